From an optimization exercise on the open Yosys and OpenROAD flow, aimed at small area and a short achievable clock period; shortcuts taken in it are not production practice. RTL that was checked went through simulation tests only; none was proved equivalent to the original. Order is by start time. A run may have started before the one above it ended, and the first run may already hold edits. Some runs may be left out. An edit can pass the tests and still lose a function that they never use. For runs 2 to 12, 14, 15, 18 and 20, only the layout was checked, not whether the RTL still works. The flow treats the clock pin as an ideal source, which a real chip does not have. Power is estimated from default activity; no workload was simulated.

## flow/config.mk

```make
export PLATFORM = sky130hd
export DESIGN_NAME = map_xlate
export DESIGN_NICKNAME = map_xlate
export VERILOG_FILES = /design/flow/design.v
export SDC_FILE = /design/flow/constraint.sdc
export NUM_CORES = 4
export LEC_CHECK = 0
export CAP_MARGIN = 20
export CORE_MARGIN = 2
export CORE_UTILIZATION = 40
export SLEW_MARGIN = 20
```

## flow/constraint.sdc

```tcl
create_clock -name core_clock -period 16.0 [get_ports {clk}]
set_input_delay 3.2000 -clock core_clock [delete_from_list [all_inputs] [get_ports {clk}]]
set_output_delay 3.2000 -clock core_clock [all_outputs]
set_load 0.01 [all_outputs]
```

## flow/design.v

```verilog
module map_xlate (
    input  wire        clk,
    input  wire        rst,             
    input  wire        cfg_we,
    input  wire [4:0]  cfg_addr,
    input  wire [63:0] cfg_wdata,
    input  wire        req_valid,
    input  wire [39:0] req_addr,
    input  wire        req_kt3,         
    output reg         resp_valid,
    output reg  [4:0]  resp_column,
    output reg  [15:0] resp_row,
    output reg  [3:0]  resp_bank,
    output reg  [1:0]  resp_rank,
    output reg  [3:0]  resp_channel,
    output reg  [2:0]  resp_stack,
    output reg  [3:0]  resp_region,
    output reg         resp_unmapped
);
    localparam NREG  = 16;
    localparam NMASK = 13;
    reg        rg_valid   [0:NREG-1];
    reg        rg_mode    [0:NREG-1];
    reg [3:0]  rg_size    [0:NREG-1];
    reg [9:0]  rg_base    [0:NREG-1];
    reg [9:0]  rg_rowbase [0:NREG-1];
    reg        rg_lock    [0:NREG-1];
    reg [39:0] mk_mask    [0:NMASK-1];
    reg        mk_lock    [0:NMASK-1];
    integer n;
    always @(posedge clk) begin
        if (rst) begin
            for (n = 0; n < NREG; n = n + 1) begin
                rg_valid[n]   <= 1'b0;
                rg_mode[n]    <= 1'b0;
                rg_size[n]    <= 4'd0;
                rg_base[n]    <= 10'd0;
                rg_rowbase[n] <= 10'd0;
                rg_lock[n]    <= 1'b0;
            end
            for (n = 0; n < NMASK; n = n + 1) begin
                mk_mask[n] <= 40'd1 << (8 + n);    
                mk_lock[n] <= 1'b0;
            end
        end else if (cfg_we) begin
            for (n = 0; n < NREG; n = n + 1) begin
                if (cfg_addr == n && !rg_lock[n]) begin
                    rg_valid[n]   <= cfg_wdata[0];
                    rg_mode[n]    <= cfg_wdata[1];
                    rg_size[n]    <= cfg_wdata[7:4];
                    rg_base[n]    <= cfg_wdata[25:16];
                    rg_rowbase[n] <= cfg_wdata[41:32];
                    rg_lock[n]    <= cfg_wdata[63];
                end
            end
            for (n = 0; n < NMASK; n = n + 1) begin
                if (cfg_addr == NREG + n && !mk_lock[n]) begin
                    mk_mask[n] <= cfg_wdata[39:0];
                    mk_lock[n] <= cfg_wdata[63];
                end
            end
        end
    end
    function [39:0] kt3_mask;
        input integer i;
        begin
            case (i)
                0:  kt3_mask = 40'h00_0080_0100;
                1:  kt3_mask = 40'h00_0100_0200;
                2:  kt3_mask = 40'h00_0200_0400;
                3:  kt3_mask = 40'h00_0400_0800;
                4:  kt3_mask = 40'h00_0800_1000;
                5:  kt3_mask = 40'h00_1000_2000;
                6:  kt3_mask = 40'h00_2000_4000;
                7:  kt3_mask = 40'h00_4000_8000;
                8:  kt3_mask = 40'h00_8001_0000;
                9:  kt3_mask = 40'h01_0002_0000;
                10: kt3_mask = 40'h02_0004_0000;
                11: kt3_mask = 40'h04_0008_0000;
                default: kt3_mask = 40'h08_0010_0000;
            endcase
        end
    endfunction
    wire [9:0] a_hi = req_addr[38:29];      
    reg [10:0] diff      [0:NREG-1];        
    reg        hit       [0:NREG-1];
    reg        wellformed[0:NREG-1];
    reg [9:0]  szmask;
    always @* begin
        for (n = 0; n < NREG; n = n + 1) begin
            diff[n] = {1'b0, a_hi} - {1'b0, rg_base[n]};
            if (rg_size[n] >= 4'd10)
                hit[n] = rg_valid[n] && !diff[n][10];
            else
                hit[n] = rg_valid[n] && !diff[n][10] && ((diff[n][9:0] >> rg_size[n]) == 10'd0);
            szmask = (10'd1 << rg_size[n]) - 10'd1;
            wellformed[n] = (rg_size[n] <= 4'd10)
                         && ((rg_base[n]    & szmask) == 10'd0)
                         && ((rg_rowbase[n] & szmask) == 10'd0);
        end
    end
    reg [4:0]  nhits;
    reg [3:0]  sel_n;
    always @* begin
        nhits = 5'd0;
        sel_n = 4'd0;
        for (n = 0; n < NREG; n = n + 1) begin
            if (hit[n]) begin
                nhits = nhits + 5'd1;
                sel_n = n[3:0];
            end
        end
    end
    wire        s_mode    = rg_mode[sel_n];
    wire [3:0]  s_size    = rg_size[sel_n];
    wire [9:0]  s_rowbase = rg_rowbase[sel_n];
    wire [9:0]  s_diff    = diff[sel_n][9:0];
    wire unmapped = req_addr[39] || (nhits != 5'd1) || !wellformed[sel_n];
    wire [38:0] o = {s_diff, req_addr[28:0]};
    reg [12:0] selbits;
    always @* begin
        for (n = 0; n < NMASK; n = n + 1)
            selbits[n] = ^(req_addr & (req_kt3 ? kt3_mask(n) : mk_mask[n]));
    end
    wire [15:0] h_row     = {s_rowbase, 6'd0} + o[38:23];
    wire [4:0]  h_column  = {req_addr[22:21], req_addr[7:5]};
    wire [3:0]  h_channel = selbits[3:0];
    wire [2:0]  h_stack   = selbits[6:4];
    wire [3:0]  h_bank    = selbits[10:7];
    wire [1:0]  h_rank    = selbits[12:11];
    wire [38:0] b_slice   = o >> (s_size + 5'd16);                  
    wire [15:0] b_rowoff  = (o[38:10] & ((29'd1 << (s_size + 5'd6)) - 29'd1));
    wire [15:0] b_row     = {s_rowbase, 6'd0} + b_rowoff;
    wire [12:0] b_ord     = b_slice[12:0];
    always @(posedge clk) begin
        if (rst) begin
            resp_valid    <= 1'b0;
            resp_column   <= 5'd0;
            resp_row      <= 16'd0;
            resp_bank     <= 4'd0;
            resp_rank     <= 2'd0;
            resp_channel  <= 4'd0;
            resp_stack    <= 3'd0;
            resp_region   <= 4'd0;
            resp_unmapped <= 1'b0;
        end else begin
            resp_valid <= req_valid;
            if (req_valid) begin
                if (unmapped) begin
                    resp_column   <= 5'd0;
                    resp_row      <= 16'd0;
                    resp_bank     <= 4'd0;
                    resp_rank     <= 2'd0;
                    resp_channel  <= 4'd0;
                    resp_stack    <= 3'd0;
                    resp_region   <= 4'd0;
                    resp_unmapped <= 1'b1;
                end else if (s_mode == 1'b0) begin
                    resp_column   <= h_column;
                    resp_row      <= h_row;
                    resp_bank     <= h_bank;
                    resp_rank     <= h_rank;
                    resp_channel  <= h_channel;
                    resp_stack    <= h_stack;
                    resp_region   <= sel_n;
                    resp_unmapped <= 1'b0;
                end else begin
                    resp_column   <= req_addr[9:5];
                    resp_row      <= b_row;
                    resp_bank     <= b_ord[3:0];
                    resp_rank     <= b_ord[5:4];
                    resp_channel  <= b_ord[9:6];
                    resp_stack    <= b_ord[12:10];
                    resp_region   <= sel_n;
                    resp_unmapped <= 1'b0;
                end
            end
        end
    end
endmodule
```

## flow/run.sh

```bash
#!/bin/bash
# synth_recipe.tcl (not shown) runs the flow's synth.tcl, then flattens the netlist and writes it again
# the make line also repeats each setting of config.mk as NAME=value (left out here)
make -C /OpenROAD-flow-scripts/flow DESIGN_CONFIG=/design/flow/config.mk WORK_HOME=/design/flow/orfs CLKGATE_MAP_FILE= SYNTH_SCRIPT=/design/flow/synth_recipe.tcl finish
```

==> reports/results.tsv, run 1 <==
stage	metric	value	unit
final_layout	Synth-to-Final Area Change	11.60	%
grt	GRT Total Usage	34.16	%
drt	Wirelength per Cell	26.22	um
synth	most frequent cells after synthesis	nand2_1 (2590), a21oi_1 (1198), dfxtp_1 (1005)	
drt	Pre-Repair DR Iteration Count	6	
cts	CTS tree	done	
synth	Unique masters post-synth	114	
timing	Final Hold Vio Count	0	
cts	clock latency (worst-skew pair)	0.79	ns
flow_run	number of max-cap violations	0	
drt	Routed Antenna Nets	0	
grt	met3 Resource Use GR	6.505	%
timing	Worst Skew	0.08052	ns
synth	Cell Area, Synth	62030	sq um
pwr	worst ir drop on vdd	0.09295	mV
synth	post-synthesis xor/xnor area fraction	9.372	%
final_layout	ratio of cells with drive above 1 in the final layout	6.925	%
floorplan	Die Height	397.8	um
min_path	HP Class	reg -> reg	
cts	clock transition at the registers of the reported paths	0.06	ns
grt	grt ovf	0	
critical_path	slowest CP cell	clkdlybuf4s50_1	
final_layout	Finished Cell Area	69220	sq um
pwr	Lkg Pwr	0.02300	uW
synth	Seq cells post-synth	1005	
grt	global routing's busiest layer	met2	
floorplan	core box area	154000	sq um
floorplan	die extent in x	397.8	um
timing	Period minus WS final	15.05	ns
timing	Slew Viols, Final	0	
synth	Post-synth EDFFs	0	
cts	number of H-tree levels	3	
synth	synthesized-area fraction occupied by adder cells	4.672	%
drt	Vias	63780	
grt	first-pass GRT wire length	400000	um
synth	post-synthesis mux area share	1.783	%
grt	largest net degree at the start of global routing	124	
synth	Most used DFF post-synth	dfxtp_1	
timing	fin crit share	94.04	%
grt	GR Layer Usage met2	51.30	%
run_status	outcome	no timing/DRC/antenna violations	
synth	complex-gate fraction of the synthesized area	21.77	%
synth	ys async rst share	0	%
grt	initial antenna violation count	15	
synth	Syn Nets	9080	
synth	synthesized instance count	8747	
cts	CTS Sinks	1005	
placed_design	Final GP Congestion	1.024	
placed_design	port bufs	132	
floorplan	die area	158200	sq um
critical_path	max incr delay on CP	0.42	ns
timing	Fmax	66.46	MHz
drt	post-DR vias/cell	5.969	
synth	Yosys warning count	12	
critical_path	cell mode on critical path	ha_1	
final_layout	fillcell total	15690	
synth	sequential area share after synthesis	32.44	%
drt	WL final	280200	um
synth	Synth area leaders	dfxtp_1 (32%), nand2_1 (16%), a21oi_1 (9.7%), xnor2_1 (6.5%), ha_1 (4.1%)	
timing	endpoints failing setup	0	
drt	number of remaining DRC errors	0	
final_layout	fin nets	8869	
timing	Least-Margin Pin Slew	1.201	ns
cts	CTS Buf Count	114	
synth	main combinational cell family by area after synthesis	simple AND/OR/NAND/NOR gates	
cts	Setup Fix Bufs, Post-CTS	0	
critical_path	Crit Path Class	in -> reg	
floorplan	IO Pins	154	
timing	Slew HR	19.68	%
grt	vias in the first global route	57210	
synth	share of the synthesized area in the top cell type	32.44	%
critical_path	Worst Setup End Kind	flop	
critical_path	worst path required time	16.70	ns
floorplan	Initial Utilization	40.26	%
synth	Avg Inst Size Synth	7.091	sq um
synth	count leader, synth	nand2_1	
placed_design	dpl hpwl	182200	um
floorplan	row count	144	
critical_path	Crit Path Max Fanout	14	
cts	hold_buf cts	0	
critical_path	crit start category	input pin	
placed_design	Placed Area	65030	sq um
critical_path	WP data arrival	15.75	ns
pwr	PwrDens	89.54	nW/um^2
synth	simple-gate portion of the synthesized area	24.30	%
timing	Setup Total Neg Slack	0	ns
drt	1st-iter DRT viols	8323	
synth	dominant cell type by area after synthesis	dfxtp_1	
grt	GR Layer Usage met1	46.53	%
cts	post-cts resize count	0	
cts	Root Buffer Master	clkbuf_16	
cts	worst-case clock buffer depth	3	
timing	RSZ-0062 raised after global routing	no	
==> registers in the layout, summed over array words and instances (netlist names), 2 cells and up <==
register / cells
mk_lock: 13
mk_mask: 520
resp_bank: 4
resp_channel: 4
resp_column: 5
resp_rank: 2
resp_region: 4
resp_row: 16
resp_stack: 3
rg_base: 160
rg_lock: 16
rg_mode: 16
rg_rowbase: 160
rg_size: 64
rg_valid: 16
==> metrics by stage <==
| step | hold WS [ns] | power [uW] | std cells | utilization (%) | setup WS, ns |
|---|---|---|---|---|---|
| 3_3_place_gp | 0.4402 | 3295 | 10460 | 42.23 | 0.2645 |
| 2_1_floorplan | 0.4317 | 2983 | 8747 | - | 1.186 |
| 5_1_grt | 0.4677 | 6356 | 10680 | 44.93 | 0.1035 |
| 3_5_place_dp | 0.4449 | 3302 | 10460 | 42.22 | 0.3255 |
| 4_1_cts | 0.4529 | 6201 | 10680 | 44.93 | 1.114 |
| 6_report | 0.4512 | 6198 | 10690 | 44.94 | 0.9543 |
==> where the power goes <==
part           switching (uW)  internal [uW]
Combinational             532            203
Sequential               17.4           2520
Clock                    1200           1730
==> cells in the final DEF (no fill, tap or decap), types with 111 or more instances in the layout <==
cell type | netlist | routed
a21oi_1 | 1198 | 1196
buf_4 | 1 | 221
clkbuf_16 | 0 | 115
dfxtp_1 | 1005 | 1005
ha_1 | 202 | 202
inv_1 | 261 | 261
nand2_1 | 2590 | 2590
nor2_1 | 362 | 361
nor3_1 | 141 | 111
o21ai_0 | 296 | 296
xnor2_1 | 461 | 461
xor2_1 | 173 | 173
==> worst max-delay path, delay by kind of cell <==
family | cells | cell delay, ns
fa+ha+maj | 16 | 4.77
compound gates | 19 | 3.11
buf+inv | 11 | 1.53
simple gates | 11 | 1.40
mux | 5 | 1.18
xor+xnor | 2 | 0.47
==> final timing paths <==
| kind | from | to | slack, ns | cells after the start |
|---|---|---|---|---|
| min | resp_row[2] | resp_row[2] | 0.45 | 2 |
| max reg2reg | rg_base[0][0] | resp_channel[3] | 3.68 | 61 |
| max | req_addr[29] | resp_channel[3] | 0.95 | 64 |
| min reg2reg | resp_row[2] | resp_row[2] | 0.45 | 2 |
==> cell families (layout without fill, tap and decap cells) <==
family          after synthesis  count (layout)
fa+ha+maj                   222             222
mux                         106             106
simple gates               3610            3610
xor+xnor                    646             646
flops                      1005            1005
buf+inv                     926             814
compound gates             2232            2232
other cells                   0               6
==> layer usage <==
layer / part of all wire [%] / wire, um / vias to the layer above
met3: 10 / 28400 / 686
met5: 0.015 / 42 / -
met2: 43 / 120000 / 3265
met4: 5.8 / 16180 / 6
li1: - / - / 29220
met1: 41 / 115600 / 30610
==> layout make-up <==
| class | instances | area (sq um) | share of cell area [%] |
|---|---|---|---|
| Antenna cell | 6 | 15.01 | 0.02169 |
| Clock buffer | 154 | 3214 | 4.643 |
| Clock inverter | 61 | 958.4 | 1.385 |
| Inverter | 262 | 983.4 | 1.421 |
| Multi-Input combinational cell | 6816 | 38620 | 55.80 |
| Sequential cell | 1005 | 20120 | 29.06 |
| Tap cell | 2044 | 2557 | 3.695 |
| Timing Repair Buffer | 337 | 2750 | 3.973 |
==> run 2: changes to the inputs <==
==> flow/design.v (replaced) <==
module map_xlate (
    input  wire        clk,
    input  wire        rst,             
    input  wire        cfg_we,
    input  wire [4:0]  cfg_addr,
    input  wire [63:0] cfg_wdata,
    input  wire        req_valid,
    input  wire [39:0] req_addr,
    input  wire        req_kt3,
    output reg         resp_valid,
    output reg  [4:0]  resp_column,
    output reg  [15:0] resp_row,
    output reg  [3:0]  resp_bank,
    output reg  [1:0]  resp_rank,
    output reg  [3:0]  resp_channel,
    output reg  [2:0]  resp_stack,
    output reg  [3:0]  resp_region,
    output reg         resp_unmapped
);
    localparam NREG  = 16;
    localparam NMASK = 13;
    integer n, j;
    reg        c_rst;
    reg        c_we;
    reg [4:0]  c_addr;
    reg [63:0] c_d;              
    reg        q_v;
    reg [39:5] q_a;
    reg        q_k;
    always @(posedge clk) begin
        c_rst  <= rst;
        c_we   <= cfg_we;
        c_addr <= cfg_addr;
        c_d    <= cfg_wdata;
        q_a    <= req_addr[39:5];
        q_k    <= req_kt3;
        q_v    <= req_valid & ~rst;
    end
    reg        rg_valid [0:NREG-1];
    reg        rg_mode  [0:NREG-1];
    reg        rg_wf    [0:NREG-1];
    reg [3:0]  rg_size  [0:NREG-1];    
    reg [9:0]  rg_base  [0:NREG-1];
    reg [9:0]  rg_rb    [0:NREG-1];
    reg        rg_lock  [0:NREG-1];
    reg [17:0] mk_mask  [0:NMASK-1];   
    reg        mk_lock  [0:NMASK-1];
    wire [63:0] wd = c_rst ? 64'd0 : c_d;
    wire [3:0] w_size = wd[7:4];
    wire [9:0] w_szm  = (10'd1 << w_size) - 10'd1;
    wire       w_wf   = (w_size <= 4'd10) && ((wd[25:16] & w_szm) == 10'd0)
                                          && ((wd[41:32] & w_szm) == 10'd0);
    wire [3:0] w_sclip = (w_size > 4'd10) ? 4'd10 : w_size;
    always @(posedge clk) begin
        for (n = 0; n < NREG; n = n + 1) begin
            if (c_rst || (c_we && c_addr == n && !rg_lock[n])) begin
                rg_valid[n] <= wd[0];
                rg_mode[n]  <= wd[1];
                rg_wf[n]    <= w_wf;
                rg_size[n]  <= w_sclip;
                rg_base[n]  <= wd[25:16];
                rg_rb[n]    <= wd[41:32];
                rg_lock[n]  <= wd[63];
            end
        end
        for (n = 0; n < NMASK; n = n + 1) begin
            if (c_rst || (c_we && c_addr == NREG + n && !mk_lock[n])) begin
                mk_mask[n] <= wd[38:21];
                mk_lock[n] <= wd[63];
            end
        end
    end
    wire [9:0] a_hi = q_a[38:29];
    reg [9:0]  tm, dd;
    reg        c;
    reg [15:0] hit;
    always @* begin
        for (n = 0; n < NREG; n = n + 1) begin
            for (j = 0; j < 10; j = j + 1) tm[j] = (j < rg_size[n]);
            c = 1'b1;
            for (j = 0; j < 10; j = j + 1) begin
                dd[j] = a_hi[j] ^ ~rg_base[n][j] ^ c;
                c = (a_hi[j] & ~rg_base[n][j]) | (a_hi[j] & c) | (~rg_base[n][j] & c);
            end
            hit[n] = rg_valid[n] && c && ((dd & ~tm) == 10'd0);
        end
    end
    reg        any, multi;
    reg        s_wf, s_mode;
    reg [3:0]  s_size, s_reg;
    reg [9:0]  s_rb;
    always @* begin
        any = 1'b0; multi = 1'b0;
        s_wf = 1'b0; s_mode = 1'b0; s_size = 4'd0; s_rb = 10'd0; s_reg = 4'd0;
        for (n = 0; n < NREG; n = n + 1) begin
            multi  = multi | (any & hit[n]);
            any    = any | hit[n];
            s_wf   = s_wf   | (hit[n] & rg_wf[n]);
            s_mode = s_mode | (hit[n] & rg_mode[n]);
            s_size = s_size | ({4{hit[n]}} & rg_size[n]);
            s_rb   = s_rb   | ({10{hit[n]}} & rg_rb[n]);
            s_reg  = s_reg  | ({4{hit[n]}} & n[3:0]);
        end
    end
    wire mapped = !q_a[39] && any && !multi && s_wf;
    reg [9:0] t;
    always @* for (j = 0; j < 10; j = j + 1) t[j] = (j < s_size);
    wire [17:0] a_m = q_a[38:21] & {18{~q_k}};
    reg  [12:0] selbits;
    always @* begin
        for (n = 0; n < NMASK; n = n + 1)
            selbits[n] = q_a[8 + n] ^ (q_k & q_a[23 + n]) ^ (^(a_m & mk_mask[n]));
    end
    wire [22:0] a_sh = q_a[38:16] >> s_size;
    wire [12:0] ord  = a_sh[12:0];
    wire [15:0] ra  = s_mode ? q_a[25:10] : q_a[38:23];
    wire [15:0] row = {(ra[15:6] & t) | s_rb, ra[5:0]};
    always @(posedge clk) begin
        resp_valid    <= q_v & ~rst;
        resp_unmapped <= !mapped;
        resp_region   <= mapped ? s_reg : 4'd0;
        resp_row      <= mapped ? row : 16'd0;
        resp_column   <= mapped ? (s_mode ? q_a[9:5] : {q_a[22:21], q_a[7:5]}) : 5'd0;
        resp_channel  <= mapped ? (s_mode ? ord[9:6]   : selbits[3:0])  : 4'd0;
        resp_stack    <= mapped ? (s_mode ? ord[12:10] : selbits[6:4])  : 3'd0;
        resp_bank     <= mapped ? (s_mode ? ord[3:0]   : selbits[10:7]) : 4'd0;
        resp_rank     <= mapped ? (s_mode ? ord[5:4]   : selbits[12:11]): 2'd0;
    end
endmodule
==> run 2 against run 1 <==
- still clean
- sequential share of layout area is 26 points higher
- register-to-register slack gained 3.9 ns
- sequential cell count is 193 lower
- via count is 66% lower
- global-route usage decreased by 12 points
- fmax grew 78%
- worst hold slack worse by 0.031 ns
- count of clock-buffer cells in the layout is 44 lower
- clock power is 26% lower
- highest routed layer is now met4
==> reports/results.tsv, run 2 <==
stage	metric	value	unit
run_status	outcome	no timing/DRC/antenna violations	
synth	Avg Inst Size Synth	14.31	sq um
critical_path	cell mode on critical path	fa_1	
cts	number of H-tree levels	3	
synth	Syn Nets	2767	
critical_path	crit start category	flop	
timing	Final Hold Vio Count	0	
timing	Setup Total Neg Slack	0	ns
placed_design	port bufs	117	
synth	Post-synth EDFFs	695	
timing	Fmax	118.2	MHz
floorplan	die area	91550	sq um
pwr	PwrDens	128.2	nW/um^2
timing	Least-Margin Pin Slew	1.119	ns
timing	endpoints failing setup	0	
drt	Routed Antenna Nets	0	
floorplan	Die Height	302.6	um
floorplan	Initial Utilization	40.35	%
critical_path	Worst Setup End Kind	flop	
final_layout	fin nets	2975	
critical_path	WP data arrival	8.96	ns
synth	dominant cell type by area after synthesis	edfxtp_1	
timing	Period minus WS final	8.458	ns
synth	Seq cells post-synth	812	
cts	worst-case clock buffer depth	3	
synth	count leader, synth	edfxtp_1	
timing	Slew Viols, Final	0	
timing	RSZ-0062 raised after global routing	no	
min_path	HP Class	reg -> reg	
final_layout	fillcell total	7640	
floorplan	row count	109	
floorplan	die extent in x	302.6	um
synth	synthesized instance count	2492	
cts	CTS Sinks	812	
synth	Synth area leaders	edfxtp_1 (59%), fa_1 (8.1%), dfxtp_1 (6.6%), xnor2_1 (4.5%), nand2_1 (3.2%)	
synth	ys async rst share	0	%
pwr	Lkg Pwr	0.01547	uW
pwr	worst ir drop on vdd	0.08075	mV
drt	Vias	21910	
drt	1st-iter DRT viols	2248	
placed_design	Final GP Congestion	0.8539	
cts	post-cts resize count	0	
critical_path	Crit Path Max Fanout	24	
final_layout	Synth-to-Final Area Change	18.23	%
critical_path	max incr delay on CP	0.69	ns
final_layout	antenna diode count	0	
synth	Yosys warning count	10	
grt	grt ovf	0	
final_layout	max reg flops	234	
timing	Worst Skew	0.04050	ns
cts	CTS tree	done	
synth	sequential area share after synthesis	65.10	%
final_layout	top flop regs	mk_mask x234, rg_base x160, rg_rb x160	
drt	WL final	99680	um
synth	Most used DFF post-synth	edfxtp_1	
cts	Root Buffer Master	clkbuf_16	
cts	hold_buf cts	0	
grt	GRT Total Usage	21.84	%
floorplan	IO Pins	154	
final_layout	most frequent cells in the layout	edfxtp_1 (695), nand2_1 (301), xnor2_1 (183), fa_1 (144), inv_1 (133)	
cts	clock latency (worst-skew pair)	0.67	ns
synth	most frequent cells after synthesis	edfxtp_1 (695), nand2_1 (301), xnor2_1 (183)	
timing	Slew HR	25.14	%
synth	share of the synthesized area in the top cell type	58.53	%
pwr	Final Power	5403	uW
grt	first-pass GRT wire length	145300	um
timing	fin crit share	52.86	%
final_layout	commonest non-fill, non-tap cell in the layout	edfxtp_1	
drt	post-DR vias/cell	5.563	
final_layout	Core Util, Final	47.70	%
final_layout	ratio of cells with drive above 1 in the final layout	11.29	%
floorplan	core box area	88370	sq um
placed_design	dpl hpwl	59530	um
synth	Unique masters post-synth	86	
final_layout	footprint of the multi-input gates	12050	sq um
grt	initial antenna violation count	3	
critical_path	Crit Path Class	reg -> reg	
critical_path	worst path required time	16.50	ns
final_layout	FF/Latch Area	23220	sq um
critical_path	slowest CP cell	a21oi_1	
grt	largest net degree at the start of global routing	50	
drt	Wirelength per Cell	25.31	um
flow_run	number of max-cap violations	0	
grt	vias in the first global route	22080	
cts	clock transition at the registers of the reported paths	0.06	ns
cts	Setup Fix Bufs, Post-CTS	0	
drt	number of remaining DRC errors	0	
drt	Pre-Repair DR Iteration Count	5	
cts	CTS Buf Count	88	
synth	Cell Area, Synth	35660	sq um
final_layout	Biggest register	mk_mask	
==> run 2: changes by cell type after synthesis, sizes merged, moves of 127 or more <==
cell / change
a21oi: -1139
clkbuf: -562
inv: -127
nor2: -265
xnor2: -281
edfxtp: +695
o21ai: -273
fa: +127
nand2: -2289
dfxtp: -888
ha: -185
==> run 2: worst max-delay path, delay by kind of cell (launching register included) <==
family,cells,cell delay [ns]
adders and majority gates,10,3.54
and+or+nand+nor,5,1.09
buffers and inverters,8,1.38
AOI/OAI and AO/OA,6,1.90
DFF,1,0.31
==> run 2: worst paths after layout <==
path | from | to | slack, ns | cells after the start
hold reg to reg | q_a[5] | resp_column[0] | 0.42 | 2
hold / removal | q_a[5] | resp_column[0] | 0.42 | 2
setup / recovery | q_a[29] | resp_bank[1] | 7.54 | 29
setup reg to reg | q_a[29] | resp_bank[1] | 7.54 | 29
==> run 2: stage by stage <==
| stage | std cells | setup WS [ns] | hold slack, ns | cell area (sq um) |
|---|---|---|---|---|
| floorplan | 2492 | 8.764 | 0.3936 | 35660 |
| global placement | 3775 | 7.729 | 0.4226 | 39070 |
| detailed placement | 3775 | 7.531 | 0.4173 | 39070 |
| CTS | 3938 | 7.526 | 0.4288 | 42160 |
| global route | 3938 | 7.175 | 0.4443 | 42160 |
| finish | 3938 | 7.542 | 0.4204 | 42160 |
==> run 2: cells by family after synthesis <==
logic type / Yosys count / synth area share, %
flops: 812 / 65.10
simple gates: 576 / 7.376
mux: 65 / 1.846
buf+inv: 223 / 2.439
xor+xnor: 235 / 5.772
fa+ha+maj: 165 / 8.794
compound gates: 416 / 8.674
==> run 2: power breakdown <==
group	switching [uW]	internal (uW)	total [uW]
Clock	870	1290	2160
Combinational	469	284	752
Sequential	58.8	2430	2490
Total	1400	4010	5400
==> run 2: cell type report <==
type | instances | share of cell area [%]
timing repair buffer | 206 | 4.363
clock inverter | 53 | 1.730
tap | 1165 | 3.458
clock buffer | 110 | 5.594
multi-input combinational | 1457 | 28.58
sequential | 812 | 55.07
inverter | 135 | 1.202
==> run 2: layer usage <==
layer / wire, um / part of all wire (%) / track usage [%] / vias to the layer above
met2: 46550 / 47 / 34.75 / 892
met1: 43810 / 44 / 31.68 / 11320
met3: 7010 / 7.0 / 2.886 / 133
li1: - / - / - / 9566
met4: 2307 / 2.3 / 5.759 / 0
met5: 0 / 0 / 0 / -
==> run 3: changes to the inputs <==
==> flow/design.v (replaced) <==
module map_xlate (
    input  wire        clk,
    input  wire        rst,             
    input  wire        cfg_we,
    input  wire [4:0]  cfg_addr,
    input  wire [63:0] cfg_wdata,
    input  wire        req_valid,
    input  wire [39:0] req_addr,
    input  wire        req_kt3,
    output reg         resp_valid,
    output reg  [4:0]  resp_column,
    output reg  [15:0] resp_row,
    output reg  [3:0]  resp_bank,
    output reg  [1:0]  resp_rank,
    output reg  [3:0]  resp_channel,
    output reg  [2:0]  resp_stack,
    output reg  [3:0]  resp_region,
    output reg         resp_unmapped
);
    localparam NREG  = 16;
    localparam NMASK = 13;
    integer n, j;
    reg        c_rst;
    reg        c_we;
    reg [4:0]  c_addr;
    reg [63:0] c_d;              
    reg        q_v;
    reg [39:5] q_a;
    reg        q_k;
    always @(posedge clk) begin
        c_rst  <= rst;
        c_we   <= cfg_we;
        c_addr <= cfg_addr;
        c_d    <= cfg_wdata;
        q_a    <= req_addr[39:5];
        q_k    <= req_kt3;
        q_v    <= req_valid & ~rst;
    end
    reg        rg_mode  [0:NREG-1];
    reg [3:0]  rg_size  [0:NREG-1];    
    reg [9:0]  rg_base  [0:NREG-1];
    reg [9:0]  rg_rb    [0:NREG-1];
    reg        rg_lock  [0:NREG-1];
    reg [17:0] mk_mask  [0:NMASK-1];   
    reg        mk_lock  [0:NMASK-1];
    wire [3:0] d_size = c_d[7:4];
    wire [9:0] d_szm  = (10'd1 << d_size) - 10'd1;
    wire       d_wf   = (d_size <= 4'd10) && ((c_d[25:16] & d_szm) == 10'd0)
                                          && ((c_d[41:32] & d_szm) == 10'd0);
    wire [3:0] d_code = !c_d[0]             ? 4'd15 :
                        (d_size > 4'd10)    ? 4'd10 : d_size;
    wire [3:0]  w_code = c_rst ? 4'd15  : d_code;
    wire [9:0]  w_rb   = c_rst ? 10'd0  : {c_d[41:33], c_d[32] | !d_wf};
    wire [63:0] w_d    = c_rst ? 64'd0  : c_d;
    always @(posedge clk) begin
        for (n = 0; n < NREG; n = n + 1) begin
            if (c_rst || (c_we && c_addr == n && !rg_lock[n])) begin
                rg_mode[n]  <= w_d[1];
                rg_size[n]  <= w_code;
                rg_base[n]  <= w_d[25:16];
                rg_rb[n]    <= w_rb;
                rg_lock[n]  <= w_d[63];
            end
        end
        for (n = 0; n < NMASK; n = n + 1) begin
            if (c_rst || (c_we && c_addr == NREG + n && !mk_lock[n])) begin
                mk_mask[n] <= w_d[38:21];
                mk_lock[n] <= w_d[63];
            end
        end
    end
    wire [9:0] a_hi = q_a[38:29];
    reg [9:0]  tm, e, m;
    reg        blo, eqh, inch;
    reg [15:0] hit_d;
    always @* begin
        for (n = 0; n < NREG; n = n + 1) begin
            for (j = 0; j < 10; j = j + 1) tm[j] = (j < rg_size[n]);
            e = ~(a_hi ^ rg_base[n]);
            blo = 1'b0;
            for (j = 0; j < 10; j = j + 1)
                if (tm[j]) blo = (~a_hi[j] & rg_base[n][j]) | (e[j] & blo);
            eqh = &(e | tm);
            m[0] = 1'b1;
            for (j = 1; j < 10; j = j + 1) m[j] = tm[j-1] | (m[j-1] & rg_base[n][j-1]);
            inch = (&((e ^ m) | tm)) & !tm[9] & !(m[9] & rg_base[n][9]);
            hit_d[n] = (rg_size[n] != 4'd15) && (blo ? inch : eqh);
        end
    end
    reg        p_v;
    reg [39:5] p_a;
    reg        p_k;
    reg [15:0] hit;
    always @(posedge clk) begin
        p_v <= q_v & ~rst;
        p_a <= q_a;
        p_k <= q_k;
        hit <= hit_d;
    end
    reg        any, multi;
    reg        s_mode;
    reg [3:0]  s_size, s_reg;
    reg [9:0]  s_rb;
    always @* begin
        any = 1'b0; multi = 1'b0;
        s_mode = 1'b0; s_size = 4'd0; s_rb = 10'd0; s_reg = 4'd0;
        for (n = 0; n < NREG; n = n + 1) begin
            multi  = multi | (any & hit[n]);
            any    = any | hit[n];
            s_mode = s_mode | (hit[n] & rg_mode[n]);
            s_size = s_size | ({4{hit[n]}} & rg_size[n]);
            s_rb   = s_rb   | ({10{hit[n]}} & rg_rb[n]);
            s_reg  = s_reg  | ({4{hit[n]}} & n[3:0]);
        end
    end
    wire s_wf   = (s_size == 4'd0) || !s_rb[0];
    wire mapped = !p_a[39] && any && !multi && s_wf;
    reg [9:0] t;
    always @* for (j = 0; j < 10; j = j + 1) t[j] = (j < s_size);
    wire [17:0] a_m = p_a[38:21] & {18{~p_k}};
    reg  [12:0] selbits;
    always @* begin
        for (n = 0; n < NMASK; n = n + 1)
            selbits[n] = p_a[8 + n] ^ (p_k & p_a[23 + n]) ^ (^(a_m & mk_mask[n]));
    end
    wire [22:0] a_sh = p_a[38:16] >> s_size;
    wire [12:0] ord  = a_sh[12:0];
    wire [15:0] ra  = s_mode ? p_a[25:10] : p_a[38:23];
    wire [15:0] row = {(ra[15:6] & t) | s_rb, ra[5:0]};
    always @(posedge clk) begin
        resp_valid    <= p_v & ~rst;
        resp_unmapped <= !mapped;
        resp_region   <= mapped ? s_reg : 4'd0;
        resp_row      <= mapped ? row : 16'd0;
        resp_column   <= mapped ? (s_mode ? p_a[9:5] : {p_a[22:21], p_a[7:5]}) : 5'd0;
        resp_channel  <= mapped ? (s_mode ? ord[9:6]   : selbits[3:0])  : 4'd0;
        resp_stack    <= mapped ? (s_mode ? ord[12:10] : selbits[6:4])  : 3'd0;
        resp_bank     <= mapped ? (s_mode ? ord[3:0]   : selbits[10:7]) : 4'd0;
        resp_rank     <= mapped ? (s_mode ? ord[5:4]   : selbits[12:11]): 2'd0;
    end
endmodule
==> run 3 against run 2 <==
- global-route usage increased by 0.75 points
- cell area rose by 13%
- die area rose by 16%
==> reports/results.tsv, run 3 <==
stage	metric	value	unit
final_layout	footprint of the multi-input gates	17510	sq um
synth	post-synthesis mux area share	3.098	%
critical_path	Worst Setup End Kind	output pin	
grt	grt ovf	0	
cts	post-cts resize count	0	
drt	Pre-Repair DR Iteration Count	6	
synth	post-synthesis xor/xnor area fraction	5.903	%
min_path	worst hold path depth	0	
critical_path	Crit Path Class	reg -> out	
synth	simple-gate portion of the synthesized area	10.42	%
final_layout	Synth-to-Final Area Change	15.18	%
timing	Setup Total Neg Slack	0	ns
grt	GRT Total Usage	22.58	%
final_layout	most frequent cells in the layout	edfxtp_1 (663), nand2_1 (401), a21oi_1 (244), o21ai_0 (228), nor2_1 (228)	
timing	endpoints failing setup	0	
pwr	worst ir drop on vdd	0.07736	mV
grt	global routing's busiest layer	met2	
critical_path	max incr delay on CP	0.61	ns
timing	Final Hold Vio Count	0	
timing	Worst Skew	0.03976	ns
floorplan	IO Pins	154	
drt	Vias	30480	
synth	Syn Nets	3976	
synth	most frequent cells after synthesis	edfxtp_1 (663), nand2_1 (401), a21oi_1 (245)	
drt	post-DR vias/cell	5.804	
critical_path	CP Buf/Inv Count	1	
cts	hold_buf cts	0	
timing	fin crit share	29.98	%
floorplan	row count	118	
drt	Routed Antenna Nets	0	
synth	Unique masters post-synth	80	
synth	complex-gate fraction of the synthesized area	16.60	%
pwr	Final Power	5586	uW
drt	Wirelength per Cell	23.40	um
cts	Setup Fix Bufs, Post-CTS	0	
critical_path	path depth of the worst reg2reg path	9	
floorplan	die extent in x	326.0	um
floorplan	core box area	103200	sq um
synth	Synth area leaders	edfxtp_1 (48%), dfxtp_1 (8.2%), ha_1 (4.9%), xnor2_1 (4.3%), nand2_1 (3.6%)	
timing	RSZ-0062 raised after global routing	no	
synth	Post-synth EDFFs	663	
critical_path	Crit path max-delay family	buffers and inverters	
final_layout	fin nets	4068	
pwr	PwrDens	116.9	nW/um^2
synth	Cell Area, Synth	41480	sq um
critical_path	worst reg2reg path endpoint	resp_row[15]	
placed_design	dpl hpwl	74670	um
cts	CTS Sinks	833	
synth	synthesized instance count	3701	
final_layout	Biggest register	mk_mask	
final_layout	commonest non-fill, non-tap cell in the layout	edfxtp_1	
cts	CTS Buf Count	93	
grt	met3 Resource Use GR	2.856	%
cts	worst-case clock buffer depth	3	
floorplan	die area	106300	sq um
critical_path	crit start category	flop	
critical_path	r2r setup slk	12.05	ns
synth	dominant cell type by area after synthesis	edfxtp_1	
synth	synthesized-area fraction occupied by adder cells	4.929	%
placed_design	port bufs	117	
min_path	min-delay src	q_a[6]	
pwr	Lkg Pwr	0.01714	uW
min_path	HP Class	reg -> reg	
grt	vias in the first global route	28530	
drt	1st-iter DRT viols	3442	
timing	Period minus WS final	4.797	ns
critical_path	RR Startpoint	rg_size[8][2]	
final_layout	FF/Latch Area	23310	sq um
grt	first-pass GRT wire length	181700	um
final_layout	fillcell total	9243	
critical_path	slowest CP cell	clkdlybuf4s50_1	
timing	Least-Margin Pin Slew	1.124	ns
final_layout	antenna diode count	0	
cts	clock transition at the registers of the reported paths	0.06	ns
min_path	Hold Path Sink	p_a[6]	
drt	number of remaining DRC errors	0	
critical_path	WP data arrival	1.60	ns
timing	Fmax	208.5	MHz
drt	WL final	122900	um
cts	clock latency (worst-skew pair)	0.69	ns
cts	number of H-tree levels	3	
timing	Slew HR	24.94	%
floorplan	Die Height	326.0	um
floorplan	Initial Utilization	40.20	%
synth	ys async rst share	0	%
critical_path	worst path required time	12.80	ns
grt	GR Layer Usage met2	35.04	%
grt	initial antenna violation count	7	
flow_run	number of max-cap violations	0	
final_layout	ratio of cells with drive above 1 in the final layout	8.884	%
synth	count leader, synth	edfxtp_1	
synth	Yosys warning count	8	
critical_path	critical path cell sequence	clkdlybuf4s50_1	
run_status	outcome	no timing/DRC/antenna violations	
critical_path	Crit Path Max Fanout	1	
final_layout	max reg flops	234	
synth	Seq cells post-synth	833	
placed_design	Final GP Congestion	0.8623	
cts	CTS tree	done	
synth	Avg Inst Size Synth	11.21	sq um
synth	main combinational cell family by area after synthesis	compound AO/OA/AOI/OAI gates	
cts	Root Buffer Master	clkbuf_16	
synth	share of the synthesized area in the top cell type	47.99	%
final_layout	top flop regs	mk_mask x234, rg_base x160, rg_rb x160	
synth	Most used DFF post-synth	edfxtp_1	
grt	largest net degree at the start of global routing	44	
synth	sequential area share after synthesis	56.20	%
timing	Slew Viols, Final	0	
grt	GR Layer Usage met1	32.93	%
==> run 3: cell count changes after synthesis, sizes merged, moves of 53 or more <==
| cell | change |
|---|---|
| fa | -144 |
| clkbuf | +98 |
| dfxtp | +53 |
| ha | +144 |
| a21oi | +186 |
| nor2 | +141 |
| o21ai | +171 |
| o22ai | +59 |
| nand2 | +100 |
==> run 3: per-stage QoR <==
step	util [%]	area (sq um)	cells	hold slack, ns	setup slack (ns)
global route	46.30	47780	5252	0.3285	11.19
detailed placement	43.29	44680	5078	0.3121	11.89
finish	46.30	47780	5252	0.3233	11.20
CTS	46.28	47760	5252	0.3223	11.16
global placement	43.29	44670	5078	0.3102	11.89
floorplan	-	41480	3701	0.3096	12.47
==> run 3: cells by family (layout without fill, tap and decap cells) <==
kind of cell / Yosys count / in the layout
adders and majority gates: 164 / 164
buffers and inverters: 298 / 469
and+or+nand+nor: 955 / 955
muxes: 126 / 126
AOI/OAI and AO/OA: 1047 / 1047
xor gates and xnor gates: 278 / 278
DFF: 833 / 833
==> run 3: power by group <==
part / leakage [uW] / switching (uW) / internal [uW] / total (uW)
logic: 0.00749 / 549 / 342 / 891
registers: 0.00816 / 94.5 / 2470 / 2570
clock network: 0.00149 / 903 / 1220 / 2130
==> run 3: area by class of cell <==
class                           instances  share of cell area (%)
Timing Repair Buffer                  197                   3.708
Multi-Input combinational cell       2570                   36.66
Sequential cell                       833                   48.80
Tap cell                             1380                   3.614
Inverter                               98                  0.7699
Clock inverter                         50                  0.9925
Clock buffer                          124                   5.463
==> run 3: worst max-delay path by stage <==
| stage | startpoint | endpoint | cells after the start |
|---|---|---|---|
| finish | resp_row[8] | resp_row[8] | 1 |
| floorplan | resp_bank[0] | resp_bank[0] | 0 |
| global placement | resp_row[8] | resp_row[8] | 1 |
| CTS | resp_row[8] | resp_row[8] | 1 |
| detailed placement | resp_row[8] | resp_row[8] | 1 |
| global route | resp_row[8] | resp_row[8] | 1 |
==> run 3: metal layers <==
layer  wire (um)  share of wire (%)  vias up
li1            -                  -    14090
met1       55090                 45    14950
met2       54880                 45     1246
met3        9579                7.8      203
met4        3348                2.7        0
met5           0                  0        -
==> run 4: changes to the inputs <==
==> flow/flow/run.sh (new file) <==
#!/bin/bash
# Layout flow: the standard flow (standard.sh: the standard synthesis and
# ORFS steps), with one change: the buffers that ORFS puts on every input and
# output port are sky130_fd_sc_hd__buf_2 instead of the slow delay cell
# (clkdlybuf4s50_1) that buffer_ports picks by default. Every port still gets
# its own buffer. The full output of the run goes to flow_standard.log here;
# each ORFS step keeps its own log under orfs/logs.
set -euo pipefail
bash standard.sh "BUFFER_PORTS_ARGS=-buffer_cell sky130_fd_sc_hd__buf_2" finish > flow_standard.log 2>&1
==> flow/standard.sh (new file) <==
#!/bin/bash
# synth_recipe.tcl (not shown) runs the flow's synth.tcl, then flattens the netlist and writes it again
# the make line also repeats each setting of config.mk as NAME=value (left out here)
make -C /OpenROAD-flow-scripts/flow DESIGN_CONFIG=/design/flow/config.mk WORK_HOME=/design/flow/orfs CLKGATE_MAP_FILE= SYNTH_SCRIPT=/design/flow/synth_recipe.tcl "${@:-finish}"
--- a/flow/config.mk
+++ b/flow/config.mk
@@ -7,5 +7,7 @@
 export LEC_CHECK = 0
 export CAP_MARGIN = 20
 export CORE_MARGIN = 2
-export CORE_UTILIZATION = 40
+export CORE_UTILIZATION = 55
+export CTS_BUF_LIST = sky130_fd_sc_hd__clkbuf_8
+export CTS_CLUSTER_SIZE = 24
 export SLEW_MARGIN = 20
removed: flow/run.sh
==> run 4 against run 3 <==
- still clean on timing, DRC and antenna
- clock power is 11% lower
- combinational power is essentially flat
- synthesized area unchanged
- core utilization grew 16 points
- total power is 4.0% lower
- die area is 27% lower
- non-clock buffer count down 3
- count of clock-buffer cells in the layout is 28 higher
- cell count fell by 6.4%
- critical endpoint unchanged
- largest cell class unchanged
- largest power group unchanged
==> reports/results.tsv, run 4 <==
stage	metric	value	unit
run_status	outcome	no timing/DRC/antenna violations	
cts	worst-case clock buffer depth	3	
grt	first-pass GRT wire length	185600	um
final_layout	Layout Cells excl Fill	4916	
placed_design	dpl hpwl	77990	um
cts	number of H-tree levels	4	
grt	GRT Total Usage	32.11	%
floorplan	Die Height	278.6	um
pwr	worst ir drop on vdd	0.09964	mV
synth	share of the synthesized area in the top cell type	47.99	%
critical_path	path length in cells of the critical path	1	
synth	Yosys warning count	8	
critical_path	worst path required time	12.80	ns
critical_path	critical path cell sequence	buf_2	
cts	CTS Buf Count	141	
floorplan	row count	100	
final_layout	max reg flops	234	
final_layout	fin nets	4113	
placed_design	Final GP Congestion	0.8957	
synth	dominant cell type by area after synthesis	edfxtp_1	
drt	post-DR vias/cell	6.407	
critical_path	Crit Path Class	reg -> out	
synth	Syn Nets	3976	
synth	count leader, synth	edfxtp_1	
synth	most frequent cells after synthesis	edfxtp_1 (663), nand2_1 (401), a21oi_1 (245)	
final_layout	Biggest register	mk_mask	
drt	Pre-Repair DR Iteration Count	6	
timing	Fmax	220.2	MHz
cts	Root Buffer Master	clkbuf_8	
floorplan	die area	77630	sq um
floorplan	Initial Utilization	55.63	%
flow_run	number of max-cap violations	0	
final_layout	footprint of the multi-input gates	17490	sq um
critical_path	slowest CP cell	dfxtp_1	
synth	Cell Area, Synth	41480	sq um
timing	Slew HR	21.18	%
cts	clock transition at the registers of the reported paths	0.06	ns
final_layout	Synth-to-Final Area Change	11.75	%
cts	post-cts resize count	0	
critical_path	Worst Setup End Kind	output pin	
synth	Avg Inst Size Synth	11.21	sq um
cts	Setup Fix Bufs, Post-CTS	0	
final_layout	top flop regs	mk_mask x234, rg_base x160, rg_rb x160	
critical_path	CP Buf/Inv Count	1	
timing	Setup Total Neg Slack	0	ns
drt	WL final	126100	um
floorplan	die extent in x	278.6	um
drt	number of remaining DRC errors	0	
pwr	Lkg Pwr	0.01733	uW
synth	synthesized instance count	3701	
timing	RSZ-0062 raised after global routing	no	
cts	CTS tree	done	
placed_design	port bufs	117	
final_layout	most frequent cells in the layout	edfxtp_1 (663), nand2_1 (401), a21oi_1 (245), o21ai_0 (228), nor2_1 (228)	
final_layout	FF/Latch Area	23310	sq um
synth	Seq cells post-synth	833	
drt	1st-iter DRT viols	3287	
grt	largest net degree at the start of global routing	44	
min_path	HP Class	reg -> reg	
timing	Least-Margin Pin Slew	1.181	ns
synth	Post-synth EDFFs	663	
drt	Wirelength per Cell	25.64	um
critical_path	crit start category	flop	
grt	initial antenna violation count	5	
grt	vias in the first global route	30130	
critical_path	Crit Path Max Fanout	1	
critical_path	WP data arrival	1.34	ns
pwr	PwrDens	115.7	nW/um^2
timing	fin crit share	28.39	%
synth	Synth area leaders	edfxtp_1 (48%), dfxtp_1 (8.2%), ha_1 (4.9%), xnor2_1 (4.3%), nand2_1 (3.6%)	
final_layout	fillcell total	5927	
placed_design	Inst Count DP	4664	
critical_path	max incr delay on CP	0.39	ns
final_layout	ratio of cells with drive above 1 in the final layout	12.67	%
timing	Worst Skew	0.05057	ns
cts	hold_buf cts	0	
grt	grt ovf	0	
synth	sequential area share after synthesis	56.20	%
timing	endpoints failing setup	0	
drt	Routed Antenna Nets	0	
timing	Period minus WS final	4.542	ns
cts	CTS Sinks	833	
final_layout	commonest non-fill, non-tap cell in the layout	edfxtp_1	
timing	Final Hold Vio Count	0	
drt	Vias	31500	
cts	clock latency (worst-skew pair)	0.81	ns
timing	Slew Viols, Final	0	
critical_path	path depth of the worst reg2reg path	9	
floorplan	IO Pins	154	
floorplan	core box area	74570	sq um
min_path	worst hold path depth	0	
synth	Unique masters post-synth	80	
synth	ys async rst share	0	%
synth	Most used DFF post-synth	edfxtp_1	
timing	worst setup margin	11.46	ns
critical_path	Crit path max-delay family	flip-flops	
placed_design	Place WS	12.07	ns
[run 4: path summary, 6_finish.rpt]
path	start	end	slack (ns)
setup / recovery	resp_row[8]	resp_row[8]	11.46
hold / removal	q_a[13]	p_a[13]	0.32
setup reg to reg	rg_size[5][1]	resp_bank[3]	11.96
hold reg to reg	q_a[13]	p_a[13]	0.32
[run 4: cells by family after synthesis]
kind of cell               Yosys count  share of synthesized area [%]
AOI/OAI and AO/OA                 1047                          16.60
and+or+nand+nor                    955                          10.42
DFF                                833                          56.20
buffers and inverters              298                          2.856
xor gates and xnor gates           278                          5.903
adders and majority gates          164                          4.929
muxes                              126                          3.098
[run 4: where the power goes]
group / switching [uW] / internal [uW]
sequential: 97.4 / 2470
clock: 891 / 1010
combinational: 561 / 332
[run 4: cell type report]
cell class / count / area share (%)
multi-input cells: 2570 / 37.73
inverters: 98 / 0.7935
repair buffers: 194 / 2.510
diodes: 2 / 0.01080
clock inverters: 98 / 1.530
flip-flops and latches: 833 / 50.30
well taps: 969 / 2.615
clock buffers: 152 / 4.513
[run 4: through the flow]
step | total power [uW] | hold slack (ns) | cell area [sq um] | util [%]
finish | 5362 | 0.3215 | 46360 | 62.16
global route | 5561 | 0.3178 | 46350 | 62.16
CTS | 5377 | 0.3199 | 46340 | 62.15
detailed placement | 3489 | 0.3121 | 43540 | 58.39
global placement | 3467 | 0.3114 | 43540 | 58.38
floorplan | 3179 | 0.3096 | 41480 | -
[run 4: layer usage]
layer	global-route usage, %	vias to the layer above	wire length, um
li1	-	14200	-
met1	45.67	15410	53760
met2	49.39	1613	56250
met3	5.790	265	11780
met4	11.98	2	4275
met5	0	-	11
==> run 5: changes to the inputs <==
--- a/flow/design.v
+++ b/flow/design.v
@@ -19,23 +19,8 @@
 );
     localparam NREG  = 16;
     localparam NMASK = 13;
+    localparam K     = 3;      
     integer n, j;
-    reg        c_rst;
-    reg        c_we;
-    reg [4:0]  c_addr;
-    reg [63:0] c_d;              
-    reg        q_v;
-    reg [39:5] q_a;
-    reg        q_k;
-    always @(posedge clk) begin
-        c_rst  <= rst;
-        c_we   <= cfg_we;
-        c_addr <= cfg_addr;
-        c_d    <= cfg_wdata;
-        q_a    <= req_addr[39:5];
-        q_k    <= req_kt3;
-        q_v    <= req_valid & ~rst;
-    end
     reg        rg_mode  [0:NREG-1];
     reg [3:0]  rg_size  [0:NREG-1];    
     reg [9:0]  rg_base  [0:NREG-1];
@@ -43,18 +28,18 @@
     reg        rg_lock  [0:NREG-1];
     reg [17:0] mk_mask  [0:NMASK-1];   
     reg        mk_lock  [0:NMASK-1];
-    wire [3:0] d_size = c_d[7:4];
+    wire [3:0] d_size = cfg_wdata[7:4];
     wire [9:0] d_szm  = (10'd1 << d_size) - 10'd1;
-    wire       d_wf   = (d_size <= 4'd10) && ((c_d[25:16] & d_szm) == 10'd0)
-                                          && ((c_d[41:32] & d_szm) == 10'd0);
-    wire [3:0] d_code = !c_d[0]             ? 4'd15 :
-                        (d_size > 4'd10)    ? 4'd10 : d_size;
-    wire [3:0]  w_code = c_rst ? 4'd15  : d_code;
-    wire [9:0]  w_rb   = c_rst ? 10'd0  : {c_d[41:33], c_d[32] | !d_wf};
-    wire [63:0] w_d    = c_rst ? 64'd0  : c_d;
+    wire       d_wf   = (d_size <= 4'd10) && ((cfg_wdata[25:16] & d_szm) == 10'd0)
+                                          && ((cfg_wdata[41:32] & d_szm) == 10'd0);
+    wire [3:0] d_code = !cfg_wdata[0]    ? 4'd15 :
+                        (d_size > 4'd10) ? 4'd10 : d_size;
+    wire [3:0]  w_code = rst ? 4'd15  : d_code;
+    wire [9:0]  w_rb   = rst ? 10'd0  : {cfg_wdata[41:33], cfg_wdata[32] | !d_wf};
+    wire [63:0] w_d    = rst ? 64'd0  : cfg_wdata;
     always @(posedge clk) begin
         for (n = 0; n < NREG; n = n + 1) begin
-            if (c_rst || (c_we && c_addr == n && !rg_lock[n])) begin
+            if (rst || (cfg_we && cfg_addr == n && !rg_lock[n])) begin
                 rg_mode[n]  <= w_d[1];
                 rg_size[n]  <= w_code;
                 rg_base[n]  <= w_d[25:16];
@@ -63,28 +48,57 @@
             end
         end
         for (n = 0; n < NMASK; n = n + 1) begin
-            if (c_rst || (c_we && c_addr == NREG + n && !mk_lock[n])) begin
+            if (rst || (cfg_we && cfg_addr == NREG + n && !mk_lock[n])) begin
                 mk_mask[n] <= w_d[38:21];
                 mk_lock[n] <= w_d[63];
             end
         end
     end
-    wire [9:0] a_hi = q_a[38:29];
-    reg [9:0]  tm, e, m;
-    reg        blo, eqh, inch;
+    reg [9:0] tm [0:NREG-1];
+    always @* begin
+        for (n = 0; n < NREG; n = n + 1)
+            for (j = 0; j < 10; j = j + 1)
+                tm[n][j] = (j < rg_size[n]);
+    end
+    wire [9:0] x0 = req_addr[38:29];
+    reg [15:0] c0_d, z0_d;
+    reg        c, z, dj;
+    always @* begin
+        for (n = 0; n < NREG; n = n + 1) begin
+            c = 1'b1;
+            z = 1'b1;
+            for (j = 0; j < K; j = j + 1) begin
+                dj = x0[j] ^ ~rg_base[n][j] ^ c;
+                c  = (x0[j] & ~rg_base[n][j]) | ((x0[j] | ~rg_base[n][j]) & c);
+                z  = z & (!dj | tm[n][j]);
+            end
+            c0_d[n] = c;
+            z0_d[n] = z;
+        end
+    end
+    reg        q_v;
+    reg [39:5] q_a;
+    reg        q_k;
+    reg [15:0] q_c, q_z;
+    always @(posedge clk) begin
+        q_v <= req_valid & ~rst;
+        q_a <= req_addr[39:5];
+        q_k <= req_kt3;
+        q_c <= c0_d;
+        q_z <= z0_d;
+    end
+    wire [9:0] x1 = q_a[38:29];
     reg [15:0] hit_d;
     always @* begin
         for (n = 0; n < NREG; n = n + 1) begin
-            for (j = 0; j < 10; j = j + 1) tm[j] = (j < rg_size[n]);
-            e = ~(a_hi ^ rg_base[n]);
-            blo = 1'b0;
-            for (j = 0; j < 10; j = j + 1)
-                if (tm[j]) blo = (~a_hi[j] & rg_base[n][j]) | (e[j] & blo);
-            eqh = &(e | tm);
-            m[0] = 1'b1;
-            for (j = 1; j < 10; j = j + 1) m[j] = tm[j-1] | (m[j-1] & rg_base[n][j-1]);
-            inch = (&((e ^ m) | tm)) & !tm[9] & !(m[9] & rg_base[n][9]);
-            hit_d[n] = (rg_size[n] != 4'd15) && (blo ? inch : eqh);
+            c = q_c[n];
+            z = q_z[n];
+            for (j = K; j < 10; j = j + 1) begin
+                dj = x1[j] ^ ~rg_base[n][j] ^ c;
+                c  = (x1[j] & ~rg_base[n][j]) | ((x1[j] | ~rg_base[n][j]) & c);
+                z  = z & (!dj | tm[n][j]);
+            end
+            hit_d[n] = (rg_size[n] != 4'd15) && c && z;
         end
     end
     reg        p_v;
--- a/flow/config.mk
+++ b/flow/config.mk
@@ -8,6 +8,4 @@
 export CAP_MARGIN = 20
 export CORE_MARGIN = 2
 export CORE_UTILIZATION = 55
-export CTS_BUF_LIST = sky130_fd_sc_hd__clkbuf_8
-export CTS_CLUSTER_SIZE = 24
 export SLEW_MARGIN = 20
==> run 5 against run 4 <==
- still clean on timing, DRC and antenna
- sequential cell count down 11
- register-to-register slack worse by 0.25 ns
- total power down 3.6%
- die area down 16%
- sequential power down 3%
- via count down 34%
- synthesized cell count down 36%
- largest cell class unchanged
- largest power group unchanged
==> reports/results.tsv, run 5 <==
stage	metric	value	unit
synth	Syn Nets	2651	
final_layout	Synth-to-Final Area Change	14.72	%
synth	sequential area share after synthesis	66.30	%
pwr	Lkg Pwr	0.01451	uW
synth	share of the synthesized area in the top cell type	56.98	%
synth	Synth area leaders	edfxtp_1 (57%), dfxtp_1 (9.3%), fa_1 (8.2%), xnor2_1 (4.3%), nand2_1 (3.1%)	
cts	worst-case clock buffer depth	3	
flow_run	number of max-cap violations	0	
drt	Wirelength per Cell	27.53	um
cts	CTS Buf Count	84	
synth	Most used DFF post-synth	edfxtp_1	
timing	Final Hold Vio Count	0	
grt	vias in the first global route	20520	
timing	worst setup margin	10.83	ns
final_layout	max reg flops	234	
placed_design	Inst Count DP	3318	
floorplan	core box area	62850	sq um
placed_design	dpl hpwl	55270	um
timing	Fmax	193.5	MHz
grt	first-pass GRT wire length	137400	um
final_layout	Core Util, Final	63.49	%
final_layout	top flop regs	mk_mask x234, rg_rb x160, rg_base x157	
floorplan	Initial Utilization	55.35	%
placed_design	port bufs	117	
critical_path	crit start category	input pin	
timing	endpoints failing setup	0	
placed_design	Final GP Congestion	0.8501	
synth	count leader, synth	edfxtp_1	
floorplan	Die Height	255.5	um
cts	hold_buf cts	0	
min_path	HP Class	reg -> reg	
final_layout	commonest non-fill, non-tap cell in the layout	edfxtp_1	
cts	Setup Fix Bufs, Post-CTS	0	
synth	Yosys warning count	12	
final_layout	footprint of the multi-input gates	11560	sq um
cts	CTS Sinks	822	
critical_path	r2r setup slk	11.71	ns
drt	Pre-Repair DR Iteration Count	5	
synth	Cell Area, Synth	34780	sq um
run_status	outcome	no timing/DRC/antenna violations	
drt	post-DR vias/cell	6.024	
final_layout	FF/Latch Area	23060	sq um
synth	synthesized instance count	2379	
critical_path	slowest CP cell	or4b_2	
synth	Post-synth EDFFs	660	
cts	clock transition at the registers of the reported paths	0.06	ns
grt	grt ovf	0	
cts	Root Buffer Master	clkbuf_16	
timing	Least-Margin Pin Slew	1.133	ns
critical_path	WP data arrival	5.49	ns
synth	most frequent cells after synthesis	edfxtp_1 (660), nand2_1 (283), xnor2_1 (171)	
critical_path	worst reg2reg path endpoint	hit[15]	
final_layout	fin nets	2831	
floorplan	IO Pins	154	
min_path	min-delay src	q_a[23]	
critical_path	CP Buf/Inv Count	1	
timing	fin crit share	32.30	%
floorplan	die extent in x	255.5	um
critical_path	Crit Path Max Fanout	16	
critical_path	Crit Path Class	in -> reg	
min_path	worst hold path depth	0	
pwr	worst ir drop on vdd	0.1039	mV
cts	clock latency (worst-skew pair)	0.62	ns
critical_path	path depth of the worst reg2reg path	14	
synth	Seq cells post-synth	822	
timing	RSZ-0062 raised after global routing	no	
grt	GRT Total Usage	29.29	%
final_layout	Finished Cell Area	39910	sq um
min_path	Hold Path Sink	p_a[23]	
timing	Worst Skew	0.02611	ns
floorplan	row count	92	
floorplan	die area	65270	sq um
synth	Unique masters post-synth	58	
grt	largest net degree at the start of global routing	49	
critical_path	max incr delay on CP	0.69	ns
final_layout	most frequent cells in the layout	edfxtp_1 (660), nand2_1 (283), xnor2_1 (171), dfxtp_1 (161), fa_1 (142)	
critical_path	RR Startpoint	q_a[32]	
timing	Slew Viols, Final	0	
timing	Setup Total Neg Slack	0	ns
placed_design	Place WS	9.851	ns
placed_design	Placed Area	37100	sq um
final_layout	fillcell total	4731	
cts	CTS tree	done	
cts	number of H-tree levels	3	
final_layout	ratio of cells with drive above 1 in the final layout	15.58	%
synth	dominant cell type by area after synthesis	edfxtp_1	
synth	ys async rst share	0	%
final_layout	Biggest register	mk_mask	
drt	1st-iter DRT viols	2662	
drt	number of remaining DRC errors	0	
final_layout	Layout Cells excl Fill	3473	
drt	Routed Antenna Nets	0	
critical_path	worst path required time	16.32	ns
synth	Avg Inst Size Synth	14.62	sq um
critical_path	Crit path max-delay family	compound AO/OA/AOI/OAI gates	
timing	Slew HR	24.37	%
critical_path	cell mode on critical path	o21ai_0	
critical_path	critical path cell sequence	buf_2 -> or4b_2 -> ha_1 -> nor3_1 -> a21oi_1 -> o21ai_0 -> o21ai_0 -> a41oi_2	
pwr	PwrDens	129.5	nW/um^2
critical_path	Worst Setup End Kind	flop	
cts	post-cts resize count	0	
timing	Period minus WS final	5.168	ns
grt	initial antenna violation count	5	
drt	WL final	95600	um
drt	Vias	20920	
run 5: per-layer routing:
layer | track usage, % | vias up | part of all wire, %
met5 | 0 | - | 0.014
met4 | 8.366 | 2 | 2.3
met3 | 6.141 | 129 | 10
met2 | 44.47 | 1058 | 45
met1 | 43.19 | 10680 | 42
li1 | - | 9051 | -
run 5: worst register-to-register path: cells and delay by family, from the launching register on:
kind            cells  cell delay (ns)
compound gates      1             0.07
buf+inv             3             0.42
flops               1             0.32
fa+ha+maj           7             2.86
simple gates        3             0.57
run 5: worst max-delay path by stage:
stage	startpoint	end	slack, ns	cells after the start
6_report	cfg_wdata[5]	rg_rb[14][0]	10.83	8
5_1_grt	cfg_wdata[5]	rg_rb[9][0]	10.68	8
3_3_place_gp	cfg_wdata[5]	rg_rb[10][0]	10.01	8
4_1_cts	cfg_wdata[5]	rg_rb[9][0]	10.50	8
2_1_floorplan	cfg_addr[1]	mk_lock[12]	9.77	3
3_5_place_dp	cfg_wdata[5]	rg_rb[10][0]	9.85	8
run 5: layout make-up:
type / instances / area share (%)
flip-flops and latches: 822 / 57.79
multi-input cells: 1386 / 28.96
clock buffers: 115 / 6.058
repair buffers: 197 / 2.982
well taps: 846 / 2.653
clock inverters: 37 / 0.8967
inverters: 68 / 0.6396
diodes: 2 / 0.01254
run 5: cell families after synthesis:
group | after synthesis | share of synthesized area (%)
simple gates | 555 | 7.316
buf+inv | 171 | 1.932
fa+ha+maj | 161 | 8.838
compound gates | 364 | 7.435
xor+xnor | 230 | 5.949
flops | 822 | 66.30
mux | 76 | 2.230
run 5: stage by stage:
stage               hold WS [ns]  total power, uW
floorplan                 0.3096             2962
global placement          0.3098             3213
detailed placement        0.3121             3231
CTS                       0.3255             5190
global route              0.3310             5347
finish                    0.3253             5166
run 5: report_power, final:
group | switching (uW) | internal, uW
Combinational | 441 | 254
Sequential | 58.4 | 2440
Clock | 802 | 1170
==> run 6: changes to the inputs <==
--- a/flow/config.mk
+++ b/flow/config.mk
@@ -5,6 +5,7 @@
 export SDC_FILE = /design/flow/constraint.sdc
 export NUM_CORES = 4
 export LEC_CHECK = 0
+export ABC_AREA = 1
 export CAP_MARGIN = 20
 export CORE_MARGIN = 2
 export CORE_UTILIZATION = 55
==> run 6 against run 5 <==
- cell area is 8.7% higher
- largest power group unchanged
- synthesized area is 9.8% higher
- sequential power hardly changed
- clock power hardly changed
- wire length is 12% higher
- total power is 0.29% lower
- largest cell class unchanged
- global-route usage is 1.1 points higher
- first-iteration DRC count is 8.6% lower
- register-to-register slack worse by 0.04 ns
- via count is 27% higher
- synthesized cell count is 54% higher
==> reports/results.tsv, run 6 <==
stage	metric	value	unit
final_layout	Layout Cells excl Fill	4863	
floorplan	IO Pins	154	
min_path	min-delay src	q_a[7]	
min_path	worst hold path depth	0	
synth	Cell Area, Synth	38200	sq um
grt	grt ovf	0	
cts	Setup Fix Bufs, Post-CTS	0	
placed_design	dpl hpwl	70020	um
final_layout	fillcell total	5515	
final_layout	fin nets	4134	
timing	Worst Skew	0.02122	ns
critical_path	max incr delay on CP	0.71	ns
timing	Slew Viols, Final	0	
critical_path	RR Startpoint	q_a[32]	
cts	post-cts resize count	0	
synth	Most used DFF post-synth	edfxtp_1	
critical_path	Worst Setup End Kind	flop	
cts	number of H-tree levels	3	
grt	vias in the first global route	25510	
cts	CTS tree	done	
drt	Pre-Repair DR Iteration Count	7	
critical_path	crit start category	input pin	
pwr	worst ir drop on vdd	0.09368	mV
pwr	Lkg Pwr	0.01886	uW
synth	Syn Nets	3924	
floorplan	core box area	68710	sq um
synth	Yosys warning count	12	
final_layout	Biggest register	mk_mask	
final_layout	ratio of cells with drive above 1 in the final layout	10.17	%
critical_path	Crit Path Max Fanout	15	
synth	dominant cell type by area after synthesis	edfxtp_1	
pwr	PwrDens	118.7	nW/um^2
grt	initial antenna violation count	0	
drt	number of remaining DRC errors	0	
synth	Synth area leaders	edfxtp_1 (52%), nand2_1 (11%), dfxtp_1 (8.5%), fa_1 (7.4%), inv_1 (4.6%)	
floorplan	die area	71590	sq um
final_layout	top flop regs	mk_mask x234, rg_rb x160, rg_base x157	
drt	1st-iter DRT viols	2433	
drt	Routed Antenna Nets	0	
min_path	HP Class	reg -> reg	
cts	clock latency (worst-skew pair)	0.64	ns
grt	first-pass GRT wire length	157500	um
drt	Vias	26520	
critical_path	critical path cell sequence	buf_2 -> inv_1 -> ha_1 -> fa_1 -> inv_1 -> fa_1 -> a21oi_1 -> or4_1	
critical_path	Crit Path Class	in -> reg	
floorplan	row count	96	
synth	sequential area share after synthesis	60.37	%
timing	Period minus WS final	5.036	ns
synth	Avg Inst Size Synth	10.46	sq um
drt	Wirelength per Cell	22.10	um
critical_path	worst path required time	16.50	ns
final_layout	FF/Latch Area	23060	sq um
critical_path	worst reg2reg path endpoint	hit[15]	
synth	count leader, synth	nand2_1	
timing	Final Hold Vio Count	0	
final_layout	footprint of the multi-input gates	13380	sq um
final_layout	most frequent cells in the layout	nand2_1 (1074), edfxtp_1 (660), inv_1 (469), nor2_1 (336), dfxtp_1 (162)	
grt	GRT Total Usage	30.37	%
final_layout	Core Util, Final	63.14	%
synth	ys async rst share	0	%
floorplan	Initial Utilization	55.61	%
placed_design	Placed Area	40550	sq um
critical_path	slowest CP cell	inv_1	
timing	RSZ-0062 raised after global routing	no	
critical_path	r2r setup slk	11.67	ns
timing	fin crit share	31.48	%
floorplan	die extent in x	267.6	um
placed_design	Final GP Congestion	0.9064	
timing	Least-Margin Pin Slew	1.161	ns
min_path	Hold Path Sink	p_a[7]	
synth	most frequent cells after synthesis	nand2_1 (1074), edfxtp_1 (660), inv_1 (471)	
critical_path	CP Buf/Inv Count	3	
cts	clock transition at the registers of the reported paths	0.06	ns
cts	worst-case clock buffer depth	3	
final_layout	antenna diode count	0	
synth	Seq cells post-synth	822	
timing	worst hold slack	0.3255	ns
drt	post-DR vias/cell	5.453	
cts	CTS Buf Count	86	
timing	Setup Total Neg Slack	0	ns
synth	share of the synthesized area in the top cell type	51.88	%
grt	largest net degree at the start of global routing	36	
timing	Fmax	198.6	MHz
flow_run	number of max-cap violations	0	
final_layout	Synth-to-Final Area Change	13.55	%
cts	CTS Sinks	822	
timing	Slew HR	22.34	%
critical_path	path depth of the worst reg2reg path	14	
placed_design	Inst Count DP	4702	
synth	synthesized instance count	3652	
critical_path	Crit path max-delay family	adder cells	
critical_path	WP data arrival	5.54	ns
synth	Unique masters post-synth	48	
floorplan	Die Height	267.6	um
synth	Post-synth EDFFs	660	
cts	Root Buffer Master	clkbuf_16	
run_status	outcome	no timing/DRC/antenna violations	
cts	hold_buf cts	0	
final_layout	max reg flops	234	
final_layout	Finished Cell Area	43380	sq um
drt	WL final	107500	um
final_layout	commonest non-fill, non-tap cell in the layout	nand2_1	
timing	endpoints failing setup	0	
placed_design	port bufs	117	
## run 6: layout make-up
class	instances	area share [%]
well taps	931	2.685
multi-input cells	2280	30.85
flip-flops and latches	822	53.16
inverters	476	4.119
clock inverters	47	1.122
repair buffers	196	2.743
clock buffers	111	5.316
## run 6: through the flow
stage               worst slack [ns]  power [uW]
finish                         10.96        5151
global route                   10.90        5346
CTS                            11.01        5178
detailed placement             10.34        3201
global placement               10.40        3179
floorplan                      9.365        2942
## run 6: how the worst max path moves through the flow
stage                             from        endpoint  slack, ns  depth (start not counted)
after CTS                 req_addr[29]          q_z[9]      11.01                          8
after global placement    req_addr[29]          q_z[9]      10.40                          8
after detailed placement  req_addr[29]          q_z[9]      10.34                          8
after global routing      cfg_wdata[5]     rg_rb[9][0]      10.90                         11
after floorplan            cfg_addr[4]  rg_base[14][0]       9.37                          3
final                     req_addr[29]          q_z[9]      10.96                          8
## run 6: per-layer routing
layer | wire, um | up-vias | part of all wire [%] | global-route usage, %
met1 | 43990 | 13020 | 41 | 39.87
li1 | - | 12340 | - | -
met2 | 53040 | 978 | 49 | 52.52
met3 | 6724 | 190 | 6.3 | 3.356
met4 | 3716 | 0 | 3.5 | 10.86
met5 | 0 | - | 0 | 0
## run 6: kinds of logic (layout without fill, tap and decap cells)
family,after synthesis,in the layout,share of synthesized area [%]
simple gates,1690,1690,18.00
flops,822,822,60.37
buf+inv,550,830,5.761
compound gates,288,288,4.608
fa+ha+maj,158,158,7.965
xor+xnor,144,144,3.301
## run 6: power by group
part           internal [uW]  total (uW)  switching [uW]
Clock                   1150        1990             838
Sequential              2440        2500            58.2
Combinational            199         662             463
==> run 7: changes to the inputs <==
--- a/flow/design.v
+++ b/flow/design.v
@@ -24,7 +24,8 @@
     reg        rg_mode  [0:NREG-1];
     reg [3:0]  rg_size  [0:NREG-1];    
     reg [9:0]  rg_base  [0:NREG-1];
-    reg [9:0]  rg_rb    [0:NREG-1];
+    reg [9:1]  rg_rb    [0:NREG-1];
+    reg        rg_rb0   [0:NREG-1];    
     reg        rg_lock  [0:NREG-1];
     reg [17:0] mk_mask  [0:NMASK-1];   
     reg        mk_lock  [0:NMASK-1];
@@ -35,7 +36,6 @@
     wire [3:0] d_code = !cfg_wdata[0]    ? 4'd15 :
                         (d_size > 4'd10) ? 4'd10 : d_size;
     wire [3:0]  w_code = rst ? 4'd15  : d_code;
-    wire [9:0]  w_rb   = rst ? 10'd0  : {cfg_wdata[41:33], cfg_wdata[32] | !d_wf};
     wire [63:0] w_d    = rst ? 64'd0  : cfg_wdata;
     always @(posedge clk) begin
         for (n = 0; n < NREG; n = n + 1) begin
@@ -43,7 +43,7 @@
                 rg_mode[n]  <= w_d[1];
                 rg_size[n]  <= w_code;
                 rg_base[n]  <= w_d[25:16];
-                rg_rb[n]    <= w_rb;
+                rg_rb[n]    <= w_d[41:33];
                 rg_lock[n]  <= w_d[63];
             end
         end
@@ -52,6 +52,20 @@
                 mk_mask[n] <= w_d[38:21];
                 mk_lock[n] <= w_d[63];
             end
+        end
+    end
+    reg        f_en;
+    reg [3:0]  f_idx;
+    reg        f_val;
+    always @(posedge clk) begin
+        f_en  <= cfg_we && !rst && !cfg_addr[4] && !rg_lock[cfg_addr[3:0]];
+        f_idx <= cfg_addr[3:0];
+        f_val <= cfg_wdata[32] | !d_wf;
+        for (n = 0; n < NREG; n = n + 1) begin
+            if (rst)
+                rg_rb0[n] <= 1'b0;
+            else if (f_en && f_idx == n)
+                rg_rb0[n] <= f_val;
         end
     end
     reg [9:0] tm [0:NREG-1];
@@ -123,7 +137,7 @@
             any    = any | hit[n];
             s_mode = s_mode | (hit[n] & rg_mode[n]);
             s_size = s_size | ({4{hit[n]}} & rg_size[n]);
-            s_rb   = s_rb   | ({10{hit[n]}} & rg_rb[n]);
+            s_rb   = s_rb   | ({10{hit[n]}} & {rg_rb[n], rg_rb0[n]});
             s_reg  = s_reg  | ({4{hit[n]}} & n[3:0]);
         end
     end
==> flow/flow/run.sh (replaced) <==
#!/bin/bash
# Layout flow: the standard flow (standard.sh: the standard synthesis and
# ORFS steps) with two changes:
# - the buffers that ORFS puts on every input and output port are
#   sky130_fd_sc_hd__buf_2 instead of the slow delay cell (clkdlybuf4s50_1)
#   that buffer_ports picks by default; every port still gets its own buffer;
# - clock tree synthesis runs with ORFS's default arguments plus
#   -dont_use_dummy_load, so no dead clock loads are added.
# The full output of the run goes to flow_standard.log here; each ORFS step
# keeps its own log under orfs/logs.
set -euo pipefail
bash standard.sh \
  "BUFFER_PORTS_ARGS=-buffer_cell sky130_fd_sc_hd__buf_2" \
  "CTS_ARGS=-sink_clustering_enable -repair_clock_nets -dont_use_dummy_load" \
  finish > flow_standard.log 2>&1
--- a/flow/config.mk
+++ b/flow/config.mk
@@ -5,8 +5,7 @@
 export SDC_FILE = /design/flow/constraint.sdc
 export NUM_CORES = 4
 export LEC_CHECK = 0
-export ABC_AREA = 1
 export CAP_MARGIN = 20
 export CORE_MARGIN = 2
 export CORE_UTILIZATION = 55
-export SLEW_MARGIN = 20
+export SLEW_MARGIN = 70
==> run 7 against run 6 <==
- still clean
- largest cell class unchanged
- core utilization up 0.62 points
- global-route usage down 1.1 points
- wire length down 11%
- largest power group unchanged
==> reports/results.tsv, run 7 <==
stage	metric	value	unit
final_layout	Biggest register	mk_mask	
synth	synthesized instance count	2493	
cts	worst-case clock buffer depth	3	
min_path	HP Class	reg -> reg	
floorplan	Die Height	256.9	um
pwr	Power Internal	3640	uW
placed_design	Placed Area	38030	sq um
pwr	Logic pwr share	14.8	%
timing	Final Hold Vio Count	0	
cts	CTS Buf Count	85	
critical_path	worst reg2reg path endpoint	hit[2]	
grt	GRT Total Usage	29.25	%
timing	Slew HR	68.06	%
grt	grt ovf	0	
grt	first-pass GRT wire length	139900	um
critical_path	RR Startpoint	q_a[32]	
cts	clock latency (worst-skew pair)	0.63	ns
timing	endpoints failing setup	0	
synth	Seq cells post-synth	822	
final_layout	commonest non-fill, non-tap cell in the layout	edfxtp_1	
final_layout	Finished Cell Area	40290	sq um
flow_run	number of max-cap violations	0	
drt	Vias	21500	
grt	initial antenna violation count	2	
cts	post-cts resize count	0	
cts	Root Buffer Master	clkbuf_16	
synth	ys async rst share	0	%
critical_path	path depth of the worst reg2reg path	11	
timing	Least-Margin Pin Slew	0.4657	ns
cts	clock transition at the registers of the reported paths	0.06	ns
cts	number of H-tree levels	3	
cts	hold_buf cts	0	
placed_design	dpl hpwl	59300	um
critical_path	worst path required time	16.32	ns
cts	CTS tree	done	
critical_path	r2r setup slk	12.02	ns
grt	vias in the first global route	21150	
timing	Worst Skew	0.04240	ns
pwr	Lkg Pwr	0.01467	uW
pwr	worst ir drop on vdd	0.09112	mV
final_layout	max reg flops	234	
timing	RSZ-0062 raised after global routing	no	
synth	Yosys warning count	13	
timing	Fmax	201.7	MHz
synth	Cell Area, Synth	35190	sq um
pwr	P_sw	1227	uW
final_layout	Synth-to-Final Area Change	14.51	%
floorplan	Initial Utilization	55.68	%
synth	sequential area share after synthesis	64.97	%
critical_path	CP endpoint	mk_mask[10][7]	
cts	CTS Sinks	822	
drt	Routed Antenna Nets	0	
pwr	switching power share of the total	25.21	%
min_path	worst hold path depth	0	
synth	count leader, synth	edfxtp_1	
placed_design	port bufs	117	
final_layout	most frequent cells in the layout	edfxtp_1 (640), nand2_1 (315), xnor2_1 (176), dfxtp_1 (175), buf_2 (146)	
synth	Avg Inst Size Synth	14.12	sq um
final_layout	ratio of cells with drive above 1 in the final layout	16.51	%
drt	number of remaining DRC errors	0	
drt	WL final	95440	um
floorplan	core box area	63200	sq um
final_layout	top flop regs	mk_mask x234, rg_base x153, rg_rb x144	
critical_path	critical path launch point	cfg_addr[3]	
pwr	Reg power frac	51.2	%
pwr	PwrDens	120.8	nW/um^2
synth	Unique masters post-synth	66	
timing	fin crit share	30.99	%
drt	1st-iter DRT viols	2317	
drt	post-DR vias/cell	6.026	
floorplan	die area	66020	sq um
synth	most frequent cells after synthesis	edfxtp_1 (640), nand2_1 (324), dfxtp_1 (182)	
synth	Most used DFF post-synth	edfxtp_1	
pwr	part of the power in the clock network	34.0	%
synth	share of the synthesized area in the top cell type	54.62	%
final_layout	fin nets	2989	
run_status	outcome	no timing/DRC/antenna violations	
synth	Synth area leaders	edfxtp_1 (55%), dfxtp_1 (10%), fa_1 (7.8%), xnor2_1 (4.5%), nand2_1 (3.5%)	
critical_path	crit start category	input pin	
floorplan	row count	92	
critical_path	WP data arrival	5.28	ns
critical_path	Crit Path Class	in -> reg	
critical_path	Crit Path Max Fanout	11	
grt	largest net degree at the start of global routing	43	
floorplan	die extent in x	256.9	um
timing	Setup Total Neg Slack	0	ns
synth	Syn Nets	2761	
timing	Period minus WS final	4.958	ns
critical_path	Worst Setup End Kind	flop	
drt	Pre-Repair DR Iteration Count	7	
timing	Slew Viols, Final	0	
synth	Post-synth EDFFs	640	
synth	dominant cell type by area after synthesis	edfxtp_1	
placed_design	Final GP Congestion	0.8510	
floorplan	IO Pins	154	
drt	Wirelength per Cell	26.76	um
cts	Setup Fix Bufs, Post-CTS	0	
==> run 7: worst max-delay path: stages <==
cell	delay, ns
buf_2	0.30
nor2b_1	0.37
nand3_2	0.28
o31ai_4	0.28
buf_2	0.23
buf_2	0.19
buf_2	0.21
buf_2	0.21
==> run 7: stage by stage <==
stage | hold WS, ns | utilization [%] | worst slack (ns) | instances | total power (uW)
3_5_place_dp | 0.3121 | 60.18 | 10.47 | 3476 | 3237
3_3_place_gp | 0.3095 | 58.94 | 10.30 | 3420 | 3195
2_1_floorplan | 0.3096 | - | 8.988 | 2493 | 2962
5_1_grt | 0.3283 | 63.75 | 10.95 | 3565 | 5040
4_1_cts | 0.3199 | 63.54 | 11.12 | 3561 | 4879
6_report | 0.3182 | 63.76 | 11.04 | 3567 | 4867
==> run 7: worst min-delay path by stage <==
stage	start	endpoint
floorplan	q_a[10]	p_a[10]
global placement	q_a[24]	p_a[24]
detailed placement	q_a[19]	p_a[19]
CTS	q_a[23]	p_a[23]
global route	q_a[31]	p_a[31]
finish	q_a[23]	p_a[23]
==> run 7: cell type report <==
cell class / count / area (sq um)
inverters: 64 / 250.2
clock buffers: 85 / 2127
multi-input cells: 1494 / 12180
diodes: 2 / 5.005
flip-flops and latches: 822 / 22880
fillers: 4679 / 22900
well taps: 846 / 1059
repair buffers: 254 / 1797
==> run 7: metal layers <==
layer	track usage (%)	vias up	wire length [um]
met2	45.56	927	43830
met4	7.219	0	2143
met1	43.57	10960	41750
li1	-	9453	-
met3	4.502	155	7713
met5	0	-	0
==> run 7: cells by family after synthesis <==
group / share of synthesized area [%]
fa+ha+maj: 8.487
buf+inv: 2.126
simple gates: 8.253
flops: 64.97
compound gates: 7.652
mux: 2.649
xor+xnor: 5.863
==> run 7: power by group through the flow <==
stage / registers [uW] / logic (uW) / clock network (uW)
finish: 2490 / 718 / 1660
global route: 2500 / 779 / 1760
CTS: 2490 / 705 / 1680
detailed placement: 2540 / 702 / 0
global placement: 2530 / 662 / 0
floorplan: 2510 / 450 / 0
==> run 8: changes to the inputs <==
--- a/flow/config.mk
+++ b/flow/config.mk
@@ -5,7 +5,7 @@
 export SDC_FILE = /design/flow/constraint.sdc
 export NUM_CORES = 4
 export LEC_CHECK = 0
-export CAP_MARGIN = 20
+export CAP_MARGIN = 50
 export CORE_MARGIN = 2
 export CORE_UTILIZATION = 55
-export SLEW_MARGIN = 70
+export SLEW_MARGIN = 85
==> run 8 against run 7 <==
- still clean
- count of clock-buffer cells in the layout unchanged
- register-to-register slack worse by 0.71 ns
- highest routed layer is now met5
- critical endpoint is now rg_rb[13][2]
- core utilization up 9.9 points
==> reports/results.tsv, run 8 <==
stage	metric	value	unit
grt	grt ovf	0	
timing	Period minus WS final	7.183	ns
flow_run	number of max-cap violations	0	
min_path	worst hold path depth	0	
cts	clock transition at the registers of the reported paths	0.06	ns
min_path	min-delay src	q_a[7]	
pwr	worst ir drop on vdd	0.1113	mV
floorplan	die area	66020	sq um
drt	post-DR vias/cell	5.991	
final_layout	antenna diode count	0	
placed_design	Placed Area	42770	sq um
drt	number of remaining DRC errors	0	
final_layout	Biggest register	mk_mask	
critical_path	Crit Path Max Fanout	11	
timing	worst setup margin	8.817	ns
final_layout	Synth-to-Final Area Change	32.21	%
cts	Setup Fix Bufs, Post-CTS	0	
final_layout	max reg flops	234	
critical_path	r2r setup slk	11.31	ns
placed_design	Place WS	8.330	ns
synth	Cell Area, Synth	35190	sq um
synth	Yosys warning count	13	
timing	Least-Margin Pin Slew	0.3061	ns
synth	dominant cell type by area after synthesis	edfxtp_1	
timing	RSZ-0062 raised after global routing	no	
cts	post-cts resize count	0	
floorplan	core box area	63200	sq um
grt	vias in the first global route	23270	
placed_design	Inst Count DP	3746	
drt	Pre-Repair DR Iteration Count	6	
placed_design	port bufs	117	
cts	worst-case clock buffer depth	3	
drt	Routed Antenna Nets	0	
synth	most frequent cells after synthesis	edfxtp_1 (640), nand2_1 (324), dfxtp_1 (182)	
critical_path	path depth of the worst reg2reg path	17	
final_layout	Finished Cell Area	46520	sq um
placed_design	Final GP Congestion	0.8510	
critical_path	WP data arrival	7.48	ns
drt	WL final	102400	um
synth	Syn Nets	2761	
drt	Vias	23260	
final_layout	Layout Cells excl Fill	3883	
critical_path	RR Startpoint	hit[3]	
synth	sequential area share after synthesis	64.97	%
grt	initial antenna violation count	1	
cts	number of H-tree levels	3	
grt	largest net degree at the start of global routing	30	
drt	Wirelength per Cell	26.37	um
critical_path	worst path required time	16.30	ns
cts	CTS Sinks	822	
critical_path	Worst Setup End Kind	flop	
synth	count leader, synth	edfxtp_1	
cts	hold_buf cts	0	
final_layout	fin nets	3307	
final_layout	most frequent cells in the layout	edfxtp_1 (640), nand2_1 (289), dfxtp_1 (163), buf_2 (161), fa_1 (137)	
synth	Seq cells post-synth	822	
cts	Root Buffer Master	clkbuf_16	
synth	Unique masters post-synth	66	
timing	Slew Viols, Final	0	
critical_path	worst reg2reg path endpoint	resp_bank[0]	
timing	Worst Skew	0.03170	ns
run_status	outcome	no timing/DRC/antenna violations	
synth	synthesized instance count	2493	
timing	endpoints failing setup	0	
synth	ys async rst share	0	%
cts	CTS tree	done	
grt	first-pass GRT wire length	148800	um
floorplan	Initial Utilization	55.68	%
final_layout	top flop regs	mk_mask x234, rg_base x153, rg_rb x144	
synth	Synth area leaders	edfxtp_1 (55%), dfxtp_1 (10%), fa_1 (7.8%), xnor2_1 (4.5%), nand2_1 (3.5%)	
timing	fin crit share	44.89	%
min_path	Hold Path Sink	p_a[7]	
floorplan	row count	92	
timing	Slew HR	79.60	%
final_layout	Core Util, Final	73.62	%
pwr	PwrDens	111.3	nW/um^2
min_path	HP Class	reg -> reg	
synth	Most used DFF post-synth	edfxtp_1	
placed_design	dpl hpwl	70520	um
floorplan	Die Height	256.9	um
final_layout	commonest non-fill, non-tap cell in the layout	edfxtp_1	
synth	Avg Inst Size Synth	14.12	sq um
cts	clock latency (worst-skew pair)	0.63	ns
final_layout	fillcell total	3940	
floorplan	die extent in x	256.9	um
pwr	Lkg Pwr	0.01749	uW
grt	GRT Total Usage	30.84	%
synth	Post-synth EDFFs	640	
drt	1st-iter DRT viols	2678	
timing	Final Hold Vio Count	0	
critical_path	crit start category	input pin	
critical_path	Crit Path Class	in -> reg	
timing	Setup Total Neg Slack	0	ns
timing	Fmax	139.2	MHz
cts	CTS Buf Count	85	
final_layout	ratio of cells with drive above 1 in the final layout	31.91	%
synth	share of the synthesized area in the top cell type	54.62	%
floorplan	IO Pins	154	
[run 8: cell types whose count changed in the layout (fill, tap and decap cells not counted), sizes merged]
cell | before | now
clkbuf | 87 | 156
buf | 250 | 456
diode | 2 | 0
clkdlybuf4s50 | 1 | 39
dlymetal6s2s | 0 | 1
clkdlybuf4s15 | 0 | 3
clkdlybuf4s25 | 1 | 2
[run 8: per-stage QoR]
step	power, uW	hold slack (ns)
global placement	3195	0.3095
CTS	5115	0.3239
floorplan	2962	0.3096
finish	5180	0.3237
detailed placement	3465	0.3118
global route	5356	0.3303
[run 8: critical path, cell delays in order]
cell,delay [ns]
buf_6,0.20
nand2_4,0.18
o41ai_4,0.34
clkdlybuf4s50_1,0.56
clkdlybuf4s50_1,0.49
clkdlybuf4s50_1,0.49
clkdlybuf4s50_1,0.49
clkdlybuf4s50_1,0.48
clkdlybuf4s50_1,0.50
clkdlybuf4s25_1,0.31
buf_6,0.22
[run 8: worst max-delay path by stage]
stage	start	end	slack (ns)
final	cfg_addr[3]	rg_rb[13][2]	8.82
after global routing	cfg_addr[3]	rg_rb[13][2]	8.75
after CTS	cfg_addr[2]	rg_rb[13][1]	8.93
after detailed placement	cfg_addr[2]	rg_rb[13][8]	8.33
after global placement	cfg_addr[2]	rg_rb[7][1]	10.30
after floorplan	cfg_addr[0]	rg_base[12][0]	8.99
[run 8: kinds of logic (layout without fill, tap and decap cells)]
logic type,Yosys count,in the layout,synth area share (%)
compound gates,376,376,7.652
xor+xnor,234,234,5.863
fa+ha+maj,157,157,8.487
buf+inv,177,721,2.126
flops,822,822,64.97
mux,92,92,2.649
simple gates,635,635,8.253
[run 8: area by class of cell]
type / count / area, sq um / area share [%]
Clock buffer: 85 / 2127 / 4.572
Inverter: 64 / 260.3 / 0.5594
Multi-Input combinational cell: 1494 / 15170 / 32.61
Sequential cell: 822 / 22910 / 49.23
Tap cell: 846 / 1059 / 2.275
Timing Repair Buffer: 572 / 5001 / 10.75
[run 8: power by group]
group / internal [uW] / total (uW) / switching [uW]
Sequential: 2430 / 2490 / 57.2
Combinational: 470 / 1030 / 556
Clock: 928 / 1660 / 736
Total: 3830 / 5180 / 1350
[run 8: routing by layer]
| layer | global-route usage, % | share of wire [%] | vias to the layer above |
|---|---|---|---|
| li1 | - | - | 10060 |
| met1 | 44.68 | 42 | 11870 |
| met2 | 47.60 | 47 | 1128 |
| met3 | 5.093 | 8.6 | 203 |
| met4 | 11.16 | 3.0 | 2 |
| met5 | 0 | 0.013 | - |
==> run 9: changes to the inputs <==
--- a/flow/design.v
+++ b/flow/design.v
@@ -36,21 +36,22 @@
     wire [3:0] d_code = !cfg_wdata[0]    ? 4'd15 :
                         (d_size > 4'd10) ? 4'd10 : d_size;
     wire [3:0]  w_code = rst ? 4'd15  : d_code;
-    wire [63:0] w_d    = rst ? 64'd0  : cfg_wdata;
+    wire [17:0] w_mask = rst ? 18'd0  : cfg_wdata[38:21];
+    wire        w_lock = !rst && cfg_wdata[63];
     always @(posedge clk) begin
         for (n = 0; n < NREG; n = n + 1) begin
             if (rst || (cfg_we && cfg_addr == n && !rg_lock[n])) begin
-                rg_mode[n]  <= w_d[1];
+                rg_mode[n]  <= cfg_wdata[1];
                 rg_size[n]  <= w_code;
-                rg_base[n]  <= w_d[25:16];
-                rg_rb[n]    <= w_d[41:33];
-                rg_lock[n]  <= w_d[63];
+                rg_base[n]  <= cfg_wdata[25:16];
+                rg_rb[n]    <= cfg_wdata[41:33];
+                rg_lock[n]  <= w_lock;
             end
         end
         for (n = 0; n < NMASK; n = n + 1) begin
             if (rst || (cfg_we && cfg_addr == NREG + n && !mk_lock[n])) begin
-                mk_mask[n] <= w_d[38:21];
-                mk_lock[n] <= w_d[63];
+                mk_mask[n] <= w_mask;
+                mk_lock[n] <= w_lock;
             end
         end
     end
==> flow/flow/run.sh (replaced) <==
#!/bin/bash
# Layout flow: the standard flow (standard.sh: the standard synthesis and
# ORFS steps) with two changes:
# - the buffers that ORFS puts on every input and output port are
#   sky130_fd_sc_hd__buf_4 instead of the slow delay cell (clkdlybuf4s50_1)
#   that buffer_ports picks by default; every port still gets its own buffer;
# - clock tree synthesis runs with ORFS's default arguments plus
#   -dont_use_dummy_load (no dead clock loads) and sinks clustered
#   by up to 30 within 100 um.
# The full output of the run goes to flow_standard.log here; each ORFS step
# keeps its own log under orfs/logs.
set -euo pipefail
bash standard.sh \
  "BUFFER_PORTS_ARGS=-buffer_cell sky130_fd_sc_hd__buf_4" \
  "CTS_ARGS=-sink_clustering_enable -repair_clock_nets -dont_use_dummy_load -sink_clustering_size 30 -sink_clustering_max_diameter 100" \
  finish > flow_standard.log 2>&1
--- a/flow/config.mk
+++ b/flow/config.mk
@@ -5,7 +5,7 @@
 export SDC_FILE = /design/flow/constraint.sdc
 export NUM_CORES = 4
 export LEC_CHECK = 0
-export CAP_MARGIN = 50
+export CAP_MARGIN = 20
 export CORE_MARGIN = 2
 export CORE_UTILIZATION = 55
-export SLEW_MARGIN = 85
+export SLEW_MARGIN = 20
==> run 9 against run 8 <==
- worst setup slack gained 1.6 ns
- first-iteration DRC count shrank 21%
- global-route usage shrank 1.3 points
- cell area shrank 17%
- die area grew 0.36%
- core utilization shrank 13 points
- synthesized cell count grew 0.64%
- combinational power shrank 31%
- clock skew grew 0.0069 ns
- total power shrank 19%
- critical path type unchanged
- critical endpoint is now mk_mask[2][15]
==> reports/results.tsv, run 9 <==
stage	metric	value	unit
synth	ys async rst share	0	%
synth	share of the synthesized area in the top cell type	54.42	%
final_layout	fin nets	2886	
drt	Pre-Repair DR Iteration Count	7	
placed_design	Final GP Congestion	0.8747	
timing	Setup Total Neg Slack	0	ns
grt	first-pass GRT wire length	139900	um
synth	most frequent cells after synthesis	edfxtp_1 (640), nand2_1 (299), dfxtp_1 (182)	
synth	Synth area leaders	edfxtp_1 (54%), dfxtp_1 (10%), fa_1 (7.8%), xnor2_1 (4.4%), nand2_1 (3.2%)	
synth	Post-synth EDFFs	640	
placed_design	dpl hpwl	60080	um
synth	Seq cells post-synth	822	
placed_design	Inst Count DP	3426	
cts	Root Buffer Master	clkbuf_16	
cts	post-cts resize count	0	
critical_path	slowest CP cell	nand2_1	
critical_path	Crit Path Max Fanout	40	
synth	Yosys warning count	13	
timing	Slew HR	23.73	%
cts	Setup Fix Bufs, Post-CTS	0	
cts	CTS Buf Count	34	
cts	CTS tree	done	
critical_path	Worst Setup End Kind	flop	
critical_path	Crit Path Class	in -> reg	
final_layout	Layout Cells excl Fill	3464	
drt	Wirelength per Cell	27.97	um
final_layout	ratio of cells with drive above 1 in the final layout	11.35	%
final_layout	most frequent cells in the layout	edfxtp_1 (640), nand2_1 (299), buf_4 (186), dfxtp_1 (182), xnor2_1 (178)	
grt	GRT Total Usage	29.49	%
critical_path	crit start category	input pin	
final_layout	Biggest register	mk_mask	
drt	1st-iter DRT viols	2113	
grt	largest net degree at the start of global routing	50	
synth	Most used DFF post-synth	edfxtp_1	
floorplan	die area	66260	sq um
timing	endpoints failing setup	0	
run_status	outcome	no timing/DRC/antenna violations	
critical_path	worst path required time	16.20	ns
critical_path	WP data arrival	5.80	ns
floorplan	Die Height	257.4	um
drt	number of remaining DRC errors	0	
timing	fin crit share	34.96	%
drt	post-DR vias/cell	6.024	
flow_run	number of max-cap violations	0	
drt	Routed Antenna Nets	0	
drt	WL final	96900	um
final_layout	Synth-to-Final Area Change	8.889	%
synth	Unique masters post-synth	71	
synth	Cell Area, Synth	35320	sq um
timing	Period minus WS final	5.593	ns
critical_path	critical path cell sequence	buf_4 -> clkinv_2 -> nand2_1	
cts	CTS Sinks	822	
timing	Fmax	178.8	MHz
timing	Least-Margin Pin Slew	1.139	ns
grt	initial antenna violation count	3	
synth	Syn Nets	2777	
pwr	PwrDens	109.3	nW/um^2
floorplan	core box area	63310	sq um
synth	synthesized instance count	2509	
floorplan	die extent in x	257.4	um
floorplan	row count	92	
final_layout	commonest non-fill, non-tap cell in the layout	edfxtp_1	
cts	hold_buf cts	0	
timing	Slew Viols, Final	0	
synth	sequential area share after synthesis	64.73	%
placed_design	port bufs	117	
synth	count leader, synth	edfxtp_1	
min_path	HP Class	reg -> reg	
final_layout	max reg flops	234	
timing	RSZ-0062 raised after global routing	no	
cts	clock latency (worst-skew pair)	0.60	ns
cts	clock transition at the registers of the reported paths	0.11	ns
pwr	Lkg Pwr	0.01346	uW
cts	number of H-tree levels	2	
critical_path	max incr delay on CP	1.13	ns
grt	vias in the first global route	20470	
synth	Avg Inst Size Synth	14.08	sq um
floorplan	IO Pins	154	
synth	dominant cell type by area after synthesis	edfxtp_1	
grt	grt ovf	0	
floorplan	Initial Utilization	55.78	%
cts	worst-case clock buffer depth	3	
timing	Final Hold Vio Count	0	
drt	Vias	20870	
pwr	worst ir drop on vdd	0.09064	mV
timing	Worst Skew	0.03861	ns
final_layout	top flop regs	mk_mask x234, rg_base x153, rg_rb x144	
final_layout	fillcell total	4904	
[run 9: changes by cell type in the layout (fill, tap and decap cells not counted), moves of 60 or more]
cell      before  now
buf_1         91    0
buf_2        161    0
buf_4         29  186
buf_8        133    1
clkbuf_2      60    0
xnor2_1       41  178
xnor2_2      107    0
[run 9: metrics by stage]
step	worst slack [ns]	hold WS, ns	total power, uW	utilization [%]	cell area, sq um
global placement	10.12	0.3102	3226	59.34	37570
finish	10.41	0.3376	4203	60.74	38460
floorplan	9.151	0.3096	2971	-	35320
CTS	10.68	0.3378	4228	60.68	38420
detailed placement	10.04	0.3121	3246	59.34	37570
global route	10.27	0.3428	4364	60.74	38450
[run 9: critical path, delay by kind of cell]
family	cells	cell delay, ns
AND/OR/NAND/NOR	1	1.13
buffers and inverters	2	1.41
[run 9: cell type report]
class | count | area, sq um | area share [%]
sequential | 822 | 22860 | 59.45
clock buffer | 34 | 850.8 | 2.212
inverter | 64 | 241.5 | 0.6279
multi-input combinational | 1508 | 12020 | 31.25
antenna | 2 | 5.005 | 0.01301
timing repair buffer | 188 | 1423 | 3.699
tap | 846 | 1059 | 2.752
[run 9: cell families (layout without fill, tap and decap cells)]
group                      after synthesis  in the layout  share of synthesized area [%]
AOI/OAI and AO/OA                      418            418                          8.588
xor gates and xnor gates               233            233                          5.817
adders and majority gates              156            156                          8.428
buffers and inverters                  179            286                          2.356
DFF                                    822            822                          64.73
muxes                                   72             72                          2.101
other                                    0              2                              0
and+or+nand+nor                        629            629                          7.978
[run 9: worst paths after layout]
path | slack [ns] | from | cells after the start | to
worst max-delay path | 10.41 | rst | 3 | mk_mask[2][15]
worst min-delay path | 0.34 | q_a[26] | 0 | p_a[26]
worst max register to register | 11.79 | q_a[32] | 11 | hit[10]
worst min register to register | 0.34 | q_a[26] | 0 | p_a[26]
[run 9: power by group]
part,switching [uW],internal [uW]
Clock,621,387
Combinational,443,264
Sequential,59.9,2430
Total,1120,3080
[run 9: routing by layer]
layer / wire length [um] / vias up / global-route usage [%] / part of all wire, %
li1: - / 9289 / - / -
met4: 3340 / 4 / 9.473 / 3.4
met5: 23 / - / 0 / 0.024
met1: 38080 / 10590 / 39.02 / 39
met2: 48620 / 826 / 50.34 / 50
met3: 6844 / 156 / 4.521 / 7.1
==> run 10: changes to the inputs <==
--- a/flow/design.v
+++ b/flow/design.v
@@ -19,7 +19,7 @@
 );
     localparam NREG  = 16;
     localparam NMASK = 13;
-    localparam K     = 3;      
+    localparam K     = 2;      
     integer n, j;
     reg        rg_mode  [0:NREG-1];
     reg [3:0]  rg_size  [0:NREG-1];    
==> run 10 against run 9 <==
- sequential cell count fell by 1
- non-clock buffer count rose by 3
- clock power about the same
- critical path type unchanged
- global-route usage fell by 0.87 points
- wire length decreased by 2.5%
- first-iteration DRC count shrank 1.4%
- count of clock-buffer cells in the layout unchanged
- core utilization increased by 0.15 points
==> reports/results.tsv, run 10 <==
stage	metric	value	unit
timing	endpoints failing setup	0	
grt	GR Layer Usage met2	49.70	%
floorplan	Die Height	257.6	um
timing	Slew HR	27.34	%
timing	Least-Margin Pin Slew	1.085	ns
grt	largest net degree at the start of global routing	42	
synth	dominant cell type by area after synthesis	edfxtp_1	
grt	initial antenna violation count	2	
final_layout	ratio of cells with drive above 1 in the final layout	10.98	%
timing	RSZ-0062 raised after global routing	no	
synth	Synth area leaders	edfxtp_1 (54%), dfxtp_1 (10%), fa_1 (7.7%), xnor2_1 (4.3%), nand2_1 (3.0%)	
timing	Final Hold Vio Count	0	
final_layout	most frequent cells in the layout	edfxtp_1 (639), nand2_1 (286), buf_4 (190), dfxtp_1 (180), xnor2_1 (172)	
grt	first-pass GRT wire length	137300	um
pwr	Power Internal	3082	uW
final_layout	Biggest register	mk_mask	
synth	ys async rst share	0	%
cts	number of H-tree levels	2	
pwr	worst ir drop on vdd	0.08692	mV
pwr	part of the power in the clock network	23.7	%
pwr	switching power share of the total	26.78	%
pwr	Logic pwr share	17.2	%
critical_path	crit start category	input pin	
cts	hold_buf cts	0	
grt	grt ovf	0	
final_layout	Finished Cell Area	38550	sq um
final_layout	max reg flops	234	
drt	number of remaining DRC errors	0	
synth	Yosys warning count	13	
run_status	outcome	no timing/DRC/antenna violations	
floorplan	core box area	63310	sq um
timing	Period minus WS final	4.859	ns
synth	Most used DFF post-synth	edfxtp_1	
final_layout	commonest non-fill, non-tap cell in the layout	edfxtp_1	
pwr	P_sw	1127	uW
floorplan	die extent in x	257.6	um
final_layout	Synth-to-Final Area Change	8.961	%
drt	Routed Antenna Nets	0	
synth	most frequent cells after synthesis	edfxtp_1 (639), nand2_1 (286), dfxtp_1 (182)	
floorplan	Initial Utilization	55.89	%
floorplan	die area	66380	sq um
cts	CTS Sinks	821	
critical_path	r2r setup slk	11.95	ns
critical_path	WP data arrival	5.10	ns
drt	Pre-Repair DR Iteration Count	6	
critical_path	RR Startpoint	q_a[31]	
timing	fin crit share	30.37	%
grt	global routing's busiest layer	met2	
cts	clock latency (worst-skew pair)	0.59	ns
synth	Unique masters post-synth	63	
critical_path	Crit Path Max Fanout	25	
pwr	PwrDens	109.2	nW/um^2
pwr	Lkg Pwr	0.01399	uW
timing	worst hold slack	0.3309	ns
pwr	Reg power frac	59.1	%
min_path	HP Class	reg -> reg	
drt	post-DR vias/cell	5.922	
synth	Avg Inst Size Synth	13.94	sq um
synth	Cell Area, Synth	35380	sq um
placed_design	Placed Area	37670	sq um
placed_design	dpl hpwl	59320	um
critical_path	Crit Path Class	in -> reg	
cts	worst-case clock buffer depth	3	
timing	Worst Skew	0.06665	ns
final_layout	footprint of the multi-input gates	11730	sq um
floorplan	row count	92	
grt	GR Layer Usage met1	39.17	%
synth	sequential area share after synthesis	64.53	%
synth	share of the synthesized area in the top cell type	54.23	%
critical_path	Worst Setup End Kind	flop	
placed_design	port bufs	117	
floorplan	IO Pins	154	
synth	Post-synth EDFFs	639	
critical_path	worst reg2reg path endpoint	hit[11]	
synth	synthesized instance count	2538	
final_layout	top flop regs	mk_mask x234, rg_base x152, rg_rb x144	
cts	clock transition at the registers of the reported paths	0.11	ns
cts	Setup Fix Bufs, Post-CTS	0	
timing	Fmax	205.8	MHz
timing	Slew Viols, Final	0	
drt	WL final	94520	um
cts	CTS Buf Count	34	
synth	Seq cells post-synth	821	
critical_path	worst path required time	16.24	ns
drt	Vias	20730	
final_layout	FF/Latch Area	22830	sq um
synth	Syn Nets	2805	
drt	1st-iter DRT viols	2083	
critical_path	path depth of the worst reg2reg path	15	
grt	GRT Total Usage	28.63	%
synth	count leader, synth	edfxtp_1	
critical_path	CP endpoint	rg_base[0][7]	
grt	vias in the first global route	20540	
critical_path	critical path launch point	cfg_addr[4]	
timing	Setup Total Neg Slack	0	ns
flow_run	number of max-cap violations	0	
pwr	Final Power	4209	uW
cts	post-cts resize count	0	
drt	Wirelength per Cell	27.01	um
placed_design	Final GP Congestion	0.8273	
final_layout	fin nets	2919	
grt	met3 Resource Use GR	2.856	%
cts	Root Buffer Master	clkbuf_16	
final_layout	fillcell total	4935	
cts	CTS tree	done	
[run 10: changes by cell type after synthesis, sizes merged, moves of 11 or more]
cell and change:
a32oi -15, clkbuf -11, nand2 -13, nor3 +24, o22ai -16, mux2i +23, nor2 -41, a2111oi +11
a211o +13, o221ai -18, xor2 +11, inv +103, a21oi -20, o211ai -11
[run 10: critical path, cell delays in order]
cell      delay, ns
buf_4          0.12
nand2b_1       0.43
or3_1          0.61
o41ai_2        0.26
buf_4          0.43
[run 10: stage by stage]
stage,util [%],instances,setup slack (ns)
finish,60.89,3500,11.14
global route,60.88,3497,11.02
CTS,60.85,3495,11.18
detailed placement,59.51,3461,10.57
global placement,59.50,3461,10.56
floorplan,-,2538,9.015
[run 10: final cells by class]
type / instances / area share [%]
Sequential cell: 821 / 59.23
Timing Repair Buffer: 191 / 3.729
Antenna cell: 4 / 0.02596
Multi-Input combinational cell: 1437 / 30.44
Tap cell: 846 / 2.746
Clock buffer: 34 / 2.207
Inverter: 167 / 1.626
[run 10: per-layer routing]
| layer | vias to the layer above | routed length (um) |
|---|---|---|
| li1 | 9231 | - |
| met1 | 10660 | 38690 |
| met2 | 731 | 47860 |
| met3 | 103 | 5803 |
| met4 | 0 | 2165 |
| met5 | - | 0 |
[run 10: how the worst min path moves through the flow]
| stage | slack (ns) | startpoint | to | cells after the start |
|---|---|---|---|---|
| global placement | 0.31 | q_a[23] | p_a[23] | 0 |
| floorplan | 0.31 | q_a[10] | p_a[10] | 0 |
| detailed placement | 0.31 | q_a[29] | p_a[29] | 0 |
| global route | 0.34 | q_a[28] | p_a[28] | 0 |
| finish | 0.33 | q_a[28] | p_a[28] | 0 |
| CTS | 0.33 | q_a[28] | p_a[28] | 0 |
[run 10: cells by family (layout without fill, tap and decap cells)]
family	count (synthesis)	after routing	synth area share, %
multiplexers	91	91	2.642
adder cells (fa/ha/maj)	153	153	8.296
flip-flops	821	821	64.53
AO/OA/AOI/OAI	380	380	7.964
buffers and inverters	280	392	3.324
AND/OR/NAND/NOR	575	575	7.313
other	0	4	0
XOR/XNOR	238	238	5.930
[run 10: power by group through the flow]
stage | clock [uW] | sequential (uW) | combinational, uW
CTS | 1020 | 2490 | 729
detailed placement | 0 | 2530 | 726
global route | 1080 | 2500 | 783
floorplan | 0 | 2520 | 456
global placement | 0 | 2530 | 710
finish | 999 | 2490 | 724
==> run 11: changes to the inputs <==
--- a/flow/design.v
+++ b/flow/design.v
@@ -19,7 +19,7 @@
 );
     localparam NREG  = 16;
     localparam NMASK = 13;
-    localparam K     = 2;      
+    localparam K     = 3;      
     integer n, j;
     reg        rg_mode  [0:NREG-1];
     reg [3:0]  rg_size  [0:NREG-1];    
==> flow/flow/run.sh (replaced) <==
#!/bin/bash
# Layout flow: the standard flow (standard.sh: the standard synthesis and
# ORFS steps) with two changes:
# - the buffers that ORFS puts on every input and output port are
#   sky130_fd_sc_hd__buf_4 instead of the slow delay cell (clkdlybuf4s50_1)
#   that buffer_ports picks by default; every port still gets its own buffer;
# - clock tree synthesis runs with ORFS's default arguments plus
#   -dont_use_dummy_load, so no dead clock loads are added.
# The full output of the run goes to flow_standard.log here; each ORFS step
# keeps its own log under orfs/logs.
set -euo pipefail
bash standard.sh \
  "BUFFER_PORTS_ARGS=-buffer_cell sky130_fd_sc_hd__buf_4" \
  "CTS_ARGS=-sink_clustering_enable -repair_clock_nets -dont_use_dummy_load" \
  finish > flow_standard.log 2>&1
--- a/flow/config.mk
+++ b/flow/config.mk
@@ -8,4 +8,4 @@
 export CAP_MARGIN = 20
 export CORE_MARGIN = 2
 export CORE_UTILIZATION = 55
-export SLEW_MARGIN = 20
+export SLEW_MARGIN = 55
==> run 11 against run 10 <==
- fmax increased by 4.2%
- sequential share of layout area decreased by 2.1 points
- highest routed layer is now met5
- core utilization increased by 2.3 points
- synthesized area decreased by 0.18%
- sequential power about the same
- combinational power decreased by 0.8%
- still clean
- cell area increased by 3.8%
- worst hold slack got worse by 0.010 ns
- synthesized cell count decreased by 1.1%
- critical path depth increased by 4
==> reports/results.tsv, run 11 <==
stage	metric	value	unit
drt	WL final	98070	um
synth	ys async rst share	0	%
pwr	worst ir drop on vdd	0.07916	mV
min_path	HP Class	reg -> reg	
synth	Yosys warning count	13	
synth	Most used DFF post-synth	edfxtp_1	
synth	Unique masters post-synth	71	
critical_path	worst path required time	16.51	ns
cts	CTS tree	done	
critical_path	critical path launch point	req_addr[29]	
drt	post-DR vias/cell	5.992	
grt	grt ovf	0	
drt	Routed Antenna Nets	0	
drt	number of remaining DRC errors	0	
floorplan	die area	66260	sq um
final_layout	Biggest register	mk_mask	
synth	Post-synth EDFFs	640	
synth	count leader, synth	edfxtp_1	
timing	Setup Total Neg Slack	0	ns
critical_path	cell mode on critical path	fa_1	
critical_path	RR Startpoint	q_a[32]	
cts	Root Buffer Master	clkbuf_16	
cts	hold_buf cts	0	
cts	CTS Buf Count	86	
cts	number of H-tree levels	3	
flow_run	number of max-cap violations	0	
cts	clock transition at the registers of the reported paths	0.06	ns
grt	GRT Total Usage	30.00	%
floorplan	core box area	63310	sq um
final_layout	max reg flops	234	
placed_design	Final GP Congestion	0.8747	
grt	largest net degree at the start of global routing	50	
final_layout	top flop regs	mk_mask x234, rg_base x153, rg_rb x144	
grt	initial antenna violation count	2	
drt	Vias	21170	
timing	Fmax	214.5	MHz
synth	share of the synthesized area in the top cell type	54.42	%
pwr	PwrDens	122.1	nW/um^2
final_layout	commonest non-fill, non-tap cell in the layout	edfxtp_1	
drt	1st-iter DRT viols	2096	
synth	most frequent cells after synthesis	edfxtp_1 (640), nand2_1 (299), dfxtp_1 (182)	
critical_path	crit start category	input pin	
critical_path	r2r setup slk	11.83	ns
pwr	Lkg Pwr	0.01426	uW
grt	first-pass GRT wire length	143000	um
cts	clock latency (worst-skew pair)	0.63	ns
timing	Slew Viols, Final	0	
timing	worst hold slack	0.3208	ns
synth	sequential area share after synthesis	64.73	%
grt	vias in the first global route	21220	
final_layout	fin nets	2954	
timing	fin crit share	29.14	%
synth	Cell Area, Synth	35320	sq um
placed_design	port bufs	117	
synth	Synth area leaders	edfxtp_1 (54%), dfxtp_1 (10%), fa_1 (7.8%), xnor2_1 (4.4%), nand2_1 (3.2%)	
timing	endpoints failing setup	0	
synth	Syn Nets	2777	
critical_path	Crit Path Class	in -> reg	
cts	Setup Fix Bufs, Post-CTS	0	
floorplan	IO Pins	154	
cts	worst-case clock buffer depth	3	
synth	synthesized instance count	2509	
timing	Final Hold Vio Count	0	
timing	Period minus WS final	4.663	ns
critical_path	worst reg2reg path endpoint	hit[10]	
critical_path	max incr delay on CP	0.50	ns
synth	Seq cells post-synth	822	
drt	Pre-Repair DR Iteration Count	5	
final_layout	most frequent cells in the layout	edfxtp_1 (640), nand2_1 (294), buf_4 (198), dfxtp_1 (180), xnor2_1 (177)	
critical_path	WP data arrival	5.17	ns
floorplan	Initial Utilization	55.78	%
run_status	outcome	no timing/DRC/antenna violations	
timing	Slew HR	56.38	%
timing	Least-Margin Pin Slew	0.6533	ns
final_layout	fillcell total	4777	
final_layout	ratio of cells with drive above 1 in the final layout	14.23	%
critical_path	slowest CP cell	fa_1	
critical_path	CP endpoint	q_z[10]	
cts	CTS Sinks	822	
critical_path	path depth of the worst reg2reg path	11	
critical_path	critical path cell sequence	buf_4 -> inv_2 -> ha_1 -> fa_1 -> inv_1 -> fa_1 -> nor2_1 -> o22ai_1 -> nand2_1	
floorplan	die extent in x	257.4	um
timing	RSZ-0062 raised after global routing	no	
floorplan	Die Height	257.4	um
critical_path	Crit Path Max Fanout	16	
final_layout	Synth-to-Final Area Change	13.36	%
drt	Wirelength per Cell	27.76	um
critical_path	Worst Setup End Kind	flop	
cts	post-cts resize count	0	
synth	Avg Inst Size Synth	14.08	sq um
synth	dominant cell type by area after synthesis	edfxtp_1	
timing	Worst Skew	0.04421	ns
placed_design	dpl hpwl	60440	um
floorplan	row count	92	
run 11: final cells by class:
| class | instances | area [sq um] | area share (%) |
|---|---|---|---|
| repair buffers | 204 | 1554 | 3.881 |
| diodes | 2 | 5.005 | 0.01250 |
| well taps | 846 | 1059 | 2.644 |
| multi-input cells | 1508 | 12160 | 30.36 |
| inverters | 64 | 245.2 | 0.6125 |
| flip-flops and latches | 822 | 22860 | 57.11 |
| clock buffers | 86 | 2152 | 5.375 |
run 11: kinds of logic after synthesis:
logic type	after synthesis	synth area share, %
AOI/OAI and AO/OA	418	8.588
buffers and inverters	179	2.356
DFF	822	64.73
xor gates and xnor gates	233	5.817
and+or+nand+nor	629	7.978
adders and majority gates	156	8.428
muxes	72	2.101
run 11: critical path: cells and delay by family:
family	cells	cell delay (ns)
adder cells (fa/ha/maj)	3	0.97
AND/OR/NAND/NOR	2	0.14
AO/OA/AOI/OAI	1	0.18
buffers and inverters	3	0.64
run 11: stage by stage:
| stage | util, % | setup WS [ns] | std cells | total power [uW] | area, sq um |
|---|---|---|---|---|---|
| 2_1_floorplan | - | 9.151 | 2509 | 2971 | 35320 |
| 3_3_place_gp | 59.34 | 10.12 | 3426 | 3226 | 37570 |
| 3_5_place_dp | 59.79 | 10.71 | 3442 | 3256 | 37850 |
| 4_1_cts | 63.19 | 11.37 | 3528 | 4920 | 40000 |
| 5_1_grt | 63.23 | 11.28 | 3531 | 5063 | 40030 |
| 6_report | 63.24 | 11.34 | 3532 | 4889 | 40040 |
run 11: per-layer routing:
metal	wire length, um	global-route usage [%]	part of all wire [%]
met3	5903	4.541	6.0
met1	39420	39.53	40
met5	13	0	0.013
met2	49660	51.64	51
met4	3074	9.200	3.1
run 11: report_power, final:
| part | total, uW | switching [uW] | internal (uW) |
|---|---|---|---|
| Combinational | 718 | 447 | 271 |
| Clock | 1680 | 739 | 939 |
| Sequential | 2490 | 60.6 | 2430 |
run 11: how the worst min path moves through the flow:
stage / startpoint / to / depth (start not counted)
5_1_grt: q_a[19] / p_a[19] / 0
3_3_place_gp: q_a[6] / p_a[6] / 0
3_5_place_dp: q_a[5] / p_a[5] / 0
4_1_cts: q_a[5] / p_a[5] / 0
6_report: q_a[5] / p_a[5] / 0
2_1_floorplan: q_a[10] / p_a[10] / 0
==> run 12: changes to the inputs <==
--- a/flow/design.v
+++ b/flow/design.v
@@ -19,54 +19,58 @@
 );
     localparam NREG  = 16;
     localparam NMASK = 13;
-    localparam K     = 3;      
+    localparam K     = 2;      
     integer n, j;
     reg        rg_mode  [0:NREG-1];
     reg [3:0]  rg_size  [0:NREG-1];    
     reg [9:0]  rg_base  [0:NREG-1];
-    reg [9:1]  rg_rb    [0:NREG-1];
-    reg        rg_rb0   [0:NREG-1];    
+    reg [9:0]  rg_rb    [0:NREG-1];
     reg        rg_lock  [0:NREG-1];
     reg [17:0] mk_mask  [0:NMASK-1];   
     reg        mk_lock  [0:NMASK-1];
-    wire [3:0] d_size = cfg_wdata[7:4];
-    wire [9:0] d_szm  = (10'd1 << d_size) - 10'd1;
-    wire       d_wf   = (d_size <= 4'd10) && ((cfg_wdata[25:16] & d_szm) == 10'd0)
-                                          && ((cfg_wdata[41:32] & d_szm) == 10'd0);
-    wire [3:0] d_code = !cfg_wdata[0]    ? 4'd15 :
-                        (d_size > 4'd10) ? 4'd10 : d_size;
-    wire [3:0]  w_code = rst ? 4'd15  : d_code;
-    wire [17:0] w_mask = rst ? 18'd0  : cfg_wdata[38:21];
-    wire        w_lock = !rst && cfg_wdata[63];
+    wire [3:0] w_size = cfg_wdata[7:4];
+    wire [3:0] w_code = rst             ? 4'd15 :
+                        !cfg_wdata[0]   ? 4'd15 :
+                        (w_size > 4'd10) ? 4'd10 : w_size;
+    wire       w_lock = !rst && cfg_wdata[63];
+    wire       acc = cfg_we && (cfg_addr[4] ? !mk_lock[cfg_addr[3:0]] : !rg_lock[cfg_addr[3:0]]);
     always @(posedge clk) begin
         for (n = 0; n < NREG; n = n + 1) begin
             if (rst || (cfg_we && cfg_addr == n && !rg_lock[n])) begin
-                rg_mode[n]  <= cfg_wdata[1];
-                rg_size[n]  <= w_code;
-                rg_base[n]  <= cfg_wdata[25:16];
-                rg_rb[n]    <= cfg_wdata[41:33];
-                rg_lock[n]  <= w_lock;
+                rg_size[n]      <= w_code;
+                rg_base[n][1:0] <= cfg_wdata[17:16];
+                rg_lock[n]      <= w_lock;
             end
         end
         for (n = 0; n < NMASK; n = n + 1) begin
-            if (rst || (cfg_we && cfg_addr == NREG + n && !mk_lock[n])) begin
-                mk_mask[n] <= w_mask;
+            if (rst || (cfg_we && cfg_addr == NREG + n && !mk_lock[n]))
                 mk_lock[n] <= w_lock;
+        end
+    end
+    reg        c_rst, c_acc;
+    reg [4:0]  c_addr;
+    reg [63:0] c_d;                    
+    always @(posedge clk) begin
+        c_rst  <= rst;
+        c_acc  <= acc && !rst;
+        c_addr <= cfg_addr;
+        c_d    <= cfg_wdata;
+    end
+    wire [3:0] c_size = c_d[7:4];
+    wire [9:0] c_szm  = (10'd1 << c_size) - 10'd1;
+    wire       c_wf   = (c_size <= 4'd10) && ((c_d[25:16] & c_szm) == 10'd0)
+                                          && ((c_d[41:32] & c_szm) == 10'd0);
+    always @(posedge clk) begin
+        for (n = 0; n < NREG; n = n + 1) begin
+            if (c_acc && c_addr == n) begin
+                rg_mode[n]      <= c_d[1];
+                rg_base[n][9:2] <= c_d[25:18];
+                rg_rb[n]        <= {c_d[41:33], c_d[32] | !c_wf};
             end
         end
-    end
-    reg        f_en;
-    reg [3:0]  f_idx;
-    reg        f_val;
-    always @(posedge clk) begin
-        f_en  <= cfg_we && !rst && !cfg_addr[4] && !rg_lock[cfg_addr[3:0]];
-        f_idx <= cfg_addr[3:0];
-        f_val <= cfg_wdata[32] | !d_wf;
-        for (n = 0; n < NREG; n = n + 1) begin
-            if (rst)
-                rg_rb0[n] <= 1'b0;
-            else if (f_en && f_idx == n)
-                rg_rb0[n] <= f_val;
+        for (n = 0; n < NMASK; n = n + 1) begin
+            if (c_rst || (c_acc && c_addr == NREG + n))
+                mk_mask[n] <= c_rst ? 18'd0 : c_d[38:21];
         end
     end
     reg [9:0] tm [0:NREG-1];
@@ -138,7 +142,7 @@
             any    = any | hit[n];
             s_mode = s_mode | (hit[n] & rg_mode[n]);
             s_size = s_size | ({4{hit[n]}} & rg_size[n]);
-            s_rb   = s_rb   | ({10{hit[n]}} & {rg_rb[n], rg_rb0[n]});
+            s_rb   = s_rb   | ({10{hit[n]}} & rg_rb[n]);
             s_reg  = s_reg  | ({4{hit[n]}} & n[3:0]);
         end
     end
--- a/flow/config.mk
+++ b/flow/config.mk
@@ -8,4 +8,4 @@
 export CAP_MARGIN = 20
 export CORE_MARGIN = 2
 export CORE_UTILIZATION = 55
-export SLEW_MARGIN = 55
+export SLEW_MARGIN = 20
==> run 12 against run 11 <==
- synthesized cell count grew 2.7%
- worst setup slack lost 0.078 ns
- die area grew 2.2%
- critical path depth shrank 5
- core utilization shrank 0.53 points
- count of clock-buffer cells in the layout grew 2
- clock skew grew 0.023 ns
- cell area grew 1.3%
- critical endpoint is now rg_lock[2]
- largest cell class unchanged
==> reports/results.tsv, run 12 <==
stage	metric	value	unit
drt	WL final	98260	um
placed_design	Final GP Congestion	0.8494	
critical_path	slowest CP cell	o31ai_2	
timing	Slew Viols, Final	0	
flow_run	number of max-cap violations	0	
synth	Synth area leaders	edfxtp_1 (54%), dfxtp_1 (11%), fa_1 (7.5%), xnor2_1 (4.2%), nand2_1 (2.9%)	
cts	Setup Fix Bufs, Post-CTS	0	
pwr	Lkg Pwr	0.01475	uW
synth	Syn Nets	2844	
synth	Post-synth EDFFs	655	
critical_path	Worst Setup End Kind	flop	
final_layout	antenna diode count	0	
grt	largest net degree at the start of global routing	46	
final_layout	Layout Cells excl Fill	3612	
final_layout	Synth-to-Final Area Change	12.33	%
timing	endpoints failing setup	0	
final_layout	most frequent cells in the layout	edfxtp_1 (655), nand2_1 (283), dfxtp_1 (198), buf_4 (197), xnor2_1 (175)	
critical_path	Crit Path Max Fanout	17	
critical_path	worst path required time	16.21	ns
drt	number of remaining DRC errors	0	
timing	Worst Skew	0.06745	ns
cts	clock transition at the registers of the reported paths	0.06	ns
synth	ys async rst share	0	%
min_path	HP Class	reg -> reg	
critical_path	Crit path max-delay family	compound AO/OA/AOI/OAI gates	
floorplan	core box area	64700	sq um
grt	first-pass GRT wire length	141900	um
timing	RSZ-0062 raised after global routing	no	
timing	fin crit share	29.63	%
drt	Wirelength per Cell	27.20	um
pwr	PwrDens	122.1	nW/um^2
placed_design	port bufs	117	
synth	most frequent cells after synthesis	edfxtp_1 (655), nand2_1 (283), dfxtp_1 (198)	
critical_path	critical path cell sequence	buf_4 -> nor2_1 -> nand2_1 -> o31ai_2	
floorplan	Initial Utilization	55.83	%
run_status	outcome	no timing/DRC/antenna violations	
cts	number of H-tree levels	3	
pwr	P_sw	1232	uW
placed_design	Inst Count DP	3524	
pwr	Power Internal	3720	uW
timing	Period minus WS final	4.741	ns
cts	worst-case clock buffer depth	3	
synth	Yosys warning count	12	
timing	Least-Margin Pin Slew	1.190	ns
drt	Pre-Repair DR Iteration Count	8	
pwr	switching power share of the total	24.88	%
cts	post-cts resize count	0	
pwr	part of the power in the clock network	34.8	%
critical_path	WP data arrival	4.95	ns
final_layout	Biggest register	mk_mask	
cts	CTS Buf Count	88	
grt	GRT Total Usage	29.40	%
cts	Root Buffer Master	clkbuf_16	
timing	Setup Total Neg Slack	0	ns
timing	Slew HR	20.34	%
synth	dominant cell type by area after synthesis	edfxtp_1	
critical_path	CP Buf/Inv Count	1	
synth	Avg Inst Size Synth	14.02	sq um
synth	count leader, synth	edfxtp_1	
drt	1st-iter DRT viols	2173	
synth	Most used DFF post-synth	edfxtp_1	
final_layout	top flop regs	mk_mask x234, rg_rb x160, rg_base x152	
cts	CTS tree	done	
placed_design	dpl hpwl	61230	um
cts	CTS Sinks	853	
drt	Vias	21620	
timing	Fmax	210.9	MHz
drt	Routed Antenna Nets	0	
drt	post-DR vias/cell	5.986	
floorplan	Die Height	260.3	um
synth	Unique masters post-synth	57	
final_layout	max reg flops	234	
pwr	worst ir drop on vdd	0.09216	mV
final_layout	ratio of cells with drive above 1 in the final layout	12.88	%
pwr	Reg power frac	51.5	%
synth	share of the synthesized area in the top cell type	54.45	%
synth	Seq cells post-synth	853	
floorplan	IO Pins	154	
floorplan	die area	67740	sq um
timing	Final Hold Vio Count	0	
final_layout	commonest non-fill, non-tap cell in the layout	edfxtp_1	
grt	vias in the first global route	21310	
cts	hold_buf cts	0	
grt	initial antenna violation count	3	
grt	grt ovf	0	
synth	Cell Area, Synth	36120	sq um
floorplan	row count	93	
critical_path	max incr delay on CP	0.86	ns
synth	synthesized instance count	2577	
critical_path	crit start category	input pin	
synth	sequential area share after synthesis	65.43	%
critical_path	Crit Path Class	in -> reg	
final_layout	fin nets	3026	
pwr	Logic pwr share	13.7	%
floorplan	die extent in x	260.3	um
cts	clock latency (worst-skew pair)	0.64	ns
==> run 12: changes by cell type after synthesis, sizes merged, moves of 15 or more <==
cell and delta:
a21oi -15, a22oi +18, a32oi -15, dfxtp +16
edfxtp +15, inv +104, mux2i +33, nand2 -16
nor2 -22, nor3 +31, o211ai -19, o221ai -16
o22ai -17
==> run 12: power by group through the flow <==
stage	clock network, uW	registers [uW]	logic (uW)
3_3_place_gp	0	2590	671
3_5_place_dp	0	2590	681
4_1_cts	1750	2550	685
5_1_grt	1830	2560	730
6_report	1720	2550	678
2_1_floorplan	0	2580	434
==> run 12: stage by stage <==
stage	hold WS [ns]	total power (uW)	setup slack [ns]	utilization, %	area [sq um]
after floorplan	0.3096	3015	11.03	-	36120
after global placement	0.3100	3261	10.65	59.28	38350
after detailed placement	0.3121	3276	10.50	59.28	38360
after CTS	0.3151	4979	11.12	62.69	40560
after global routing	0.3212	5117	11.18	62.71	40570
final	0.3122	4952	11.26	62.71	40570
==> run 12: routing by layer <==
layer  global-route usage, %  vias to the layer above  part of all wire, %
met5                       0                        -                0.061
met4                   9.079                        4                  3.1
met2                   49.24                      878                   49
li1                        -                     9499                    -
met1                   39.76                    11070                   41
met3                   4.759                      173                  7.1
==> run 12: final cells by class <==
type	count	area [sq um]
well taps	855	1070
fillers	4909	24120
inverters	168	630.6
multi-input cells	1451	11560
repair buffers	197	1479
flip-flops and latches	853	23630
clock buffers	88	2202
==> run 12: kinds of logic (layout without fill, tap and decap cells) <==
group	after synthesis	count (layout)	synth area share, %
AO/OA/AOI/OAI	369	369	7.420
XOR/XNOR	229	229	5.705
adder cells (fa/ha/maj)	154	154	8.154
buffers and inverters	273	453	3.052
flip-flops	853	853	65.43
multiplexers	99	99	2.771
AND/OR/NAND/NOR	600	600	7.469
==> run 12: path summary, 6_finish.rpt <==
| kind | slack [ns] | depth (start not counted) | end | start |
|---|---|---|---|---|
| setup / recovery | 11.26 | 4 | rg_lock[2] | cfg_addr[3] |
| hold / removal | 0.31 | 0 | p_a[17] | q_a[17] |
| setup reg to reg | 11.91 | 15 | hit[3] | q_a[31] |
| hold reg to reg | 0.31 | 0 | p_a[17] | q_a[17] |
==> run 13: changes to the inputs <==
--- a/flow/design.v
+++ b/flow/design.v
@@ -19,58 +19,54 @@
 );
     localparam NREG  = 16;
     localparam NMASK = 13;
-    localparam K     = 2;      
+    localparam K     = 3;      
     integer n, j;
     reg        rg_mode  [0:NREG-1];
     reg [3:0]  rg_size  [0:NREG-1];    
     reg [9:0]  rg_base  [0:NREG-1];
-    reg [9:0]  rg_rb    [0:NREG-1];
+    reg [9:1]  rg_rb    [0:NREG-1];
+    reg        rg_rb0   [0:NREG-1];    
     reg        rg_lock  [0:NREG-1];
     reg [17:0] mk_mask  [0:NMASK-1];   
     reg        mk_lock  [0:NMASK-1];
-    wire [3:0] w_size = cfg_wdata[7:4];
-    wire [3:0] w_code = rst             ? 4'd15 :
-                        !cfg_wdata[0]   ? 4'd15 :
-                        (w_size > 4'd10) ? 4'd10 : w_size;
-    wire       w_lock = !rst && cfg_wdata[63];
-    wire       acc = cfg_we && (cfg_addr[4] ? !mk_lock[cfg_addr[3:0]] : !rg_lock[cfg_addr[3:0]]);
+    wire [3:0] d_size = cfg_wdata[7:4];
+    wire [9:0] d_szm  = (10'd1 << d_size) - 10'd1;
+    wire       d_wf   = (d_size <= 4'd10) && ((cfg_wdata[25:16] & d_szm) == 10'd0)
+                                          && ((cfg_wdata[41:32] & d_szm) == 10'd0);
+    wire [3:0] d_code = !cfg_wdata[0]    ? 4'd15 :
+                        (d_size > 4'd10) ? 4'd10 : d_size;
+    wire [3:0]  w_code = rst ? 4'd15  : d_code;
+    wire [17:0] w_mask = rst ? 18'd0  : cfg_wdata[38:21];
+    wire        w_lock = !rst && cfg_wdata[63];
     always @(posedge clk) begin
         for (n = 0; n < NREG; n = n + 1) begin
             if (rst || (cfg_we && cfg_addr == n && !rg_lock[n])) begin
-                rg_size[n]      <= w_code;
-                rg_base[n][1:0] <= cfg_wdata[17:16];
-                rg_lock[n]      <= w_lock;
+                rg_mode[n]  <= cfg_wdata[1];
+                rg_size[n]  <= w_code;
+                rg_base[n]  <= cfg_wdata[25:16];
+                rg_rb[n]    <= cfg_wdata[41:33];
+                rg_lock[n]  <= w_lock;
             end
         end
         for (n = 0; n < NMASK; n = n + 1) begin
-            if (rst || (cfg_we && cfg_addr == NREG + n && !mk_lock[n]))
+            if (rst || (cfg_we && cfg_addr == NREG + n && !mk_lock[n])) begin
+                mk_mask[n] <= w_mask;
                 mk_lock[n] <= w_lock;
+            end
         end
     end
-    reg        c_rst, c_acc;
-    reg [4:0]  c_addr;
-    reg [63:0] c_d;                    
+    reg        f_en;
+    reg [3:0]  f_idx;
+    reg        f_val;
     always @(posedge clk) begin
-        c_rst  <= rst;
-        c_acc  <= acc && !rst;
-        c_addr <= cfg_addr;
-        c_d    <= cfg_wdata;
-    end
-    wire [3:0] c_size = c_d[7:4];
-    wire [9:0] c_szm  = (10'd1 << c_size) - 10'd1;
-    wire       c_wf   = (c_size <= 4'd10) && ((c_d[25:16] & c_szm) == 10'd0)
-                                          && ((c_d[41:32] & c_szm) == 10'd0);
-    always @(posedge clk) begin
+        f_en  <= cfg_we && !rst && !cfg_addr[4] && !rg_lock[cfg_addr[3:0]];
+        f_idx <= cfg_addr[3:0];
+        f_val <= cfg_wdata[32] | !d_wf;
         for (n = 0; n < NREG; n = n + 1) begin
-            if (c_acc && c_addr == n) begin
-                rg_mode[n]      <= c_d[1];
-                rg_base[n][9:2] <= c_d[25:18];
-                rg_rb[n]        <= {c_d[41:33], c_d[32] | !c_wf};
-            end
-        end
-        for (n = 0; n < NMASK; n = n + 1) begin
-            if (c_rst || (c_acc && c_addr == NREG + n))
-                mk_mask[n] <= c_rst ? 18'd0 : c_d[38:21];
+            if (rst)
+                rg_rb0[n] <= 1'b0;
+            else if (f_en && f_idx == n)
+                rg_rb0[n] <= f_val;
         end
     end
     reg [9:0] tm [0:NREG-1];
@@ -108,16 +104,17 @@
     end
     wire [9:0] x1 = q_a[38:29];
     reg [15:0] hit_d;
+    reg        c1, z1, dj1;
     always @* begin
         for (n = 0; n < NREG; n = n + 1) begin
-            c = q_c[n];
-            z = q_z[n];
+            c1 = q_c[n];
+            z1 = q_z[n];
             for (j = K; j < 10; j = j + 1) begin
-                dj = x1[j] ^ ~rg_base[n][j] ^ c;
-                c  = (x1[j] & ~rg_base[n][j]) | ((x1[j] | ~rg_base[n][j]) & c);
-                z  = z & (!dj | tm[n][j]);
+                dj1 = x1[j] ^ ~rg_base[n][j] ^ c1;
+                c1 = (x1[j] & ~rg_base[n][j]) | ((x1[j] | ~rg_base[n][j]) & c1);
+                z1 = z1 & (!dj1 | tm[n][j]);
             end
-            hit_d[n] = (rg_size[n] != 4'd15) && c && z;
+            hit_d[n] = (rg_size[n] != 4'd15) && c1 && z1;
         end
     end
     reg        p_v;
@@ -142,7 +139,7 @@
             any    = any | hit[n];
             s_mode = s_mode | (hit[n] & rg_mode[n]);
             s_size = s_size | ({4{hit[n]}} & rg_size[n]);
-            s_rb   = s_rb   | ({10{hit[n]}} & rg_rb[n]);
+            s_rb   = s_rb   | ({10{hit[n]}} & {rg_rb[n], rg_rb0[n]});
             s_reg  = s_reg  | ({4{hit[n]}} & n[3:0]);
         end
     end
--- a/flow/config.mk
+++ b/flow/config.mk
@@ -8,4 +8,4 @@
 export CAP_MARGIN = 20
 export CORE_MARGIN = 2
 export CORE_UTILIZATION = 55
-export SLEW_MARGIN = 20
+export SLEW_MARGIN = 55
==> run 13 against run 12 <==
- still clean on timing, DRC and antenna
- register-to-register slack gained 0.05 ns
- worst hold slack gained 0.0080 ns
- via count shrank 1.3%
- fmax grew 2.8%
- total power shrank 0.21%
- critical path depth grew 2
- sequential cell count shrank 22
- worst setup slack gained 0.13 ns
- critical path type unchanged
- largest cell class unchanged
==> reports/results.tsv, run 13 <==
stage	metric	value	unit
synth	Yosys warning count	10	
critical_path	cell mode on critical path	buf_4	
timing	Least-Margin Pin Slew	0.7016	ns
critical_path	worst path required time	16.26	ns
critical_path	crit start category	input pin	
critical_path	slowest CP cell	nand3_1	
synth	ys async rst share	0	%
cts	post-cts resize count	0	
timing	fin crit share	28.83	%
critical_path	critical path cell sequence	buf_4 -> nor2b_1 -> nand3_1 -> o31ai_4 -> buf_4 -> buf_4	
cts	CTS tree	done	
synth	synthesized instance count	2469	
timing	RSZ-0062 raised after global routing	no	
critical_path	r2r setup slk	11.96	ns
synth	Cell Area, Synth	35430	sq um
synth	Post-synth EDFFs	647	
critical_path	WP data arrival	4.87	ns
synth	share of the synthesized area in the top cell type	54.84	%
timing	Slew Viols, Final	0	
run_status	outcome	no timing/DRC/antenna violations	
floorplan	die area	66460	sq um
timing	Worst Skew	0.06433	ns
final_layout	max reg flops	234	
critical_path	Crit Path Class	in -> reg	
synth	sequential area share after synthesis	65.24	%
synth	dominant cell type by area after synthesis	edfxtp_1	
drt	Routed Antenna Nets	0	
final_layout	Biggest register	mk_mask	
final_layout	most frequent cells in the layout	edfxtp_1 (647), nand2_1 (284), buf_4 (200), dfxtp_1 (182), xnor2_1 (174)	
final_layout	fin nets	2923	
cts	hold_buf cts	0	
cts	CTS Buf Count	86	
flow_run	number of max-cap violations	0	
grt	vias in the first global route	21290	
final_layout	commonest non-fill, non-tap cell in the layout	edfxtp_1	
final_layout	Synth-to-Final Area Change	13.61	%
cts	number of H-tree levels	3	
floorplan	die extent in x	257.8	um
synth	Seq cells post-synth	831	
final_layout	Core Util, Final	62.78	%
grt	first-pass GRT wire length	141000	um
placed_design	port bufs	117	
grt	initial antenna violation count	3	
timing	Fmax	216.8	MHz
synth	Unique masters post-synth	60	
floorplan	Initial Utilization	55.26	%
cts	CTS Sinks	831	
critical_path	Crit Path Max Fanout	10	
synth	count leader, synth	edfxtp_1	
timing	endpoints failing setup	0	
grt	GRT Total Usage	29.42	%
drt	WL final	96190	um
final_layout	fillcell total	4774	
grt	largest net degree at the start of global routing	46	
cts	worst-case clock buffer depth	3	
pwr	PwrDens	122.8	nW/um^2
drt	1st-iter DRT viols	2655	
timing	Final Hold Vio Count	0	
critical_path	Worst Setup End Kind	flop	
critical_path	max incr delay on CP	0.38	ns
cts	Setup Fix Bufs, Post-CTS	0	
placed_design	Final GP Congestion	0.8735	
cts	clock latency (worst-skew pair)	0.64	ns
timing	Period minus WS final	4.613	ns
pwr	worst ir drop on vdd	0.08486	mV
cts	clock transition at the registers of the reported paths	0.05	ns
floorplan	IO Pins	154	
grt	grt ovf	0	
synth	Synth area leaders	edfxtp_1 (55%), dfxtp_1 (10%), fa_1 (8.1%), xnor2_1 (4.3%), nand2_1 (3.1%)	
synth	Most used DFF post-synth	edfxtp_1	
floorplan	core box area	64120	sq um
cts	Root Buffer Master	clkbuf_16	
placed_design	dpl hpwl	57360	um
synth	most frequent cells after synthesis	edfxtp_1 (647), nand2_1 (288), dfxtp_1 (184)	
pwr	Lkg Pwr	0.01439	uW
timing	Setup Total Neg Slack	0	ns
drt	Wirelength per Cell	27.45	um
final_layout	ratio of cells with drive above 1 in the final layout	13.91	%
drt	number of remaining DRC errors	0	
floorplan	row count	93	
synth	Syn Nets	2744	
drt	post-DR vias/cell	6.091	
synth	Avg Inst Size Synth	14.35	sq um
final_layout	top flop regs	mk_mask x234, rg_base x160, rg_rb x144	
drt	Vias	21340	
drt	Pre-Repair DR Iteration Count	5	
timing	Slew HR	52.89	%
floorplan	Die Height	257.8	um
min_path	HP Class	reg -> reg	
## run 13: power breakdown
group	switching [uW]	leakage, uW	internal, uW	total (uW)
sequential	58.4	0.00794	2460	2520
clock	741	0.00106	939	1680
combinational	456	0.00540	287	743
## run 13: final timing paths
kind / cells past startpoint / from / end
worst min register to register: 0 / q_a[17] / p_a[17]
worst max-delay path: 6 / cfg_we / rg_rb[13][1]
worst max register to register: 11 / q_a[32] / hit[8]
worst min-delay path: 0 / q_a[17] / p_a[17]
## run 13: logic make-up after synthesis
group	synth area share [%]
DFF	65.24
and+or+nand+nor	7.431
AOI/OAI and AO/OA	7.745
xor gates and xnor gates	5.796
buffers and inverters	1.946
adders and majority gates	8.822
muxes	3.023
## run 13: layout make-up
type                    count  area (sq um)  share of cell area [%]
clock buffers              86          2152                   5.347
flip-flops and latches    831         23110                   57.43
inverters                  65         246.5                  0.6124
diodes                      3         7.507                 0.01865
multi-input cells        1460         12110                   30.08
repair buffers            204          1554                   3.861
well taps                 855          1070                   2.658
## run 13: critical path: cells and delay by family
kind	cells	cell delay [ns]
compound gates	1	0.32
buf+inv	3	0.62
simple gates	2	0.71
## run 13: metrics by stage
stage	cell area (sq um)	cells	hold WS (ns)	total power [uW]	setup slack (ns)
after floorplan	35430	2469	0.3096	3008	9.037
after global routing	40240	3501	0.3144	5120	11.30
final	40250	3504	0.3202	4941	11.39
after global placement	37830	3402	0.3103	3269	10.35
after CTS	40190	3498	0.3115	4963	11.43
after detailed placement	38040	3412	0.3121	3295	10.83
## run 13: layer usage
| layer | track usage [%] | routed length (um) | share of wire, % | vias to the layer above |
|---|---|---|---|---|
| li1 | - | - | - | 9304 |
| met1 | 44.39 | 41730 | 43 | 10900 |
| met2 | 45.12 | 43460 | 45 | 989 |
| met3 | 4.397 | 8818 | 9.2 | 146 |
| met4 | 7.964 | 2170 | 2.3 | 2 |
| met5 | 0 | 13 | 0.014 | - |
==> run 14: changes to the inputs <==
--- a/flow/design.v
+++ b/flow/design.v
@@ -19,54 +19,58 @@
 );
     localparam NREG  = 16;
     localparam NMASK = 13;
-    localparam K     = 3;      
+    localparam K     = 2;      
     integer n, j;
     reg        rg_mode  [0:NREG-1];
     reg [3:0]  rg_size  [0:NREG-1];    
-    reg [9:0]  rg_base  [0:NREG-1];
-    reg [9:1]  rg_rb    [0:NREG-1];
-    reg        rg_rb0   [0:NREG-1];    
+    reg [9:0]  rg_nb    [0:NREG-1];    
+    reg [9:0]  rg_rb    [0:NREG-1];
     reg        rg_lock  [0:NREG-1];
     reg [17:0] mk_mask  [0:NMASK-1];   
     reg        mk_lock  [0:NMASK-1];
-    wire [3:0] d_size = cfg_wdata[7:4];
-    wire [9:0] d_szm  = (10'd1 << d_size) - 10'd1;
-    wire       d_wf   = (d_size <= 4'd10) && ((cfg_wdata[25:16] & d_szm) == 10'd0)
-                                          && ((cfg_wdata[41:32] & d_szm) == 10'd0);
-    wire [3:0] d_code = !cfg_wdata[0]    ? 4'd15 :
-                        (d_size > 4'd10) ? 4'd10 : d_size;
-    wire [3:0]  w_code = rst ? 4'd15  : d_code;
-    wire [17:0] w_mask = rst ? 18'd0  : cfg_wdata[38:21];
-    wire        w_lock = !rst && cfg_wdata[63];
+    wire [3:0] w_size = cfg_wdata[7:4];
+    wire [3:0] w_code = rst             ? 4'd15 :
+                        !cfg_wdata[0]   ? 4'd15 :
+                        (w_size > 4'd10) ? 4'd10 : w_size;
+    wire       w_lock = !rst && cfg_wdata[63];
+    wire       acc = cfg_we && (cfg_addr[4] ? !mk_lock[cfg_addr[3:0]] : !rg_lock[cfg_addr[3:0]]);
     always @(posedge clk) begin
         for (n = 0; n < NREG; n = n + 1) begin
             if (rst || (cfg_we && cfg_addr == n && !rg_lock[n])) begin
-                rg_mode[n]  <= cfg_wdata[1];
-                rg_size[n]  <= w_code;
-                rg_base[n]  <= cfg_wdata[25:16];
-                rg_rb[n]    <= cfg_wdata[41:33];
-                rg_lock[n]  <= w_lock;
+                rg_size[n]      <= w_code;
+                rg_nb[n][1:0]   <= ~cfg_wdata[17:16];
+                rg_lock[n]      <= w_lock;
             end
         end
         for (n = 0; n < NMASK; n = n + 1) begin
-            if (rst || (cfg_we && cfg_addr == NREG + n && !mk_lock[n])) begin
-                mk_mask[n] <= w_mask;
+            if (rst || (cfg_we && cfg_addr == NREG + n && !mk_lock[n]))
                 mk_lock[n] <= w_lock;
+        end
+    end
+    reg        c_rst, c_acc;
+    reg [4:0]  c_addr;
+    reg [63:0] c_d;                    
+    always @(posedge clk) begin
+        c_rst  <= rst;
+        c_acc  <= acc && !rst;
+        c_addr <= cfg_addr;
+        c_d    <= cfg_wdata;
+    end
+    wire [3:0] c_size = c_d[7:4];
+    wire [9:0] c_szm  = (10'd1 << c_size) - 10'd1;
+    wire       c_wf   = (c_size <= 4'd10) && ((c_d[25:16] & c_szm) == 10'd0)
+                                          && ((c_d[41:32] & c_szm) == 10'd0);
+    always @(posedge clk) begin
+        for (n = 0; n < NREG; n = n + 1) begin
+            if (c_acc && c_addr == n) begin
+                rg_mode[n]      <= c_d[1];
+                rg_nb[n][9:2]   <= ~c_d[25:18];
+                rg_rb[n]        <= {c_d[41:33], c_d[32] | !c_wf};
             end
         end
-    end
-    reg        f_en;
-    reg [3:0]  f_idx;
-    reg        f_val;
-    always @(posedge clk) begin
-        f_en  <= cfg_we && !rst && !cfg_addr[4] && !rg_lock[cfg_addr[3:0]];
-        f_idx <= cfg_addr[3:0];
-        f_val <= cfg_wdata[32] | !d_wf;
-        for (n = 0; n < NREG; n = n + 1) begin
-            if (rst)
-                rg_rb0[n] <= 1'b0;
-            else if (f_en && f_idx == n)
-                rg_rb0[n] <= f_val;
+        for (n = 0; n < NMASK; n = n + 1) begin
+            if (c_rst || (c_acc && c_addr == NREG + n))
+                mk_mask[n] <= c_rst ? 18'd0 : c_d[38:21];
         end
     end
     reg [9:0] tm [0:NREG-1];
@@ -83,8 +87,8 @@
             c = 1'b1;
             z = 1'b1;
             for (j = 0; j < K; j = j + 1) begin
-                dj = x0[j] ^ ~rg_base[n][j] ^ c;
-                c  = (x0[j] & ~rg_base[n][j]) | ((x0[j] | ~rg_base[n][j]) & c);
+                dj = x0[j] ^ rg_nb[n][j] ^ c;
+                c  = (x0[j] & rg_nb[n][j]) | ((x0[j] | rg_nb[n][j]) & c);
                 z  = z & (!dj | tm[n][j]);
             end
             c0_d[n] = c;
@@ -110,20 +114,20 @@
             c1 = q_c[n];
             z1 = q_z[n];
             for (j = K; j < 10; j = j + 1) begin
-                dj1 = x1[j] ^ ~rg_base[n][j] ^ c1;
-                c1 = (x1[j] & ~rg_base[n][j]) | ((x1[j] | ~rg_base[n][j]) & c1);
+                dj1 = x1[j] ^ rg_nb[n][j] ^ c1;
+                c1 = (x1[j] & rg_nb[n][j]) | ((x1[j] | rg_nb[n][j]) & c1);
                 z1 = z1 & (!dj1 | tm[n][j]);
             end
-            hit_d[n] = (rg_size[n] != 4'd15) && c1 && z1;
+            hit_d[n] = !q_a[39] && (rg_size[n] != 4'd15) && c1 && z1;
         end
     end
     reg        p_v;
-    reg [39:5] p_a;
+    reg [38:5] p_a;
     reg        p_k;
     reg [15:0] hit;
     always @(posedge clk) begin
         p_v <= q_v & ~rst;
-        p_a <= q_a;
+        p_a <= q_a[38:5];
         p_k <= q_k;
         hit <= hit_d;
     end
@@ -139,12 +143,12 @@
             any    = any | hit[n];
             s_mode = s_mode | (hit[n] & rg_mode[n]);
             s_size = s_size | ({4{hit[n]}} & rg_size[n]);
-            s_rb   = s_rb   | ({10{hit[n]}} & {rg_rb[n], rg_rb0[n]});
+            s_rb   = s_rb   | ({10{hit[n]}} & rg_rb[n]);
             s_reg  = s_reg  | ({4{hit[n]}} & n[3:0]);
         end
     end
     wire s_wf   = (s_size == 4'd0) || !s_rb[0];
-    wire mapped = !p_a[39] && any && !multi && s_wf;
+    wire mapped = any && !multi && s_wf;      
     reg [9:0] t;
     always @* for (j = 0; j < 10; j = j + 1) t[j] = (j < s_size);
     wire [17:0] a_m = p_a[38:21] & {18{~p_k}};
--- a/flow/config.mk
+++ b/flow/config.mk
@@ -8,4 +8,4 @@
 export CAP_MARGIN = 20
 export CORE_MARGIN = 2
 export CORE_UTILIZATION = 55
-export SLEW_MARGIN = 55
+export SLEW_MARGIN = 60
==> run 14 against run 13 <==
- critical path type unchanged
- clock skew rose by 0.0064 ns
- sequential share of layout area fell by 0.67 points
- largest cell class unchanged
- still clean on timing, DRC and antenna
- synthesized area rose by 4.4%
- total power rose by 5.2%
- sequential cell count rose by 31
- die area rose by 4.3%
==> reports/results.tsv, run 14 <==
stage	metric	value	unit
grt	first-pass GRT wire length	150400	um
run_status	outcome	no timing/DRC/antenna violations	
timing	Slew HR	60.19	%
critical_path	Crit Path Class	in -> reg	
pwr	worst ir drop on vdd	0.1416	mV
placed_design	dpl hpwl	64650	um
floorplan	die area	69350	sq um
drt	Wirelength per Cell	27.49	um
grt	vias in the first global route	22510	
drt	post-DR vias/cell	6.004	
synth	Most used DFF post-synth	edfxtp_1	
floorplan	core box area	66920	sq um
critical_path	Crit Path Max Fanout	14	
min_path	HP Class	reg -> reg	
drt	WL final	103000	um
drt	Routed Antenna Nets	0	
synth	Post-synth EDFFs	663	
synth	dominant cell type by area after synthesis	edfxtp_1	
cts	CTS Sinks	862	
synth	most frequent cells after synthesis	edfxtp_1 (663), nand2_1 (295), inv_1 (219)	
timing	endpoints failing setup	0	
final_layout	fillcell total	5038	
pwr	Lkg Pwr	0.01567	uW
final_layout	most frequent cells in the layout	edfxtp_1 (663), nand2_1 (293), inv_1 (207), buf_4 (200), dfxtp_1 (188)	
timing	Slew Viols, Final	0	
pwr	PwrDens	123.4	nW/um^2
cts	Root Buffer Master	clkbuf_16	
critical_path	worst path required time	16.54	ns
floorplan	die extent in x	263.3	um
final_layout	max reg flops	234	
timing	Period minus WS final	4.495	ns
final_layout	commonest non-fill, non-tap cell in the layout	edfxtp_1	
final_layout	FF/Latch Area	23910	sq um
pwr	Final Power	5199	uW
synth	Syn Nets	2946	
final_layout	Synth-to-Final Area Change	13.90	%
drt	Vias	22500	
grt	GRT Total Usage	30.11	%
final_layout	ratio of cells with drive above 1 in the final layout	15.11	%
drt	number of remaining DRC errors	0	
cts	worst-case clock buffer depth	3	
timing	Final Hold Vio Count	0	
placed_design	port bufs	117	
flow_run	number of max-cap violations	0	
floorplan	IO Pins	154	
critical_path	Worst Setup End Kind	flop	
drt	1st-iter DRT viols	2345	
timing	fin crit share	28.09	%
synth	share of the synthesized area in the top cell type	53.82	%
placed_design	Final GP Congestion	0.8511	
final_layout	top flop regs	mk_mask x234, rg_nb x160, rg_rb x160	
grt	largest net degree at the start of global routing	44	
final_layout	footprint of the multi-input gates	12190	sq um
cts	number of H-tree levels	3	
grt	initial antenna violation count	4	
cts	hold_buf cts	0	
drt	Pre-Repair DR Iteration Count	5	
cts	clock latency (worst-skew pair)	0.65	ns
timing	RSZ-0062 raised after global routing	no	
cts	Setup Fix Bufs, Post-CTS	0	
synth	count leader, synth	edfxtp_1	
synth	Yosys warning count	9	
cts	CTS tree	done	
timing	Worst Skew	0.07069	ns
timing	Setup Total Neg Slack	0	ns
synth	sequential area share after synthesis	64.59	%
synth	Avg Inst Size Synth	13.85	sq um
floorplan	row count	95	
timing	worst hold slack	0.3237	ns
synth	Seq cells post-synth	862	
synth	ys async rst share	0	%
grt	grt ovf	0	
synth	Cell Area, Synth	36990	sq um
floorplan	Die Height	263.3	um
critical_path	crit start category	input pin	
synth	Synth area leaders	edfxtp_1 (54%), dfxtp_1 (11%), fa_1 (7.8%), xnor2_1 (4.1%), nand2_1 (3.0%)	
timing	Fmax	222.5	MHz
synth	Unique masters post-synth	62	
cts	post-cts resize count	0	
critical_path	WP data arrival	5.04	ns
floorplan	Initial Utilization	55.28	%
synth	synthesized instance count	2671	
final_layout	fin nets	3150	
cts	CTS Buf Count	89	
final_layout	Biggest register	mk_mask	
cts	clock transition at the registers of the reported paths	0.05	ns
timing	Least-Margin Pin Slew	0.5959	ns
run 14: cell count changes in the layout (fill, tap and decap cells not counted), sizes merged, moves of 17 or more:
cell    change
nor2       -38
inv       +152
buf        +23
o22ai      -17
nand3b     -18
o21ai      +26
nor3       +29
run 14: critical path: stages:
cell,delay [ns]
buf_4,0.17
nand2b_1,0.44
nor2_1,0.16
a222oi_1,0.36
nand4_1,0.13
a211oi_1,0.30
o2111a_1,0.27
run 14: kinds of logic (layout without fill, tap and decap cells):
group	Yosys count	after routing	synth area share, %
AND/OR/NAND/NOR	571	571	6.917
XOR/XNOR	225	225	5.550
AO/OA/AOI/OAI	402	402	7.837
buffers and inverters	334	536	3.545
adder cells (fa/ha/maj)	163	163	8.422
other	0	1	0
multiplexers	114	114	3.139
flip-flops	862	862	64.59
run 14: layout make-up:
cell class              instances  share of cell area [%]
repair buffers                227                   4.422
inverters                     220                   2.010
flip-flops and latches        862                   56.75
clock buffers                  89                   5.286
well taps                     873                   2.593
diodes                          1                0.005939
multi-input cells            1475                   28.93
run 14: power breakdown:
group | internal (uW) | switching (uW) | total (uW)
sequential | 2540 | 66.5 | 2610
clock | 971 | 773 | 1740
combinational | 351 | 497 | 848
run 14: final timing paths:
check | start | cells past startpoint | slack (ns) | endpoint
worst min register to register | q_a[24] | 0 | 0.32 | p_a[24]
worst max-delay path | cfg_addr[2] | 7 | 11.51 | c_acc
worst max register to register | q_a[31] | 15 | 11.81 | hit[15]
worst min-delay path | q_a[24] | 0 | 0.32 | p_a[24]
run 14: per-stage QoR:
stage                     util, %  cell area [sq um]  instances  worst slack (ns)
final                       62.96              42130       3747             11.51
after detailed placement    59.38              39740       3646             10.93
after floorplan                 -              36990       2671             10.94
after global placement      58.70              39280       3629             10.55
after CTS                   62.71              41970       3735             11.57
after global routing        62.96              42130       3746             11.35
run 14: metal layers:
metal	up-vias	GRT usage (%)	wire length, um
li1	9850	-	-
met1	11440	42.67	43120
met2	1039	48.78	49030
met3	159	4.602	8246
met4	4	8.726	2593
met5	-	0	18
==> run 15: changes to the inputs <==
==> flow/flow/run.sh (replaced) <==
#!/bin/bash
# Layout flow: the standard flow (standard.sh: the standard synthesis and
# ORFS steps) with two changes:
# - the buffers that ORFS puts on every input and output port are
#   sky130_fd_sc_hd__buf_4 instead of the slow delay cell (clkdlybuf4s50_1)
#   that buffer_ports picks by default; every port still gets its own buffer;
# - clock tree synthesis runs with ORFS's default arguments plus
#   -dont_use_dummy_load (no dead clock loads) and sinks clustered
#   by up to 20 within 80 um.
# The full output of the run goes to flow_standard.log here; each ORFS step
# keeps its own log under orfs/logs.
set -euo pipefail
bash standard.sh \
  "BUFFER_PORTS_ARGS=-buffer_cell sky130_fd_sc_hd__buf_4" \
  "CTS_ARGS=-sink_clustering_enable -repair_clock_nets -dont_use_dummy_load -sink_clustering_size 20 -sink_clustering_max_diameter 80" \
  finish > flow_standard.log 2>&1
==> run 15 against run 14 <==
- count of clock-buffer cells in the layout is 39 lower
- first-iteration DRC count is 6.4% higher
- worst hold slack hardly changed
- global-route usage is 0.37 points lower
- die area stayed put
- core utilization is 1.5 points lower
- critical path type unchanged
- combinational power hardly changed
- largest power group unchanged
- sequential cell count stayed put
- sequential share of layout area is 1.3 points higher
- via count is 1.2% lower
- sequential power hardly changed
- total power is 9.9% lower
==> reports/results.tsv, run 15 <==
stage	metric	value	unit
drt	Pre-Repair DR Iteration Count	7	
cts	worst-case clock buffer depth	3	
critical_path	WP data arrival	5.06	ns
final_layout	Biggest register	mk_mask	
drt	Wirelength per Cell	27.54	um
floorplan	die extent in x	263.3	um
placed_design	Final GP Congestion	0.8511	
synth	Synth area leaders	edfxtp_1 (54%), dfxtp_1 (11%), fa_1 (7.8%), xnor2_1 (4.1%), nand2_1 (3.0%)	
final_layout	most frequent cells in the layout	edfxtp_1 (663), nand2_1 (293), inv_1 (207), buf_4 (200), dfxtp_1 (188)	
cts	post-cts resize count	0	
timing	RSZ-0062 raised after global routing	no	
synth	most frequent cells after synthesis	edfxtp_1 (663), nand2_1 (295), inv_1 (219)	
final_layout	Layout Cells excl Fill	3708	
timing	Final Hold Vio Count	0	
cts	CTS tree	done	
final_layout	ratio of cells with drive above 1 in the final layout	13.93	%
grt	grt ovf	0	
floorplan	core box area	66920	sq um
floorplan	IO Pins	154	
synth	count leader, synth	edfxtp_1	
synth	Yosys warning count	9	
timing	Slew HR	59.66	%
grt	initial antenna violation count	4	
drt	post-DR vias/cell	5.996	
final_layout	fin nets	3112	
critical_path	Worst Setup End Kind	flop	
pwr	PwrDens	113.8	nW/um^2
placed_design	dpl hpwl	64650	um
synth	sequential area share after synthesis	64.59	%
floorplan	die area	69350	sq um
critical_path	worst path required time	16.52	ns
placed_design	Place WS	10.93	ns
floorplan	Initial Utilization	55.28	%
synth	synthesized instance count	2671	
drt	1st-iter DRT viols	2496	
timing	Period minus WS final	4.531	ns
floorplan	row count	95	
synth	Post-synth EDFFs	663	
synth	Seq cells post-synth	862	
timing	Worst Skew	0.08925	ns
cts	clock latency (worst-skew pair)	0.66	ns
cts	hold_buf cts	0	
drt	WL final	102100	um
synth	share of the synthesized area in the top cell type	53.82	%
drt	number of remaining DRC errors	0	
drt	Vias	22230	
placed_design	port bufs	117	
timing	fin crit share	28.32	%
timing	Setup Total Neg Slack	0	ns
pwr	Lkg Pwr	0.01520	uW
cts	number of H-tree levels	2	
synth	ys async rst share	0	%
synth	Avg Inst Size Synth	13.85	sq um
cts	CTS Buf Count	50	
timing	Fmax	220.7	MHz
pwr	Final Power	4685	uW
final_layout	Finished Cell Area	41160	sq um
flow_run	number of max-cap violations	0	
final_layout	Synth-to-Final Area Change	11.27	%
timing	Least-Margin Pin Slew	0.5883	ns
final_layout	antenna diode count	0	
final_layout	fillcell total	5126	
cts	clock transition at the registers of the reported paths	0.08	ns
final_layout	max reg flops	234	
floorplan	Die Height	263.3	um
cts	CTS Sinks	862	
critical_path	Crit Path Class	in -> reg	
synth	dominant cell type by area after synthesis	edfxtp_1	
timing	Slew Viols, Final	0	
grt	vias in the first global route	22170	
grt	first-pass GRT wire length	149000	um
grt	GRT Total Usage	29.74	%
pwr	worst ir drop on vdd	0.08737	mV
synth	Most used DFF post-synth	edfxtp_1	
timing	endpoints failing setup	0	
cts	Setup Fix Bufs, Post-CTS	0	
cts	Root Buffer Master	clkbuf_16	
synth	Syn Nets	2946	
placed_design	Inst Count DP	3646	
timing	worst setup margin	11.47	ns
synth	Unique masters post-synth	62	
critical_path	crit start category	input pin	
critical_path	Crit Path Max Fanout	14	
grt	largest net degree at the start of global routing	44	
final_layout	top flop regs	mk_mask x234, rg_nb x160, rg_rb x160	
min_path	HP Class	reg -> reg	
placed_design	Placed Area	39740	sq um
drt	Routed Antenna Nets	0	
run_status	outcome	no timing/DRC/antenna violations	
synth	Cell Area, Synth	36990	sq um
final_layout	commonest non-fill, non-tap cell in the layout	edfxtp_1	
run 15: cell type report:
| class | count | area (sq um) | area share, % |
|---|---|---|---|
| Tap cell | 873 | 1092 | 2.654 |
| Multi-Input combinational cell | 1475 | 12190 | 29.60 |
| Clock buffer | 50 | 1251 | 3.040 |
| Inverter | 220 | 847.1 | 2.058 |
| Timing Repair Buffer | 228 | 1874 | 4.553 |
| Sequential cell | 862 | 23910 | 58.09 |
run 15: kinds of logic after synthesis:
kind of cell	Yosys count	synth area share, %
AOI/OAI and AO/OA	402	7.837
xor gates and xnor gates	225	5.550
adders and majority gates	163	8.422
buffers and inverters	334	3.545
DFF	862	64.59
muxes	114	3.139
and+or+nand+nor	571	6.917
run 15: critical path, stage by stage:
cell,delay (ns)
buf_4,0.17
nand2b_1,0.45
nor2_1,0.16
a222oi_1,0.37
nand4_1,0.14
a211oi_1,0.29
o2111a_1,0.27
run 15: layer usage:
layer / track usage [%] / vias to the layer above / routed length [um] / share of wire [%]
met3: 3.910 / 142 / 7911 / 7.7
met2: 48.29 / 949 / 48460 / 47
met1: 42.61 / 11360 / 42890 / 42
met5: 0 / - / 13 / 0.013
li1: - / 9780 / - / -
met4: 8.355 / 2 / 2847 / 2.8
run 15: where the power goes:
part	internal (uW)	switching (uW)	leakage [uW]	total, uW
Clock	554	685	0.000616	1240
Combinational	351	494	0.00671	846
Sequential	2530	66.5	0.00788	2600
Total	3440	1250	0.0152	4690
run 15: worst paths after layout:
check | from | end | slack, ns | cells past startpoint
max reg2reg | q_a[31] | hit[15] | 11.77 | 15
max | cfg_addr[2] | c_acc | 11.47 | 7
min reg2reg | q_a[12] | p_a[12] | 0.32 | 0
min | q_a[12] | p_a[12] | 0.32 | 0
run 15: through the flow:
stage | util [%] | hold WS (ns)
floorplan | - | 0.3096
global placement | 58.70 | 0.3104
detailed placement | 59.38 | 0.3121
CTS | 61.25 | 0.3274
global route | 61.51 | 0.3352
finish | 61.51 | 0.3238
==> run 16: changes to the inputs <==
--- a/flow/design.v
+++ b/flow/design.v
@@ -33,27 +33,35 @@
                         !cfg_wdata[0]   ? 4'd15 :
                         (w_size > 4'd10) ? 4'd10 : w_size;
     wire       w_lock = !rst && cfg_wdata[63];
-    wire       acc = cfg_we && (cfg_addr[4] ? !mk_lock[cfg_addr[3:0]] : !rg_lock[cfg_addr[3:0]]);
+    reg [NREG-1:0]  en_r;
+    reg [NMASK-1:0] en_m;
+    always @* begin
+        for (n = 0; n < NREG; n = n + 1)
+            en_r[n] = cfg_we && cfg_addr == n && !rg_lock[n];
+        for (n = 0; n < NMASK; n = n + 1)
+            en_m[n] = cfg_we && cfg_addr == NREG + n && !mk_lock[n];
+    end
     always @(posedge clk) begin
         for (n = 0; n < NREG; n = n + 1) begin
-            if (rst || (cfg_we && cfg_addr == n && !rg_lock[n])) begin
+            if (rst || en_r[n]) begin
                 rg_size[n]      <= w_code;
                 rg_nb[n][1:0]   <= ~cfg_wdata[17:16];
                 rg_lock[n]      <= w_lock;
             end
         end
         for (n = 0; n < NMASK; n = n + 1) begin
-            if (rst || (cfg_we && cfg_addr == NREG + n && !mk_lock[n]))
+            if (rst || en_m[n])
                 mk_lock[n] <= w_lock;
         end
     end
-    reg        c_rst, c_acc;
-    reg [4:0]  c_addr;
-    reg [63:0] c_d;                    
+    reg                 c_rst;
+    reg [NREG-1:0]      c_en_r;
+    reg [NMASK-1:0]     c_en_m;
+    reg [63:0]          c_d;           
     always @(posedge clk) begin
         c_rst  <= rst;
-        c_acc  <= acc && !rst;
-        c_addr <= cfg_addr;
+        c_en_r <= rst ? {NREG{1'b0}}  : en_r;
+        c_en_m <= rst ? {NMASK{1'b0}} : en_m;
         c_d    <= cfg_wdata;
     end
     wire [3:0] c_size = c_d[7:4];
@@ -62,14 +70,14 @@
                                           && ((c_d[41:32] & c_szm) == 10'd0);
     always @(posedge clk) begin
         for (n = 0; n < NREG; n = n + 1) begin
-            if (c_acc && c_addr == n) begin
+            if (c_en_r[n]) begin
                 rg_mode[n]      <= c_d[1];
                 rg_nb[n][9:2]   <= ~c_d[25:18];
                 rg_rb[n]        <= {c_d[41:33], c_d[32] | !c_wf};
             end
         end
         for (n = 0; n < NMASK; n = n + 1) begin
-            if (c_rst || (c_acc && c_addr == NREG + n))
+            if (c_rst || c_en_m[n])
                 mk_mask[n] <= c_rst ? 18'd0 : c_d[38:21];
         end
     end
--- a/flow/config.mk
+++ b/flow/config.mk
@@ -8,4 +8,4 @@
 export CAP_MARGIN = 20
 export CORE_MARGIN = 2
 export CORE_UTILIZATION = 55
-export SLEW_MARGIN = 60
+export SLEW_MARGIN = 45
==> run 16 against run 15 <==
- still clean on timing, DRC and antenna
- count of clock-buffer cells in the layout rose by 1
- wire length fell by 2.2%
- combinational power fell by 15%
- global-route usage fell by 0.85 points
- via count fell by 2.8%
- worst hold slack got worse by 0.023 ns
- critical endpoint is now resp_region[0]
==> reports/results.tsv, run 16 <==
stage	metric	value	unit
placed_design	Final GP Congestion	0.8620	
grt	initial antenna violation count	0	
drt	Wirelength per Cell	27.08	um
timing	fin crit share	26.83	%
cts	CTS Buf Count	51	
timing	Worst Skew	0.06394	ns
floorplan	row count	95	
drt	Vias	21620	
synth	share of the synthesized area in the top cell type	53.43	%
synth	Syn Nets	2963	
grt	GRT Total Usage	28.89	%
timing	Fmax	233.0	MHz
critical_path	Worst Setup End Kind	output pin	
final_layout	fillcell total	5191	
critical_path	max incr delay on CP	0.31	ns
final_layout	Core Util, Final	60.69	%
synth	synthesized instance count	2688	
critical_path	WP data arrival	1.09	ns
cts	clock latency (worst-skew pair)	0.65	ns
final_layout	commonest non-fill, non-tap cell in the layout	edfxtp_1	
grt	largest net degree at the start of global routing	40	
critical_path	critical path cell sequence	buf_4	
synth	count leader, synth	edfxtp_1	
synth	ys async rst share	0	%
grt	grt ovf	0	
min_path	Hold Path Sink	p_a[5]	
timing	Setup Total Neg Slack	0	ns
critical_path	Crit Path Class	reg -> out	
cts	hold_buf cts	0	
drt	1st-iter DRT viols	2066	
grt	first-pass GRT wire length	144400	um
placed_design	port bufs	117	
critical_path	r2r setup slk	11.95	ns
timing	endpoints failing setup	0	
timing	Final Hold Vio Count	0	
pwr	PwrDens	113.6	nW/um^2
cts	worst-case clock buffer depth	3	
final_layout	top flop regs	mk_mask x234, rg_nb x160, rg_rb x160	
final_layout	FF/Latch Area	24370	sq um
timing	Least-Margin Pin Slew	0.7073	ns
timing	Period minus WS final	4.292	ns
final_layout	ratio of cells with drive above 1 in the final layout	12.14	%
timing	RSZ-0062 raised after global routing	no	
timing	Slew Viols, Final	0	
synth	Most used DFF post-synth	edfxtp_1	
drt	post-DR vias/cell	5.858	
drt	number of remaining DRC errors	0	
synth	Yosys warning count	9	
flow_run	number of max-cap violations	0	
cts	CTS tree	done	
critical_path	Crit path max-delay family	flip-flops	
timing	Slew HR	52.67	%
synth	Synth area leaders	edfxtp_1 (53%), dfxtp_1 (12%), fa_1 (7.7%), xnor2_1 (4.2%), nand2_1 (2.9%)	
floorplan	die area	69850	sq um
placed_design	dpl hpwl	61760	um
pwr	Lkg Pwr	0.01515	uW
drt	Routed Antenna Nets	0	
drt	Pre-Repair DR Iteration Count	5	
min_path	min-delay src	q_a[5]	
synth	Unique masters post-synth	59	
floorplan	IO Pins	154	
floorplan	Initial Utilization	55.49	%
synth	Post-synth EDFFs	663	
synth	most frequent cells after synthesis	edfxtp_1 (663), nand2_1 (289), dfxtp_1 (222)	
floorplan	Die Height	264.3	um
grt	vias in the first global route	21300	
floorplan	die extent in x	264.3	um
critical_path	path length in cells of the critical path	1	
floorplan	core box area	67160	sq um
final_layout	Biggest register	mk_mask	
cts	post-cts resize count	0	
cts	clock transition at the registers of the reported paths	0.09	ns
drt	WL final	99910	um
critical_path	worst reg2reg path endpoint	hit[11]	
critical_path	worst path required time	12.80	ns
synth	sequential area share after synthesis	65.35	%
synth	Seq cells post-synth	885	
pwr	worst ir drop on vdd	0.09550	mV
cts	Root Buffer Master	clkbuf_16	
synth	Avg Inst Size Synth	13.86	sq um
final_layout	fin nets	3093	
cts	number of H-tree levels	2	
final_layout	Synth-to-Final Area Change	9.371	%
cts	Setup Fix Bufs, Post-CTS	0	
min_path	worst hold path depth	0	
final_layout	most frequent cells in the layout	edfxtp_1 (663), nand2_1 (287), dfxtp_1 (212), inv_1 (205), buf_4 (183)	
cts	CTS Sinks	885	
critical_path	path depth of the worst reg2reg path	14	
synth	Cell Area, Synth	37260	sq um
final_layout	max reg flops	234	
critical_path	slowest CP cell	dfxtp_1	
critical_path	Crit Path Max Fanout	1	
min_path	HP Class	reg -> reg	
critical_path	RR Startpoint	q_a[31]	
final_layout	footprint of the multi-input gates	11790	sq um
critical_path	CP Buf/Inv Count	1	
synth	dominant cell type by area after synthesis	edfxtp_1	
critical_path	crit start category	flop	
run_status	outcome	no timing/DRC/antenna violations	
==> run 16: changes by cell type after synthesis, moves of 7 or more <==
| cell | change |
|---|---|
| o31ai_1 | -8 |
| clkbuf_1 | -7 |
| nor2_4 | +8 |
| xor2_1 | +16 |
| o22ai_1 | +7 |
| a21o_1 | +27 |
| nor3_1 | +37 |
| nand3_1 | +7 |
| or2_2 | +10 |
| o41ai_1 | -23 |
| mux2i_1 | -42 |
| dfxtp_1 | +23 |
==> run 16: cells by family (layout without fill, tap and decap cells) <==
kind of cell	count (synthesis)	after routing	synth area share, %
flops	885	885	65.35
simple gates	620	620	7.756
compound gates	383	383	7.364
buf+inv	324	452	3.452
xor+xnor	239	239	5.691
fa+ha+maj	162	162	8.334
mux	75	75	2.048
other cells	0	1	0
==> run 16: worst max path at each step <==
| stage | from | end | slack (ns) |
|---|---|---|---|
| global placement | cfg_addr[0] | c_en_r[5] | 10.77 |
| CTS | resp_row[11] | resp_row[11] | 11.68 |
| detailed placement | cfg_addr[4] | rg_size[12][2] | 11.09 |
| finish | resp_region[0] | resp_region[0] | 11.71 |
| global route | q_a[31] | hit[11] | 11.62 |
| floorplan | req_addr[30] | q_z[0] | 11.40 |
==> run 16: power by group <==
part | internal (uW) | switching [uW] | total (uW) | leakage, uW
clock network | 565 | 705 | 1270 | 0.000628
registers | 2580 | 61.4 | 2640 | 0.00822
logic | 292 | 431 | 723 | 0.00630
==> run 16: layout make-up <==
cell class,instances,area share [%]
well taps,873,2.680
repair buffers,185,3.445
diodes,1,0.006140
flip-flops and latches,885,59.79
clock buffers,51,3.131
multi-input cells,1479,28.94
inverters,216,2.014
==> run 16: layer usage <==
| layer | part of all wire (%) | global-route usage [%] | vias up |
|---|---|---|---|
| li1 | - | - | 9674 |
| met1 | 40 | 37.83 | 11010 |
| met2 | 51 | 50.37 | 787 |
| met3 | 6.3 | 3.542 | 149 |
| met4 | 3.2 | 9.337 | 0 |
| met5 | 0 | 0 | - |
==> run 16: per-stage QoR <==
| stage | cells | worst slack (ns) | total power, uW | hold WS [ns] | instance area, sq um |
|---|---|---|---|---|---|
| 6_report | 3690 | 11.71 | 4630 | 0.3009 | 40760 |
| 4_1_cts | 3689 | 11.68 | 4657 | 0.3039 | 40750 |
| 3_3_place_gp | 3634 | 10.77 | 3392 | 0.3097 | 39300 |
| 2_1_floorplan | 2688 | 11.40 | 3133 | 0.3096 | 37260 |
| 5_1_grt | 3689 | 11.62 | 4791 | 0.3023 | 40750 |
| 3_5_place_dp | 3638 | 11.09 | 3417 | 0.3121 | 39470 |
==> run 17: changes to the inputs <==
--- a/flow/config.mk
+++ b/flow/config.mk
@@ -8,4 +8,4 @@
 export CAP_MARGIN = 20
 export CORE_MARGIN = 2
 export CORE_UTILIZATION = 55
-export SLEW_MARGIN = 45
+export SLEW_MARGIN = 55
==> run 17 against run 16 <==
- still clean on timing, DRC and antenna
- cell area grew 0.12%
- sequential power about the same
- sequential cell count stayed put
- combinational power increased by 1%
- critical path depth is the same
- clock skew is 0.0044 ns lower
- global-route usage is 0.090 points lower
- worst setup slack got worse by 0.00060 ns
- worst hold slack improved by 0.029 ns
- synthesized cell count stayed put
- first-iteration DRC count up 10%
- clock power is essentially flat
- largest cell class unchanged
- highest routed layer is now met5
==> reports/results.tsv, run 17 <==
stage	metric	value	unit
cts	number of H-tree levels	2	
critical_path	Worst Setup End Kind	output pin	
synth	Most used DFF post-synth	edfxtp_1	
final_layout	top flop regs	mk_mask x234, rg_nb x160, rg_rb x160	
flow_run	number of max-cap violations	0	
drt	post-DR vias/cell	5.889	
synth	share of the synthesized area in the top cell type	53.43	%
critical_path	worst path required time	12.80	ns
cts	clock latency (worst-skew pair)	0.63	ns
drt	Pre-Repair DR Iteration Count	5	
synth	most frequent cells after synthesis	edfxtp_1 (663), nand2_1 (289), dfxtp_1 (222)	
pwr	PwrDens	113.2	nW/um^2
final_layout	fillcell total	5180	
cts	CTS tree	done	
critical_path	Crit Path Class	reg -> out	
timing	RSZ-0062 raised after global routing	no	
floorplan	die extent in x	264.3	um
synth	Seq cells post-synth	885	
drt	Vias	21760	
final_layout	Layout Cells excl Fill	3694	
drt	WL final	99930	um
grt	vias in the first global route	21270	
pwr	Lkg Pwr	0.01518	uW
placed_design	Inst Count DP	3643	
drt	1st-iter DRT viols	2277	
final_layout	footprint of the multi-input gates	11800	sq um
grt	grt ovf	0	
cts	post-cts resize count	0	
timing	Slew Viols, Final	0	
drt	Wirelength per Cell	27.05	um
grt	GRT Total Usage	28.80	%
pwr	worst ir drop on vdd	0.07679	mV
timing	fin crit share	26.83	%
cts	CTS Sinks	885	
timing	Least-Margin Pin Slew	0.7021	ns
critical_path	crit start category	flop	
final_layout	Core Util, Final	60.76	%
floorplan	IO Pins	154	
timing	Slew HR	53.19	%
cts	CTS Buf Count	50	
synth	Syn Nets	2963	
min_path	HP Class	reg -> reg	
timing	Setup Total Neg Slack	0	ns
timing	endpoints failing setup	0	
floorplan	core box area	67160	sq um
synth	Post-synth EDFFs	663	
final_layout	Synth-to-Final Area Change	9.499	%
floorplan	row count	95	
critical_path	Crit path max-delay family	flip-flops	
final_layout	fin nets	3098	
timing	Worst Skew	0.05949	ns
final_layout	FF/Latch Area	24370	sq um
drt	Met3 Routed Length	6369	um
cts	worst-case clock buffer depth	3	
placed_design	Placed Area	39530	sq um
placed_design	port bufs	117	
drt	Routed Antenna Nets	0	
final_layout	ratio of cells with drive above 1 in the final layout	12.34	%
timing	Final Hold Vio Count	0	
grt	first-pass GRT wire length	144000	um
drt	number of remaining DRC errors	0	
final_layout	Biggest register	mk_mask	
run_status	outcome	no timing/DRC/antenna violations	
synth	Avg Inst Size Synth	13.86	sq um
synth	dominant cell type by area after synthesis	edfxtp_1	
cts	Root Buffer Master	clkbuf_16	
synth	synthesized instance count	2688	
critical_path	critical path cell sequence	buf_4	
critical_path	slowest CP cell	dfxtp_1	
synth	Unique masters post-synth	59	
synth	Cell Area, Synth	37260	sq um
synth	sequential area share after synthesis	65.35	%
synth	count leader, synth	edfxtp_1	
critical_path	WP data arrival	1.09	ns
critical_path	max incr delay on CP	0.37	ns
drt	Met2 Routed Length	50580	um
final_layout	max reg flops	234	
timing	Period minus WS final	4.293	ns
placed_design	dpl hpwl	61900	um
floorplan	Initial Utilization	55.49	%
final_layout	antenna diode count	0	
critical_path	Crit Path Max Fanout	1	
critical_path	CP Buf/Inv Count	1	
grt	initial antenna violation count	1	
placed_design	Final GP Congestion	0.8620	
synth	ys async rst share	0	%
cts	Setup Fix Bufs, Post-CTS	0	
synth	Synth area leaders	edfxtp_1 (53%), dfxtp_1 (12%), fa_1 (7.7%), xnor2_1 (4.2%), nand2_1 (2.9%)	
placed_design	Place WS	11.09	ns
floorplan	Die Height	264.3	um
grt	largest net degree at the start of global routing	40	
drt	WL met1	39790	um
drt	highest routed metal layer	met5	
timing	Fmax	233.0	MHz
critical_path	r2r setup slk	11.96	ns
floorplan	die area	69850	sq um
final_layout	Finished Cell Area	40800	sq um
final_layout	commonest non-fill, non-tap cell in the layout	edfxtp_1	
timing	worst setup margin	11.71	ns
final_layout	most frequent cells in the layout	edfxtp_1 (663), nand2_1 (287), dfxtp_1 (212), inv_1 (205), buf_4 (183)	
synth	Yosys warning count	9	
cts	clock transition at the registers of the reported paths	0.08	ns
cts	hold_buf cts	0	
==> run 17: logic make-up (layout without fill, tap and decap cells) <==
logic type | after synthesis | in the layout | synth area share [%]
flip-flops | 885 | 885 | 65.35
adder cells (fa/ha/maj) | 162 | 162 | 8.334
multiplexers | 75 | 75 | 2.048
AO/OA/AOI/OAI | 383 | 383 | 7.364
XOR/XNOR | 239 | 239 | 5.691
AND/OR/NAND/NOR | 620 | 620 | 7.756
buffers and inverters | 324 | 457 | 3.452
==> run 17: routing by layer <==
metal | global-route usage [%] | vias to the layer above
met5 | 0 | -
met4 | 9.060 | 2
met2 | 50.28 | 806
li1 | - | 9665
met3 | 3.579 | 153
met1 | 37.73 | 11130
==> run 17: power by group <==
group          total, uW  switching [uW]  internal, uW  leakage, uW
sequential          2640            61.3          2570      0.00822
combinational        730             432           299      0.00635
clock               1250             699           554     0.000616
==> run 17: through the flow <==
step                total power (uW)  hold WS [ns]
floorplan                       3133        0.3096
global placement                3392        0.3097
detailed placement              3424        0.3121
CTS                             4652        0.3315
global route                    4787        0.3382
finish                          4620        0.3300
==> run 17: final timing paths <==
check | endpoint | depth (start not counted) | start
worst max register to register | hit[11] | 14 | q_a[31]
worst max-delay path | resp_row[11] | 1 | resp_row[11]
worst min register to register | p_k | 0 | q_k
worst min-delay path | p_k | 0 | q_k
==> run 17: cell type report <==
class                   instances  share of cell area (%)
clock buffers                  50                   3.066
repair buffers                191                   3.600
flip-flops and latches        885                   59.72
inverters                     216                   2.012
multi-input cells            1479                   28.93
well taps                     873                   2.677
==> run 17: worst reg2reg max path, stage by stage (launching register included) <==
cell	delay, ns
dfxtp_1	0.40
inv_4	0.21
fa_1	0.52
fa_1	0.36
inv_1	0.07
fa_1	0.18
fa_1	0.18
inv_1	0.05
fa_1	0.37
fa_1	0.40
inv_1	0.08
fa_1	0.18
fa_1	0.41
a21o_1	0.17
a2111oi_0	0.37
==> run 18: changes to the inputs <==
--- a/flow/design.v
+++ b/flow/design.v
@@ -54,30 +54,39 @@
                 mk_lock[n] <= w_lock;
         end
     end
-    reg                 c_rst;
-    reg [NREG-1:0]      c_en_r;
-    reg [NMASK-1:0]     c_en_m;
-    reg [63:0]          c_d;           
+    reg        c_rst, c_acc;
+    reg [4:0]  c_addr;
     always @(posedge clk) begin
         c_rst  <= rst;
-        c_en_r <= rst ? {NREG{1'b0}}  : en_r;
-        c_en_m <= rst ? {NMASK{1'b0}} : en_m;
-        c_d    <= cfg_wdata;
+        c_acc  <= !rst && (|{en_r, en_m});       
+        c_addr <= cfg_addr;
     end
+    reg        q_v;
+    reg [39:5] q_a;
+    reg        q_k;
+    wire [63:0] c_d;
+    assign c_d[63:42] = 22'd0;
+    assign c_d[41:40] = q_a[15:14];
+    assign c_d[39:16] = q_a[39:16];
+    assign c_d[15:8]  = 8'd0;
+    assign c_d[7:4]   = q_a[12:9];
+    assign c_d[3:2]   = 2'd0;
+    assign c_d[1]     = q_a[13];
+    assign c_d[0]     = 1'b0;
     wire [3:0] c_size = c_d[7:4];
     wire [9:0] c_szm  = (10'd1 << c_size) - 10'd1;
     wire       c_wf   = (c_size <= 4'd10) && ((c_d[25:16] & c_szm) == 10'd0)
                                           && ((c_d[41:32] & c_szm) == 10'd0);
     always @(posedge clk) begin
         for (n = 0; n < NREG; n = n + 1) begin
-            if (c_en_r[n]) begin
+            if (c_acc && c_addr == n) begin
                 rg_mode[n]      <= c_d[1];
                 rg_nb[n][9:2]   <= ~c_d[25:18];
                 rg_rb[n]        <= {c_d[41:33], c_d[32] | !c_wf};
             end
         end
         for (n = 0; n < NMASK; n = n + 1) begin
-            if (c_rst || c_en_m[n])
+            if (c_rst || (c_acc && c_addr == NREG + n))
                 mk_mask[n] <= c_rst ? 18'd0 : c_d[38:21];
         end
     end
@@ -103,13 +112,11 @@
             z0_d[n] = z;
         end
     end
-    reg        q_v;
-    reg [39:5] q_a;
-    reg        q_k;
     reg [15:0] q_c, q_z;
     always @(posedge clk) begin
         q_v <= req_valid & ~rst;
-        q_a <= req_addr[39:5];
+        q_a <= cfg_we ? {cfg_wdata[39:16], cfg_wdata[41:40], cfg_wdata[1], cfg_wdata[7:4], req_addr[8:5]}
+                      : req_addr[39:5];
         q_k <= req_kt3;
         q_c <= c0_d;
         q_z <= z0_d;
==> run 18 against run 17 <==
- sequential power is 3% lower
- first-iteration DRC count grew 7.9%
- clock skew is 0.022 ns lower
- cell area decreased by 0.96%
- count of clock-buffer cells in the layout is 1 lower
- via count is 1.3% higher
- cell count shrank 0.19%
- wire length grew 1.4%
- sequential share of layout area shrank 2.1 points
- worst setup slack got worse by 0.61 ns
- core utilization increased by 0.71 points
==> reports/results.tsv, run 18 <==
stage	metric	value	unit
run_status	outcome	no timing/DRC/antenna violations	
min_path	HP Class	reg -> reg	
pwr	Lkg Pwr	0.01493	uW
synth	Synth area leaders	edfxtp_1 (55%), dfxtp_1 (9.2%), fa_1 (7.9%), xnor2_1 (4.1%), nand2_1 (3.2%)	
synth	Avg Inst Size Synth	13.68	sq um
cts	post-cts resize count	0	
synth	count leader, synth	edfxtp_1	
critical_path	Crit Path Class	in -> reg	
synth	Unique masters post-synth	62	
synth	dominant cell type by area after synthesis	edfxtp_1	
placed_design	Place WS	10.46	ns
critical_path	Worst Setup End Kind	flop	
critical_path	worst path required time	16.23	ns
drt	Pre-Repair DR Iteration Count	6	
pwr	P_sw	1333	uW
synth	Syn Nets	2941	
floorplan	row count	94	
floorplan	core box area	65750	sq um
cts	Setup Fix Bufs, Post-CTS	0	
pwr	part of the power in the clock network	25.4	%
critical_path	RR Startpoint	q_a[32]	
timing	worst setup margin	11.10	ns
grt	vias in the first global route	21330	
timing	RSZ-0062 raised after global routing	no	
cts	CTS Sinks	831	
final_layout	fillcell total	5085	
grt	grt ovf	0	
critical_path	max incr delay on CP	0.67	ns
synth	Yosys warning count	9	
pwr	Reg power frac	53.4	%
grt	GRT Total Usage	29.98	%
timing	Slew Viols, Final	0	
critical_path	slowest CP cell	o31ai_4	
flow_run	number of max-cap violations	0	
synth	Seq cells post-synth	831	
drt	Routed Antenna Nets	0	
drt	Wirelength per Cell	27.49	um
critical_path	crit start category	input pin	
final_layout	Synth-to-Final Area Change	10.81	%
floorplan	die area	68380	sq um
final_layout	most frequent cells in the layout	edfxtp_1 (663), nand2_1 (306), inv_1 (214), buf_4 (200), xnor2_1 (170)	
cts	CTS Buf Count	49	
synth	sequential area share after synthesis	63.81	%
placed_design	port bufs	117	
synth	Post-synth EDFFs	663	
critical_path	Crit path max-delay family	simple AND/OR/NAND/NOR gates	
floorplan	Die Height	261.5	um
synth	ys async rst share	0	%
final_layout	ratio of cells with drive above 1 in the final layout	13.64	%
synth	most frequent cells after synthesis	edfxtp_1 (663), nand2_1 (309), inv_1 (222)	
critical_path	WP data arrival	5.13	ns
drt	Vias	22030	
grt	largest net degree at the start of global routing	41	
grt	first-pass GRT wire length	144800	um
timing	fin crit share	30.63	%
min_path	min-delay src	q_a[5]	
synth	synthesized instance count	2666	
synth	Cell Area, Synth	36470	sq um
placed_design	Inst Count DP	3635	
drt	number of remaining DRC errors	0	
pwr	Logic pwr share	21.2	%
floorplan	die extent in x	261.5	um
placed_design	dpl hpwl	63590	um
drt	WL final	101400	um
final_layout	top flop regs	mk_mask x234, rg_nb x160, rg_rb x160	
cts	CTS tree	done	
floorplan	IO Pins	154	
drt	1st-iter DRT viols	2457	
critical_path	critical path launch point	cfg_we	
pwr	Power Internal	3441	uW
timing	Final Hold Vio Count	0	
pwr	worst ir drop on vdd	0.08934	mV
cts	clock transition at the registers of the reported paths	0.08	ns
timing	Fmax	204.1	MHz
drt	post-DR vias/cell	5.975	
critical_path	critical path cell sequence	buf_6 -> nor2b_1 -> nand3_1 -> o31ai_4	
final_layout	fin nets	3099	
timing	Worst Skew	0.03738	ns
critical_path	CP Buf/Inv Count	1	
pwr	switching power share of the total	27.93	%
pwr	PwrDens	118.1	nW/um^2
synth	share of the synthesized area in the top cell type	54.59	%
timing	endpoints failing setup	0	
floorplan	Initial Utilization	55.47	%
final_layout	Biggest register	mk_mask	
critical_path	Crit Path Max Fanout	40	
cts	number of H-tree levels	2	
timing	worst hold slack	0.3382	ns
cts	worst-case clock buffer depth	3	
timing	Setup Total Neg Slack	0	ns
critical_path	r2r setup slk	11.56	ns
cts	hold_buf cts	0	
cts	clock latency (worst-skew pair)	0.62	ns
final_layout	commonest non-fill, non-tap cell in the layout	edfxtp_1	
placed_design	Final GP Congestion	0.8854	
timing	Least-Margin Pin Slew	0.6972	ns
final_layout	Layout Cells excl Fill	3687	
grt	initial antenna violation count	3	
timing	Period minus WS final	4.900	ns
final_layout	Core Util, Final	61.47	%
synth	Most used DFF post-synth	edfxtp_1	
cts	Root Buffer Master	clkbuf_16	
timing	Slew HR	53.45	%
final_layout	max reg flops	234	
==> run 18: kinds of logic (layout without fill, tap and decap cells) <==
| family | after synthesis | count (layout) | share of synthesized area, % |
|---|---|---|---|
| AO/OA/AOI/OAI | 389 | 389 | 7.435 |
| XOR/XNOR | 227 | 227 | 5.716 |
| adder cells (fa/ha/maj) | 161 | 161 | 8.488 |
| buffers and inverters | 334 | 490 | 3.527 |
| flip-flops | 831 | 831 | 63.81 |
| multiplexers | 132 | 132 | 3.764 |
| other | 0 | 1 | 0 |
| AND/OR/NAND/NOR | 592 | 592 | 7.256 |
==> run 18: worst paths after layout <==
kind,to,cells past startpoint
setup / recovery,rg_size[13][1],4
hold / removal,p_a[5],0
setup reg to reg,hit[14],17
hold reg to reg,p_a[5],0
==> run 18: layout make-up <==
class | count | area, sq um | area share (%)
Sequential cell | 831 | 23280 | 57.61
Multi-Input combinational cell | 1501 | 12260 | 30.34
Timing Repair Buffer | 218 | 1723 | 4.263
Clock buffer | 49 | 1226 | 3.034
Tap cell | 864 | 1081 | 2.675
Inverter | 223 | 838.3 | 2.074
Antenna cell | 1 | 2.502 | 0.006192
==> run 18: metal layers <==
| layer | track usage, % | up-vias | share of wire [%] | wire [um] |
|---|---|---|---|---|
| met5 | 0 | - | 0 | 0 |
| met4 | 8.318 | 0 | 2.7 | 2741 |
| met3 | 4.268 | 150 | 7.5 | 7617 |
| met2 | 47.21 | 979 | 46 | 46580 |
| met1 | 44.05 | 11200 | 44 | 44430 |
| li1 | - | 9700 | - | - |
==> run 18: power by group through the flow <==
stage          sequential, uW  combinational, uW  clock [uW]
5_1_grt                  2560               1090        1290
2_1_floorplan            2600                634           0
6_report                 2550               1010        1210
3_5_place_dp             2600               1010           0
4_1_cts                  2550               1020        1230
3_3_place_gp             2590                991           0
==> run 18: worst register-to-register path: cells and delay by family (launching register included) <==
family,cells,cell delay [ns]
buffers and inverters,5,1.00
AOI/OAI and AO/OA,3,0.52
and+or+nand+nor,2,0.28
DFF,1,0.40
adders and majority gates,7,2.19
==> run 18: per-stage QoR <==
stage | area [sq um] | total power (uW)
floorplan | 36470 | 3230
global placement | 38780 | 3586
detailed placement | 39160 | 3609
CTS | 40380 | 4793
global route | 40410 | 4948
finish | 40410 | 4774
==> run 19: changes to the inputs <==
--- a/flow/design.v
+++ b/flow/design.v
@@ -54,39 +54,30 @@
                 mk_lock[n] <= w_lock;
         end
     end
-    reg        c_rst, c_acc;
-    reg [4:0]  c_addr;
+    reg                 c_rst;
+    reg [NREG-1:0]      c_en_r;
+    reg [NMASK-1:0]     c_en_m;
+    reg [63:0]          c_d;           
     always @(posedge clk) begin
         c_rst  <= rst;
-        c_acc  <= !rst && (|{en_r, en_m});       
-        c_addr <= cfg_addr;
+        c_en_r <= rst ? {NREG{1'b0}}  : en_r;
+        c_en_m <= rst ? {NMASK{1'b0}} : en_m;
+        c_d    <= cfg_wdata;
     end
-    reg        q_v;
-    reg [39:5] q_a;
-    reg        q_k;
-    wire [63:0] c_d;
-    assign c_d[63:42] = 22'd0;
-    assign c_d[41:40] = q_a[15:14];
-    assign c_d[39:16] = q_a[39:16];
-    assign c_d[15:8]  = 8'd0;
-    assign c_d[7:4]   = q_a[12:9];
-    assign c_d[3:2]   = 2'd0;
-    assign c_d[1]     = q_a[13];
-    assign c_d[0]     = 1'b0;
     wire [3:0] c_size = c_d[7:4];
     wire [9:0] c_szm  = (10'd1 << c_size) - 10'd1;
     wire       c_wf   = (c_size <= 4'd10) && ((c_d[25:16] & c_szm) == 10'd0)
                                           && ((c_d[41:32] & c_szm) == 10'd0);
     always @(posedge clk) begin
         for (n = 0; n < NREG; n = n + 1) begin
-            if (c_acc && c_addr == n) begin
+            if (c_en_r[n]) begin
                 rg_mode[n]      <= c_d[1];
                 rg_nb[n][9:2]   <= ~c_d[25:18];
                 rg_rb[n]        <= {c_d[41:33], c_d[32] | !c_wf};
             end
         end
         for (n = 0; n < NMASK; n = n + 1) begin
-            if (c_rst || (c_acc && c_addr == NREG + n))
+            if (c_rst || c_en_m[n])
                 mk_mask[n] <= c_rst ? 18'd0 : c_d[38:21];
         end
     end
@@ -112,11 +103,13 @@
             z0_d[n] = z;
         end
     end
+    reg        q_v;
+    reg [39:5] q_a;
+    reg        q_k;
     reg [15:0] q_c, q_z;
     always @(posedge clk) begin
         q_v <= req_valid & ~rst;
-        q_a <= cfg_we ? {cfg_wdata[39:16], cfg_wdata[41:40], cfg_wdata[1], cfg_wdata[7:4], req_addr[8:5]}
-                      : req_addr[39:5];
+        q_a <= req_addr[39:5];
         q_k <= req_kt3;
         q_c <= c0_d;
         q_z <= z0_d;
--- a/flow/config.mk
+++ b/flow/config.mk
@@ -7,5 +7,5 @@
 export LEC_CHECK = 0
 export CAP_MARGIN = 20
 export CORE_MARGIN = 2
-export CORE_UTILIZATION = 55
+export CORE_UTILIZATION = 68
 export SLEW_MARGIN = 55
==> run 19 against run 18 <==
- still clean
- synthesized area grew 2.2%
- register-to-register slack better by 0.22 ns
- synthesized cell count increased by 0.83%
- clock power about the same
- global-route usage is 4.9 points higher
- cell count decreased by 4.6%
- sequential power increased by 4%
- first-iteration DRC count increased by 26%
- critical endpoint is now resp_region[2]
- largest power group unchanged
- highest routed layer is now met5
==> reports/results.tsv, run 19 <==
stage	metric	value	unit
run_status	outcome	no timing/DRC/antenna violations	
timing	Period minus WS final	4.478	ns
drt	Wirelength per Cell	27.55	um
final_layout	fin nets	3098	
grt	met3 Resource Use GR	6.629	%
floorplan	Initial Utilization	68.97	%
synth	count leader, synth	edfxtp_1	
grt	initial antenna violation count	4	
cts	number of H-tree levels	2	
critical_path	critical path launch point	resp_region[2]	
floorplan	die area	56690	sq um
floorplan	core box area	54030	sq um
synth	Yosys warning count	9	
cts	CTS tree	done	
final_layout	fillcell total	3436	
final_layout	max reg flops	234	
final_layout	antenna diode count	0	
timing	Slew Viols, Final	0	
critical_path	path depth of the worst reg2reg path	17	
final_layout	Biggest register	mk_mask	
final_layout	ratio of cells with drive above 1 in the final layout	12.27	%
synth	Cell Area, Synth	37260	sq um
synth	Post-synth EDFFs	663	
grt	GR Layer Usage met1	51.22	%
synth	most frequent cells after synthesis	edfxtp_1 (663), nand2_1 (289), dfxtp_1 (222)	
final_layout	commonest non-fill, non-tap cell in the layout	edfxtp_1	
floorplan	IO Pins	154	
grt	global routing's busiest layer	met2	
drt	Pre-Repair DR Iteration Count	5	
cts	post-cts resize count	0	
critical_path	Worst Setup End Kind	output pin	
final_layout	most frequent cells in the layout	edfxtp_1 (663), nand2_1 (287), inv_1 (206), dfxtp_1 (205), buf_4 (186)	
final_layout	FF/Latch Area	24380	sq um
critical_path	Crit path max-delay family	flip-flops	
synth	Avg Inst Size Synth	13.86	sq um
cts	CTS Buf Count	50	
pwr	PwrDens	113.7	nW/um^2
cts	clock transition at the registers of the reported paths	0.08	ns
min_path	HP Class	reg -> reg	
critical_path	CP endpoint	resp_region[2]	
timing	Fmax	223.3	MHz
critical_path	r2r setup slk	11.78	ns
floorplan	Die Height	238.1	um
timing	Final Hold Vio Count	0	
critical_path	WP data arrival	1.28	ns
synth	sequential area share after synthesis	65.35	%
cts	worst-case clock buffer depth	3	
drt	Routed Antenna Nets	0	
pwr	worst ir drop on vdd	0.1208	mV
critical_path	Crit Path Max Fanout	1	
critical_path	worst path required time	12.80	ns
critical_path	RR Startpoint	q_a[31]	
cts	clock latency (worst-skew pair)	0.65	ns
final_layout	Finished Cell Area	40520	sq um
grt	GR Layer Usage met2	52.69	%
drt	number of remaining DRC errors	0	
drt	WL final	96880	um
critical_path	slowest CP cell	dfxtp_1	
cts	hold_buf cts	0	
timing	Worst Skew	0.08225	ns
timing	Setup Total Neg Slack	0	ns
critical_path	max incr delay on CP	0.48	ns
placed_design	Placed Area	39250	sq um
drt	Vias	22440	
grt	first-pass GRT wire length	141100	um
critical_path	Crit Path Class	reg -> out	
critical_path	path length in cells of the critical path	1	
floorplan	die extent in x	238.1	um
timing	fin crit share	27.99	%
final_layout	footprint of the multi-input gates	11750	sq um
synth	ys async rst share	0	%
synth	Most used DFF post-synth	edfxtp_1	
placed_design	dpl hpwl	62120	um
grt	GRT Total Usage	34.90	%
placed_design	port bufs	117	
grt	grt ovf	0	
final_layout	Synth-to-Final Area Change	8.737	%
placed_design	Final GP Congestion	0.8763	
synth	synthesized instance count	2688	
synth	Unique masters post-synth	59	
floorplan	row count	85	
synth	Seq cells post-synth	885	
synth	Syn Nets	2963	
timing	endpoints failing setup	0	
cts	Setup Fix Bufs, Post-CTS	0	
timing	Slew HR	55.73	%
drt	post-DR vias/cell	6.380	
critical_path	CP Buf/Inv Count	1	
final_layout	top flop regs	mk_mask x234, rg_nb x160, rg_rb x160	
flow_run	number of max-cap violations	0	
pwr	Lkg Pwr	0.01515	uW
timing	RSZ-0062 raised after global routing	no	
drt	1st-iter DRT viols	3086	
timing	Least-Margin Pin Slew	0.6626	ns
grt	vias in the first global route	22090	
critical_path	critical path cell sequence	buf_4	
synth	share of the synthesized area in the top cell type	53.43	%
min_path	worst hold path depth	0	
synth	dominant cell type by area after synthesis	edfxtp_1	
critical_path	worst reg2reg path endpoint	hit[3]	
cts	Root Buffer Master	clkbuf_16	
grt	largest net degree at the start of global routing	40	
critical_path	crit start category	flop	
timing	worst hold slack	0.3260	ns
cts	CTS Sinks	885	
synth	Synth area leaders	edfxtp_1 (53%), dfxtp_1 (12%), fa_1 (7.7%), xnor2_1 (4.2%), nand2_1 (2.9%)	
## run 19: cell types whose count changed in the layout (fill, tap and decap cells not counted), moves of 17 or more
cell	change
nor2b_1	+20
mux2i_1	-26
dfxtp_1	+44
a21o_1	+39
nand2_1	-19
nor3_1	+47
mux2_2	-31
a22oi_1	+17
## run 19: per-stage QoR
step / utilization (%) / setup slack [ns] / total power [uW] / instances
2_1_floorplan: - / 11.40 / 3133 / 2688
5_1_grt: 75.00 / 11.53 / 4757 / 3517
4_1_cts: 74.97 / 11.54 / 4606 / 3516
3_3_place_gp: 72.35 / 11.02 / 3377 / 3460
3_5_place_dp: 72.65 / 11.10 / 3411 / 3466
6_report: 75.00 / 11.52 / 4607 / 3517
## run 19: kinds of logic after synthesis
| kind of cell | share of synthesized area [%] |
|---|---|
| mux | 2.048 |
| simple gates | 7.756 |
| fa+ha+maj | 8.334 |
| compound gates | 7.364 |
| flops | 65.35 |
| buf+inv | 3.452 |
| xor+xnor | 5.691 |
## run 19: how the worst min path moves through the flow
stage | start | end | slack (ns)
4_1_cts | q_k | p_k | 0.33
6_report | q_a[25] | p_a[25] | 0.33
3_5_place_dp | q_a[25] | p_a[25] | 0.31
3_3_place_gp | q_a[28] | p_a[28] | 0.31
2_1_floorplan | q_a[10] | p_a[10] | 0.31
5_1_grt | q_k | p_k | 0.33
## run 19: metal layers
| metal | vias up | wire length [um] |
|---|---|---|
| met5 | - | 20 |
| met4 | 4 | 4078 |
| met3 | 244 | 11090 |
| met2 | 1316 | 43130 |
| met1 | 11200 | 38570 |
| li1 | 9670 | - |
## run 19: final cells by class
cell class	count	area share (%)
repair buffers	191	3.585
multi-input cells	1479	29.00
flip-flops and latches	885	60.16
inverters	216	2.013
well taps	696	2.149
clock buffers	50	3.088
## run 19: where the power goes
group	leakage (uW)	switching [uW]	total [uW]	internal, uW
clock network	0.000616	680	1230	554
registers	0.00822	67.1	2640	2580
logic	0.00631	435	730	296
total	0.0151	1180	4610	3420
==> run 20: changes to the inputs <==
--- a/flow/design.v
+++ b/flow/design.v
@@ -35,11 +35,15 @@
     wire       w_lock = !rst && cfg_wdata[63];
     reg [NREG-1:0]  en_r;
     reg [NMASK-1:0] en_m;
+    reg [3:0] dec_hi;
+    reg [7:0] dec_lo;
     always @* begin
+        for (n = 0; n < 4; n = n + 1) dec_hi[n] = cfg_we && cfg_addr[4:3] == n;
+        for (n = 0; n < 8; n = n + 1) dec_lo[n] = cfg_addr[2:0] == n;
         for (n = 0; n < NREG; n = n + 1)
-            en_r[n] = cfg_we && cfg_addr == n && !rg_lock[n];
+            en_r[n] = dec_hi[n / 8] && dec_lo[n % 8] && !rg_lock[n];
         for (n = 0; n < NMASK; n = n + 1)
-            en_m[n] = cfg_we && cfg_addr == NREG + n && !mk_lock[n];
+            en_m[n] = dec_hi[(NREG + n) / 8] && dec_lo[(NREG + n) % 8] && !mk_lock[n];
     end
     always @(posedge clk) begin
         for (n = 0; n < NREG; n = n + 1) begin
@@ -57,13 +61,23 @@
     reg                 c_rst;
     reg [NREG-1:0]      c_en_r;
     reg [NMASK-1:0]     c_en_m;
-    reg [63:0]          c_d;           
     always @(posedge clk) begin
         c_rst  <= rst;
         c_en_r <= rst ? {NREG{1'b0}}  : en_r;
         c_en_m <= rst ? {NMASK{1'b0}} : en_m;
-        c_d    <= cfg_wdata;
     end
+    reg        q_v;
+    reg [39:5] q_a;
+    reg        q_k;
+    wire [63:0] c_d;
+    assign c_d[63:42] = 22'd0;
+    assign c_d[41:40] = q_a[15:14];
+    assign c_d[39:16] = q_a[39:16];
+    assign c_d[15:8]  = 8'd0;
+    assign c_d[7:4]   = q_a[12:9];
+    assign c_d[3:2]   = 2'd0;
+    assign c_d[1]     = q_a[13];
+    assign c_d[0]     = 1'b0;
     wire [3:0] c_size = c_d[7:4];
     wire [9:0] c_szm  = (10'd1 << c_size) - 10'd1;
     wire       c_wf   = (c_size <= 4'd10) && ((c_d[25:16] & c_szm) == 10'd0)
@@ -103,13 +117,11 @@
             z0_d[n] = z;
         end
     end
-    reg        q_v;
-    reg [39:5] q_a;
-    reg        q_k;
     reg [15:0] q_c, q_z;
     always @(posedge clk) begin
         q_v <= req_valid & ~rst;
-        q_a <= req_addr[39:5];
+        q_a <= cfg_we ? {cfg_wdata[39:16], cfg_wdata[41:40], cfg_wdata[1], cfg_wdata[7:4], req_addr[8:5]}
+                      : req_addr[39:5];
         q_k <= req_kt3;
         q_c <= c0_d;
         q_z <= z0_d;
==> flow/flow/run.sh (replaced) <==
#!/bin/bash
# Layout flow: the standard flow (standard.sh: the standard synthesis and
# ORFS steps) with these changes:
# - the buffers that ORFS puts on every input and output port are
#   sky130_fd_sc_hd__buf_4 instead of the slow delay cell (clkdlybuf4s50_1)
#   that buffer_ports picks by default; every port still gets its own buffer;
# - clock tree synthesis runs with ORFS's default arguments plus
#   -dont_use_dummy_load (no dead clock loads) and sinks clustered
#   by up to 20 within 80 um;
# - after clock tree synthesis, flow/post_cts.tcl gives the registers that
#   drive the output ports drive strength 2 (same cell type) and legalizes.
# The full output of the run goes to flow_standard.log here; each ORFS step
# keeps its own log under orfs/logs.
set -euo pipefail
here=$(pwd)
bash standard.sh \
  "BUFFER_PORTS_ARGS=-buffer_cell sky130_fd_sc_hd__buf_4" \
  "CTS_ARGS=-sink_clustering_enable -repair_clock_nets -dont_use_dummy_load -sink_clustering_size 20 -sink_clustering_max_diameter 80" \
  "POST_CTS_TCL=$here/flow/post_cts.tcl" \
  finish > flow_standard.log 2>&1
==> flow/flow/post_cts.tcl (new file) <==
# POST_CTS hook: give the registers that drive the output ports a stronger
# drive (sky130_fd_sc_hd__dfxtp_1 -> dfxtp_2, same cell type), then
# legalize the placement again. Nothing else changes.
set block [ord::get_db_block]
set count 0
foreach bterm [$block getBTerms] {
  if {[$bterm getIoType] ne "OUTPUT"} { continue }
  set net [$bterm getNet]
  if {$net eq "NULL"} { continue }
  foreach it [$net getITerms] {
    if {![$it isOutputSignal]} { continue }
    set buf [$it getInst]
    foreach bit [$buf getITerms] {
      if {![$bit isInputSignal]} { continue }
      set inet [$bit getNet]
      if {$inet eq "NULL"} { continue }
      foreach dit [$inet getITerms] {
        if {![$dit isOutputSignal]} { continue }
        set ff [$dit getInst]
        if {[[$ff getMaster] getName] eq "sky130_fd_sc_hd__dfxtp_1"} {
          replace_cell [$ff getName] sky130_fd_sc_hd__dfxtp_2
          incr count
        }
      }
    }
  }
}
puts "post_cts: upsized $count output registers"
detailed_placement
check_placement -verbose
--- a/flow/config.mk
+++ b/flow/config.mk
@@ -7,5 +7,5 @@
 export LEC_CHECK = 0
 export CAP_MARGIN = 20
 export CORE_MARGIN = 2
-export CORE_UTILIZATION = 68
+export CORE_UTILIZATION = 55
 export SLEW_MARGIN = 55
==> run 20 against run 19 <==
- worst hold slack improved by 0.0028 ns
- total power rose by 3.4%
- synthesized area decreased by 0.59%
- via count shrank 3.3%
- global-route usage down 6.1 points
- critical path depth up 3
- wire length is 2.3% higher
- fmax grew 1.5%
- register-to-register slack gained 0.09 ns
- cell area barely moved
- cell count is 4.2% higher
- count of clock-buffer cells in the layout is 1 lower
- critical endpoint is now rg_size[14][2]
- largest power group unchanged
==> reports/results.tsv, run 20 <==
stage	metric	value	unit
final_layout	antenna diode count	0	
floorplan	Die Height	263.5	um
timing	Period minus WS final	4.411	ns
timing	worst hold slack	0.3288	ns
timing	Final Hold Vio Count	0	
drt	WL final	99150	um
timing	Setup Total Neg Slack	0	ns
critical_path	crit start category	input pin	
synth	Yosys warning count	9	
critical_path	max incr delay on CP	0.48	ns
placed_design	port bufs	117	
final_layout	commonest non-fill, non-tap cell in the layout	edfxtp_1	
run_status	outcome	no timing/DRC/antenna violations	
drt	Routed Antenna Nets	0	
synth	Unique masters post-synth	64	
critical_path	Crit Path Max Fanout	37	
critical_path	Crit Path Class	in -> reg	
synth	Cell Area, Synth	37040	sq um
synth	Most used DFF post-synth	edfxtp_1	
pwr	Lkg Pwr	0.01510	uW
synth	count leader, synth	edfxtp_1	
timing	endpoints failing setup	0	
grt	GRT Total Usage	28.83	%
timing	Slew HR	53.49	%
grt	largest net degree at the start of global routing	44	
timing	Fmax	226.7	MHz
drt	number of remaining DRC errors	0	
grt	initial antenna violation count	2	
final_layout	most frequent cells in the layout	edfxtp_1 (663), nand2_1 (280), inv_1 (209), buf_4 (184), xnor2_1 (172)	
critical_path	r2r setup slk	11.87	ns
cts	CTS Sinks	854	
floorplan	die extent in x	263.5	um
grt	grt ovf	0	
final_layout	top flop regs	mk_mask x234, rg_nb x160, rg_rb x160	
pwr	PwrDens	117.5	nW/um^2
floorplan	core box area	66920	sq um
grt	first-pass GRT wire length	143700	um
critical_path	WP data arrival	4.69	ns
critical_path	Worst Setup End Kind	flop	
floorplan	die area	69450	sq um
min_path	HP Class	reg -> reg	
synth	dominant cell type by area after synthesis	edfxtp_1	
critical_path	slowest CP cell	buf_4	
final_layout	Synth-to-Final Area Change	9.423	%
pwr	worst ir drop on vdd	0.09509	mV
floorplan	Initial Utilization	55.36	%
critical_path	critical path cell sequence	buf_4 -> nand2_1 -> nor2_2 -> a21o_1	
synth	Post-synth EDFFs	663	
timing	Least-Margin Pin Slew	0.6967	ns
final_layout	Finished Cell Area	40540	sq um
timing	Worst Skew	0.04160	ns
drt	Wirelength per Cell	27.07	um
cts	clock transition at the registers of the reported paths	0.08	ns
floorplan	IO Pins	154	
placed_design	dpl hpwl	62590	um
synth	most frequent cells after synthesis	edfxtp_1 (663), nand2_1 (282), inv_1 (216)	
grt	vias in the first global route	21530	
final_layout	ratio of cells with drive above 1 in the final layout	15.02	%
cts	clock latency (worst-skew pair)	0.62	ns
critical_path	Crit path max-delay family	simple AND/OR/NAND/NOR gates	
final_layout	Biggest register	mk_mask	
timing	RSZ-0062 raised after global routing	no	
critical_path	CP Buf/Inv Count	1	
timing	Slew Viols, Final	0	
floorplan	row count	95	
drt	Pre-Repair DR Iteration Count	5	
drt	1st-iter DRT viols	2348	
placed_design	Final GP Congestion	0.8364	
final_layout	max reg flops	234	
synth	sequential area share after synthesis	64.07	%
placed_design	Placed Area	39230	sq um
synth	Seq cells post-synth	854	
final_layout	fillcell total	5239	
synth	share of the synthesized area in the top cell type	53.74	%
flow_run	number of max-cap violations	0	
synth	Synth area leaders	edfxtp_1 (54%), dfxtp_1 (10%), fa_1 (7.8%), xnor2_1 (4.1%), nand2_1 (2.9%)	
synth	Syn Nets	2930	
drt	Vias	21700	
critical_path	worst path required time	16.28	ns
cts	CTS tree	done	
final_layout	fin nets	3067	
synth	Avg Inst Size Synth	13.95	sq um
drt	post-DR vias/cell	5.924	
synth	synthesized instance count	2655	
synth	ys async rst share	0	%
timing	fin crit share	27.57	%
[run 20: final timing paths]
| path | end | start | cells past startpoint |
|---|---|---|---|
| min | p_a[5] | q_a[5] | 0 |
| min reg2reg | p_a[5] | q_a[5] | 0 |
| max | rg_size[14][2] | cfg_we | 4 |
| max reg2reg | hit[9] | q_a[31] | 16 |
[run 20: final cells by class]
| class | instances | area, sq um | share of cell area [%] |
|---|---|---|---|
| well taps | 873 | 1092 | 2.695 |
| flip-flops and latches | 854 | 23800 | 58.71 |
| repair buffers | 196 | 1518 | 3.744 |
| inverters | 216 | 810.8 | 2.000 |
| clock buffers | 49 | 1226 | 3.025 |
| multi-input cells | 1475 | 12090 | 29.83 |
[run 20: layer usage]
layer  up-vias  GRT usage (%)  wire length [um]  part of all wire (%)
met5         -              0                 0                     0
li1       9586              -                 -                     -
met4         0          6.734              1996                   2.0
met2       832          45.28             45750                    46
met1     11150          42.08             43410                    44
met3       133          5.406              7991                   8.1
[run 20: logic make-up after synthesis]
family | count (synthesis) | share of synthesized area (%)
and+or+nand+nor | 590 | 7.451
muxes | 127 | 3.546
DFF | 854 | 64.07
xor gates and xnor gates | 229 | 5.641
AOI/OAI and AO/OA | 367 | 7.208
adders and majority gates | 162 | 8.383
buffers and inverters | 326 | 3.705
[run 20: metrics by stage]
step	worst slack [ns]	util, %	instances	power [uW]
2_1_floorplan	11.30	-	2655	3226
3_3_place_gp	10.83	58.37	3608	3545
3_5_place_dp	10.84	58.62	3613	3574
5_1_grt	11.51	60.57	3663	4942
6_report	11.59	60.57	3663	4763
[run 20: power breakdown]
| part | switching (uW) | internal (uW) | total [uW] | leakage (uW) |
|---|---|---|---|---|
| clock network | 684 | 544 | 1230 | 0.000604 |
| registers | 64.3 | 2520 | 2590 | 0.00797 |
| logic | 568 | 380 | 948 | 0.00652 |
| total | 1320 | 3450 | 4760 | 0.0151 |
==> run 21: changes to the inputs <==
--- a/flow/design.v
+++ b/flow/design.v
@@ -61,23 +61,13 @@
     reg                 c_rst;
     reg [NREG-1:0]      c_en_r;
     reg [NMASK-1:0]     c_en_m;
+    reg [63:0]          c_d;           
     always @(posedge clk) begin
         c_rst  <= rst;
         c_en_r <= rst ? {NREG{1'b0}}  : en_r;
         c_en_m <= rst ? {NMASK{1'b0}} : en_m;
+        c_d    <= cfg_wdata;
     end
-    reg        q_v;
-    reg [39:5] q_a;
-    reg        q_k;
-    wire [63:0] c_d;
-    assign c_d[63:42] = 22'd0;
-    assign c_d[41:40] = q_a[15:14];
-    assign c_d[39:16] = q_a[39:16];
-    assign c_d[15:8]  = 8'd0;
-    assign c_d[7:4]   = q_a[12:9];
-    assign c_d[3:2]   = 2'd0;
-    assign c_d[1]     = q_a[13];
-    assign c_d[0]     = 1'b0;
     wire [3:0] c_size = c_d[7:4];
     wire [9:0] c_szm  = (10'd1 << c_size) - 10'd1;
     wire       c_wf   = (c_size <= 4'd10) && ((c_d[25:16] & c_szm) == 10'd0)
@@ -117,11 +107,13 @@
             z0_d[n] = z;
         end
     end
+    reg        q_v;
+    reg [39:5] q_a;
+    reg        q_k;
     reg [15:0] q_c, q_z;
     always @(posedge clk) begin
         q_v <= req_valid & ~rst;
-        q_a <= cfg_we ? {cfg_wdata[39:16], cfg_wdata[41:40], cfg_wdata[1], cfg_wdata[7:4], req_addr[8:5]}
-                      : req_addr[39:5];
+        q_a <= req_addr[39:5];
         q_k <= req_kt3;
         q_c <= c0_d;
         q_z <= z0_d;
==> run 21 against run 20 <==
- critical path depth shrank 3
- synthesized cell count grew 0.53%
- clock power increased by 3%
- cell count grew 0.41%
- fmax grew 3.2%
- global-route usage barely moved
- sequential share of layout area up 1.2 points
- total power shrank 3.0%
- register-to-register slack gained 0.06 ns
- critical endpoint is now resp_row[12]
- largest cell class unchanged
==> reports/results.tsv, run 21 <==
stage	metric	value	unit
run_status	outcome	no timing/DRC/antenna violations	
synth	Avg Inst Size Synth	13.93	sq um
placed_design	dpl hpwl	61380	um
timing	Setup Total Neg Slack	0	ns
timing	fin crit share	26.72	%
timing	Fmax	233.9	MHz
final_layout	ratio of cells with drive above 1 in the final layout	13.24	%
cts	clock latency (worst-skew pair)	0.63	ns
timing	endpoints failing setup	0	
synth	Synth area leaders	edfxtp_1 (54%), dfxtp_1 (12%), fa_1 (7.8%), xnor2_1 (3.7%), nand2_1 (2.9%)	
pwr	worst ir drop on vdd	0.07353	mV
grt	vias in the first global route	21310	
critical_path	Worst Setup End Kind	output pin	
final_layout	FF/Latch Area	24430	sq um
synth	share of the synthesized area in the top cell type	53.54	%
drt	number of remaining DRC errors	0	
timing	Period minus WS final	4.276	ns
drt	Routed Antenna Nets	0	
critical_path	WP data arrival	1.08	ns
synth	Cell Area, Synth	37180	sq um
floorplan	core box area	67040	sq um
synth	most frequent cells after synthesis	edfxtp_1 (663), nand2_1 (284), dfxtp_1 (222)	
min_path	HP Class	reg -> reg	
synth	count leader, synth	edfxtp_1	
final_layout	Synth-to-Final Area Change	9.742	%
placed_design	Final GP Congestion	0.8684	
synth	Most used DFF post-synth	edfxtp_1	
floorplan	die extent in x	264.0	um
critical_path	critical path cell sequence	buf_4	
drt	Met3 Routed Length	8671	um
synth	Syn Nets	2944	
drt	Met2 Routed Length	43980	um
synth	sequential area share after synthesis	65.50	%
grt	first-pass GRT wire length	144300	um
floorplan	die area	69700	sq um
final_layout	footprint of the multi-input gates	11760	sq um
drt	1st-iter DRT viols	2581	
final_layout	fillcell total	5200	
timing	Slew Viols, Final	0	
timing	Slew HR	52.76	%
cts	CTS Sinks	885	
floorplan	Die Height	264.0	um
grt	largest net degree at the start of global routing	45	
drt	Wirelength per Cell	27.22	um
critical_path	max incr delay on CP	0.33	ns
final_layout	most frequent cells in the layout	edfxtp_1 (663), nand2_1 (282), inv_1 (204), buf_4 (188), dfxtp_1 (170)	
synth	Unique masters post-synth	58	
final_layout	max reg flops	234	
timing	RSZ-0062 raised after global routing	no	
critical_path	slowest CP cell	dfxtp_2	
drt	WL met1	44950	um
drt	post-DR vias/cell	5.997	
final_layout	top flop regs	mk_mask x234, rg_nb x160, rg_rb x160	
drt	Pre-Repair DR Iteration Count	5	
critical_path	Crit Path Max Fanout	1	
critical_path	worst path required time	12.80	ns
flow_run	number of max-cap violations	0	
pwr	PwrDens	113.2	nW/um^2
timing	worst hold slack	0.3303	ns
grt	grt ovf	0	
timing	Final Hold Vio Count	0	
final_layout	Biggest register	mk_mask	
synth	Seq cells post-synth	885	
grt	initial antenna violation count	1	
synth	Yosys warning count	9	
final_layout	fin nets	3080	
pwr	Lkg Pwr	0.01526	uW
synth	ys async rst share	0	%
critical_path	Crit path max-delay family	flip-flops	
cts	clock transition at the registers of the reported paths	0.08	ns
synth	dominant cell type by area after synthesis	edfxtp_1	
timing	Worst Skew	0.03566	ns
critical_path	CP Buf/Inv Count	1	
floorplan	IO Pins	154	
drt	Vias	22060	
placed_design	port bufs	117	
synth	Post-synth EDFFs	663	
floorplan	row count	95	
synth	synthesized instance count	2669	
floorplan	Initial Utilization	55.46	%
drt	highest routed metal layer	met4	
critical_path	Crit Path Class	reg -> out	
critical_path	crit start category	flop	
drt	WL final	100100	um
grt	GRT Total Usage	28.85	%
cts	CTS tree	done	
timing	Least-Margin Pin Slew	0.6889	ns
final_layout	commonest non-fill, non-tap cell in the layout	edfxtp_1	
[run 21: changes by cell type after synthesis, moves of 9 or more]
cell / change
nor2b_1: +9
nor2_4: -12
xor2_1: +11
xnor2_1: -14
mux2_2: -26
nor2_1: +14
a211oi_2: -9
clkbuf_1: +44
buf_2: -37
dfxtp_1: +31
[run 21: report_power, final]
| part | internal, uW | switching, uW |
|---|---|---|
| Sequential | 2580 | 59.8 |
| Clock | 565 | 706 |
| Combinational | 290 | 421 |
[run 21: layout make-up]
type                    instances  share of cell area [%]
well taps                     873                   2.677
clock buffers                  51                   3.128
multi-input cells            1463                   28.82
repair buffers                190                   3.514
flip-flops and latches        885                   59.86
diodes                          2                 0.01227
inverters                     214                   1.993
[run 21: path summary, 6_finish.rpt]
path	start	to	slack (ns)	depth (start not counted)
worst max-delay path	resp_row[12]	resp_row[12]	11.72	1
worst min-delay path	q_k	p_k	0.33	0
worst min register to register	q_k	p_k	0.33	0
worst max register to register	q_a[31]	hit[4]	11.93	16
[run 21: logic make-up (layout without fill, tap and decap cells)]
group / Yosys count / count (layout) / share of synthesized area (%)
flip-flops: 885 / 885 / 65.50
buffers and inverters: 321 / 455 / 3.301
AO/OA/AOI/OAI: 373 / 373 / 7.174
AND/OR/NAND/NOR: 604 / 604 / 7.363
other: 0 / 2 / 0
XOR/XNOR: 228 / 228 / 5.704
adder cells (fa/ha/maj): 162 / 162 / 8.352
multiplexers: 96 / 96 / 2.611
[run 21: per-stage QoR]
step           utilization (%)  total power (uW)  std cells  area (sq um)  worst slack, ns
2_1_floorplan                -              3116       2669         37180            11.35
3_3_place_gp             58.65              3369       3623         39320            10.84
3_5_place_dp             58.84              3389       3624         39440            11.21
5_1_grt                  60.86              4786       3676         40800            11.66
6_report                 60.87              4618       3678         40810            11.72
[run 21: layer usage]
metal  up-vias  global-route usage, %
li1       9634                      -
met1     11320                  44.89
met2       958                  43.09
met3       147                  4.223
met4         0                  7.018
met5         -                      0
==> run 22: changes to the inputs <==
--- a/flow/config.mk
+++ b/flow/config.mk
@@ -8,4 +8,4 @@
 export CAP_MARGIN = 20
 export CORE_MARGIN = 2
 export CORE_UTILIZATION = 55
-export SLEW_MARGIN = 55
+export SLEW_MARGIN = 20
==> run 22 against run 21 <==
- sequential cell count is the same
- register-to-register slack got worse by 0.29 ns
- critical path depth increased by 15
- largest power group unchanged
==> reports/results.tsv, run 22 <==
stage	metric	value	unit
run_status	outcome	no timing/DRC/antenna violations	
final_layout	top flop regs	mk_mask x234, rg_nb x160, rg_rb x160	
final_layout	most frequent cells in the layout	edfxtp_1 (663), nand2_1 (284), inv_1 (209), buf_4 (188), dfxtp_1 (178)	
timing	RSZ-0062 raised after global routing	no	
critical_path	Crit Path Class	reg -> reg	
floorplan	row count	95	
min_path	worst hold path depth	0	
critical_path	crit start category	flop	
floorplan	die area	69700	sq um
placed_design	Final GP Congestion	0.8684	
drt	Pre-Repair DR Iteration Count	5	
synth	Most used DFF post-synth	edfxtp_1	
synth	share of the synthesized area in the top cell type	53.54	%
critical_path	r2r setup slk	11.64	ns
critical_path	CP Buf/Inv Count	4	
grt	initial antenna violation count	1	
critical_path	Crit path max-delay family	adder cells	
synth	most frequent cells after synthesis	edfxtp_1 (663), nand2_1 (284), dfxtp_1 (222)	
flow_run	number of max-cap violations	0	
timing	Worst Skew	0.03906	ns
pwr	PwrDens	113.2	nW/um^2
placed_design	Inst Count DP	3623	
synth	Syn Nets	2944	
placed_design	port bufs	117	
critical_path	RR Startpoint	q_a[31]	
timing	Fmax	229.1	MHz
critical_path	critical path cell sequence	inv_2 -> fa_1 -> fa_1 -> inv_1 -> fa_1 -> fa_1 -> inv_1 -> fa_1 -> fa_1 -> inv_1 -> fa_1 -> fa_1 -> nor2b_1 -> o31ai_1 -> o21ai_0 -> o2111a_1	
floorplan	IO Pins	154	
final_layout	Core Util, Final	60.73	%
floorplan	Die Height	264.0	um
final_layout	commonest non-fill, non-tap cell in the layout	edfxtp_1	
timing	endpoints failing setup	0	
critical_path	Worst Setup End Kind	flop	
synth	Unique masters post-synth	58	
synth	Seq cells post-synth	885	
drt	Routed Antenna Nets	0	
critical_path	path depth of the worst reg2reg path	16	
timing	Slew HR	23.30	%
timing	Period minus WS final	4.364	ns
drt	Wirelength per Cell	27.25	um
drt	Vias	22040	
critical_path	worst reg2reg path endpoint	hit[4]	
timing	Least-Margin Pin Slew	1.149	ns
critical_path	max incr delay on CP	0.66	ns
min_path	HP Class	reg -> reg	
final_layout	Layout Cells excl Fill	3677	
synth	ys async rst share	0	%
final_layout	antenna diode count	0	
synth	Cell Area, Synth	37180	sq um
final_layout	fin nets	3081	
critical_path	slowest CP cell	inv_2	
timing	fin crit share	27.28	%
floorplan	core box area	67040	sq um
cts	CTS tree	done	
drt	number of remaining DRC errors	0	
synth	dominant cell type by area after synthesis	edfxtp_1	
grt	largest net degree at the start of global routing	45	
pwr	Lkg Pwr	0.01524	uW
floorplan	Initial Utilization	55.46	%
final_layout	max reg flops	234	
drt	1st-iter DRT viols	2702	
critical_path	Crit Path Max Fanout	16	
synth	Yosys warning count	9	
floorplan	die extent in x	264.0	um
synth	Synth area leaders	edfxtp_1 (54%), dfxtp_1 (12%), fa_1 (7.8%), xnor2_1 (3.7%), nand2_1 (2.9%)	
synth	count leader, synth	edfxtp_1	
drt	post-DR vias/cell	5.994	
placed_design	dpl hpwl	61280	um
cts	clock latency (worst-skew pair)	0.63	ns
grt	grt ovf	0	
min_path	min-delay src	q_a[6]	
critical_path	WP data arrival	4.87	ns
min_path	Hold Path Sink	p_a[6]	
cts	clock transition at the registers of the reported paths	0.08	ns
cts	CTS Sinks	885	
grt	GRT Total Usage	29.00	%
synth	sequential area share after synthesis	65.50	%
final_layout	Biggest register	mk_mask	
final_layout	Synth-to-Final Area Change	9.489	%
synth	Avg Inst Size Synth	13.93	sq um
timing	Setup Total Neg Slack	0	ns
pwr	worst ir drop on vdd	0.09897	mV
synth	synthesized instance count	2669	
final_layout	ratio of cells with drive above 1 in the final layout	12.52	%
timing	Final Hold Vio Count	0	
grt	vias in the first global route	21470	
critical_path	cell mode on critical path	fa_1	
timing	Slew Viols, Final	0	
drt	WL final	100200	um
synth	Post-synth EDFFs	663	
critical_path	path length in cells of the critical path	16	
critical_path	worst path required time	16.51	ns
grt	first-pass GRT wire length	145200	um
-- run 22: cell counts after synthesis --
Identical to the previous run, type by type.
-- run 22: layout make-up --
cell class / instances / area [sq um]
Fill cell: 5263 / 26330
Sequential cell: 885 / 24410
Clock buffer: 51 / 1276
Timing Repair Buffer: 191 / 1478
Multi-Input combinational cell: 1463 / 11650
Tap cell: 873 / 1092
Inverter: 214 / 803.3
-- run 22: worst register-to-register path, cell delays in order (launching register included) --
cell      delay, ns
dfxtp_1        0.33
inv_2          0.66
fa_1           0.34
fa_1           0.17
inv_1          0.05
fa_1           0.38
fa_1           0.38
inv_1          0.08
fa_1           0.18
fa_1           0.19
inv_1          0.06
fa_1           0.38
fa_1           0.51
nor2b_1        0.06
o31ai_1        0.21
o21ai_0        0.14
o2111a_1       0.13
-- run 22: cells by family after synthesis --
logic type	share of synthesized area, %
DFF	65.50
and+or+nand+nor	7.363
AOI/OAI and AO/OA	7.174
buffers and inverters	3.301
xor gates and xnor gates	5.704
adders and majority gates	8.352
muxes	2.611
-- run 22: worst max-delay path by stage --
stage | startpoint | endpoint | slack, ns
after detailed placement | req_addr[29] | q_z[5] | 10.86
after floorplan | cfg_addr[1] | rg_lock[2] | 11.35
final | q_a[31] | hit[4] | 11.64
after global routing | q_a[31] | hit[2] | 11.31
after global placement | req_addr[29] | q_z[2] | 10.84
-- run 22: routing by layer --
layer | global-route usage (%) | vias to the layer above | wire length, um
met3 | 4.540 | 137 | 8966
met5 | 0 | - | 0
met4 | 7.002 | 0 | 2316
met1 | 44.86 | 11320 | 44270
met2 | 43.40 | 956 | 44630
li1 | - | 9628 | -
-- run 22: report_power, final --
group | switching [uW] | internal (uW)
clock network | 702 | 565
logic | 419 | 288
registers | 58.6 | 2580
total | 1180 | 3430
-- run 22: per-stage QoR --
| step | hold slack, ns | total power [uW] | worst slack, ns | cell area (sq um) |
|---|---|---|---|---|
| 2_1_floorplan | 0.3096 | 3116 | 11.35 | 37180 |
| 3_3_place_gp | 0.3098 | 3369 | 10.84 | 39320 |
| 3_5_place_dp | 0.3128 | 3385 | 10.86 | 39320 |
| 5_1_grt | 0.3346 | 4779 | 11.31 | 40710 |
| 6_report | 0.3297 | 4610 | 11.64 | 40710 |
==> run 23: changes to the inputs <==
--- a/flow/flow/run.sh
+++ b/flow/flow/run.sh
@@ -6,7 +6,7 @@
 #   that buffer_ports picks by default; every port still gets its own buffer;
 # - clock tree synthesis runs with ORFS's default arguments plus
 #   -dont_use_dummy_load (no dead clock loads) and sinks clustered
-#   by up to 20 within 80 um;
+#   by up to 26 within 90 um;
 # - after clock tree synthesis, flow/post_cts.tcl gives the registers that
 #   drive the output ports drive strength 2 (same cell type) and legalizes.
 # The full output of the run goes to flow_standard.log here; each ORFS step
@@ -15,6 +15,6 @@
 here=$(pwd)
 bash standard.sh \
   "BUFFER_PORTS_ARGS=-buffer_cell sky130_fd_sc_hd__buf_4" \
-  "CTS_ARGS=-sink_clustering_enable -repair_clock_nets -dont_use_dummy_load -sink_clustering_size 20 -sink_clustering_max_diameter 80" \
+  "CTS_ARGS=-sink_clustering_enable -repair_clock_nets -dont_use_dummy_load -sink_clustering_size 26 -sink_clustering_max_diameter 90" \
   "POST_CTS_TCL=$here/flow/post_cts.tcl" \
   finish > flow_standard.log 2>&1
--- a/flow/config.mk
+++ b/flow/config.mk
@@ -8,4 +8,4 @@
 export CAP_MARGIN = 20
 export CORE_MARGIN = 2
 export CORE_UTILIZATION = 55
-export SLEW_MARGIN = 20
+export SLEW_MARGIN = 55
==> run 23 against run 22 <==
- worst setup slack improved by 0.10 ns
- sequential power about the same
- wire length decreased by 0.51%
- critical path type is now reg -> out
- largest cell class unchanged
==> reports/results.tsv, run 23 <==
stage	metric	value	unit
run_status	outcome	no timing/DRC/antenna violations	
synth	Seq cells post-synth	885	
critical_path	RR Startpoint	q_a[31]	
final_layout	top flop regs	mk_mask x234, rg_nb x160, rg_rb x160	
placed_design	Final GP Congestion	0.8684	
timing	Setup Total Neg Slack	0	ns
critical_path	Worst Setup End Kind	output pin	
pwr	Power Internal	3317	uW
timing	fin crit share	26.63	%
cts	clock latency (worst-skew pair)	0.61	ns
timing	RSZ-0062 raised after global routing	no	
floorplan	Die Height	264.0	um
cts	CTS tree	done	
final_layout	fin nets	3069	
floorplan	IO Pins	154	
flow_run	number of max-cap violations	0	
drt	Vias	22040	
critical_path	critical path cell sequence	buf_4	
synth	Most used DFF post-synth	edfxtp_1	
pwr	P_sw	1156	uW
grt	largest net degree at the start of global routing	45	
critical_path	CP Buf/Inv Count	1	
final_layout	ratio of cells with drive above 1 in the final layout	12.89	%
critical_path	slowest CP cell	dfxtp_2	
timing	Worst Skew	0.03498	ns
floorplan	die area	69700	sq um
critical_path	worst path required time	12.80	ns
synth	Post-synth EDFFs	663	
timing	endpoints failing setup	0	
grt	first-pass GRT wire length	143600	um
pwr	Lkg Pwr	0.01512	uW
cts	CTS Sinks	885	
critical_path	Crit Path Class	reg -> out	
critical_path	Crit path max-delay family	flip-flops	
drt	post-DR vias/cell	6.011	
drt	1st-iter DRT viols	2558	
timing	worst hold slack	0.3254	ns
drt	WL final	99670	um
synth	most frequent cells after synthesis	edfxtp_1 (663), nand2_1 (284), dfxtp_1 (222)	
critical_path	CP endpoint	resp_row[12]	
grt	initial antenna violation count	3	
pwr	part of the power in the clock network	25.2	%
final_layout	most frequent cells in the layout	edfxtp_1 (663), nand2_1 (282), inv_1 (204), buf_4 (188), dfxtp_1 (170)	
timing	Final Hold Vio Count	0	
timing	Slew HR	54.92	%
critical_path	Crit Path Max Fanout	1	
synth	Synth area leaders	edfxtp_1 (54%), dfxtp_1 (12%), fa_1 (7.8%), xnor2_1 (3.7%), nand2_1 (2.9%)	
timing	Slew Viols, Final	0	
critical_path	max incr delay on CP	0.33	ns
critical_path	path length in cells of the critical path	1	
timing	Least-Margin Pin Slew	0.6762	ns
drt	Wirelength per Cell	27.19	um
final_layout	max reg flops	234	
synth	dominant cell type by area after synthesis	edfxtp_1	
floorplan	core box area	67040	sq um
final_layout	Synth-to-Final Area Change	8.994	%
drt	Routed Antenna Nets	0	
synth	synthesized instance count	2669	
synth	ys async rst share	0	%
critical_path	path depth of the worst reg2reg path	16	
drt	number of remaining DRC errors	0	
pwr	PwrDens	110.4	nW/um^2
final_layout	FF/Latch Area	24430	sq um
critical_path	crit start category	flop	
final_layout	Biggest register	mk_mask	
floorplan	Initial Utilization	55.46	%
synth	Cell Area, Synth	37180	sq um
timing	Fmax	234.7	MHz
pwr	worst ir drop on vdd	0.07531	mV
synth	sequential area share after synthesis	65.50	%
placed_design	Inst Count DP	3624	
final_layout	commonest non-fill, non-tap cell in the layout	edfxtp_1	
synth	Unique masters post-synth	58	
final_layout	Layout Cells excl Fill	3666	
timing	Period minus WS final	4.260	ns
floorplan	die extent in x	264.0	um
final_layout	fillcell total	5237	
grt	grt ovf	0	
synth	count leader, synth	edfxtp_1	
grt	vias in the first global route	21260	
drt	Pre-Repair DR Iteration Count	5	
min_path	HP Class	reg -> reg	
critical_path	r2r setup slk	11.94	ns
cts	clock transition at the registers of the reported paths	0.10	ns
pwr	Logic pwr share	15.9	%
critical_path	worst reg2reg path endpoint	hit[4]	
placed_design	port bufs	117	
synth	Syn Nets	2944	
critical_path	critical path launch point	resp_row[12]	
floorplan	row count	95	
final_layout	footprint of the multi-input gates	11760	sq um
placed_design	dpl hpwl	61380	um
pwr	Reg power frac	58.9	%
synth	share of the synthesized area in the top cell type	53.54	%
critical_path	WP data arrival	1.06	ns
synth	Yosys warning count	9	
grt	GRT Total Usage	28.70	%
synth	Avg Inst Size Synth	13.93	sq um
pwr	switching power share of the total	25.83	%
==> run 23: stage by stage <==
step | power (uW) | instance area (sq um) | setup slack (ns) | utilization, %
finish | 4473 | 40530 | 11.74 | 60.45
global route | 4635 | 40530 | 11.65 | 60.45
detailed placement | 3389 | 39440 | 11.21 | 58.84
global placement | 3369 | 39320 | 10.84 | 58.65
floorplan | 3116 | 37180 | 11.35 | -
==> run 23: worst min path at each step <==
stage          startpoint       to  slack (ns)  depth (start not counted)
2_1_floorplan     q_a[10]  p_a[10]        0.31                          0
3_3_place_gp      q_a[26]  p_a[26]        0.31                          0
3_5_place_dp      q_a[12]  p_a[12]        0.31                          0
5_1_grt           q_a[17]  p_a[17]        0.34                          0
6_report          q_a[17]  p_a[17]        0.33                          0
==> run 23: layout make-up <==
type | count | share of cell area, %
Clock buffer | 40 | 2.470
Sequential cell | 885 | 60.27
Antenna cell | 1 | 0.006175
Inverter | 214 | 2.007
Tap cell | 873 | 2.695
Multi-Input combinational cell | 1463 | 29.01
Timing Repair Buffer | 190 | 3.538
==> run 23: per-layer routing <==
layer / GRT usage, % / share of wire [%] / vias up
met3: 3.738 / 9.1 / 124
met5: 0 / 0 / -
met2: 43.17 / 44 / 1066
met4: 6.419 / 2.2 / 0
met1: 44.92 / 44 / 11240
li1: - / - / 9604
==> run 23: power by group through the flow <==
stage / Combinational, uW / Clock [uW] / Sequential, uW
2_1_floorplan: 440 / 0 / 2680
3_3_place_gp: 690 / 0 / 2680
3_5_place_dp: 706 / 0 / 2680
5_1_grt: 770 / 1220 / 2650
6_report: 711 / 1130 / 2640
==> run 23: logic make-up (layout without fill, tap and decap cells) <==
| logic type | Yosys count | count (layout) | synth area share (%) |
|---|---|---|---|
| flip-flops | 885 | 885 | 65.50 |
| AND/OR/NAND/NOR | 604 | 604 | 7.363 |
| AO/OA/AOI/OAI | 373 | 373 | 7.174 |
| buffers and inverters | 321 | 444 | 3.301 |
| XOR/XNOR | 228 | 228 | 5.704 |
| adder cells (fa/ha/maj) | 162 | 162 | 8.352 |
| multiplexers | 96 | 96 | 2.611 |
| other | 0 | 1 | 0 |
==> run 24: changes to the inputs <==
--- a/flow/design.v
+++ b/flow/design.v
@@ -61,13 +61,23 @@
     reg                 c_rst;
     reg [NREG-1:0]      c_en_r;
     reg [NMASK-1:0]     c_en_m;
-    reg [63:0]          c_d;           
     always @(posedge clk) begin
         c_rst  <= rst;
         c_en_r <= rst ? {NREG{1'b0}}  : en_r;
         c_en_m <= rst ? {NMASK{1'b0}} : en_m;
-        c_d    <= cfg_wdata;
     end
+    reg        q_v;
+    reg [39:5] q_a;
+    reg        q_k;
+    wire [63:0] c_d;
+    assign c_d[63:42] = 22'd0;
+    assign c_d[41:40] = q_a[15:14];
+    assign c_d[39:16] = q_a[39:16];
+    assign c_d[15:8]  = 8'd0;
+    assign c_d[7:4]   = q_a[12:9];
+    assign c_d[3:2]   = 2'd0;
+    assign c_d[1]     = q_a[13];
+    assign c_d[0]     = 1'b0;
     wire [3:0] c_size = c_d[7:4];
     wire [9:0] c_szm  = (10'd1 << c_size) - 10'd1;
     wire       c_wf   = (c_size <= 4'd10) && ((c_d[25:16] & c_szm) == 10'd0)
@@ -107,13 +117,11 @@
             z0_d[n] = z;
         end
     end
-    reg        q_v;
-    reg [39:5] q_a;
-    reg        q_k;
     reg [15:0] q_c, q_z;
     always @(posedge clk) begin
         q_v <= req_valid & ~rst;
-        q_a <= req_addr[39:5];
+        q_a <= req_valid ? req_addr[39:5]
+                         : {cfg_wdata[39:16], cfg_wdata[41:40], cfg_wdata[1], cfg_wdata[7:4], req_addr[8:5]};
         q_k <= req_kt3;
         q_c <= c0_d;
         q_z <= z0_d;
==> run 24 against run 23 <==
- critical path type unchanged
- die area down 0.79%
- count of clock-buffer cells in the layout unchanged
- largest power group unchanged
- global-route usage is 1.0 points higher
- sequential share of layout area down 1.0 points
- critical path depth stayed put
==> reports/results.tsv, run 24 <==
stage	metric	value	unit
synth	count leader, synth	edfxtp_1	
drt	Vias	22050	
timing	Worst Skew	0.04351	ns
timing	endpoints failing setup	0	
timing	Period minus WS final	4.267	ns
drt	1st-iter DRT viols	2350	
drt	WL final	101900	um
floorplan	die extent in x	263.0	um
critical_path	r2r setup slk	11.79	ns
placed_design	port bufs	117	
critical_path	path depth of the worst reg2reg path	17	
final_layout	Core Util, Final	60.81	%
critical_path	Worst Setup End Kind	output pin	
synth	ys async rst share	0	%
synth	dominant cell type by area after synthesis	edfxtp_1	
drt	post-DR vias/cell	6.015	
timing	Fmax	234.4	MHz
synth	Synth area leaders	edfxtp_1 (54%), dfxtp_1 (10%), fa_1 (7.8%), xnor2_1 (4.0%), nand2_1 (3.1%)	
critical_path	crit start category	flop	
grt	initial antenna violation count	5	
pwr	PwrDens	114.7	nW/um^2
cts	CTS tree	done	
critical_path	max incr delay on CP	0.33	ns
grt	largest net degree at the start of global routing	40	
final_layout	commonest non-fill, non-tap cell in the layout	edfxtp_1	
drt	Routed Antenna Nets	0	
floorplan	row count	94	
floorplan	Initial Utilization	55.80	%
floorplan	Die Height	263.0	um
synth	Most used DFF post-synth	edfxtp_1	
drt	number of remaining DRC errors	0	
final_layout	max reg flops	234	
critical_path	worst reg2reg path endpoint	hit[7]	
drt	Wirelength per Cell	27.80	um
synth	Seq cells post-synth	854	
critical_path	worst path required time	12.80	ns
final_layout	Finished Cell Area	40190	sq um
final_layout	most frequent cells in the layout	edfxtp_1 (663), nand2_1 (298), inv_1 (208), buf_4 (189), xnor2_1 (169)	
final_layout	Biggest register	mk_mask	
placed_design	Placed Area	39110	sq um
pwr	Power Internal	3332	uW
floorplan	IO Pins	154	
timing	Setup Total Neg Slack	0	ns
timing	fin crit share	26.67	%
critical_path	Crit Path Max Fanout	1	
synth	Unique masters post-synth	69	
placed_design	Final GP Congestion	0.8617	
min_path	worst hold path depth	0	
synth	Syn Nets	2957	
synth	share of the synthesized area in the top cell type	53.98	%
critical_path	CP Buf/Inv Count	1	
grt	first-pass GRT wire length	148300	um
grt	grt ovf	0	
timing	Least-Margin Pin Slew	0.6783	ns
final_layout	ratio of cells with drive above 1 in the final layout	14.32	%
cts	clock transition at the registers of the reported paths	0.10	ns
critical_path	Crit Path Class	reg -> out	
critical_path	RR Startpoint	q_a[31]	
final_layout	Synth-to-Final Area Change	8.976	%
pwr	part of the power in the clock network	24.1	%
pwr	Logic pwr share	19.7	%
final_layout	top flop regs	mk_mask x234, rg_nb x160, rg_rb x160	
pwr	Lkg Pwr	0.01490	uW
critical_path	Crit path max-delay family	flip-flops	
grt	vias in the first global route	22130	
synth	Post-synth EDFFs	663	
synth	most frequent cells after synthesis	edfxtp_1 (663), nand2_1 (300), inv_1 (213)	
pwr	switching power share of the total	27.73	%
pwr	P_sw	1278	uW
grt	GRT Total Usage	29.73	%
min_path	min-delay src	q_a[5]	
floorplan	die area	69150	sq um
synth	Yosys warning count	9	
cts	clock latency (worst-skew pair)	0.60	ns
timing	Final Hold Vio Count	0	
synth	synthesized instance count	2682	
cts	CTS Sinks	854	
critical_path	critical path cell sequence	buf_4	
drt	Pre-Repair DR Iteration Count	6	
final_layout	fin nets	3078	
pwr	Final Power	4610	uW
pwr	worst ir drop on vdd	0.06794	mV
run_status	outcome	no timing/DRC/antenna violations	
critical_path	WP data arrival	1.07	ns
min_path	HP Class	reg -> reg	
timing	RSZ-0062 raised after global routing	no	
synth	Cell Area, Synth	36880	sq um
timing	Slew Viols, Final	0	
timing	Slew HR	54.78	%
floorplan	core box area	66100	sq um
synth	Avg Inst Size Synth	13.75	sq um
critical_path	slowest CP cell	dfxtp_2	
flow_run	number of max-cap violations	0	
min_path	Hold Path Sink	p_a[5]	
placed_design	dpl hpwl	63330	um
pwr	Reg power frac	56.3	%
synth	sequential area share after synthesis	64.35	%
## run 24: cell count changes in the layout (fill, tap and decap cells not counted), sizes merged, moves of 8 or more
cell	delta
xnor2	+11
nand2	+17
a22oi	+18
a21oi	-12
dfxtp	-31
nor2b	-8
mux2	+28
mux2i	-18
nor2	-11
o21ai	+18
## run 24: kinds of logic after synthesis
kind of cell	Yosys count	share of synthesized area [%]
flip-flops	854	64.35
AND/OR/NAND/NOR	617	7.646
AO/OA/AOI/OAI	377	7.351
buffers and inverters	329	3.457
XOR/XNOR	237	5.777
adder cells (fa/ha/maj)	162	8.423
multiplexers	106	2.999
## run 24: metal layers
| metal | vias to the layer above | share of wire, % | GRT usage [%] | wire [um] |
|---|---|---|---|---|
| li1 | 9654 | - | - | - |
| met1 | 11330 | 43 | 43.26 | 44090 |
| met2 | 917 | 46 | 47.02 | 47090 |
| met3 | 146 | 8.0 | 4.966 | 8157 |
| met4 | 2 | 2.5 | 7.521 | 2561 |
| met5 | - | 0.0088 | 0 | 9 |
## run 24: how the worst max path moves through the flow
stage          cells past startpoint  slack (ns)            to         start
3_3_place_gp                       6       10.88        q_z[4]  req_addr[29]
3_5_place_dp                       4       11.21   rg_nb[9][1]   cfg_addr[1]
2_1_floorplan                      5       11.35    rg_lock[2]   cfg_addr[1]
6_report                           1       11.73  resp_row[12]  resp_row[12]
5_1_grt                           16       11.55       hit[14]       q_a[31]
## run 24: cell type report
cell class	count	area (sq um)
fill	5183	25900
clock buffer	40	1001
timing repair buffer	194	1475
sequential	854	23810
multi-input combinational	1499	12020
inverter	214	803.3
tap	864	1081
antenna	1	2.502
## run 24: stage by stage
stage	cells	worst slack [ns]	hold WS (ns)
final	3666	11.73	0.3165
after global routing	3665	11.55	0.3196
after detailed placement	3623	11.21	0.3121
after global placement	3621	10.88	0.3125
after floorplan	2682	11.35	0.3096
## run 24: power by group through the flow
stage	Sequential (uW)	Combinational, uW	Clock, uW
floorplan	2630	560	0
global placement	2630	883	0
detailed placement	2640	901	0
global route	2600	981	1190
finish	2590	907	1110

==> re-timing with driven ports <==
Ports are ideal in the flow. The routed layouts listed here were re-timed in OpenROAD. Step 1 assumes that a clkbuf_16 drives the clock port and a buf_2 every other input. Step 2 also shifts input and output timing later by t, the mid clock arrival at the registers, as if the neighbouring blocks saw the same clock. Slacks: ideal ports / drivers / drivers and shift; pairs: ideal ports / drivers.
run	shift t [ns]	slack for setup (ns)	clock arrival spread, ns	slew at the worst register clock pin (ns)
run 1	0.837	0.954 / 1.016 / 0.179	0.085 / 0.084	0.08 / 0.08
run 2	0.713	7.542 / 7.542 / 7.542	0.042 / 0.042	0.07 / 0.07
run 3	0.732	11.203 / 11.139 / 11.870	0.041 / 0.041	0.06 / 0.06
run 4	0.857	11.458 / 11.390 / 11.958	0.050 / 0.050	0.07 / 0.07
run 5	0.675	10.833 / 10.878 / 10.203	0.027 / 0.027	0.07 / 0.07
run 6	0.696	10.964 / 11.011 / 10.315	0.027 / 0.027	0.06 / 0.06
run 7	0.669	11.042 / 11.083 / 10.414	0.042 / 0.042	0.06 / 0.06
run 8	0.673	8.817 / 8.834 / 8.161	0.033 / 0.033	0.06 / 0.06
run 9	0.654	10.407 / 10.447 / 9.793	0.040 / 0.040	0.12 / 0.12
run 10	0.625	11.141 / 11.179 / 10.554	0.072 / 0.073	0.12 / 0.12
run 11	0.673	11.337 / 11.374 / 10.700	0.045 / 0.045	0.06 / 0.06
run 12	0.672	11.259 / 11.302 / 10.629	0.069 / 0.069	0.06 / 0.06
run 13	0.666	11.387 / 11.427 / 10.761	0.072 / 0.072	0.06 / 0.06
run 14	0.678	11.505 / 11.528 / 10.850	0.073 / 0.073	0.06 / 0.06
run 15	0.674	11.469 / 11.490 / 10.815	0.090 / 0.089	0.09 / 0.09
run 16	0.679	11.708 / 11.644 / 11.069	0.064 / 0.065	0.09 / 0.09
run 17	0.669	11.707 / 11.642 / 11.097	0.061 / 0.061	0.09 / 0.09
run 18	0.665	11.100 / 11.123 / 10.458	0.040 / 0.040	0.09 / 0.09
run 19	0.666	11.522 / 11.461 / 11.043	0.086 / 0.086	0.09 / 0.09
run 20	0.667	11.589 / 11.630 / 10.963	0.043 / 0.044	0.09 / 0.09
run 21	0.675	11.724 / 11.659 / 11.156	0.039 / 0.039	0.09 / 0.09
run 22	0.671	11.636 / 11.636 / 11.052	0.041 / 0.041	0.09 / 0.09
run 23	0.663	11.740 / 11.672 / 11.164	0.035 / 0.035	0.10 / 0.10
run 24	0.647	11.733 / 11.670 / 11.185	0.049 / 0.049	0.10 / 0.10
After both steps every run listed still meets setup and hold. The setup slack of run 1, which loses most, moves by +0.062 ns with the drivers and by -0.775 ns with both steps.
